This is an optimization exercise on Yosys and OpenROAD, whose aim is small area, a short achievable clock period and few clock cycles, not a production implementation.
The RTL was checked by simulation tests, not by an equivalence proof against the original design.
The runs stand in the order in which they began. Some may have run side by side, so a run need not build on the results above it, and the first need not be the original design.
The series may have gaps, and a smaller design here may also do less where the tests do not look.
Power and IR drop assume default switching activity.

==> design/flow/design.v <==
module slv_mvblk (
    input  wire        clk,
    input  wire        rst,
    input  wire        in_valid,
    output wire        in_ready,
    input  wire [31:0] in_data,
    output reg         out_valid,
    input  wire        out_ready,
    output reg  [31:0] out_data,
    output reg         out_sat,
    output reg         out_last
);
    localparam [8:0] FRAME_LAST = 9'd272;
    localparam signed [81:0] ACC_MAX = {3'b000, {79{1'b1}}};
    localparam signed [81:0] ACC_MIN = -ACC_MAX;
    localparam signed [143:0] Q_MAX  = 144'sd1 <<< 80;
    localparam signed [143:0] Q_MIN  = -Q_MAX;
    function [31:0] fix_mant;
        input [31:0] m;
        fix_mant = (m == 32'h8000_0000) ? 32'h8000_0001 : m;
    endfunction
    wire adv  = !out_valid || out_ready;
    wire take = in_valid && adv;
    assign in_ready = adv;
    reg [8:0] widx;
    always @(posedge clk) begin
        if (rst)
            widx <= 9'd0;
        else if (take)
            widx <= (widx == FRAME_LAST) ? 9'd0 : widx + 9'd1;
    end
    reg        v0;
    reg [31:0] d0;
    reg [8:0]  i0;
    always @(posedge clk) begin
        if (rst)
            v0 <= 1'b0;
        else if (adv)
            v0 <= take;
        if (adv) begin
            d0 <= in_data;
            i0 <= widx;
        end
    end
    wire       hdr0 = (i0 == 9'd0);
    wire       xw0  = (i0 >= 9'd1) && (i0 <= 9'd16);
    wire       aw0  = (i0 >= 9'd17);
    wire [8:0] xoff = i0 - 9'd1;
    wire [8:0] aoff = i0 - 9'd17;
    wire [3:0] col0 = aoff[3:0];
    wire [3:0] row0 = aoff[7:4];
    reg signed [9:0] s_reg;         
    reg [31:0]       xv [0:15];
    always @(posedge clk) begin
        if (adv && v0 && hdr0)
            s_reg <= $signed({{2{d0[7]}}, d0[7:0]}) + $signed({{2{d0[15]}}, d0[15:8]})
                   - $signed({{2{d0[23]}}, d0[23:16]});
        if (adv && v0 && xw0)
            xv[xoff[3:0]] <= fix_mant(d0);
    end
    reg               v1;
    reg signed [63:0] p1;
    reg signed [9:0]  s1;
    reg               first1, last1, flast1;
    wire [31:0]       a0 = fix_mant(d0);
    always @(posedge clk) begin
        if (rst)
            v1 <= 1'b0;
        else if (adv)
            v1 <= v0 && aw0;
        if (adv) begin
            p1     <= $signed(a0) * $signed(xv[col0]);
            s1     <= s_reg;
            first1 <= (col0 == 4'd0);
            last1  <= (col0 == 4'd15);
            flast1 <= (col0 == 4'd15) && (row0 == 4'd15);
        end
    end
    reg signed [143:0] q_wide;
    reg signed [81:0]  q;
    reg        [62:0]  p_mag;
    reg        [63:0]  r_mag;
    reg        [6:0]   lsh;
    reg        [5:0]   rsh;
    wire signed [63:0] p_neg = -p1;
    wire signed [9:0]  s_neg = -s1;
    always @(*) begin
        q_wide = 144'sd0;
        r_mag  = 64'd0;
        p_mag  = p1[63] ? p_neg[62:0] : p1[62:0];
        lsh    = 7'd0;
        rsh    = 6'd0;
        if (!s1[9]) begin
            lsh    = (s1 > 10'sd81) ? 7'd81 : s1[6:0];
            q_wide = {{80{p1[63]}}, p1} <<< lsh;
            if (q_wide > Q_MAX)
                q = Q_MAX[81:0];
            else if (q_wide < Q_MIN)
                q = Q_MIN[81:0];
            else
                q = q_wide[81:0];
        end else if (s1 < -10'sd62) begin
            q = 82'sd0;
        end else begin
            rsh   = s_neg[5:0];
            r_mag = ({1'b0, p_mag} + (64'd1 << (rsh - 6'd1))) >> rsh;
            q     = p1[63] ? -$signed({18'd0, r_mag}) : $signed({18'd0, r_mag});
        end
    end
    reg signed [79:0] acc;
    reg               acc_sat;
    reg               v2, flast2;
    wire signed [81:0] acc_in  = first1 ? 82'sd0 : {{2{acc[79]}}, acc};
    wire signed [81:0] sum     = acc_in + q;
    wire               sum_hi  = sum > ACC_MAX;
    wire               sum_lo  = sum < ACC_MIN;
    wire signed [81:0] sum_sat = sum_hi ? ACC_MAX : (sum_lo ? ACC_MIN : sum);
    always @(posedge clk) begin
        if (rst)
            v2 <= 1'b0;
        else if (adv)
            v2 <= v1 && last1;
        if (adv) begin
            flast2 <= flast1;
            if (v1) begin
                acc     <= sum_sat[79:0];
                acc_sat <= (first1 ? 1'b0 : acc_sat) | sum_hi | sum_lo;
            end
        end
    end
    wire [79:0] acc_mag = acc[79] ? -acc : acc;
    wire [79:0] rnd_mag = (acc_mag + 80'd1073741824) >> 31;
    wire        rnd_ovf = rnd_mag > 80'd2147483647;
    wire [31:0] rnd_lim = rnd_ovf ? 32'h7FFF_FFFF : rnd_mag[31:0];
    wire [31:0] rnd_val = acc[79] ? -rnd_lim : rnd_lim;
    always @(posedge clk) begin
        if (rst)
            out_valid <= 1'b0;
        else if (adv)
            out_valid <= v2;
        if (adv && v2) begin
            out_data <= rnd_val;
            out_sat  <= acc_sat | rnd_ovf;
            out_last <= flast2;
        end
    end
endmodule
==> design/flow/run.sh <==
#!/bin/bash
# synth_recipe.tcl (not shown) runs the flow's synth.tcl, then flattens the netlist and writes it again
# the make line also repeats each setting of config.mk as NAME=value (left out here)
make -C /OpenROAD-flow-scripts/flow DESIGN_CONFIG=/design/flow/config.mk WORK_HOME=/design/flow/orfs CLKGATE_MAP_FILE= SYNTH_SCRIPT=/design/flow/synth_recipe.tcl finish
==> design/flow/config.mk <==
export PLATFORM = sky130hd
export DESIGN_NAME = slv_mvblk
export DESIGN_NICKNAME = slv_mvblk
export VERILOG_FILES = /design/flow/design.v
export SDC_FILE = /design/flow/constraint.sdc
export NUM_CORES = 4
export LEC_CHECK = 0
export CAP_MARGIN = 20
export CORE_MARGIN = 2
export CORE_UTILIZATION = 40
export SLEW_MARGIN = 20
==> design/flow/constraint.sdc <==
create_clock -name core_clock -period 18.0 [get_ports {clk}]
set_input_delay 3.6000 -clock core_clock [delete_from_list [all_inputs] [get_ports {clk}]]
set_output_delay 3.6000 -clock core_clock [all_outputs]
set_load 0.01 [all_outputs]
==> results of run 1 <==
-- critical path, delay by kind of cell (launching register included) --
family                     cells  cell delay (ns)
AOI/OAI and AO/OA             20             5.14
xor gates and xnor gates       2             0.26
adders and majority gates      2             1.03
buffers and inverters          1             0.30
DFF                            1             0.48
and+or+nand+nor               23             9.72
-- path summary, 6_finish.rpt --
path / cells after the start / from / endpoint
setup reg to reg: 48 / p1[6] / acc[40]
hold reg to reg: 0 / s_reg[4] / s1[4]
hold / removal: 0 / s_reg[4] / s1[4]
setup / recovery: 48 / p1[6] / acc[40]
-- layer usage --
metal	part of all wire	up-vias	wire length, µm
li1	-	36192	-
met1	0.40	42537	155000
met2	0.46	4030	178000
met3	0.076	923	29200
met4	0.055	4	21200
met5	0.000070	-	27
-- layout make-up --
class / instances / area, µm²
Clock inverter: 53 / 561
Tap cell: 3202 / 4010
Timing Repair Buffer: 320 / 2660
Multi-Input combinational cell: 7828 / 67800
Inverter: 1236 / 4640
Sequential cell: 769 / 23000
Clock buffer: 105 / 2240
Fill cell: 23718 / 138000
Antenna cell: 8 / 20.0
-- stage by stage --
stage | setup slack (ns) | hold slack, ns
2_1_floorplan | 3.50 | 0.400
3_5_place_dp | 0.587 | 0.407
4_1_cts | 0.512 | 0.410
6_report | 0.740 | 0.407
3_3_place_gp | 0.716 | 0.407
5_1_grt | 0.0178 | 0.418
-- cells by family (layout without fill, tap and decap cells) --
| kind of cell | count (synthesis) | after routing | synth area share |
|---|---|---|---|
| other | 0 | 8 | 0 |
| DFF | 769 | 769 | 0.235 |
| buffers and inverters | 1966 | 1714 | 0.0759 |
| AOI/OAI and AO/OA | 2295 | 2295 | 0.158 |
| xor gates and xnor gates | 413 | 413 | 0.0371 |
| muxes | 380 | 380 | 0.0635 |
| and+or+nand+nor | 3293 | 3293 | 0.162 |
| adders and majority gates | 1447 | 1447 | 0.269 |
-- placed cells by master (no fill, tap or decap), types with 70 or more instances in the layout --
cell / netlist / final
mux2i_1: 152 / 151
fa_1: 1092 / 1091
a21o_1: 135 / 133
nor2b_1: 162 / 162
a2111oi_0: 86 / 84
xor2_1: 126 / 124
nand4_1: 125 / 125
a211oi_1: 136 / 135
nor2_1: 549 / 543
ha_1: 355 / 353
clkbuf_16: 0 / 86
nand2b_1: 73 / 72
edfxtp_1: 756 / 756
buf_4: 0 / 243
nor3_1: 173 / 172
a31oi_1: 124 / 123
o22ai_1: 93 / 93
nand2_1: 1301 / 1297
inv_1: 1231 / 1230
and2_1: 314 / 299
xnor2_1: 286 / 281
nand3_1: 204 / 204
mux4_2: 189 / 189
o21ai_0: 488 / 488
or3_1: 70 / 70
a21oi_1: 435 / 432
clkdlybuf4s50_1: 0 / 71
==> reports/results.txt, run 1 <==
status: complete, no violations
CP Data Required Time: 18.44 ns
Worst Tran Pin Value: 1.23 ns
clock skew: 0.0787 ns
Yosys warnings: 1
Startpoint Class: flip-flop
grt met3 use: 0.0475
initial antenna violation count: 13
Seq/Total Area, Yosys: 0.235
per-cell routed wire length: 28.3 µm
Yosys reg bits: 769
Mapped Nets: 12046
die area: 249000 µm²
RSZ-0062 raised after global routing: false
cell count after synthesis: 10563
Rel. slew slack: 0.183
max cap viols: 0
GRT busiest layer: met2
CP Max Fanout: 33
CTS max path bufs: 3
Final Max Slew Viols: 0
Remaining DRCs: 0
total track usage: 0.303
Post-DP Area: 102000 µm²
met2 GRT Util: 0.489
final core occ: 0.431
dpl cells: 13355
Num Clock Sinks: 769
final hold violations: 0
most frequent cell after synthesis: nand2_1
largest net degree at the start of global routing: 188
final worst-path cycle share: 0.959
post-route ant nets: 0
hold buffers post-CTS: 0
Unique masters post-synth: 109
vias in the first global route: 84707
crit-path max cell delay: 0.74 ns
Clock transition at path regs: 0.07 ns
Clk Latency, worst-skew pair: 0.75 ns
share of layout cells above drive strength 1: 0.0766
Layout area overhead: 7.17%
CTS Buf Count: 86
share of the synthesized area in the top cell type: 0.232
post-DP HPWL: 294000 µm
Crit Path Category: flip-flop to flip-flop
Post-synth top cells: nand2_1, inv_1, fa_1
core area: 243000 µm²
Cell Area, Synth: 97900 µm²
Initial Util: 0.402
slowest stage cell, crit path: o32ai_1
endpoints failing setup: 0
drt total wl: 383000 µm
synthesized area per cell: 9.27 µm²
Fin Setup TNS: 0 ns
PostCTS Resize Cnt: 0
Final nets: 11724
post-synth top area cell: edfxtp_1
Overflow after GRT: 0
CTS tree: done
H-tree levels: 3
first-pass GRT wire length: 565000 µm
drt first-iter violations: 8706
Vias: 83686
Finished Layout Cells: 13521
Post-synth EDFFs: 756
post-route cell area: 105000 µm²
top post-synthesis cells by area: edfxtp_1, fa_1, nand2_1
met1 usage in global routing: 0.396
Detailed Routing Iterations Pass 1: 6
Setup crit end kind: flip-flop
async set or reset register ratio after synthesis: 0
Final min period: 17.26 ns
Largest register FFs: 512
f_max: 57.9 MHz
Synth Flop Type: edfxtp_1
Die W: 499 µm
critical path arrival: 17.70 ns
Post-CTS Setup Bufs: 0
PortBufs: 71
root cell of the clock tree: clkbuf_16
Reg2Reg Setup Slack: 0.74 ns
I/O pin count: 72
num rows: 181
GP Congestion: 1.03
Hold/Removal Path Class: flip-flop to flip-flop
Die Ht: 499 µm
Vias per Instance: 6.19
Testbench counts, summed over its fixed seeds: cycles 52,448.
Power of run 1 is left out: the tool's default activity adds up to more than one toggle a clock period on the data nets, which glitch-free logic cannot reach.
## Run 2: large edit since run 1, in outline
design/flow/design.v: 147 -> 2027 lines; modules unchanged: 0
  slv_mvblk: edited, 147 -> 2027 lines, shown in part
==> module slv_mvblk, changes in run 2, first 44 of 2137 lines <==
@@ -10,138 +10,2018 @@
     output reg         out_sat,
     output reg         out_last
 );
-    localparam [8:0] FRAME_LAST = 9'd272;
-    localparam signed [81:0] ACC_MAX = {3'b000, {79{1'b1}}};
-    localparam signed [81:0] ACC_MIN = -ACC_MAX;
-    localparam signed [143:0] Q_MAX  = 144'sd1 <<< 80;
-    localparam signed [143:0] Q_MIN  = -Q_MAX;
-    function [31:0] fix_mant;
-        input [31:0] m;
-        fix_mant = (m == 32'h8000_0000) ? 32'h8000_0001 : m;
+    reg        ir;               
+    reg  [8:0] widx;             
+    reg  [3:0] dlt;              
+    reg  [4:0] cd;               
+    reg  [1:0] nrow;             
+    assign in_ready = ir;
+    wire take = in_valid && ir;
+    wire [8:0] widx_inc = (widx == 9'd272) ? 9'd0 : widx + 9'd1;
+    wire       is_a     = (widx >= 9'd17);
+    wire       rowst    = is_a && (widx[3:0] == 4'd1);    
+    wire       is_x0    = (widx == 9'd1);
+    reg [31:0] d0;
+    reg        fx0;              
+    reg        t_hdr, t_x, t_a;
+    reg        slow;             
+    reg  [6:0] kq;               
+    reg  [5:0] kh;               
+    reg  [6:0] shl;              
+    reg        h_busy;
+    reg  [5:0] hcnt;
+    reg        acc_full;
+    wire       xfer  = h_busy && (hcnt == 6'd0) && !out_valid;
+    wire       hload = acc_full && (!h_busy || xfer);
+    wire [1:0] nrow_h = nrow - {1'b0, hload};
+    wire       row_ok = (nrow == 2'd0) ||
+                        (nrow == 2'd1 && (hload || !h_busy ||
+                                          (!out_valid && hcnt <= 6'd4)));
+    wire [3:0] dlt_nt = dlt - 4'd1;
+    wire [3:0] dlt_t  = is_x0 ? 4'd0 : dlt;
+    wire [4:0] cd_nt  = (cd == 5'd0) ? 5'd0 : cd - 5'd1;
+    wire [4:0] cd_t   = (is_a && slow) ? 5'd18 : cd_nt;
+    function ok_word;
==> reports/results.txt, run 2 <==
status: complete, no violations
I/O pin count: 72 (unchanged)
Overflow after GRT: 0 (unchanged)
post-DP HPWL: 175000 µm (-40%)
per-cell routed wire length: 24.4 µm (-14%)
drt first-iter violations: 7696 (-12%)
vias in the first global route: 56959 (-33%)
Vias per Instance: 6.09 (-1.6%)
Initial Util: 0.404 (+0.00112)
Post-DP Area: 70300 µm² (-31%)
Rel. slew slack: 0.175 (-0.00793)
PortBufs: 71 (unchanged)
max cap viols: 0 (unchanged)
Logic pwr share: 0.495
Reg area: 21800 µm² (-5.0%)
Final min period: 5.88 ns (-11.38 ns)
Sw Ratio: 0.419
CP most frequent cell: fa_1
largest net degree at the start of global routing: 100 (-47%)
Seq/Total Area, Yosys: 0.317 (+0.0826)
Startpoint Class: flip-flop
CP delay by family, top: adder cells
hold buffers post-CTS: 0 (unchanged)
Layout area overhead: 8.18%
Num Clock Sinks: 990 (+29%)
Clock transition at path regs: 0.07 ns (about the same)
num rows: 151 (-17%)
Max IR drop VDD: 0.100 mV
critical path arrival: 6.46 ns (-11.24 ns)
synthesized area per cell: 8.33 µm² (-10%)
Vias: 61219 (-27%)
max layer used: met4
endpoints failing setup: 0 (unchanged)
initial antenna violation count: 3 (-10)
slowest stage cell, crit path: clkinv_1
Die W: 418 µm (-16%)
Yosys reg bits: 990 (+29%)
CP Data Required Time: 18.58 ns (+0.14 ns)
CTS tree: done
Post-synth top cells: a21oi_1, dfxtp_1, o21ai_0
Post-CTS Setup Bufs: 0 (unchanged)
final hold violations: 0 (unchanged)
root cell of the clock tree: clkbuf_16
crit-path max cell delay: 0.85 ns (+0.11 ns)
Setup crit end kind: flip-flop
f_max: 170 MHz (+190%)
Final nets: 8492 (-28%)
core area: 170000 µm² (-30%)
PostCTS Resize Cnt: 0 (unchanged)
Yosys warnings: 2 (+1)
Hold/Removal Path Class: flip-flop to flip-flop
Unique masters post-synth: 84 (-23%)
die area: 175000 µm² (-30%)
total track usage: 0.275 (-0.0279)
CP Cell Sequence: buf_4 -> clkinv_1 -> a221oi_1 -> o21ai_0 -> fa_1 -> inv_1 -> fa_1 -> fa_1 -> fa_1 -> fa_1 -> fa_1
Remaining DRCs: 0 (unchanged)
Worst Tran Pin Value: 1.22 ns (-0.00104 ns)
leading cell type in the layout, fill and taps excluded: a21oi_1
RSZ-0062 raised after global routing: false
post-route cell area: 74200 µm² (-29%)
Crit Path Category: flip-flop to flip-flop
Detailed Routing Iterations Pass 1: 6 (unchanged)
final worst-path cycle share: 0.327 (-0.632)
cell count after synthesis: 8225 (-22%)
drt total wl: 245000 µm (-36%)
post-synth top area cell: dfxtp_1
Clk Latency, worst-skew pair: 0.78 ns (+0.03 ns)
Cell Area, Synth: 68600 µm² (-30%)
Mapped Nets: 8976 (-25%)
clock skew: 0.0897 ns (+0.0110 ns)
share of layout cells above drive strength 1: 0.0620 (-0.0146)
CTS max path bufs: 3 (unchanged)
GP Congestion: 0.966 (-6.3%)
first-pass GRT wire length: 369000 µm (-35%)
Pint: 0.00610 W
# fillers: 16660 (-30%)
met3 wire len: 24000 µm (-18%)
H-tree levels: 3 (unchanged)
commonest cells after routing, fill and taps aside: a21oi_1, o21ai_0, dfxtp_1, nand2_1, nor2_1
Flop pwr share: 0.283
met2 WL: 105000 µm (-41%)
P per Cell Area: 142 nW/µm²
clock network power share: 0.222
static leakage: 29.0 nW
Post-synth EDFFs: 192 (-75%)
CP Max Fanout: 62 (+88%)
Multi-input gate area: 41700 µm² (-39%)
CTS Buf Count: 107 (+24%)
async set or reset register ratio after synthesis: 0 (unchanged)
top post-synthesis cells by area: dfxtp_1, fa_1, edfxtp_1
Sw Pwr: 0.00440 W
Largest register FFs: 512 (unchanged)
Fin Setup TNS: 0 ns (unchanged)
share of the synthesized area in the top cell type: 0.233 (+0.00114)
CP Buf/Inv Count: 3 (+2)
most frequent cell after synthesis: a21oi_1
Synth Flop Type: dfxtp_1
Final Max Slew Viols: 0 (unchanged)
met1 WL: 103000 µm (-33%)
post-route ant nets: 0 (unchanged)
Die Ht: 418 µm (-16%)
total power: 0.0105 W
## run 2: layer usage
metal | GRT usage | vias up
met2 | 0.416 | 3237
li1 | - | 27758
met3 | 0.0570 | 570
met5 | 0 | -
met1 | 0.379 | 29654
met4 | 0.121 | 0
## run 2: area by class of cell
| class | count | share of cell area |
|---|---|---|
| multi-input cells | 5829 | 0.562 |
| clock inverters | 57 | 0.0104 |
| well taps | 2218 | 0.0374 |
| diodes | 1 | 0.0000337 |
| inverters | 593 | 0.0300 |
| flip-flops and latches | 990 | 0.294 |
| repair buffers | 220 | 0.0248 |
| clock buffers | 144 | 0.0410 |
## run 2: path summary, 6_finish.rpt
check | start | cells past startpoint | endpoint | slack, ns
setup / recovery | xr[0][17] | 11 | rs[31] | 12.12
hold / removal | xr[6][27] | 0 | xr[5][27] | 0.28
setup reg to reg | xr[0][17] | 11 | rs[31] | 12.12
hold reg to reg | xr[6][27] | 0 | xr[5][27] | 0.28
## run 2: worst reg2reg max path: stages, from the launching register on
cell      delay (ns)
dfxtp_2         0.32
buf_4           0.54
clkinv_1        0.89
a221oi_1        0.49
o21ai_0         0.22
fa_1            0.60
inv_1           0.06
fa_1            0.59
fa_1            0.46
fa_1            0.52
fa_1            0.52
fa_1            0.49
## run 2: logic make-up (layout without fill, tap and decap cells)
logic type,count (synthesis),after routing,synth area share
AO/OA/AOI/OAI,2798,2798,0.251
AND/OR/NAND/NOR,2000,2000,0.128
buffers and inverters,1406,1014,0.0774
flip-flops,990,990,0.317
adder cells (fa/ha/maj),725,725,0.185
XOR/XNOR,224,224,0.0286
multiplexers,82,82,0.0126
other,0,1,0
## run 2: power by group through the flow
stage | Sequential, W | Combinational [W] | Clock [W]
after global routing | 0.00299 | 0.00585 | 0.00247
after floorplan | 0.00286 | 0.00360 | 0
after global placement | 0.00300 | 0.00501 | 0
after detailed placement | 0.00300 | 0.00515 | 0
final | 0.00297 | 0.00519 | 0.00234
after CTS | 0.00296 | 0.00517 | 0.00239
## run 2: through the flow
stage | instances | worst slack, ns | util | hold slack (ns)
floorplan | 8225 | 10.16 | - | 0.310
CTS | 10050 | 12.19 | 0.436 | 0.280
global placement | 9847 | 12.24 | 0.414 | 0.310
finish | 10052 | 12.12 | 0.437 | 0.279
global route | 10051 | 11.88 | 0.437 | 0.293
detailed placement | 9849 | 12.26 | 0.414 | 0.312
Testbench counts for the RTL of run 2, summed over its fixed seeds: cycles 52,498.
==> run 3, diff against run 2 <==
--- a/design/flow/design.v
+++ b/design/flow/design.v
@@ -109,9 +109,22 @@
         end
     endgenerate
     wire [63:0] ms, mc;
-    wire bo0 = mx[0] ^ 1'b0;
-    wire bt0 = (mx[1] & ~mx[0] & ~1'b0) | (~mx[1] & mx[0] & 1'b0);
-    wire bn0 = mx[1];
+    reg  [15:0] ebo, ebt, ebn;
+    always @(posedge clk) begin : booth_enc
+        integer d;
+        reg x2, x1, x0;
+        for (d = 0; d < 16; d = d + 1) begin
+            x2 = xr[1][2*d+1];
+            x1 = xr[1][2*d];
+            x0 = (d == 0) ? 1'b0 : xr[1][2*d-1];
+            ebo[d] <= x1 ^ x0;
+            ebt[d] <= (x2 & ~x1 & ~x0) | (~x2 & x1 & x0);
+            ebn[d] <= x2;
+        end
+    end
+    wire bo0 = ebo[0];
+    wire bt0 = ebt[0];
+    wire bn0 = ebn[0];
     wire pp0_0 = ((bo0 & ma[0]) | (bt0 & 1'b0)) ^ bn0;
     wire pp0_1 = ((bo0 & ma[1]) | (bt0 & ma[0])) ^ bn0;
     wire pp0_2 = ((bo0 & ma[2]) | (bt0 & ma[1])) ^ bn0;
@@ -145,9 +158,9 @@
     wire pp0_30 = ((bo0 & ma[30]) | (bt0 & ma[29])) ^ bn0;
     wire pp0_31 = ((bo0 & ma[31]) | (bt0 & ma[30])) ^ bn0;
     wire pp0_32 = ~(((bo0 & ma[31]) | (bt0 & ma[31])) ^ bn0);
-    wire bo1 = mx[2] ^ mx[1];
-    wire bt1 = (mx[3] & ~mx[2] & ~mx[1]) | (~mx[3] & mx[2] & mx[1]);
-    wire bn1 = mx[3];
+    wire bo1 = ebo[1];
+    wire bt1 = ebt[1];
+    wire bn1 = ebn[1];
     wire pp1_0 = ((bo1 & ma[0]) | (bt1 & 1'b0)) ^ bn1;
     wire pp1_1 = ((bo1 & ma[1]) | (bt1 & ma[0])) ^ bn1;
     wire pp1_2 = ((bo1 & ma[2]) | (bt1 & ma[1])) ^ bn1;
@@ -181,9 +194,9 @@
     wire pp1_30 = ((bo1 & ma[30]) | (bt1 & ma[29])) ^ bn1;
     wire pp1_31 = ((bo1 & ma[31]) | (bt1 & ma[30])) ^ bn1;
     wire pp1_32 = ~(((bo1 & ma[31]) | (bt1 & ma[31])) ^ bn1);
-    wire bo2 = mx[4] ^ mx[3];
-    wire bt2 = (mx[5] & ~mx[4] & ~mx[3]) | (~mx[5] & mx[4] & mx[3]);
-    wire bn2 = mx[5];
+    wire bo2 = ebo[2];
+    wire bt2 = ebt[2];
+    wire bn2 = ebn[2];
     wire pp2_0 = ((bo2 & ma[0]) | (bt2 & 1'b0)) ^ bn2;
     wire pp2_1 = ((bo2 & ma[1]) | (bt2 & ma[0])) ^ bn2;
     wire pp2_2 = ((bo2 & ma[2]) | (bt2 & ma[1])) ^ bn2;
@@ -217,9 +230,9 @@
     wire pp2_30 = ((bo2 & ma[30]) | (bt2 & ma[29])) ^ bn2;
     wire pp2_31 = ((bo2 & ma[31]) | (bt2 & ma[30])) ^ bn2;
     wire pp2_32 = ~(((bo2 & ma[31]) | (bt2 & ma[31])) ^ bn2);
-    wire bo3 = mx[6] ^ mx[5];
-    wire bt3 = (mx[7] & ~mx[6] & ~mx[5]) | (~mx[7] & mx[6] & mx[5]);
-    wire bn3 = mx[7];
+    wire bo3 = ebo[3];
+    wire bt3 = ebt[3];
+    wire bn3 = ebn[3];
     wire pp3_0 = ((bo3 & ma[0]) | (bt3 & 1'b0)) ^ bn3;
     wire pp3_1 = ((bo3 & ma[1]) | (bt3 & ma[0])) ^ bn3;
     wire pp3_2 = ((bo3 & ma[2]) | (bt3 & ma[1])) ^ bn3;
@@ -253,9 +266,9 @@
     wire pp3_30 = ((bo3 & ma[30]) | (bt3 & ma[29])) ^ bn3;
     wire pp3_31 = ((bo3 & ma[31]) | (bt3 & ma[30])) ^ bn3;
     wire pp3_32 = ~(((bo3 & ma[31]) | (bt3 & ma[31])) ^ bn3);
-    wire bo4 = mx[8] ^ mx[7];
-    wire bt4 = (mx[9] & ~mx[8] & ~mx[7]) | (~mx[9] & mx[8] & mx[7]);
-    wire bn4 = mx[9];
+    wire bo4 = ebo[4];
+    wire bt4 = ebt[4];
+    wire bn4 = ebn[4];
     wire pp4_0 = ((bo4 & ma[0]) | (bt4 & 1'b0)) ^ bn4;
     wire pp4_1 = ((bo4 & ma[1]) | (bt4 & ma[0])) ^ bn4;
     wire pp4_2 = ((bo4 & ma[2]) | (bt4 & ma[1])) ^ bn4;
@@ -289,9 +302,9 @@
     wire pp4_30 = ((bo4 & ma[30]) | (bt4 & ma[29])) ^ bn4;
     wire pp4_31 = ((bo4 & ma[31]) | (bt4 & ma[30])) ^ bn4;
     wire pp4_32 = ~(((bo4 & ma[31]) | (bt4 & ma[31])) ^ bn4);
-    wire bo5 = mx[10] ^ mx[9];
-    wire bt5 = (mx[11] & ~mx[10] & ~mx[9]) | (~mx[11] & mx[10] & mx[9]);
-    wire bn5 = mx[11];
+    wire bo5 = ebo[5];
+    wire bt5 = ebt[5];
+    wire bn5 = ebn[5];
     wire pp5_0 = ((bo5 & ma[0]) | (bt5 & 1'b0)) ^ bn5;
     wire pp5_1 = ((bo5 & ma[1]) | (bt5 & ma[0])) ^ bn5;
     wire pp5_2 = ((bo5 & ma[2]) | (bt5 & ma[1])) ^ bn5;
@@ -325,9 +338,9 @@
     wire pp5_30 = ((bo5 & ma[30]) | (bt5 & ma[29])) ^ bn5;
     wire pp5_31 = ((bo5 & ma[31]) | (bt5 & ma[30])) ^ bn5;
     wire pp5_32 = ~(((bo5 & ma[31]) | (bt5 & ma[31])) ^ bn5);
-    wire bo6 = mx[12] ^ mx[11];
-    wire bt6 = (mx[13] & ~mx[12] & ~mx[11]) | (~mx[13] & mx[12] & mx[11]);
-    wire bn6 = mx[13];
+    wire bo6 = ebo[6];
+    wire bt6 = ebt[6];
+    wire bn6 = ebn[6];
     wire pp6_0 = ((bo6 & ma[0]) | (bt6 & 1'b0)) ^ bn6;
     wire pp6_1 = ((bo6 & ma[1]) | (bt6 & ma[0])) ^ bn6;
     wire pp6_2 = ((bo6 & ma[2]) | (bt6 & ma[1])) ^ bn6;
@@ -361,9 +374,9 @@
     wire pp6_30 = ((bo6 & ma[30]) | (bt6 & ma[29])) ^ bn6;
     wire pp6_31 = ((bo6 & ma[31]) | (bt6 & ma[30])) ^ bn6;
     wire pp6_32 = ~(((bo6 & ma[31]) | (bt6 & ma[31])) ^ bn6);
-    wire bo7 = mx[14] ^ mx[13];
-    wire bt7 = (mx[15] & ~mx[14] & ~mx[13]) | (~mx[15] & mx[14] & mx[13]);
-    wire bn7 = mx[15];
+    wire bo7 = ebo[7];
+    wire bt7 = ebt[7];
+    wire bn7 = ebn[7];
     wire pp7_0 = ((bo7 & ma[0]) | (bt7 & 1'b0)) ^ bn7;
     wire pp7_1 = ((bo7 & ma[1]) | (bt7 & ma[0])) ^ bn7;
     wire pp7_2 = ((bo7 & ma[2]) | (bt7 & ma[1])) ^ bn7;
@@ -397,9 +410,9 @@
     wire pp7_30 = ((bo7 & ma[30]) | (bt7 & ma[29])) ^ bn7;
     wire pp7_31 = ((bo7 & ma[31]) | (bt7 & ma[30])) ^ bn7;
     wire pp7_32 = ~(((bo7 & ma[31]) | (bt7 & ma[31])) ^ bn7);
-    wire bo8 = mx[16] ^ mx[15];
-    wire bt8 = (mx[17] & ~mx[16] & ~mx[15]) | (~mx[17] & mx[16] & mx[15]);
-    wire bn8 = mx[17];
+    wire bo8 = ebo[8];
+    wire bt8 = ebt[8];
+    wire bn8 = ebn[8];
     wire pp8_0 = ((bo8 & ma[0]) | (bt8 & 1'b0)) ^ bn8;
     wire pp8_1 = ((bo8 & ma[1]) | (bt8 & ma[0])) ^ bn8;
     wire pp8_2 = ((bo8 & ma[2]) | (bt8 & ma[1])) ^ bn8;
@@ -433,9 +446,9 @@
     wire pp8_30 = ((bo8 & ma[30]) | (bt8 & ma[29])) ^ bn8;
     wire pp8_31 = ((bo8 & ma[31]) | (bt8 & ma[30])) ^ bn8;
     wire pp8_32 = ~(((bo8 & ma[31]) | (bt8 & ma[31])) ^ bn8);
-    wire bo9 = mx[18] ^ mx[17];
-    wire bt9 = (mx[19] & ~mx[18] & ~mx[17]) | (~mx[19] & mx[18] & mx[17]);
-    wire bn9 = mx[19];
+    wire bo9 = ebo[9];
+    wire bt9 = ebt[9];
+    wire bn9 = ebn[9];
     wire pp9_0 = ((bo9 & ma[0]) | (bt9 & 1'b0)) ^ bn9;
     wire pp9_1 = ((bo9 & ma[1]) | (bt9 & ma[0])) ^ bn9;
     wire pp9_2 = ((bo9 & ma[2]) | (bt9 & ma[1])) ^ bn9;
@@ -469,9 +482,9 @@
     wire pp9_30 = ((bo9 & ma[30]) | (bt9 & ma[29])) ^ bn9;
     wire pp9_31 = ((bo9 & ma[31]) | (bt9 & ma[30])) ^ bn9;
     wire pp9_32 = ~(((bo9 & ma[31]) | (bt9 & ma[31])) ^ bn9);
-    wire bo10 = mx[20] ^ mx[19];
-    wire bt10 = (mx[21] & ~mx[20] & ~mx[19]) | (~mx[21] & mx[20] & mx[19]);
-    wire bn10 = mx[21];
+    wire bo10 = ebo[10];
+    wire bt10 = ebt[10];
+    wire bn10 = ebn[10];
     wire pp10_0 = ((bo10 & ma[0]) | (bt10 & 1'b0)) ^ bn10;
     wire pp10_1 = ((bo10 & ma[1]) | (bt10 & ma[0])) ^ bn10;
     wire pp10_2 = ((bo10 & ma[2]) | (bt10 & ma[1])) ^ bn10;
@@ -505,9 +518,9 @@
     wire pp10_30 = ((bo10 & ma[30]) | (bt10 & ma[29])) ^ bn10;
     wire pp10_31 = ((bo10 & ma[31]) | (bt10 & ma[30])) ^ bn10;
     wire pp10_32 = ~(((bo10 & ma[31]) | (bt10 & ma[31])) ^ bn10);
-    wire bo11 = mx[22] ^ mx[21];
-    wire bt11 = (mx[23] & ~mx[22] & ~mx[21]) | (~mx[23] & mx[22] & mx[21]);
-    wire bn11 = mx[23];
+    wire bo11 = ebo[11];
+    wire bt11 = ebt[11];
+    wire bn11 = ebn[11];
     wire pp11_0 = ((bo11 & ma[0]) | (bt11 & 1'b0)) ^ bn11;
     wire pp11_1 = ((bo11 & ma[1]) | (bt11 & ma[0])) ^ bn11;
     wire pp11_2 = ((bo11 & ma[2]) | (bt11 & ma[1])) ^ bn11;
@@ -541,9 +554,9 @@
     wire pp11_30 = ((bo11 & ma[30]) | (bt11 & ma[29])) ^ bn11;
     wire pp11_31 = ((bo11 & ma[31]) | (bt11 & ma[30])) ^ bn11;
     wire pp11_32 = ~(((bo11 & ma[31]) | (bt11 & ma[31])) ^ bn11);
-    wire bo12 = mx[24] ^ mx[23];
-    wire bt12 = (mx[25] & ~mx[24] & ~mx[23]) | (~mx[25] & mx[24] & mx[23]);
-    wire bn12 = mx[25];
+    wire bo12 = ebo[12];
+    wire bt12 = ebt[12];
+    wire bn12 = ebn[12];
     wire pp12_0 = ((bo12 & ma[0]) | (bt12 & 1'b0)) ^ bn12;
     wire pp12_1 = ((bo12 & ma[1]) | (bt12 & ma[0])) ^ bn12;
     wire pp12_2 = ((bo12 & ma[2]) | (bt12 & ma[1])) ^ bn12;
@@ -577,9 +590,9 @@
     wire pp12_30 = ((bo12 & ma[30]) | (bt12 & ma[29])) ^ bn12;
     wire pp12_31 = ((bo12 & ma[31]) | (bt12 & ma[30])) ^ bn12;
     wire pp12_32 = ~(((bo12 & ma[31]) | (bt12 & ma[31])) ^ bn12);
-    wire bo13 = mx[26] ^ mx[25];
-    wire bt13 = (mx[27] & ~mx[26] & ~mx[25]) | (~mx[27] & mx[26] & mx[25]);
-    wire bn13 = mx[27];
+    wire bo13 = ebo[13];
+    wire bt13 = ebt[13];
+    wire bn13 = ebn[13];
     wire pp13_0 = ((bo13 & ma[0]) | (bt13 & 1'b0)) ^ bn13;
     wire pp13_1 = ((bo13 & ma[1]) | (bt13 & ma[0])) ^ bn13;
     wire pp13_2 = ((bo13 & ma[2]) | (bt13 & ma[1])) ^ bn13;
@@ -613,9 +626,9 @@
     wire pp13_30 = ((bo13 & ma[30]) | (bt13 & ma[29])) ^ bn13;
     wire pp13_31 = ((bo13 & ma[31]) | (bt13 & ma[30])) ^ bn13;
     wire pp13_32 = ~(((bo13 & ma[31]) | (bt13 & ma[31])) ^ bn13);
-    wire bo14 = mx[28] ^ mx[27];
-    wire bt14 = (mx[29] & ~mx[28] & ~mx[27]) | (~mx[29] & mx[28] & mx[27]);
-    wire bn14 = mx[29];
+    wire bo14 = ebo[14];
+    wire bt14 = ebt[14];
+    wire bn14 = ebn[14];
     wire pp14_0 = ((bo14 & ma[0]) | (bt14 & 1'b0)) ^ bn14;
     wire pp14_1 = ((bo14 & ma[1]) | (bt14 & ma[0])) ^ bn14;
     wire pp14_2 = ((bo14 & ma[2]) | (bt14 & ma[1])) ^ bn14;
@@ -649,9 +662,9 @@
     wire pp14_30 = ((bo14 & ma[30]) | (bt14 & ma[29])) ^ bn14;
     wire pp14_31 = ((bo14 & ma[31]) | (bt14 & ma[30])) ^ bn14;
     wire pp14_32 = ~(((bo14 & ma[31]) | (bt14 & ma[31])) ^ bn14);
-    wire bo15 = mx[30] ^ mx[29];
-    wire bt15 = (mx[31] & ~mx[30] & ~mx[29]) | (~mx[31] & mx[30] & mx[29]);
-    wire bn15 = mx[31];
+    wire bo15 = ebo[15];
+    wire bt15 = ebt[15];
+    wire bn15 = ebn[15];
     wire pp15_0 = ((bo15 & ma[0]) | (bt15 & 1'b0)) ^ bn15;
     wire pp15_1 = ((bo15 & ma[1]) | (bt15 & ma[0])) ^ bn15;
     wire pp15_2 = ((bo15 & ma[2]) | (bt15 & ma[1])) ^ bn15;
@@ -1906,7 +1919,313 @@
         rc <= mc;
         pv1 <= !rst && t_a;
     end
-    wire [63:0] psum = rs + rc;
+    wire [63:0] psum;
+    wire [63:0] psum_g0 = rs & rc;
+    wire [63:0] psum_p0 = rs ^ rc;
+    wire psum_G1 = psum_g0[1] | (psum_p0[1] & psum_g0[0]);
+    wire psum_P1 = psum_p0[1] & psum_p0[0];
+    wire psum_G2 = psum_g0[3] | (psum_p0[3] & psum_g0[2]);
+    wire psum_P2 = psum_p0[3] & psum_p0[2];
+    wire psum_G3 = psum_g0[5] | (psum_p0[5] & psum_g0[4]);
+    wire psum_P3 = psum_p0[5] & psum_p0[4];
+    wire psum_G4 = psum_g0[7] | (psum_p0[7] & psum_g0[6]);
+    wire psum_P4 = psum_p0[7] & psum_p0[6];
+    wire psum_G5 = psum_g0[9] | (psum_p0[9] & psum_g0[8]);
+    wire psum_P5 = psum_p0[9] & psum_p0[8];
+    wire psum_G6 = psum_g0[11] | (psum_p0[11] & psum_g0[10]);
+    wire psum_P6 = psum_p0[11] & psum_p0[10];
+    wire psum_G7 = psum_g0[13] | (psum_p0[13] & psum_g0[12]);
+    wire psum_P7 = psum_p0[13] & psum_p0[12];
+    wire psum_G8 = psum_g0[15] | (psum_p0[15] & psum_g0[14]);
+    wire psum_P8 = psum_p0[15] & psum_p0[14];
+    wire psum_G9 = psum_g0[17] | (psum_p0[17] & psum_g0[16]);
+    wire psum_P9 = psum_p0[17] & psum_p0[16];
+    wire psum_G10 = psum_g0[19] | (psum_p0[19] & psum_g0[18]);
+    wire psum_P10 = psum_p0[19] & psum_p0[18];
+    wire psum_G11 = psum_g0[21] | (psum_p0[21] & psum_g0[20]);
+    wire psum_P11 = psum_p0[21] & psum_p0[20];
+    wire psum_G12 = psum_g0[23] | (psum_p0[23] & psum_g0[22]);
+    wire psum_P12 = psum_p0[23] & psum_p0[22];
+    wire psum_G13 = psum_g0[25] | (psum_p0[25] & psum_g0[24]);
+    wire psum_P13 = psum_p0[25] & psum_p0[24];
+    wire psum_G14 = psum_g0[27] | (psum_p0[27] & psum_g0[26]);
+    wire psum_P14 = psum_p0[27] & psum_p0[26];
+    wire psum_G15 = psum_g0[29] | (psum_p0[29] & psum_g0[28]);
+    wire psum_P15 = psum_p0[29] & psum_p0[28];
+    wire psum_G16 = psum_g0[31] | (psum_p0[31] & psum_g0[30]);
+    wire psum_P16 = psum_p0[31] & psum_p0[30];
+    wire psum_G17 = psum_g0[33] | (psum_p0[33] & psum_g0[32]);
+    wire psum_P17 = psum_p0[33] & psum_p0[32];
+    wire psum_G18 = psum_g0[35] | (psum_p0[35] & psum_g0[34]);
+    wire psum_P18 = psum_p0[35] & psum_p0[34];
+    wire psum_G19 = psum_g0[37] | (psum_p0[37] & psum_g0[36]);
+    wire psum_P19 = psum_p0[37] & psum_p0[36];
+    wire psum_G20 = psum_g0[39] | (psum_p0[39] & psum_g0[38]);
+    wire psum_P20 = psum_p0[39] & psum_p0[38];
+    wire psum_G21 = psum_g0[41] | (psum_p0[41] & psum_g0[40]);
+    wire psum_P21 = psum_p0[41] & psum_p0[40];
+    wire psum_G22 = psum_g0[43] | (psum_p0[43] & psum_g0[42]);
+    wire psum_P22 = psum_p0[43] & psum_p0[42];
+    wire psum_G23 = psum_g0[45] | (psum_p0[45] & psum_g0[44]);
+    wire psum_P23 = psum_p0[45] & psum_p0[44];
+    wire psum_G24 = psum_g0[47] | (psum_p0[47] & psum_g0[46]);
+    wire psum_P24 = psum_p0[47] & psum_p0[46];
+    wire psum_G25 = psum_g0[49] | (psum_p0[49] & psum_g0[48]);
+    wire psum_P25 = psum_p0[49] & psum_p0[48];
+    wire psum_G26 = psum_g0[51] | (psum_p0[51] & psum_g0[50]);
+    wire psum_P26 = psum_p0[51] & psum_p0[50];
+    wire psum_G27 = psum_g0[53] | (psum_p0[53] & psum_g0[52]);
+    wire psum_P27 = psum_p0[53] & psum_p0[52];
+    wire psum_G28 = psum_g0[55] | (psum_p0[55] & psum_g0[54]);
+    wire psum_P28 = psum_p0[55] & psum_p0[54];
+    wire psum_G29 = psum_g0[57] | (psum_p0[57] & psum_g0[56]);
+    wire psum_P29 = psum_p0[57] & psum_p0[56];
+    wire psum_G30 = psum_g0[59] | (psum_p0[59] & psum_g0[58]);
+    wire psum_P30 = psum_p0[59] & psum_p0[58];
+    wire psum_G31 = psum_g0[61] | (psum_p0[61] & psum_g0[60]);
+    wire psum_P31 = psum_p0[61] & psum_p0[60];
+    wire psum_G32 = psum_g0[63] | (psum_p0[63] & psum_g0[62]);
+    wire psum_P32 = psum_p0[63] & psum_p0[62];
+    wire psum_G33 = psum_G2 | (psum_P2 & psum_G1);
+    wire psum_P33 = psum_P2 & psum_P1;
+    wire psum_G34 = psum_G4 | (psum_P4 & psum_G3);
+    wire psum_P34 = psum_P4 & psum_P3;
+    wire psum_G35 = psum_G6 | (psum_P6 & psum_G5);
+    wire psum_P35 = psum_P6 & psum_P5;
+    wire psum_G36 = psum_G8 | (psum_P8 & psum_G7);
+    wire psum_P36 = psum_P8 & psum_P7;
+    wire psum_G37 = psum_G10 | (psum_P10 & psum_G9);
+    wire psum_P37 = psum_P10 & psum_P9;
+    wire psum_G38 = psum_G12 | (psum_P12 & psum_G11);
+    wire psum_P38 = psum_P12 & psum_P11;
+    wire psum_G39 = psum_G14 | (psum_P14 & psum_G13);
+    wire psum_P39 = psum_P14 & psum_P13;
+    wire psum_G40 = psum_G16 | (psum_P16 & psum_G15);
+    wire psum_P40 = psum_P16 & psum_P15;
+    wire psum_G41 = psum_G18 | (psum_P18 & psum_G17);
+    wire psum_P41 = psum_P18 & psum_P17;
+    wire psum_G42 = psum_G20 | (psum_P20 & psum_G19);
+    wire psum_P42 = psum_P20 & psum_P19;
+    wire psum_G43 = psum_G22 | (psum_P22 & psum_G21);
+    wire psum_P43 = psum_P22 & psum_P21;
+    wire psum_G44 = psum_G24 | (psum_P24 & psum_G23);
+    wire psum_P44 = psum_P24 & psum_P23;
+    wire psum_G45 = psum_G26 | (psum_P26 & psum_G25);
+    wire psum_P45 = psum_P26 & psum_P25;
+    wire psum_G46 = psum_G28 | (psum_P28 & psum_G27);
+    wire psum_P46 = psum_P28 & psum_P27;
+    wire psum_G47 = psum_G30 | (psum_P30 & psum_G29);
+    wire psum_P47 = psum_P30 & psum_P29;
+    wire psum_G48 = psum_G32 | (psum_P32 & psum_G31);
+    wire psum_P48 = psum_P32 & psum_P31;
+    wire psum_G49 = psum_G34 | (psum_P34 & psum_G33);
+    wire psum_P49 = psum_P34 & psum_P33;
+    wire psum_G50 = psum_G36 | (psum_P36 & psum_G35);
+    wire psum_P50 = psum_P36 & psum_P35;
+    wire psum_G51 = psum_G38 | (psum_P38 & psum_G37);
+    wire psum_P51 = psum_P38 & psum_P37;
+    wire psum_G52 = psum_G40 | (psum_P40 & psum_G39);
+    wire psum_P52 = psum_P40 & psum_P39;
+    wire psum_G53 = psum_G42 | (psum_P42 & psum_G41);
+    wire psum_P53 = psum_P42 & psum_P41;
+    wire psum_G54 = psum_G44 | (psum_P44 & psum_G43);
+    wire psum_P54 = psum_P44 & psum_P43;
+    wire psum_G55 = psum_G46 | (psum_P46 & psum_G45);
+    wire psum_P55 = psum_P46 & psum_P45;
+    wire psum_G56 = psum_G48 | (psum_P48 & psum_G47);
+    wire psum_P56 = psum_P48 & psum_P47;
+    wire psum_G57 = psum_G50 | (psum_P50 & psum_G49);
+    wire psum_P57 = psum_P50 & psum_P49;
+    wire psum_G58 = psum_G52 | (psum_P52 & psum_G51);
+    wire psum_P58 = psum_P52 & psum_P51;
+    wire psum_G59 = psum_G54 | (psum_P54 & psum_G53);
+    wire psum_P59 = psum_P54 & psum_P53;
+    wire psum_G60 = psum_G56 | (psum_P56 & psum_G55);
+    wire psum_P60 = psum_P56 & psum_P55;
+    wire psum_G61 = psum_G58 | (psum_P58 & psum_G57);
+    wire psum_P61 = psum_P58 & psum_P57;
+    wire psum_G62 = psum_G60 | (psum_P60 & psum_G59);
+    wire psum_P62 = psum_P60 & psum_P59;
+    wire psum_G63 = psum_G62 | (psum_P62 & psum_G61);
+    wire psum_P63 = psum_P62 & psum_P61;
+    wire psum_G64 = psum_G59 | (psum_P59 & psum_G61);
+    wire psum_P64 = psum_P59 & psum_P61;
+    wire psum_G65 = psum_G51 | (psum_P51 & psum_G57);
+    wire psum_P65 = psum_P51 & psum_P57;
+    wire psum_G66 = psum_G53 | (psum_P53 & psum_G61);
+    wire psum_P66 = psum_P53 & psum_P61;
+    wire psum_G67 = psum_G55 | (psum_P55 & psum_G64);
+    wire psum_P67 = psum_P55 & psum_P64;
+    wire psum_G68 = psum_G35 | (psum_P35 & psum_G49);
+    wire psum_P68 = psum_P35 & psum_P49;
+    wire psum_G69 = psum_G37 | (psum_P37 & psum_G57);
+    wire psum_P69 = psum_P37 & psum_P57;
+    wire psum_G70 = psum_G39 | (psum_P39 & psum_G65);
+    wire psum_P70 = psum_P39 & psum_P65;
+    wire psum_G71 = psum_G41 | (psum_P41 & psum_G61);
+    wire psum_P71 = psum_P41 & psum_P61;
+    wire psum_G72 = psum_G43 | (psum_P43 & psum_G66);
+    wire psum_P72 = psum_P43 & psum_P66;
+    wire psum_G73 = psum_G45 | (psum_P45 & psum_G64);
+    wire psum_P73 = psum_P45 & psum_P64;
+    wire psum_G74 = psum_G47 | (psum_P47 & psum_G67);
+    wire psum_P74 = psum_P47 & psum_P67;
+    wire psum_G75 = psum_G3 | (psum_P3 & psum_G33);
+    wire psum_P75 = psum_P3 & psum_P33;
+    wire psum_G76 = psum_G5 | (psum_P5 & psum_G49);
+    wire psum_P76 = psum_P5 & psum_P49;
+    wire psum_G77 = psum_G7 | (psum_P7 & psum_G68);
+    wire psum_P77 = psum_P7 & psum_P68;
+    wire psum_G78 = psum_G9 | (psum_P9 & psum_G57);
+    wire psum_P78 = psum_P9 & psum_P57;
+    wire psum_G79 = psum_G11 | (psum_P11 & psum_G69);
+    wire psum_P79 = psum_P11 & psum_P69;
+    wire psum_G80 = psum_G13 | (psum_P13 & psum_G65);
+    wire psum_P80 = psum_P13 & psum_P65;
+    wire psum_G81 = psum_G15 | (psum_P15 & psum_G70);
+    wire psum_P81 = psum_P15 & psum_P70;
+    wire psum_G82 = psum_G17 | (psum_P17 & psum_G61);
+    wire psum_P82 = psum_P17 & psum_P61;
+    wire psum_G83 = psum_G19 | (psum_P19 & psum_G71);
+    wire psum_P83 = psum_P19 & psum_P71;
+    wire psum_G84 = psum_G21 | (psum_P21 & psum_G66);
+    wire psum_P84 = psum_P21 & psum_P66;
+    wire psum_G85 = psum_G23 | (psum_P23 & psum_G72);
+    wire psum_P85 = psum_P23 & psum_P72;
+    wire psum_G86 = psum_G25 | (psum_P25 & psum_G64);
+    wire psum_P86 = psum_P25 & psum_P64;
+    wire psum_G87 = psum_G27 | (psum_P27 & psum_G73);
+    wire psum_P87 = psum_P27 & psum_P73;
+    wire psum_G88 = psum_G29 | (psum_P29 & psum_G67);
+    wire psum_P88 = psum_P29 & psum_P67;
+    wire psum_G89 = psum_G31 | (psum_P31 & psum_G74);
+    wire psum_P89 = psum_P31 & psum_P74;
+    wire psum_G90 = psum_g0[2] | (psum_p0[2] & psum_G1);
+    wire psum_P90 = psum_p0[2] & psum_P1;
+    wire psum_G91 = psum_g0[4] | (psum_p0[4] & psum_G33);
+    wire psum_P91 = psum_p0[4] & psum_P33;
+    wire psum_G92 = psum_g0[6] | (psum_p0[6] & psum_G75);
+    wire psum_P92 = psum_p0[6] & psum_P75;
+    wire psum_G93 = psum_g0[8] | (psum_p0[8] & psum_G49);
+    wire psum_P93 = psum_p0[8] & psum_P49;
+    wire psum_G94 = psum_g0[10] | (psum_p0[10] & psum_G76);
+    wire psum_P94 = psum_p0[10] & psum_P76;
+    wire psum_G95 = psum_g0[12] | (psum_p0[12] & psum_G68);
+    wire psum_P95 = psum_p0[12] & psum_P68;
+    wire psum_G96 = psum_g0[14] | (psum_p0[14] & psum_G77);
+    wire psum_P96 = psum_p0[14] & psum_P77;
+    wire psum_G97 = psum_g0[16] | (psum_p0[16] & psum_G57);
+    wire psum_P97 = psum_p0[16] & psum_P57;
+    wire psum_G98 = psum_g0[18] | (psum_p0[18] & psum_G78);
+    wire psum_P98 = psum_p0[18] & psum_P78;
+    wire psum_G99 = psum_g0[20] | (psum_p0[20] & psum_G69);
+    wire psum_P99 = psum_p0[20] & psum_P69;
+    wire psum_G100 = psum_g0[22] | (psum_p0[22] & psum_G79);
+    wire psum_P100 = psum_p0[22] & psum_P79;
+    wire psum_G101 = psum_g0[24] | (psum_p0[24] & psum_G65);
+    wire psum_P101 = psum_p0[24] & psum_P65;
+    wire psum_G102 = psum_g0[26] | (psum_p0[26] & psum_G80);
+    wire psum_P102 = psum_p0[26] & psum_P80;
+    wire psum_G103 = psum_g0[28] | (psum_p0[28] & psum_G70);
+    wire psum_P103 = psum_p0[28] & psum_P70;
+    wire psum_G104 = psum_g0[30] | (psum_p0[30] & psum_G81);
+    wire psum_P104 = psum_p0[30] & psum_P81;
+    wire psum_G105 = psum_g0[32] | (psum_p0[32] & psum_G61);
+    wire psum_P105 = psum_p0[32] & psum_P61;
+    wire psum_G106 = psum_g0[34] | (psum_p0[34] & psum_G82);
+    wire psum_P106 = psum_p0[34] & psum_P82;
+    wire psum_G107 = psum_g0[36] | (psum_p0[36] & psum_G71);
+    wire psum_P107 = psum_p0[36] & psum_P71;
+    wire psum_G108 = psum_g0[38] | (psum_p0[38] & psum_G83);
+    wire psum_P108 = psum_p0[38] & psum_P83;
+    wire psum_G109 = psum_g0[40] | (psum_p0[40] & psum_G66);
+    wire psum_P109 = psum_p0[40] & psum_P66;
+    wire psum_G110 = psum_g0[42] | (psum_p0[42] & psum_G84);
+    wire psum_P110 = psum_p0[42] & psum_P84;
+    wire psum_G111 = psum_g0[44] | (psum_p0[44] & psum_G72);
+    wire psum_P111 = psum_p0[44] & psum_P72;
+    wire psum_G112 = psum_g0[46] | (psum_p0[46] & psum_G85);
+    wire psum_P112 = psum_p0[46] & psum_P85;
+    wire psum_G113 = psum_g0[48] | (psum_p0[48] & psum_G64);
+    wire psum_P113 = psum_p0[48] & psum_P64;
+    wire psum_G114 = psum_g0[50] | (psum_p0[50] & psum_G86);
+    wire psum_P114 = psum_p0[50] & psum_P86;
+    wire psum_G115 = psum_g0[52] | (psum_p0[52] & psum_G73);
+    wire psum_P115 = psum_p0[52] & psum_P73;
+    wire psum_G116 = psum_g0[54] | (psum_p0[54] & psum_G87);
+    wire psum_P116 = psum_p0[54] & psum_P87;
+    wire psum_G117 = psum_g0[56] | (psum_p0[56] & psum_G67);
+    wire psum_P117 = psum_p0[56] & psum_P67;
+    wire psum_G118 = psum_g0[58] | (psum_p0[58] & psum_G88);
+    wire psum_P118 = psum_p0[58] & psum_P88;
+    wire psum_G119 = psum_g0[60] | (psum_p0[60] & psum_G74);
+    wire psum_P119 = psum_p0[60] & psum_P74;
+    wire psum_G120 = psum_g0[62] | (psum_p0[62] & psum_G89);
+    wire psum_P120 = psum_p0[62] & psum_P89;
+    assign psum[0] = psum_p0[0] ^ 1'b0;
+    assign psum[1] = psum_p0[1] ^ psum_g0[0];
+    assign psum[2] = psum_p0[2] ^ psum_G1;
+    assign psum[3] = psum_p0[3] ^ psum_G90;
+    assign psum[4] = psum_p0[4] ^ psum_G33;
+    assign psum[5] = psum_p0[5] ^ psum_G91;
+    assign psum[6] = psum_p0[6] ^ psum_G75;
+    assign psum[7] = psum_p0[7] ^ psum_G92;
+    assign psum[8] = psum_p0[8] ^ psum_G49;
+    assign psum[9] = psum_p0[9] ^ psum_G93;
+    assign psum[10] = psum_p0[10] ^ psum_G76;
+    assign psum[11] = psum_p0[11] ^ psum_G94;
+    assign psum[12] = psum_p0[12] ^ psum_G68;
+    assign psum[13] = psum_p0[13] ^ psum_G95;
+    assign psum[14] = psum_p0[14] ^ psum_G77;
+    assign psum[15] = psum_p0[15] ^ psum_G96;
+    assign psum[16] = psum_p0[16] ^ psum_G57;
+    assign psum[17] = psum_p0[17] ^ psum_G97;
+    assign psum[18] = psum_p0[18] ^ psum_G78;
+    assign psum[19] = psum_p0[19] ^ psum_G98;
+    assign psum[20] = psum_p0[20] ^ psum_G69;
+    assign psum[21] = psum_p0[21] ^ psum_G99;
+    assign psum[22] = psum_p0[22] ^ psum_G79;
+    assign psum[23] = psum_p0[23] ^ psum_G100;
+    assign psum[24] = psum_p0[24] ^ psum_G65;
+    assign psum[25] = psum_p0[25] ^ psum_G101;
+    assign psum[26] = psum_p0[26] ^ psum_G80;
+    assign psum[27] = psum_p0[27] ^ psum_G102;
+    assign psum[28] = psum_p0[28] ^ psum_G70;
+    assign psum[29] = psum_p0[29] ^ psum_G103;
+    assign psum[30] = psum_p0[30] ^ psum_G81;
+    assign psum[31] = psum_p0[31] ^ psum_G104;
+    assign psum[32] = psum_p0[32] ^ psum_G61;
+    assign psum[33] = psum_p0[33] ^ psum_G105;
+    assign psum[34] = psum_p0[34] ^ psum_G82;
+    assign psum[35] = psum_p0[35] ^ psum_G106;
+    assign psum[36] = psum_p0[36] ^ psum_G71;
+    assign psum[37] = psum_p0[37] ^ psum_G107;
+    assign psum[38] = psum_p0[38] ^ psum_G83;
+    assign psum[39] = psum_p0[39] ^ psum_G108;
+    assign psum[40] = psum_p0[40] ^ psum_G66;
+    assign psum[41] = psum_p0[41] ^ psum_G109;
+    assign psum[42] = psum_p0[42] ^ psum_G84;
+    assign psum[43] = psum_p0[43] ^ psum_G110;
+    assign psum[44] = psum_p0[44] ^ psum_G72;
+    assign psum[45] = psum_p0[45] ^ psum_G111;
+    assign psum[46] = psum_p0[46] ^ psum_G85;
+    assign psum[47] = psum_p0[47] ^ psum_G112;
+    assign psum[48] = psum_p0[48] ^ psum_G64;
+    assign psum[49] = psum_p0[49] ^ psum_G113;
+    assign psum[50] = psum_p0[50] ^ psum_G86;
+    assign psum[51] = psum_p0[51] ^ psum_G114;
+    assign psum[52] = psum_p0[52] ^ psum_G73;
+    assign psum[53] = psum_p0[53] ^ psum_G115;
+    assign psum[54] = psum_p0[54] ^ psum_G87;
+    assign psum[55] = psum_p0[55] ^ psum_G116;
+    assign psum[56] = psum_p0[56] ^ psum_G67;
+    assign psum[57] = psum_p0[57] ^ psum_G117;
+    assign psum[58] = psum_p0[58] ^ psum_G88;
+    assign psum[59] = psum_p0[59] ^ psum_G118;
+    assign psum[60] = psum_p0[60] ^ psum_G74;
+    assign psum[61] = psum_p0[61] ^ psum_G119;
+    assign psum[62] = psum_p0[62] ^ psum_G89;
+    assign psum[63] = psum_p0[63] ^ psum_G120;
     wire [63:0] pmsk;
     generate
         for (gj = 0; gj < 64; gj = gj + 1) begin : g_mask
@@ -1954,7 +2273,400 @@
     reg  [5:0] kh_row;
     reg        afl;
     wire [81:0] acc_in = (pcol == 4'd0) ? 82'd0 : acc;
-    wire [81:0] sum    = acc_in + {pr[80], pr};
+    wire [81:0] sum;
+    wire [81:0] pr_x = {pr[80], pr};
+    wire [81:0] sum_g0 = acc_in & pr_x;
+    wire [81:0] sum_p0 = acc_in ^ pr_x;
+    wire sum_G1 = sum_g0[1] | (sum_p0[1] & sum_g0[0]);
+    wire sum_P1 = sum_p0[1] & sum_p0[0];
+    wire sum_G2 = sum_g0[3] | (sum_p0[3] & sum_g0[2]);
+    wire sum_P2 = sum_p0[3] & sum_p0[2];
+    wire sum_G3 = sum_g0[5] | (sum_p0[5] & sum_g0[4]);
+    wire sum_P3 = sum_p0[5] & sum_p0[4];
+    wire sum_G4 = sum_g0[7] | (sum_p0[7] & sum_g0[6]);
+    wire sum_P4 = sum_p0[7] & sum_p0[6];
+    wire sum_G5 = sum_g0[9] | (sum_p0[9] & sum_g0[8]);
+    wire sum_P5 = sum_p0[9] & sum_p0[8];
+    wire sum_G6 = sum_g0[11] | (sum_p0[11] & sum_g0[10]);
+    wire sum_P6 = sum_p0[11] & sum_p0[10];
+    wire sum_G7 = sum_g0[13] | (sum_p0[13] & sum_g0[12]);
+    wire sum_P7 = sum_p0[13] & sum_p0[12];
+    wire sum_G8 = sum_g0[15] | (sum_p0[15] & sum_g0[14]);
+    wire sum_P8 = sum_p0[15] & sum_p0[14];
+    wire sum_G9 = sum_g0[17] | (sum_p0[17] & sum_g0[16]);
+    wire sum_P9 = sum_p0[17] & sum_p0[16];
+    wire sum_G10 = sum_g0[19] | (sum_p0[19] & sum_g0[18]);
+    wire sum_P10 = sum_p0[19] & sum_p0[18];
+    wire sum_G11 = sum_g0[21] | (sum_p0[21] & sum_g0[20]);
+    wire sum_P11 = sum_p0[21] & sum_p0[20];
+    wire sum_G12 = sum_g0[23] | (sum_p0[23] & sum_g0[22]);
+    wire sum_P12 = sum_p0[23] & sum_p0[22];
+    wire sum_G13 = sum_g0[25] | (sum_p0[25] & sum_g0[24]);
+    wire sum_P13 = sum_p0[25] & sum_p0[24];
+    wire sum_G14 = sum_g0[27] | (sum_p0[27] & sum_g0[26]);
+    wire sum_P14 = sum_p0[27] & sum_p0[26];
+    wire sum_G15 = sum_g0[29] | (sum_p0[29] & sum_g0[28]);
+    wire sum_P15 = sum_p0[29] & sum_p0[28];
+    wire sum_G16 = sum_g0[31] | (sum_p0[31] & sum_g0[30]);
+    wire sum_P16 = sum_p0[31] & sum_p0[30];
+    wire sum_G17 = sum_g0[33] | (sum_p0[33] & sum_g0[32]);
+    wire sum_P17 = sum_p0[33] & sum_p0[32];
+    wire sum_G18 = sum_g0[35] | (sum_p0[35] & sum_g0[34]);
+    wire sum_P18 = sum_p0[35] & sum_p0[34];
+    wire sum_G19 = sum_g0[37] | (sum_p0[37] & sum_g0[36]);
+    wire sum_P19 = sum_p0[37] & sum_p0[36];
+    wire sum_G20 = sum_g0[39] | (sum_p0[39] & sum_g0[38]);
+    wire sum_P20 = sum_p0[39] & sum_p0[38];
+    wire sum_G21 = sum_g0[41] | (sum_p0[41] & sum_g0[40]);
+    wire sum_P21 = sum_p0[41] & sum_p0[40];
+    wire sum_G22 = sum_g0[43] | (sum_p0[43] & sum_g0[42]);
+    wire sum_P22 = sum_p0[43] & sum_p0[42];
+    wire sum_G23 = sum_g0[45] | (sum_p0[45] & sum_g0[44]);
+    wire sum_P23 = sum_p0[45] & sum_p0[44];
+    wire sum_G24 = sum_g0[47] | (sum_p0[47] & sum_g0[46]);
+    wire sum_P24 = sum_p0[47] & sum_p0[46];
+    wire sum_G25 = sum_g0[49] | (sum_p0[49] & sum_g0[48]);
+    wire sum_P25 = sum_p0[49] & sum_p0[48];
+    wire sum_G26 = sum_g0[51] | (sum_p0[51] & sum_g0[50]);
+    wire sum_P26 = sum_p0[51] & sum_p0[50];
+    wire sum_G27 = sum_g0[53] | (sum_p0[53] & sum_g0[52]);
+    wire sum_P27 = sum_p0[53] & sum_p0[52];
+    wire sum_G28 = sum_g0[55] | (sum_p0[55] & sum_g0[54]);
+    wire sum_P28 = sum_p0[55] & sum_p0[54];
+    wire sum_G29 = sum_g0[57] | (sum_p0[57] & sum_g0[56]);
+    wire sum_P29 = sum_p0[57] & sum_p0[56];
+    wire sum_G30 = sum_g0[59] | (sum_p0[59] & sum_g0[58]);
+    wire sum_P30 = sum_p0[59] & sum_p0[58];
+    wire sum_G31 = sum_g0[61] | (sum_p0[61] & sum_g0[60]);
+    wire sum_P31 = sum_p0[61] & sum_p0[60];
+    wire sum_G32 = sum_g0[63] | (sum_p0[63] & sum_g0[62]);
+    wire sum_P32 = sum_p0[63] & sum_p0[62];
+    wire sum_G33 = sum_g0[65] | (sum_p0[65] & sum_g0[64]);
+    wire sum_P33 = sum_p0[65] & sum_p0[64];
+    wire sum_G34 = sum_g0[67] | (sum_p0[67] & sum_g0[66]);
+    wire sum_P34 = sum_p0[67] & sum_p0[66];
+    wire sum_G35 = sum_g0[69] | (sum_p0[69] & sum_g0[68]);
+    wire sum_P35 = sum_p0[69] & sum_p0[68];
+    wire sum_G36 = sum_g0[71] | (sum_p0[71] & sum_g0[70]);
+    wire sum_P36 = sum_p0[71] & sum_p0[70];
+    wire sum_G37 = sum_g0[73] | (sum_p0[73] & sum_g0[72]);
+    wire sum_P37 = sum_p0[73] & sum_p0[72];
+    wire sum_G38 = sum_g0[75] | (sum_p0[75] & sum_g0[74]);
+    wire sum_P38 = sum_p0[75] & sum_p0[74];
+    wire sum_G39 = sum_g0[77] | (sum_p0[77] & sum_g0[76]);
+    wire sum_P39 = sum_p0[77] & sum_p0[76];
+    wire sum_G40 = sum_g0[79] | (sum_p0[79] & sum_g0[78]);
+    wire sum_P40 = sum_p0[79] & sum_p0[78];
+    wire sum_G41 = sum_g0[81] | (sum_p0[81] & sum_g0[80]);
+    wire sum_P41 = sum_p0[81] & sum_p0[80];
+    wire sum_G42 = sum_G2 | (sum_P2 & sum_G1);
+    wire sum_P42 = sum_P2 & sum_P1;
+    wire sum_G43 = sum_G4 | (sum_P4 & sum_G3);
+    wire sum_P43 = sum_P4 & sum_P3;
+    wire sum_G44 = sum_G6 | (sum_P6 & sum_G5);
+    wire sum_P44 = sum_P6 & sum_P5;
+    wire sum_G45 = sum_G8 | (sum_P8 & sum_G7);
+    wire sum_P45 = sum_P8 & sum_P7;
+    wire sum_G46 = sum_G10 | (sum_P10 & sum_G9);
+    wire sum_P46 = sum_P10 & sum_P9;
+    wire sum_G47 = sum_G12 | (sum_P12 & sum_G11);
+    wire sum_P47 = sum_P12 & sum_P11;
+    wire sum_G48 = sum_G14 | (sum_P14 & sum_G13);
+    wire sum_P48 = sum_P14 & sum_P13;
+    wire sum_G49 = sum_G16 | (sum_P16 & sum_G15);
+    wire sum_P49 = sum_P16 & sum_P15;
+    wire sum_G50 = sum_G18 | (sum_P18 & sum_G17);
+    wire sum_P50 = sum_P18 & sum_P17;
+    wire sum_G51 = sum_G20 | (sum_P20 & sum_G19);
+    wire sum_P51 = sum_P20 & sum_P19;
+    wire sum_G52 = sum_G22 | (sum_P22 & sum_G21);
+    wire sum_P52 = sum_P22 & sum_P21;
+    wire sum_G53 = sum_G24 | (sum_P24 & sum_G23);
+    wire sum_P53 = sum_P24 & sum_P23;
+    wire sum_G54 = sum_G26 | (sum_P26 & sum_G25);
+    wire sum_P54 = sum_P26 & sum_P25;
+    wire sum_G55 = sum_G28 | (sum_P28 & sum_G27);
+    wire sum_P55 = sum_P28 & sum_P27;
+    wire sum_G56 = sum_G30 | (sum_P30 & sum_G29);
+    wire sum_P56 = sum_P30 & sum_P29;
+    wire sum_G57 = sum_G32 | (sum_P32 & sum_G31);
+    wire sum_P57 = sum_P32 & sum_P31;
+    wire sum_G58 = sum_G34 | (sum_P34 & sum_G33);
+    wire sum_P58 = sum_P34 & sum_P33;
+    wire sum_G59 = sum_G36 | (sum_P36 & sum_G35);
+    wire sum_P59 = sum_P36 & sum_P35;
+    wire sum_G60 = sum_G38 | (sum_P38 & sum_G37);
+    wire sum_P60 = sum_P38 & sum_P37;
+    wire sum_G61 = sum_G40 | (sum_P40 & sum_G39);
+    wire sum_P61 = sum_P40 & sum_P39;
+    wire sum_G62 = sum_G43 | (sum_P43 & sum_G42);
+    wire sum_P62 = sum_P43 & sum_P42;
+    wire sum_G63 = sum_G45 | (sum_P45 & sum_G44);
+    wire sum_P63 = sum_P45 & sum_P44;
+    wire sum_G64 = sum_G47 | (sum_P47 & sum_G46);
+    wire sum_P64 = sum_P47 & sum_P46;
+    wire sum_G65 = sum_G49 | (sum_P49 & sum_G48);
+    wire sum_P65 = sum_P49 & sum_P48;
+    wire sum_G66 = sum_G51 | (sum_P51 & sum_G50);
+    wire sum_P66 = sum_P51 & sum_P50;
+    wire sum_G67 = sum_G53 | (sum_P53 & sum_G52);
+    wire sum_P67 = sum_P53 & sum_P52;
+    wire sum_G68 = sum_G55 | (sum_P55 & sum_G54);
+    wire sum_P68 = sum_P55 & sum_P54;
+    wire sum_G69 = sum_G57 | (sum_P57 & sum_G56);
+    wire sum_P69 = sum_P57 & sum_P56;
+    wire sum_G70 = sum_G59 | (sum_P59 & sum_G58);
+    wire sum_P70 = sum_P59 & sum_P58;
+    wire sum_G71 = sum_G61 | (sum_P61 & sum_G60);
+    wire sum_P71 = sum_P61 & sum_P60;
+    wire sum_G72 = sum_G63 | (sum_P63 & sum_G62);
+    wire sum_P72 = sum_P63 & sum_P62;
+    wire sum_G73 = sum_G65 | (sum_P65 & sum_G64);
+    wire sum_P73 = sum_P65 & sum_P64;
+    wire sum_G74 = sum_G67 | (sum_P67 & sum_G66);
+    wire sum_P74 = sum_P67 & sum_P66;
+    wire sum_G75 = sum_G69 | (sum_P69 & sum_G68);
+    wire sum_P75 = sum_P69 & sum_P68;
+    wire sum_G76 = sum_G71 | (sum_P71 & sum_G70);
+    wire sum_P76 = sum_P71 & sum_P70;
+    wire sum_G77 = sum_G73 | (sum_P73 & sum_G72);
+    wire sum_P77 = sum_P73 & sum_P72;
+    wire sum_G78 = sum_G75 | (sum_P75 & sum_G74);
+    wire sum_P78 = sum_P75 & sum_P74;
+    wire sum_G79 = sum_G78 | (sum_P78 & sum_G77);
+    wire sum_P79 = sum_P78 & sum_P77;
+    wire sum_G80 = sum_G74 | (sum_P74 & sum_G77);
+    wire sum_P80 = sum_P74 & sum_P77;
+    wire sum_G81 = sum_G76 | (sum_P76 & sum_G79);
+    wire sum_P81 = sum_P76 & sum_P79;
+    wire sum_G82 = sum_G64 | (sum_P64 & sum_G72);
+    wire sum_P82 = sum_P64 & sum_P72;
+    wire sum_G83 = sum_G66 | (sum_P66 & sum_G77);
+    wire sum_P83 = sum_P66 & sum_P77;
+    wire sum_G84 = sum_G68 | (sum_P68 & sum_G80);
+    wire sum_P84 = sum_P68 & sum_P80;
+    wire sum_G85 = sum_G70 | (sum_P70 & sum_G79);
+    wire sum_P85 = sum_P70 & sum_P79;
+    wire sum_G86 = sum_G44 | (sum_P44 & sum_G62);
+    wire sum_P86 = sum_P44 & sum_P62;
+    wire sum_G87 = sum_G46 | (sum_P46 & sum_G72);
+    wire sum_P87 = sum_P46 & sum_P72;
+    wire sum_G88 = sum_G48 | (sum_P48 & sum_G82);
+    wire sum_P88 = sum_P48 & sum_P82;
+    wire sum_G89 = sum_G50 | (sum_P50 & sum_G77);
+    wire sum_P89 = sum_P50 & sum_P77;
+    wire sum_G90 = sum_G52 | (sum_P52 & sum_G83);
+    wire sum_P90 = sum_P52 & sum_P83;
+    wire sum_G91 = sum_G54 | (sum_P54 & sum_G80);
+    wire sum_P91 = sum_P54 & sum_P80;
+    wire sum_G92 = sum_G56 | (sum_P56 & sum_G84);
+    wire sum_P92 = sum_P56 & sum_P84;
+    wire sum_G93 = sum_G58 | (sum_P58 & sum_G79);
+    wire sum_P93 = sum_P58 & sum_P79;
+    wire sum_G94 = sum_G60 | (sum_P60 & sum_G85);
+    wire sum_P94 = sum_P60 & sum_P85;
+    wire sum_G95 = sum_G3 | (sum_P3 & sum_G42);
+    wire sum_P95 = sum_P3 & sum_P42;
+    wire sum_G96 = sum_G5 | (sum_P5 & sum_G62);
+    wire sum_P96 = sum_P5 & sum_P62;
+    wire sum_G97 = sum_G7 | (sum_P7 & sum_G86);
+    wire sum_P97 = sum_P7 & sum_P86;
+    wire sum_G98 = sum_G9 | (sum_P9 & sum_G72);
+    wire sum_P98 = sum_P9 & sum_P72;
+    wire sum_G99 = sum_G11 | (sum_P11 & sum_G87);
+    wire sum_P99 = sum_P11 & sum_P87;
+    wire sum_G100 = sum_G13 | (sum_P13 & sum_G82);
+    wire sum_P100 = sum_P13 & sum_P82;
+    wire sum_G101 = sum_G15 | (sum_P15 & sum_G88);
+    wire sum_P101 = sum_P15 & sum_P88;
+    wire sum_G102 = sum_G17 | (sum_P17 & sum_G77);
+    wire sum_P102 = sum_P17 & sum_P77;
+    wire sum_G103 = sum_G19 | (sum_P19 & sum_G89);
+    wire sum_P103 = sum_P19 & sum_P89;
+    wire sum_G104 = sum_G21 | (sum_P21 & sum_G83);
+    wire sum_P104 = sum_P21 & sum_P83;
+    wire sum_G105 = sum_G23 | (sum_P23 & sum_G90);
+    wire sum_P105 = sum_P23 & sum_P90;
+    wire sum_G106 = sum_G25 | (sum_P25 & sum_G80);
+    wire sum_P106 = sum_P25 & sum_P80;
+    wire sum_G107 = sum_G27 | (sum_P27 & sum_G91);
+    wire sum_P107 = sum_P27 & sum_P91;
+    wire sum_G108 = sum_G29 | (sum_P29 & sum_G84);
+    wire sum_P108 = sum_P29 & sum_P84;
+    wire sum_G109 = sum_G31 | (sum_P31 & sum_G92);
+    wire sum_P109 = sum_P31 & sum_P92;
+    wire sum_G110 = sum_G33 | (sum_P33 & sum_G79);
+    wire sum_P110 = sum_P33 & sum_P79;
+    wire sum_G111 = sum_G35 | (sum_P35 & sum_G93);
+    wire sum_P111 = sum_P35 & sum_P93;
+    wire sum_G112 = sum_G37 | (sum_P37 & sum_G85);
+    wire sum_P112 = sum_P37 & sum_P85;
+    wire sum_G113 = sum_G39 | (sum_P39 & sum_G94);
+    wire sum_P113 = sum_P39 & sum_P94;
+    wire sum_G114 = sum_G41 | (sum_P41 & sum_G81);
+    wire sum_P114 = sum_P41 & sum_P81;
+    wire sum_G115 = sum_g0[2] | (sum_p0[2] & sum_G1);
+    wire sum_P115 = sum_p0[2] & sum_P1;
+    wire sum_G116 = sum_g0[4] | (sum_p0[4] & sum_G42);
+    wire sum_P116 = sum_p0[4] & sum_P42;
+    wire sum_G117 = sum_g0[6] | (sum_p0[6] & sum_G95);
+    wire sum_P117 = sum_p0[6] & sum_P95;
+    wire sum_G118 = sum_g0[8] | (sum_p0[8] & sum_G62);
+    wire sum_P118 = sum_p0[8] & sum_P62;
+    wire sum_G119 = sum_g0[10] | (sum_p0[10] & sum_G96);
+    wire sum_P119 = sum_p0[10] & sum_P96;
+    wire sum_G120 = sum_g0[12] | (sum_p0[12] & sum_G86);
+    wire sum_P120 = sum_p0[12] & sum_P86;
+    wire sum_G121 = sum_g0[14] | (sum_p0[14] & sum_G97);
+    wire sum_P121 = sum_p0[14] & sum_P97;
+    wire sum_G122 = sum_g0[16] | (sum_p0[16] & sum_G72);
+    wire sum_P122 = sum_p0[16] & sum_P72;
+    wire sum_G123 = sum_g0[18] | (sum_p0[18] & sum_G98);
+    wire sum_P123 = sum_p0[18] & sum_P98;
+    wire sum_G124 = sum_g0[20] | (sum_p0[20] & sum_G87);
+    wire sum_P124 = sum_p0[20] & sum_P87;
+    wire sum_G125 = sum_g0[22] | (sum_p0[22] & sum_G99);
+    wire sum_P125 = sum_p0[22] & sum_P99;
+    wire sum_G126 = sum_g0[24] | (sum_p0[24] & sum_G82);
+    wire sum_P126 = sum_p0[24] & sum_P82;
+    wire sum_G127 = sum_g0[26] | (sum_p0[26] & sum_G100);
+    wire sum_P127 = sum_p0[26] & sum_P100;
+    wire sum_G128 = sum_g0[28] | (sum_p0[28] & sum_G88);
+    wire sum_P128 = sum_p0[28] & sum_P88;
+    wire sum_G129 = sum_g0[30] | (sum_p0[30] & sum_G101);
+    wire sum_P129 = sum_p0[30] & sum_P101;
+    wire sum_G130 = sum_g0[32] | (sum_p0[32] & sum_G77);
+    wire sum_P130 = sum_p0[32] & sum_P77;
+    wire sum_G131 = sum_g0[34] | (sum_p0[34] & sum_G102);
+    wire sum_P131 = sum_p0[34] & sum_P102;
+    wire sum_G132 = sum_g0[36] | (sum_p0[36] & sum_G89);
+    wire sum_P132 = sum_p0[36] & sum_P89;
+    wire sum_G133 = sum_g0[38] | (sum_p0[38] & sum_G103);
+    wire sum_P133 = sum_p0[38] & sum_P103;
+    wire sum_G134 = sum_g0[40] | (sum_p0[40] & sum_G83);
+    wire sum_P134 = sum_p0[40] & sum_P83;
+    wire sum_G135 = sum_g0[42] | (sum_p0[42] & sum_G104);
+    wire sum_P135 = sum_p0[42] & sum_P104;
+    wire sum_G136 = sum_g0[44] | (sum_p0[44] & sum_G90);
+    wire sum_P136 = sum_p0[44] & sum_P90;
+    wire sum_G137 = sum_g0[46] | (sum_p0[46] & sum_G105);
+    wire sum_P137 = sum_p0[46] & sum_P105;
+    wire sum_G138 = sum_g0[48] | (sum_p0[48] & sum_G80);
+    wire sum_P138 = sum_p0[48] & sum_P80;
+    wire sum_G139 = sum_g0[50] | (sum_p0[50] & sum_G106);
+    wire sum_P139 = sum_p0[50] & sum_P106;
+    wire sum_G140 = sum_g0[52] | (sum_p0[52] & sum_G91);
+    wire sum_P140 = sum_p0[52] & sum_P91;
+    wire sum_G141 = sum_g0[54] | (sum_p0[54] & sum_G107);
+    wire sum_P141 = sum_p0[54] & sum_P107;
+    wire sum_G142 = sum_g0[56] | (sum_p0[56] & sum_G84);
+    wire sum_P142 = sum_p0[56] & sum_P84;
+    wire sum_G143 = sum_g0[58] | (sum_p0[58] & sum_G108);
+    wire sum_P143 = sum_p0[58] & sum_P108;
+    wire sum_G144 = sum_g0[60] | (sum_p0[60] & sum_G92);
+    wire sum_P144 = sum_p0[60] & sum_P92;
+    wire sum_G145 = sum_g0[62] | (sum_p0[62] & sum_G109);
+    wire sum_P145 = sum_p0[62] & sum_P109;
+    wire sum_G146 = sum_g0[64] | (sum_p0[64] & sum_G79);
+    wire sum_P146 = sum_p0[64] & sum_P79;
+    wire sum_G147 = sum_g0[66] | (sum_p0[66] & sum_G110);
+    wire sum_P147 = sum_p0[66] & sum_P110;
+    wire sum_G148 = sum_g0[68] | (sum_p0[68] & sum_G93);
+    wire sum_P148 = sum_p0[68] & sum_P93;
+    wire sum_G149 = sum_g0[70] | (sum_p0[70] & sum_G111);
+    wire sum_P149 = sum_p0[70] & sum_P111;
+    wire sum_G150 = sum_g0[72] | (sum_p0[72] & sum_G85);
+    wire sum_P150 = sum_p0[72] & sum_P85;
+    wire sum_G151 = sum_g0[74] | (sum_p0[74] & sum_G112);
+    wire sum_P151 = sum_p0[74] & sum_P112;
+    wire sum_G152 = sum_g0[76] | (sum_p0[76] & sum_G94);
+    wire sum_P152 = sum_p0[76] & sum_P94;
+    wire sum_G153 = sum_g0[78] | (sum_p0[78] & sum_G113);
+    wire sum_P153 = sum_p0[78] & sum_P113;
+    wire sum_G154 = sum_g0[80] | (sum_p0[80] & sum_G81);
+    wire sum_P154 = sum_p0[80] & sum_P81;
+    assign sum[0] = sum_p0[0] ^ 1'b0;
+    assign sum[1] = sum_p0[1] ^ sum_g0[0];
+    assign sum[2] = sum_p0[2] ^ sum_G1;
+    assign sum[3] = sum_p0[3] ^ sum_G115;
+    assign sum[4] = sum_p0[4] ^ sum_G42;
+    assign sum[5] = sum_p0[5] ^ sum_G116;
+    assign sum[6] = sum_p0[6] ^ sum_G95;
+    assign sum[7] = sum_p0[7] ^ sum_G117;
+    assign sum[8] = sum_p0[8] ^ sum_G62;
+    assign sum[9] = sum_p0[9] ^ sum_G118;
+    assign sum[10] = sum_p0[10] ^ sum_G96;
+    assign sum[11] = sum_p0[11] ^ sum_G119;
+    assign sum[12] = sum_p0[12] ^ sum_G86;
+    assign sum[13] = sum_p0[13] ^ sum_G120;
+    assign sum[14] = sum_p0[14] ^ sum_G97;
+    assign sum[15] = sum_p0[15] ^ sum_G121;
+    assign sum[16] = sum_p0[16] ^ sum_G72;
+    assign sum[17] = sum_p0[17] ^ sum_G122;
+    assign sum[18] = sum_p0[18] ^ sum_G98;
+    assign sum[19] = sum_p0[19] ^ sum_G123;
+    assign sum[20] = sum_p0[20] ^ sum_G87;
+    assign sum[21] = sum_p0[21] ^ sum_G124;
+    assign sum[22] = sum_p0[22] ^ sum_G99;
+    assign sum[23] = sum_p0[23] ^ sum_G125;
+    assign sum[24] = sum_p0[24] ^ sum_G82;
+    assign sum[25] = sum_p0[25] ^ sum_G126;
+    assign sum[26] = sum_p0[26] ^ sum_G100;
+    assign sum[27] = sum_p0[27] ^ sum_G127;
+    assign sum[28] = sum_p0[28] ^ sum_G88;
+    assign sum[29] = sum_p0[29] ^ sum_G128;
+    assign sum[30] = sum_p0[30] ^ sum_G101;
+    assign sum[31] = sum_p0[31] ^ sum_G129;
+    assign sum[32] = sum_p0[32] ^ sum_G77;
+    assign sum[33] = sum_p0[33] ^ sum_G130;
+    assign sum[34] = sum_p0[34] ^ sum_G102;
+    assign sum[35] = sum_p0[35] ^ sum_G131;
+    assign sum[36] = sum_p0[36] ^ sum_G89;
+    assign sum[37] = sum_p0[37] ^ sum_G132;
+    assign sum[38] = sum_p0[38] ^ sum_G103;
+    assign sum[39] = sum_p0[39] ^ sum_G133;
+    assign sum[40] = sum_p0[40] ^ sum_G83;
+    assign sum[41] = sum_p0[41] ^ sum_G134;
+    assign sum[42] = sum_p0[42] ^ sum_G104;
+    assign sum[43] = sum_p0[43] ^ sum_G135;
+    assign sum[44] = sum_p0[44] ^ sum_G90;
+    assign sum[45] = sum_p0[45] ^ sum_G136;
+    assign sum[46] = sum_p0[46] ^ sum_G105;
+    assign sum[47] = sum_p0[47] ^ sum_G137;
+    assign sum[48] = sum_p0[48] ^ sum_G80;
+    assign sum[49] = sum_p0[49] ^ sum_G138;
+    assign sum[50] = sum_p0[50] ^ sum_G106;
+    assign sum[51] = sum_p0[51] ^ sum_G139;
+    assign sum[52] = sum_p0[52] ^ sum_G91;
+    assign sum[53] = sum_p0[53] ^ sum_G140;
+    assign sum[54] = sum_p0[54] ^ sum_G107;
+    assign sum[55] = sum_p0[55] ^ sum_G141;
+    assign sum[56] = sum_p0[56] ^ sum_G84;
+    assign sum[57] = sum_p0[57] ^ sum_G142;
+    assign sum[58] = sum_p0[58] ^ sum_G108;
+    assign sum[59] = sum_p0[59] ^ sum_G143;
+    assign sum[60] = sum_p0[60] ^ sum_G92;
+    assign sum[61] = sum_p0[61] ^ sum_G144;
+    assign sum[62] = sum_p0[62] ^ sum_G109;
+    assign sum[63] = sum_p0[63] ^ sum_G145;
+    assign sum[64] = sum_p0[64] ^ sum_G79;
+    assign sum[65] = sum_p0[65] ^ sum_G146;
+    assign sum[66] = sum_p0[66] ^ sum_G110;
+    assign sum[67] = sum_p0[67] ^ sum_G147;
+    assign sum[68] = sum_p0[68] ^ sum_G93;
+    assign sum[69] = sum_p0[69] ^ sum_G148;
+    assign sum[70] = sum_p0[70] ^ sum_G111;
+    assign sum[71] = sum_p0[71] ^ sum_G149;
+    assign sum[72] = sum_p0[72] ^ sum_G85;
+    assign sum[73] = sum_p0[73] ^ sum_G150;
+    assign sum[74] = sum_p0[74] ^ sum_G112;
+    assign sum[75] = sum_p0[75] ^ sum_G151;
+    assign sum[76] = sum_p0[76] ^ sum_G94;
+    assign sum[77] = sum_p0[77] ^ sum_G152;
+    assign sum[78] = sum_p0[78] ^ sum_G113;
+    assign sum[79] = sum_p0[79] ^ sum_G153;
+    assign sum[80] = sum_p0[80] ^ sum_G81;
+    assign sum[81] = sum_p0[81] ^ sum_G154;
     wire        a_hi   = !acc[81] && (acc[80] || acc[79]);
     wire        a_lo   = acc[81] && !(acc[80] && acc[79] && (acc[78:0] != 79'd0));
     wire [81:0] accc   = a_hi ? {3'b000, {79{1'b1}}} :
==> reports/results.txt, run 3 <==
leading cell type in the layout, fill and taps excluded: dfxtp_1
Vias per Instance: 5.64 (-7.3%)
Reg area: 22400 µm² (+2.7%)
die area: 155000 µm² (-11%)
Final min period: 5.57 ns (-0.305 ns)
DP Worst Slack: 12.42 ns (+0.154 ns)
Worst Tran Pin Value: 1.13 ns (-0.0891 ns)
Die W: 394 µm (-5.7%)
Post-synth top cells: dfxtp_1, inv_1, fa_1
Multi-input gate area: 34700 µm² (-17%)
H-tree levels: 3 (unchanged)
top post-synthesis cells by area: dfxtp_1, fa_1, edfxtp_1
Rel. slew slack: 0.243 (+0.0681)
Overflow after GRT: 0 (unchanged)
GP Congestion: 0.891 (-7.8%)
async set or reset register ratio after synthesis: 0 (unchanged)
f_max: 179 MHz (+5.5%)
Yosys warnings: 2 (unchanged)
clock skew: 0.103 ns (+0.0128 ns)
Remaining DRCs: 0 (unchanged)
final hold violations: 0 (unchanged)
post-synth top area cell: dfxtp_1
endpoints failing setup: 0 (unchanged)
Synth Flop Type: dfxtp_1
final worst-path cycle share: 0.310 (-0.0170)
Hold/Removal Path Class: flip-flop to flip-flop
RSZ-0062 raised after global routing: false
slowest stage cell, crit path: edfxtp_1
largest net degree at the start of global routing: 102 (+2.0%)
Worst Slack Setup Final: 12.43 ns (+0.305 ns)
hold buffers post-CTS: 0 (unchanged)
Post-CTS Setup Bufs: 0 (unchanged)
P per Cell Area: 186 nW/µm² (+32%)
Die Ht: 394 µm (-5.7%)
share of the synthesized area in the top cell type: 0.272 (+0.0394)
drt total wl: 182000 µm (-26%)
Layout area overhead: 10.1%
CP delay by family, top: adder cells
Max IR drop VDD: 0.183 mV (+82%)
Final Max Slew Viols: 0 (unchanged)
post-DP HPWL: 116000 µm (-34%)
post-route ant nets: 0 (unchanged)
commonest cells after routing, fill and taps aside: dfxtp_1, inv_1, fa_1, a22oi_1, xor2_1
critical path arrival: 6.18 ns (-0.28 ns)
vias in the first global route: 44979 (-21%)
static leakage: 27.4 nW (-5.5%)
CP most frequent cell: fa_1
CP Max Fanout: 25 (-60%)
most frequent cell after synthesis: dfxtp_1
max cap viols: 0 (unchanged)
I/O pin count: 72 (unchanged)
CP Buf/Inv Count: 3 (unchanged)
synthesized area per cell: 10.3 µm² (+24%)
cell count after synthesis: 5904 (-28%)
Detailed Routing Iterations Pass 1: 6 (unchanged)
crit-path max cell delay: 0.73 ns (-0.12 ns)
CTS tree: done
initial antenna violation count: 5 (+2)
core area: 152000 µm² (-11%)
Setup crit end kind: flip-flop
status: complete, no violations
CTS Buf Count: 105 (-1.9%)
Yosys reg bits: 1021 (+3.1%)
root cell of the clock tree: clkbuf_16
CTS max path bufs: 3 (unchanged)
share of layout cells above drive strength 1: 0.0717 (+0.00969)
Final nets: 6530 (-23%)
Post-synth EDFFs: 192 (unchanged)
total track usage: 0.232 (-0.0436)
Vias: 44199 (-28%)
Fin Setup TNS: 0 ns (unchanged)
CP Data Required Time: 18.60 ns (+0.02 ns)
Clk Latency, worst-skew pair: 0.80 ns (+0.02 ns)
Mapped Nets: 6722 (-25%)
Cell Area, Synth: 60900 µm² (-11%)
Seq/Total Area, Yosys: 0.367 (+0.0499)
Initial Util: 0.402 (-0.00163)
Num Clock Sinks: 1021 (+3.1%)
Clock transition at path regs: 0.06 ns (about the same)
CP Cell Sequence: or2_2 -> nor2_1 -> nor2b_1 -> o21ai_0 -> nand2b_1 -> a21oi_1 -> ha_1 -> inv_1 -> fa_1 -> inv_1 -> fa_1 -> inv_1 -> fa_1 -> fa_1
drt first-iter violations: 4181 (-46%)
PostCTS Resize Cnt: 0 (unchanged)
num rows: 143 (-5.3%)
# fillers: 14365 (-14%)
Unique masters post-synth: 85 (+1.2%)
first-pass GRT wire length: 278000 µm (-25%)
per-cell routed wire length: 23.2 µm (-4.8%)
Startpoint Class: flip-flop
Largest register FFs: 511 (-0.20%)
PortBufs: 71 (unchanged)
Crit Path Category: flip-flop to flip-flop
## run 3: cell types whose count changed in the layout (fill, tap and decap cells not counted), moves of 125 or more
cell,previous run,this run
nor2_1,706,174
o21ai_0,751,272
a22oi_1,304,503
a221oi_1,222,76
xor2_1,111,439
xnor2_1,111,236
o22ai_1,234,32
nand2_1,723,266
a21oi_1,805,234
## run 3: routing by layer
| layer | vias to the layer above | track usage | routed length, µm |
|---|---|---|---|
| li1 | 19702 | - | - |
| met2 | 2153 | 0.361 | 81500 |
| met3 | 555 | 0.0567 | 17400 |
| met4 | 4 | 0.0896 | 7400 |
| met5 | - | 0 | 22 |
| met1 | 21785 | 0.310 | 75600 |
## run 3: cell families after synthesis
family,share of synthesized area
DFF,0.367
xor gates and xnor gates,0.0977
and+or+nand+nor,0.0725
buffers and inverters,0.0651
adders and majority gates,0.229
AOI/OAI and AO/OA,0.156
muxes,0.0125
## run 3: final cells by class
| cell class | instances | area share |
|---|---|---|
| clock inverters | 57 | 0.0137 |
| well taps | 2030 | 0.0379 |
| diodes | 2 | 0.0000746 |
| inverters | 583 | 0.0326 |
| repair buffers | 170 | 0.0216 |
| flip-flops and latches | 1021 | 0.334 |
| clock buffers | 137 | 0.0432 |
| multi-input cells | 3831 | 0.517 |
## run 3: path summary, 6_finish.rpt
kind	start	to	slack (ns)	cells after the start
min reg2reg	xr[11][28]	xr[10][28]	0.26	0
max	kq[0]	rs[39]	12.43	14
min	xr[11][28]	xr[10][28]	0.26	0
max reg2reg	kq[0]	rs[39]	12.43	14
## run 3: metrics by stage
step,hold slack (ns),utilization,instances,power (W),cell area [µm²]
2_1_floorplan,0.310,-,5904,0.00809,60900
5_1_grt,0.274,0.443,7830,0.0138,67100
3_3_place_gp,0.310,0.417,7635,0.00982,63300
3_5_place_dp,0.312,0.417,7635,0.0102,63300
6_report,0.259,0.443,7831,0.0125,67100
4_1_cts,0.257,0.443,7829,0.0126,67100
## run 3: report_power, final
| part | switching (W) | internal (W) |
|---|---|---|
| sequential | 0.000286 | 0.00292 |
| combinational | 0.00400 | 0.00291 |
| clock | 0.000987 | 0.00139 |
| total | 0.00528 | 0.00721 |
Testbench counts for the RTL of run 3, summed over its fixed seeds: cycles 52,498.
==> run 4, diff against run 3 <==
--- a/design/flow/design.v
+++ b/design/flow/design.v
@@ -25,18 +25,20 @@
     reg        fx0;              
     reg        t_hdr, t_x, t_a;
     reg        slow;             
-    reg  [6:0] kq;               
+    reg  [8:0] thi, ohi;         
+    reg  [7:0] tlo;              
     reg  [5:0] kh;               
     reg  [6:0] shl;              
     reg        h_busy;
     reg  [5:0] hcnt;
     reg        acc_full;
-    wire       xfer  = h_busy && (hcnt == 6'd0) && !out_valid;
+    reg        ov_i;             
+    wire       xfer  = h_busy && (hcnt == 6'd0) && !ov_i;
     wire       hload = acc_full && (!h_busy || xfer);
     wire [1:0] nrow_h = nrow - {1'b0, hload};
     wire       row_ok = (nrow == 2'd0) ||
                         (nrow == 2'd1 && (hload || !h_busy ||
-                                          (!out_valid && hcnt <= 6'd4)));
+                                          (!ov_i && hcnt <= 6'd4)));
     wire [3:0] dlt_nt = dlt - 4'd1;
     wire [3:0] dlt_t  = is_x0 ? 4'd0 : dlt;
     wire [4:0] cd_nt  = (cd == 5'd0) ? 5'd0 : cd - 5'd1;
@@ -83,16 +85,22 @@
     wire signed [9:0] s_new = $signed({{2{d0[7]}}, d0[7:0]}) + $signed({{2{d0[15]}}, d0[15:8]})
                             - $signed({{2{d0[23]}}, d0[23:16]});
     wire        [9:0] s_neg = -s_new;
+    wire        [6:0] kq_new = !s_new[9] ? 7'd0 : (s_neg > 10'd64 ? 7'd64 : s_neg[6:0]);
+    integer i;
     always @(posedge clk) begin
         if (t_hdr) begin
             slow <= !s_new[9] && (s_new != 10'd0);
-            kq   <= !s_new[9] ? 7'd0 : (s_neg > 10'd64 ? 7'd64 : s_neg[6:0]);
+            for (i = 0; i < 9; i = i + 1) begin
+                thi[i] <= (i < kq_new[6:3]);
+                ohi[i] <= (i == kq_new[6:3]);
+            end
+            for (i = 0; i < 8; i = i + 1)
+                tlo[i] <= (i < kq_new[2:0]);
             kh   <= !s_new[9] ? 6'd0 : (s_neg > 10'd38 ? 6'd38 : s_neg[5:0]);
             shl  <= s_new[9] ? 7'd0 : (s_new > 10'sd80 ? 7'd80 : s_new[6:0]);
         end
     end
     reg [31:0] xr [0:15];
-    integer i;
     always @(posedge clk) begin
         for (i = 0; i < 15; i = i + 1)
             xr[i] <= xr[i + 1];
@@ -101,11 +109,15 @@
     wire [31:0] ma = {d0[31:1], d0[0] | fx0};
     wire [31:0] mx = xr[0];
     wire        mneg = ma[31] ^ mx[31];
+    wire [63:0] mk;
     wire [62:0] mb;
     genvar gj;
     generate
+        for (gj = 0; gj < 64; gj = gj + 1) begin : g_mk
+            assign mk[gj] = thi[gj / 8] | (ohi[gj / 8] & tlo[gj % 8]);
+        end
         for (gj = 0; gj < 63; gj = gj + 1) begin : g_bias
-            assign mb[gj] = (kq > gj + 1) ? mneg : ((kq == gj + 1) && !mneg);
+            assign mb[gj] = mk[gj + 1] ? mneg : (mk[gj] && !mneg);
         end
     endgenerate
     wire [63:0] ms, mc;
@@ -2229,7 +2241,7 @@
     wire [63:0] pmsk;
     generate
         for (gj = 0; gj < 64; gj = gj + 1) begin : g_mask
-            assign pmsk[gj] = psum[gj] & (kq <= gj);
+            assign pmsk[gj] = psum[gj] & !mk[gj];
         end
     endgenerate
     reg [80:0] pr;
@@ -2237,35 +2249,28 @@
     reg  [6:0] sc;
     wire       add_now = pfull && (sc == 7'd0);
     wire [80:0] pclamp = {pr[80], {79{~pr[80]}}, 1'b1};
+    wire        sh8   = (sc >= 7'd8);
+    wire        p_ovf = sh8 ? (pr[80:72] != {9{pr[80]}}) : (pr[80] != pr[79]);
     always @(posedge clk) begin
         if (rst) begin
             pfull <= 1'b0;
             sc    <= 7'd0;
         end else if (pv1) begin
-            pr    <= {{17{pmsk[63]}}, pmsk};
             sc    <= slow ? shl : 7'd0;
             pfull <= 1'b1;
         end else if (pfull && sc != 7'd0) begin
-            if (sc >= 7'd8) begin
-                if (pr[80:72] != {9{pr[80]}}) begin
-                    pr <= pclamp;
-                    sc <= 7'd0;
-                end else begin
-                    pr <= {pr[72:0], 8'd0};
-                    sc <= sc - 7'd8;
-                end
-            end else begin
-                if (pr[80] != pr[79]) begin
-                    pr <= pclamp;
-                    sc <= 7'd0;
-                end else begin
-                    pr <= {pr[79:0], 1'b0};
-                    sc <= sc - 7'd1;
-                end
-            end
+            sc    <= p_ovf ? 7'd0 : (sh8 ? sc - 7'd8 : sc - 7'd1);
         end else if (add_now) begin
             pfull <= 1'b0;
         end
+        if (pv1)
+            pr <= {{17{pmsk[63]}}, pmsk};
+        else if (p_ovf)
+            pr <= pclamp;
+        else if (sh8)
+            pr <= {pr[72:0], 8'd0};
+        else
+            pr <= {pr[79:0], 1'b0};
     end
     reg [81:0] acc;
     reg        rsat;
@@ -2730,6 +2735,12 @@
             out_valid <= 1'b1;
         else if (out_ready)
             out_valid <= 1'b0;
+        if (rst)
+            ov_i <= 1'b0;
+        else if (xfer)
+            ov_i <= 1'b1;
+        else if (out_ready)
+            ov_i <= 1'b0;
         if (xfer) begin
             out_data <= y_pos ? 32'h7FFF_FFFF : (y_neg ? 32'h8000_0001 : hsum[31:0]);
             out_sat  <= hsat | y_pos | y_neg;
--- a/design/flow/config.mk
+++ b/design/flow/config.mk
@@ -7,5 +7,5 @@
 export LEC_CHECK = 0
 export CAP_MARGIN = 20
 export CORE_MARGIN = 2
-export CORE_UTILIZATION = 40
+export CORE_UTILIZATION = 60
 export SLEW_MARGIN = 20
==> reports/results.txt, run 4 <==
slowest stage cell, crit path: a2111oi_0
post-route ant nets: 0 (unchanged)
Fin Setup TNS: 0 ns (unchanged)
CTS Buf Count: 103 (-1.9%)
Yosys warnings: 2 (unchanged)
post-DP HPWL: 112000 µm (-3.5%)
dpl cells: 6986 (-8.5%)
critical path arrival: 6.15 ns (-0.03 ns)
Vias per Instance: 6.13 (+8.6%)
Startpoint Class: flip-flop
Final min period: 5.59 ns (+0.0102 ns)
Detailed Routing Iterations Pass 1: 7 (+1)
max cap viols: 0 (unchanged)
Worst Slack Setup Final: 12.41 ns (-0.0102 ns)
drt first-iter violations: 4455 (+6.6%)
Rel. slew slack: 0.274 (+0.0305)
Yosys reg bits: 1037 (+1.6%)
H-tree levels: 3 (unchanged)
Seq/Total Area, Yosys: 0.365 (-0.00249)
num rows: 116 (-19%)
Cell Area, Synth: 60500 µm² (-0.76%)
core area: 100000 µm² (-34%)
post-synth top area cell: dfxtp_1
# fillers: 8109 (-44%)
PostCTS Resize Cnt: 0 (unchanged)
total track usage: 0.336 (+0.104)
Die Ht: 321 µm (-18%)
final hold violations: 0 (unchanged)
Mapped Nets: 6795 (+1.1%)
endpoints failing setup: 0 (unchanged)
share of the synthesized area in the top cell type: 0.301 (+0.0286)
Overflow after GRT: 0 (unchanged)
Clock transition at path regs: 0.07 ns (about the same)
CP Data Required Time: 18.56 ns (-0.04 ns)
post-route cell area: 65500 µm² (-2.3%)
top post-synthesis cells by area: dfxtp_1, fa_1, edfxtp_1
final worst-path cycle share: 0.310 (+0.000567)
per-cell routed wire length: 24.1 µm (+3.6%)
status: complete, no violations
leading cell type in the layout, fill and taps excluded: dfxtp_1
initial antenna violation count: 4 (-1)
clock skew: 0.0411 ns (-0.0615 ns)
Hold/Removal Path Class: flip-flop to flip-flop
synthesized area per cell: 10.1 µm² (-2.0%)
Clk Latency, worst-skew pair: 0.72 ns (-0.08 ns)
f_max: 179 MHz (-0.18%)
worst setup path end: acc[81]
RSZ-0062 raised after global routing: false
first-pass GRT wire length: 265000 µm (-4.8%)
die area: 103000 µm² (-34%)
worst r2r src: pcol[0]
commonest cells after routing, fill and taps aside: dfxtp_1, inv_1, fa_1, a22oi_1, xor2_1
crit-path max cell delay: 0.66 ns (-0.07 ns)
CP most frequent cell: a21oi_1
most frequent cell after synthesis: dfxtp_1
Worst Tran Pin Value: 1.09 ns (-0.0458 ns)
CTS tree: done
async set or reset register ratio after synthesis: 0 (unchanged)
vias in the first global route: 44116 (-1.9%)
Post-DP Area: 61900 µm² (-2.2%)
CP Max Fanout: 85 (+240%)
Setup crit end kind: flip-flop
Die W: 321 µm (-18%)
CP startpoint: pcol[0]
cell count after synthesis: 5978 (+1.3%)
root cell of the clock tree: clkbuf_16
number of diodes: 0 (-2)
Vias: 44012 (-0.42%)
Layout area overhead: 8.36%
Largest register FFs: 511 (unchanged)
Unique masters post-synth: 80 (-5.9%)
Post-synth top cells: dfxtp_1, inv_1, fa_1
Synth Flop Type: dfxtp_1
reg-to-reg endpoint: acc[81]
Remaining DRCs: 0 (unchanged)
share of layout cells above drive strength 1: 0.0707 (-0.00100)
Final nets: 6611 (+1.2%)
Finished Layout Cells: 7179 (-8.3%)
Num Clock Sinks: 1037 (+1.6%)
GP Congestion: 0.957 (+7.4%)
Reg2Reg Depth: 22 (+8)
hold buffers post-CTS: 0 (unchanged)
largest net degree at the start of global routing: 86 (-16%)
DP Worst Slack: 12.37 ns (-0.0511 ns)
PortBufs: 71 (unchanged)
CTS max path bufs: 3 (unchanged)
Initial Util: 0.605 (+0.203)
Crit Path Category: flip-flop to flip-flop
I/O pin count: 72 (unchanged)
critical hold path startpoint: xr[8][9]
Final Max Slew Viols: 0 (unchanged)
drt total wl: 173000 µm (-5.1%)
Post-synth EDFFs: 128 (-33%)
CP Cell Sequence: inv_1 -> ha_1 -> nand2_2 -> buf_4 -> and2_1 -> ha_1 -> a21o_1 -> a21oi_1 -> nor2b_1 -> a2111oi_0 -> a211o_1 -> o21ai_4 -> a31oi_4 -> o31ai_4 -> a2111o_1 -> a31oi_1 -> a21oi_1 -> fa_1 -> xor2_1 -> nand3_1 -> o21ai_0 -> a21oi_1
Post-CTS Setup Bufs: 0 (unchanged)
Reg2Reg Setup Slack: 12.41 ns (about the same)
[run 4: cell types whose count changed after synthesis, sizes merged, moves of 20 or more]
cell and delta:
a311o +20, edfxtp -64, a221oi -57, o21ai +29, dfxtp +80, a21oi +53
o21a -21, o22ai -28, nand2 +110
[run 4: layout make-up]
class | count | area (µm²) | share of cell area
clock inverter | 61 | 805 | 0.0123
multi-input combinational | 3891 | 34500 | 0.527
tap | 1298 | 1620 | 0.0248
sequential | 1037 | 22100 | 0.337
inverter | 590 | 2210 | 0.0338
clock buffer | 131 | 2800 | 0.0427
timing repair buffer | 171 | 1470 | 0.0225
[run 4: per-layer routing]
layer,vias up,track usage,wire length (µm)
li1,19650,-,-
met1,21453,0.447,70100
met2,2306,0.525,77100
met3,597,0.0785,17100
met4,6,0.148,8400
met5,-,0.000946,65
[run 4: logic make-up after synthesis]
family,after synthesis,share of synthesized area
buf+inv,1050,0.0654
flops,1037,0.365
simple gates,1002,0.0807
fa+ha+maj,781,0.231
compound gates,1358,0.147
xor+xnor,665,0.0963
mux,85,0.0153
[run 4: how the worst min path moves through the flow]
stage            endpoint  slack, ns  depth (start not counted)
5_1_grt          xr[7][9]       0.29                          0
2_1_floorplan   xr[10][0]       0.31                          0
3_5_place_dp   xr[13][14]       0.31                          0
6_report         xr[7][9]       0.30                          0
4_1_cts         xr[5][19]       0.30                          0
3_3_place_gp     xr[5][9]       0.31                          0
[run 4: critical path: cells and delay by family, from the launching register on]
kind | cells | cell delay, ns
AO/OA/AOI/OAI | 12 | 2.81
buffers and inverters | 2 | 0.63
AND/OR/NAND/NOR | 4 | 0.44
adder cells (fa/ha/maj) | 3 | 0.88
flip-flops | 1 | 0.39
XOR/XNOR | 1 | 0.21
[run 4: per-stage QoR]
stage	util	hold slack [ns]
floorplan	-	0.310
global placement	0.619	0.310
detailed placement	0.619	0.312
CTS	0.655	0.299
global route	0.655	0.292
finish	0.655	0.297
Testbench counts for the RTL of run 4, summed over its fixed seeds: cycles 52,498.
Power of run 4 is not shown: the default activity estimate is doubtful for this run.
==> run 5, diff against run 4 <==
==> design/flow/flow/run.sh (new file) <==
#!/bin/bash
# Standard layout, with two changes to how it is optimised:
#  - ports are buffered with buf_4 instead of the default delay-type buffer;
#  - repair_timing (after CTS and after global routing) aims for extra setup
#    margin, so the resizer also speeds up paths that already meet 18 ns.
# The clock period, the SDC and every other setting are the standard flow's.
set -euo pipefail
export BUFFER_PORTS_ARGS="-buffer_cell sky130_fd_sc_hd__buf_4"
export SETUP_SLACK_MARGIN=12.8
bash standard.sh > standard_flow.log 2>&1
==> design/flow/standard.sh (new file) <==
#!/bin/bash
# synth_recipe.tcl (not shown) runs the flow's synth.tcl, then flattens the netlist and writes it again
# the make line also repeats each setting of config.mk as NAME=value (left out here)
make -C /OpenROAD-flow-scripts/flow DESIGN_CONFIG=/design/flow/config.mk WORK_HOME=/design/flow/orfs CLKGATE_MAP_FILE= SYNTH_SCRIPT=/design/flow/synth_recipe.tcl "${@:-finish}"
removed: design/flow/run.sh
==> reports/results.txt, run 5 <==
post-synth top area cell: dfxtp_1
most frequent cell after synthesis: dfxtp_1
Clock transition at path regs: 0.06 ns (about the same)
met1 usage in global routing: 0.461 (+0.0146)
critical hold path startpoint: xr[2][30]
Cell Area, Synth: 60500 µm² (unchanged)
CP Data Required Time: 18.57 ns (about the same)
Startpoint Class: flip-flop
Final nets: 6620 (+0.14%)
endpoints failing setup: 0 (unchanged)
final core occ: 0.656 (about the same)
Num Clock Sinks: 1037 (unchanged)
Synth Flop Type: dfxtp_1
Die Ht: 321 µm (unchanged)
minimum hold slack: 0.300 ns (+0.00351 ns)
Unique masters post-synth: 80 (unchanged)
Crit Path Category: flip-flop to flip-flop
CTS max path bufs: 3 (unchanged)
Vias per Instance: 6.15 (+0.38%)
share of layout cells above drive strength 1: 0.0852 (+0.0145)
leading cell type in the layout, fill and taps excluded: dfxtp_1
GP Congestion: 0.941 (-1.7%)
Post-DP Area: 61700 µm² (-0.24%)
total track usage: 0.340 (+0.00413)
Rel. slew slack: 0.316 (+0.0422)
GRT busiest layer: met2
synthesized area per cell: 10.1 µm² (unchanged)
Die W: 321 µm (unchanged)
post-route cell area: 65600 µm² (about the same)
Initial Util: 0.605 (unchanged)
Remaining DRCs: 0 (unchanged)
Yosys warnings: 2 (unchanged)
PortBufs: 71 (unchanged)
I/O pin count: 72 (unchanged)
hold worst-path end: xr[1][30]
H-tree levels: 3 (unchanged)
drt first-iter violations: 4676 (+5.0%)
Reg2Reg Setup Slack: 12.77 ns (+0.35 ns)
final hold violations: 0 (unchanged)
RSZ-0062 raised after global routing: true
Final Max Slew Viols: 0 (unchanged)
CTS tree: done
Post-synth EDFFs: 128 (unchanged)
grt met3 use: 0.0759 (-0.00252)
die area: 103000 µm² (unchanged)
Fin Setup TNS: 0 ns (unchanged)
CP Max Fanout: 26 (-69%)
Setup crit end kind: flip-flop
vias in the first global route: 44238 (+0.28%)
clock skew: 0.0475 ns (+0.00637 ns)
Seq/Total Area, Yosys: 0.365 (unchanged)
Yosys reg bits: 1037 (unchanged)
hold path depth: 0 (unchanged)
Overflow after GRT: 0 (unchanged)
share of the synthesized area in the top cell type: 0.301 (unchanged)
Final min period: 5.23 ns (-0.352 ns)
first-pass GRT wire length: 267000 µm (+0.89%)
f_max: 191 MHz (+6.7%)
num rows: 116 (unchanged)
cell count after synthesis: 5978 (unchanged)
core area: 100000 µm² (unchanged)
worst r2r src: d0[31]
# fillers: 8040 (-0.85%)
max cap viols: 0 (unchanged)
async set or reset register ratio after synthesis: 0 (unchanged)
Detailed Routing Iterations Pass 1: 7 (unchanged)
commonest cells after routing, fill and taps aside: dfxtp_1, inv_1, fa_1, a22oi_1, xor2_1
Clk Latency, worst-skew pair: 0.73 ns (about the same)
root cell of the clock tree: clkbuf_16
critical path arrival: 5.80 ns (-0.35 ns)
final worst-path cycle share: 0.291 (-0.0196)
number of diodes: 0 (unchanged)
Hold/Removal Path Class: flip-flop to flip-flop
reg-to-reg endpoint: rs[40]
per-cell routed wire length: 24.4 µm (+1.6%)
CTS Buf Count: 104 (+0.97%)
Mapped Nets: 6795 (unchanged)
Reg2Reg Depth: 14 (-36%)
drt total wl: 176000 µm (+1.7%)
Post-synth top cells: dfxtp_1, inv_1, fa_1
status: complete, no violations
met2 GRT Util: 0.522 (-0.00297)
Layout area overhead: 8.45% (about the same)
initial antenna violation count: 5 (+1)
Worst Tran Pin Value: 1.03 ns (-0.0633 ns)
Vias: 44242 (+0.52%)
post-route ant nets: 0 (unchanged)
post-DP HPWL: 114000 µm (+1.7%)
largest net degree at the start of global routing: 86 (unchanged)
Largest register FFs: 511 (unchanged)
top post-synthesis cells by area: dfxtp_1, fa_1, edfxtp_1
-- run 5: cell counts after synthesis --
No cell type changed its count.
-- run 5: worst max path at each step --
stage / from / endpoint / depth (start not counted)
CTS: d0[28] / rs[40] / 12
floorplan: in_valid / nrow[1] / 9
global route: d0[31] / rs[40] / 14
finish: d0[31] / rs[40] / 14
global placement: pcol[0] / acc[81] / 23
detailed placement: pcol[0] / acc[81] / 23
-- run 5: worst max-delay path, stage by stage, from the launching register on --
cell,delay [ns]
dfxtp_1,0.31
buf_4,0.27
buf_6,0.33
xor2_1,0.22
buf_4,0.29
nand2_2,0.23
o21ai_0,0.17
a21o_1,0.30
fa_1,0.50
fa_1,0.54
inv_1,0.05
fa_1,0.50
inv_1,0.06
fa_1,0.51
fa_1,0.76
-- run 5: logic make-up after synthesis --
group	count (synthesis)	synth area share
AOI/OAI and AO/OA	1358	0.147
buffers and inverters	1050	0.0654
DFF	1037	0.365
and+or+nand+nor	1002	0.0807
adders and majority gates	781	0.231
xor gates and xnor gates	665	0.0963
muxes	85	0.0153
-- run 5: cell type report --
type / instances / area, µm² / area share
Clock buffer: 142 / 3000 / 0.0457
Clock inverter: 52 / 653 / 0.00996
Inverter: 590 / 2220 / 0.0338
Multi-Input combinational cell: 3891 / 34600 / 0.527
Sequential cell: 1037 / 22100 / 0.337
Tap cell: 1298 / 1620 / 0.0248
Timing Repair Buffer: 179 / 1430 / 0.0217
-- run 5: per-stage QoR --
step / setup WS [ns] / instances
final: 12.77 / 7189
after floorplan: 12.96 / 5978
after global routing: 12.67 / 7189
after detailed placement: 12.46 / 6991
after CTS: 12.81 / 7185
after global placement: 12.48 / 6991
-- run 5: repair_timing --
item	in CTS	in global routing
setup endpoints to repair	12	41
hold buffers	0	0
cloned	0	2
resized for setup	5	23
setup buffers	0	2
pin swaps	0	4
-- run 5: layer usage --
metal	vias to the layer above	part of all wire
met5	-	0
met3	614	0.10
met2	2395	0.44
met4	0	0.053
met1	21587	0.40
li1	19646	-
Power of run 5 is not shown: the default activity estimate is doubtful for this run.
==> run 6, diff against run 5 <==
==> design/flow/flow/run.sh (replaced) <==
#!/bin/bash
# Standard layout (standard.sh, unchanged synthesis), with changes only
# to how it is optimised:
#  - ports are buffered with buf_4 instead of the default delay-type buffer;
#  - repair_timing (after CTS and after global routing) aims for extra setup
#    margin and may change cell footprints, so the resizer also speeds up
#    paths that already meet the 18 ns clock.
# The clock period, the SDC and every other setting are the standard flow's.
set -euo pipefail
bash standard.sh "BUFFER_PORTS_ARGS=-buffer_cell sky130_fd_sc_hd__buf_4" \
    SETUP_SLACK_MARGIN=13.2 MATCH_CELL_FOOTPRINT=0 finish > standard_flow.log 2>&1
==> reports/results.txt, run 6 <==
share of layout cells above drive strength 1: 0.0969 (+0.0116)
Yosys warnings: 2 (unchanged)
Post-synth EDFFs: 128 (unchanged)
Detailed Routing Iterations Pass 1: 7 (unchanged)
drt first-iter violations: 4374 (-6.5%)
Crit Path Category: flip-flop to output pin
met2 GRT Util: 0.538 (+0.0167)
status: complete, no violations
# fillers: 8044 (+0.050%)
vias in the first global route: 45101 (+2.0%)
RSZ-0062 raised after global routing: true
leading cell type in the layout, fill and taps excluded: dfxtp_1
CTS Buf Count: 103 (-0.96%)
drt total wl: 178000 µm (+1.5%)
clock skew: 0.0479 ns (+0.000367 ns)
Fin Setup TNS: 0 ns (unchanged)
dpl cells: 6991 (unchanged)
Cell Area, Synth: 60500 µm² (unchanged)
core area: 100000 µm² (unchanged)
Post-synth top cells: dfxtp_1, inv_1, fa_1
Vias: 44492 (+0.57%)
post-DP HPWL: 114000 µm (-0.53%)
max cap viols: 0 (unchanged)
Worst Tran Pin Value: 0.998 ns (-0.0281 ns)
Rel. slew slack: 0.335 (+0.0187)
Clock transition at path regs: 0.06 ns (about the same)
Largest register FFs: 511 (unchanged)
CP Depth: 1 (-13)
post-route ant nets: 0 (unchanged)
CTS tree: done
commonest cells after routing, fill and taps aside: dfxtp_1, inv_1, fa_1, a22oi_1, xor2_1
final worst-path cycle share: 0.271 (-0.0200)
crit-path max cell delay: 0.41 ns (-0.35 ns)
Layout area overhead: 9.94%
PortBufs: 71 (unchanged)
root cell of the clock tree: clkbuf_16
Num Clock Sinks: 1037 (unchanged)
Hold/Removal Path Class: flip-flop to flip-flop
critical path arrival: 1.27 ns (-4.53 ns)
Worst Slack Setup Final: 13.13 ns (+0.359 ns)
num rows: 116 (unchanged)
met1 usage in global routing: 0.455 (-0.00654)
Die W: 321 µm (unchanged)
GRT busiest layer: met2
Vias per Instance: 6.16 (about the same)
per-cell routed wire length: 24.7 µm (+1.0%)
CP delay by family, top: flip-flops
hold buffers post-CTS: 0 (unchanged)
hold path depth: 0 (unchanged)
Final Max Slew Viols: 0 (unchanged)
GP Congestion: 0.942 (about the same)
Unique masters post-synth: 80 (unchanged)
Final nets: 6653 (+0.50%)
CP Cell Sequence: buf_6
share of the synthesized area in the top cell type: 0.301 (unchanged)
endpoints failing setup: 0 (unchanged)
I/O pin count: 72 (unchanged)
CP Data Required Time: 14.40 ns (-4.17 ns)
final hold violations: 0 (unchanged)
slowest stage cell, crit path: edfxtp_1
Synth Flop Type: dfxtp_1
Initial Util: 0.605 (unchanged)
Die Ht: 321 µm (unchanged)
first-pass GRT wire length: 273000 µm (+2.0%)
initial antenna violation count: 7 (+2)
synthesized area per cell: 10.1 µm² (unchanged)
Yosys reg bits: 1037 (unchanged)
grt met3 use: 0.0915 (+0.0156)
Remaining DRCs: 0 (unchanged)
Seq/Total Area, Yosys: 0.365 (unchanged)
post-synth top area cell: dfxtp_1
DP Worst Slack: 12.41 ns (-0.0519 ns)
Startpoint Class: flip-flop
cell count after synthesis: 5978 (unchanged)
largest net degree at the start of global routing: 85 (-1.2%)
Reg2Reg Depth: 23 (+9)
Overflow after GRT: 0 (unchanged)
Reg2Reg Setup Slack: 13.24 ns (+0.47 ns)
f_max: 205 MHz (+7.4%)
die area: 103000 µm² (unchanged)
H-tree levels: 3 (unchanged)
top post-synthesis cells by area: dfxtp_1, fa_1, edfxtp_1
Setup crit end kind: output pin
CP Max Fanout: 1 (-96%)
CP Buf/Inv Count: 1 (-4)
Final min period: 4.87 ns (-0.359 ns)
async set or reset register ratio after synthesis: 0 (unchanged)
most frequent cell after synthesis: dfxtp_1
Clk Latency, worst-skew pair: 0.73 ns (about the same)
total track usage: 0.346 (+0.00602)
Mapped Nets: 6795 (unchanged)
CTS max path bufs: 3 (unchanged)
Finished Layout Cells: 7225 (+0.50%)
## run 6: cell families after synthesis
kind of cell,synth area share
AO/OA/AOI/OAI,0.147
buffers and inverters,0.0654
flip-flops,0.365
AND/OR/NAND/NOR,0.0807
adder cells (fa/ha/maj),0.231
XOR/XNOR,0.0963
multiplexers,0.0153
## run 6: worst paths after layout
check,startpoint,endpoint
setup / recovery,out_data[4],out_data[4]
hold / removal,xr[2][18],xr[1][18]
setup reg to reg,pcol[0],acc[81]
hold reg to reg,xr[2][18],xr[1][18]
## run 6: per-layer routing
| metal | part of all wire | wire length (µm) |
|---|---|---|
| met3 | 0.11 | 18900 |
| met1 | 0.40 | 71200 |
| met4 | 0.050 | 8940 |
| met2 | 0.44 | 79200 |
| met5 | 0.00046 | 82 |
## run 6: timing repair
item / CTS / global route
gates cloned: 2 / 2
endpoints found under the setup margin: 133 / 135
setup buffers: 3 / 30
hold endpoints to repair: 0 / 0
resized for setup: 63 / 120
pin swaps: 5 / 22
## run 6: area by class of cell
class                      count  area (µm²)  area share
multi-input combinational   3892       34800       0.524
clock buffer                 151        3100      0.0467
antenna                        1        2.50   0.0000376
sequential                  1037       22100       0.333
tap                         1298        1620      0.0244
clock inverter                44         562     0.00845
timing repair buffer         212        2040      0.0307
inverter                     590        2220      0.0334
## run 6: stage by stage
stage | area, µm² | hold WS, ns | utilization
5_1_grt | 66500 | 0.306 | 0.665
4_1_cts | 65700 | 0.310 | 0.657
3_5_place_dp | 61700 | 0.312 | 0.617
3_3_place_gp | 61700 | 0.309 | 0.617
2_1_floorplan | 60500 | 0.310 | -
6_report | 66500 | 0.306 | 0.665
Power of run 6 is not shown: the default activity estimate is doubtful for this run.
==> run 7, diff against run 6 <==
--- a/design/flow/design.v
+++ b/design/flow/design.v
@@ -108,7 +108,9 @@
     end
     wire [31:0] ma = {d0[31:1], d0[0] | fx0};
     wire [31:0] mx = xr[0];
-    wire        mneg = ma[31] ^ mx[31];
+    reg         mneg;            
+    always @(posedge clk)
+        mneg <= in_data[31] ^ xr[1][31];
     wire [63:0] mk;
     wire [62:0] mb;
     genvar gj;
@@ -2277,7 +2279,8 @@
     reg  [3:0] pcol, prow;
     reg  [5:0] kh_row;
     reg        afl;
-    wire [81:0] acc_in = (pcol == 4'd0) ? 82'd0 : acc;
+    reg         pfirst;          
+    wire [81:0] acc_in = pfirst ? 82'd0 : acc;
     wire [81:0] sum;
     wire [81:0] pr_x = {pr[80], pr};
     wire [81:0] sum_g0 = acc_in & pr_x;
@@ -2679,11 +2682,13 @@
     always @(posedge clk) begin
         if (rst) begin
             pcol     <= 4'd0;
+            pfirst   <= 1'b1;
             prow     <= 4'd0;
             acc_full <= 1'b0;
         end else begin
             if (add_now) begin
-                pcol <= pcol + 4'd1;
+                pcol   <= pcol + 4'd1;
+                pfirst <= (pcol == 4'd15);
                 if (pcol == 4'd15)
                     prow <= prow + 4'd1;
             end
==> reports/results.txt, run 7 <==
Yosys reg bits: 1039 (+0.19%)
Final min period: 4.85 ns (-0.0193 ns)
async set or reset register ratio after synthesis: 0 (unchanged)
crit-path max cell delay: 0.42 ns (about the same)
final hold violations: 0 (unchanged)
I/O pin count: 72 (unchanged)
drt first-iter violations: 4664 (+6.6%)
cell count after synthesis: 5992 (+0.23%)
Reg2Reg Depth: 12 (-48%)
total power: 0.0133 W
slowest stage cell, crit path: edfxtp_1
synthesized area per cell: 10.1 µm² (+0.13%)
Detailed Routing Iterations Pass 1: 7 (unchanged)
Finished Layout Cells: 7204 (-0.29%)
root cell of the clock tree: clkbuf_16
Overflow after GRT: 0 (unchanged)
core area: 100000 µm² (+0.14%)
max cap viols: 0 (unchanged)
Multi-input gate area: 34600 µm² (-0.51%)
Initial Util: 0.606 (+0.00135)
Rel. slew slack: 0.346 (+0.0112)
CP Cell Sequence: buf_6
Unique masters post-synth: 83 (+3.8%)
RSZ-0062 raised after global routing: true
Max IR drop VDD: 0.331 mV
H-tree levels: 3 (unchanged)
initial antenna violation count: 3 (-4)
Synth Flop Type: dfxtp_1
Mapped Nets: 6809 (+0.21%)
Vias per Instance: 6.14 (-0.31%)
Clock transition at path regs: 0.07 ns (about the same)
Largest register FFs: 511 (unchanged)
total track usage: 0.342 (-0.00373)
Die Ht: 322 µm (+0.18%)
CTS tree: done
Final Max Slew Viols: 0 (unchanged)
Post-synth top cells: dfxtp_1, inv_1, fa_1
num rows: 116 (unchanged)
Num Clock Sinks: 1039 (+0.19%)
commonest cells after routing, fill and taps aside: dfxtp_1, inv_1, fa_1, a22oi_1, xor2_1
hold path depth: 0 (unchanged)
CP Buf/Inv Count: 1 (unchanged)
status: complete, no violations
per-cell routed wire length: 24.5 µm (-0.82%)
number of diodes: 0 (-1)
Layout area overhead: 8.89%
share of layout cells above drive strength 1: 0.0891 (-0.00780)
Final nets: 6639 (-0.21%)
Post-synth EDFFs: 128 (unchanged)
Setup crit end kind: output pin
CTS Buf Count: 103 (unchanged)
Seq/Total Area, Yosys: 0.364 (-0.000678)
most frequent cell after synthesis: dfxtp_1
endpoints failing setup: 0 (unchanged)
hold buffers post-CTS: 0 (unchanged)
Cell Area, Synth: 60700 µm² (+0.37%)
CP delay by family, top: flip-flops
P per Cell Area: 202 nW/µm²
final worst-path cycle share: 0.270 (-0.00107)
leading cell type in the layout, fill and taps excluded: dfxtp_1
GP Congestion: 0.925 (-1.9%)
post-DP HPWL: 112000 µm (-1.1%)
Yosys warnings: 2 (unchanged)
PortBufs: 71 (unchanged)
post-synth top area cell: dfxtp_1
Reg area: 22200 µm² (+0.18%)
drt total wl: 176000 µm (-1.1%)
Hold/Removal Path Class: flip-flop to flip-flop
critical path arrival: 1.25 ns (-0.02 ns)
CP Depth: 1 (unchanged)
first-pass GRT wire length: 269000 µm (-1.4%)
CP Data Required Time: 14.40 ns (about the same)
Clk Latency, worst-skew pair: 0.70 ns (-0.03 ns)
Crit Path Category: flip-flop to output pin
share of the synthesized area in the top cell type: 0.301 (-0.000445)
largest net degree at the start of global routing: 85 (unchanged)
post-route ant nets: 0 (unchanged)
Remaining DRCs: 0 (unchanged)
clock skew: 0.0359 ns (-0.0120 ns)
die area: 104000 µm² (+0.36%)
f_max: 206 MHz (+0.40%)
top post-synthesis cells by area: dfxtp_1, fa_1, edfxtp_1
static leakage: 27.9 nW
Die W: 322 µm (+0.18%)
CTS max path bufs: 3 (unchanged)
CP Max Fanout: 1 (unchanged)
dpl cells: 7012 (+0.30%)
Vias: 44224 (-0.60%)
vias in the first global route: 44378 (-1.6%)
Startpoint Class: flip-flop
Worst Tran Pin Value: 0.981 ns (-0.0168 ns)
Fin Setup TNS: 0 ns (unchanged)
# fillers: 8026 (-0.22%)
run 7: cell types whose count changed in the layout (fill, tap and decap cells not counted), moves of 19 or more:
cell and delta:
nor2_1 +27, a31oi_1 +36, nand3_1 +30, or3_1 -19
nand2_1 -64, a311o_1 -20, and2_1 -58, o21ai_0 -71
nor2b_1 +64
run 7: what timing repair did:
item | 4_1_cts | 5_1_grt
pin swaps | 1 | 1
setup endpoints to repair | 125 | 136
gates resized for setup | 44 | 79
setup buffers | 1 | 2
endpoints found under the hold margin | 0 | 0
run 7: cell families after synthesis:
kind of cell               synth area share
AOI/OAI and AO/OA                     0.145
xor gates and xnor gates             0.0983
adders and majority gates             0.230
buffers and inverters                0.0672
DFF                                   0.364
muxes                                0.0157
and+or+nand+nor                      0.0801
run 7: final cells by class:
cell class	instances	share of cell area
flip-flops and latches	1039	0.335
inverters	607	0.0345
clock buffers	134	0.0448
clock inverters	55	0.00951
well taps	1298	0.0246
multi-input cells	3877	0.524
repair buffers	194	0.0272
run 7: path summary, 6_finish.rpt:
kind | start | endpoint | slack, ns
hold reg to reg | xr[2][30] | xr[1][30] | 0.31
hold / removal | xr[2][30] | xr[1][30] | 0.31
setup reg to reg | d0[15] | rs[35] | 13.27
setup / recovery | out_data[17] | out_data[17] | 13.15
run 7: metal layers:
metal,track usage,vias to the layer above,wire length (µm)
met2,0.533,2299,78300
li1,-,19744,-
met1,0.457,21627,72400
met3,0.0814,550,17500
met5,0,-,26
met4,0.146,4,8040
run 7: per-stage QoR:
step | util | area [µm²] | setup WS [ns] | hold WS [ns]
5_1_grt | 0.660 | 66100 | 13.11 | 0.319
2_1_floorplan | - | 60700 | 13.12 | 0.310
6_report | 0.660 | 66100 | 13.15 | 0.310
4_1_cts | 0.657 | 65800 | 13.10 | 0.313
3_5_place_dp | 0.619 | 62000 | 12.52 | 0.312
3_3_place_gp | 0.619 | 62000 | 12.65 | 0.310
run 7: report_power, final:
| group | switching, W | total [W] | internal, W |
|---|---|---|---|
| Sequential | 0.000393 | 0.00342 | 0.00303 |
| Combinational | 0.00446 | 0.00766 | 0.00320 |
| Clock | 0.000944 | 0.00225 | 0.00130 |
| Total | 0.00580 | 0.0133 | 0.00754 |
Testbench counts for the RTL of run 7, summed over its fixed seeds: cycles 52,498.
==> run 8, diff against run 7 <==
--- a/design/flow/design.v
+++ b/design/flow/design.v
@@ -32,13 +32,11 @@
     reg        h_busy;
     reg  [5:0] hcnt;
     reg        acc_full;
-    reg        ov_i;             
-    wire       xfer  = h_busy && (hcnt == 6'd0) && !ov_i;
-    wire       hload = acc_full && (!h_busy || xfer);
+    wire       taken = out_valid && out_ready;
+    wire       hload = acc_full && !h_busy;
     wire [1:0] nrow_h = nrow - {1'b0, hload};
     wire       row_ok = (nrow == 2'd0) ||
-                        (nrow == 2'd1 && (hload || !h_busy ||
-                                          (!ov_i && hcnt <= 6'd4)));
+                        (nrow == 2'd1 && (hload || !h_busy || taken));
     wire [3:0] dlt_nt = dlt - 4'd1;
     wire [3:0] dlt_t  = is_x0 ? 4'd0 : dlt;
     wire [4:0] cd_nt  = (cd == 5'd0) ? 5'd0 : cd - 5'd1;
@@ -2712,7 +2710,7 @@
             h_busy <= 1'b0;
         end else if (hload) begin
             h_busy <= 1'b1;
-        end else if (xfer) begin
+        end else if (taken) begin
             h_busy <= 1'b0;
         end
         if (hload) begin
@@ -2736,20 +2734,12 @@
     always @(posedge clk) begin
         if (rst)
             out_valid <= 1'b0;
-        else if (xfer)
-            out_valid <= 1'b1;
-        else if (out_ready)
+        else if (taken)
             out_valid <= 1'b0;
-        if (rst)
-            ov_i <= 1'b0;
-        else if (xfer)
-            ov_i <= 1'b1;
-        else if (out_ready)
-            ov_i <= 1'b0;
-        if (xfer) begin
-            out_data <= y_pos ? 32'h7FFF_FFFF : (y_neg ? 32'h8000_0001 : hsum[31:0]);
-            out_sat  <= hsat | y_pos | y_neg;
-            out_last <= hlast;
-        end
+        else if (h_busy && hcnt == 6'd0)
+            out_valid <= 1'b1;
+        out_data <= y_pos ? 32'h7FFF_FFFF : (y_neg ? 32'h8000_0001 : hsum[31:0]);
+        out_sat  <= hsat | y_pos | y_neg;
+        out_last <= hlast;
     end
 endmodule
==> reports/results.txt, run 8 <==
Rel. slew slack: 0.319 (-0.0272)
Layout area overhead: 8.85% (about the same)
H-tree levels: 3 (unchanged)
Detailed Routing Iterations Pass 1: 6 (-1)
per-cell routed wire length: 24.5 µm (+0.23%)
Yosys warnings: 2 (unchanged)
async set or reset register ratio after synthesis: 0 (unchanged)
top post-synthesis cells by area: dfxtp_1, fa_1, xor2_1
die area: 103000 µm² (-0.96%)
CP Data Required Time: 14.40 ns (about the same)
clock skew: 0.0385 ns (+0.00264 ns)
GP Congestion: 0.913 (-1.3%)
Fin Setup TNS: 0 ns (unchanged)
share of the synthesized area in the top cell type: 0.315 (+0.0143)
Seq/Total Area, Yosys: 0.362 (-0.00209)
Die Ht: 320 µm (-0.48%)
Post-DP Area: 61300 µm² (-1.2%)
synthesized area per cell: 10.1 µm² (-0.15%)
leading cell type in the layout, fill and taps excluded: dfxtp_1
Final Max Slew Viols: 0 (unchanged)
Vias: 43480 (-1.7%)
drt total wl: 175000 µm (-0.51%)
max cap viols: 0 (unchanged)
Cell Area, Synth: 60100 µm² (-0.97%)
Largest register FFs: 511 (unchanged)
PortBufs: 71 (unchanged)
commonest cells after routing, fill and taps aside: dfxtp_1, inv_1, fa_1, a22oi_1, xor2_1
Simple-Gate Fraction of Synth Area: 0.0783 (-0.00186)
CP delay by family, top: flip-flops
Yosys reg bits: 1039 (unchanged)
core area: 99700 µm² (-0.43%)
adder-cell area share of the yosys netlist: 0.232 (+0.00226)
largest family of logic cells by synthesized area: adder cells
num rows: 116 (unchanged)
CP Buf/Inv Count: 1 (unchanged)
Hold/Removal Path Class: flip-flop to flip-flop
I/O pin count: 72 (unchanged)
post-route cell area: 65400 µm² (-1.0%)
CTS Buf Count: 102 (-0.97%)
Initial Util: 0.603 (-0.00326)
Num Clock Sinks: 1039 (unchanged)
largest net degree at the start of global routing: 95 (+12%)
Post-synth top cells: dfxtp_1, inv_1, fa_1
post-synth top area cell: dfxtp_1
share of layout cells above drive strength 1: 0.0899 (+0.000837)
Final min period: 4.79 ns (-0.0598 ns)
Vias per Instance: 6.08 (-0.95%)
post-route ant nets: 0 (unchanged)
Crit Path Category: flip-flop to output pin
hold buffers post-CTS: 0 (unchanged)
Final nets: 6580 (-0.89%)
status: complete, no violations
Remaining DRCs: 0 (unchanged)
Synth Flop Type: dfxtp_1
XOR/XNOR Fraction of Synth Area: 0.0991 (+0.000797)
drt first-iter violations: 4105 (-12%)
CTS max path bufs: 3 (unchanged)
Unique masters post-synth: 89 (+7.2%)
post-DP HPWL: 113000 µm (+0.18%)
vias in the first global route: 44695 (+0.71%)
total track usage: 0.345 (+0.00288)
Compound-Gate Fraction of Synth Area: 0.144 (-0.000350)
Mapped Nets: 6760 (-0.72%)
Setup crit end kind: output pin
initial antenna violation count: 4 (+1)
crit-path max cell delay: 0.36 ns (-0.06 ns)
Clk Latency, worst-skew pair: 0.74 ns (+0.04 ns)
Overflow after GRT: 0 (unchanged)
root cell of the clock tree: clkbuf_16
CP Cell Sequence: buf_6
final worst-path cycle share: 0.266 (-0.00332)
final hold violations: 0 (unchanged)
endpoints failing setup: 0 (unchanged)
slowest stage cell, crit path: dfxtp_4
Clock transition at path regs: 0.06 ns (about the same)
Startpoint Class: flip-flop
cell count after synthesis: 5943 (-0.82%)
most frequent cell after synthesis: dfxtp_1
first-pass GRT wire length: 270000 µm (+0.26%)
CTS tree: done
CP Max Fanout: 2 (+1)
critical path arrival: 1.19 ns (-0.06 ns)
Die W: 320 µm (-0.48%)
Post-synth EDFFs: 94 (-27%)
f_max: 209 MHz (+1.2%)
Worst Tran Pin Value: 1.02 ns (+0.0408 ns)
RSZ-0062 raised after global routing: true
post-synthesis mux area share: 0.0164 (+0.000716)
## run 8: changes by cell type in the layout (fill, tap and decap cells not counted), moves of 19 or more
cell / previous run / this run
buf_4: 116 / 135
o21ai_0: 229 / 252
buf_6: 71 / 40
dfxtp_1: 876 / 903
edfxtp_1: 128 / 94
a21oi_1: 268 / 248
## run 8: cell families after synthesis
family	count (synthesis)
xor gates and xnor gates	679
AOI/OAI and AO/OA	1316
muxes	91
buffers and inverters	1073
and+or+nand+nor	964
adders and majority gates	781
DFF	1039
## run 8: final cells by class
class | instances | area [µm²]
Multi-Input combinational cell | 3831 | 34500
Fill cell | 8082 | 34300
Sequential cell | 1039 | 21800
Clock buffer | 135 | 2940
Inverter | 607 | 2280
Tap cell | 1298 | 1620
Timing Repair Buffer | 182 | 1600
Clock inverter | 57 | 624
Antenna cell | 2 | 5.00
## run 8: layer usage
metal	vias to the layer above	global-route usage	part of all wire
li1	19450	-	-
met1	21271	0.447	0.40
met2	2211	0.543	0.45
met3	542	0.0911	0.11
met4	6	0.158	0.048
met5	-	0	0.00022
## run 8: final timing paths
path / from / to / slack (ns) / cells past startpoint
worst max-delay path: out_valid / out_valid / 13.21 / 1
worst min-delay path: xr[10][29] / xr[9][29] / 0.30 / 0
worst max register to register: pfirst / acc[81] / 13.25 / 18
worst min register to register: xr[10][29] / xr[9][29] / 0.30 / 0
## run 8: what timing repair did
action,4_1_cts,5_1_grt
setup endpoints to repair,95,74
setup buffers,4,9
gates cloned,1,1
endpoints found under the hold margin,0,0
resized for setup,30,66
pin swaps,0,7
## run 8: stage by stage
stage | utilization | setup WS (ns) | instances | hold WS, ns
after global placement | 0.615 | 12.09 | 6942 | 0.309
final | 0.656 | 13.21 | 7151 | 0.303
after CTS | 0.652 | 13.07 | 7139 | 0.301
after floorplan | - | 13.04 | 5943 | 0.310
after global routing | 0.656 | 13.07 | 7149 | 0.297
after detailed placement | 0.615 | 12.10 | 6942 | 0.312
Testbench counts for the RTL of run 8, summed over its fixed seeds: cycles 52,498.
Power of run 8 is not shown: the default activity estimate is doubtful for this run.
==> run 9, diff against run 8 <==
--- a/design/flow/flow/run.sh
+++ b/design/flow/flow/run.sh
@@ -8,4 +8,4 @@
 # The clock period, the SDC and every other setting are the standard flow's.
 set -euo pipefail
 bash standard.sh "BUFFER_PORTS_ARGS=-buffer_cell sky130_fd_sc_hd__buf_4" \
-    SETUP_SLACK_MARGIN=13.2 MATCH_CELL_FOOTPRINT=0 finish > standard_flow.log 2>&1
+    SETUP_SLACK_MARGIN=13.3 MATCH_CELL_FOOTPRINT=0 finish > standard_flow.log 2>&1
--- a/design/flow/config.mk
+++ b/design/flow/config.mk
@@ -7,5 +7,5 @@
 export LEC_CHECK = 0
 export CAP_MARGIN = 20
 export CORE_MARGIN = 2
-export CORE_UTILIZATION = 60
+export CORE_UTILIZATION = 68
 export SLEW_MARGIN = 20
==> reports/results.txt, run 9 <==
Vias per Instance: 6.34 (+4.3%)
Yosys reg bits: 1039 (unchanged)
number of diodes: 0 (-2)
H-tree levels: 3 (unchanged)
slowest stage cell, crit path: dfxtp_4
hold buffers post-CTS: 0 (unchanged)
Final Max Slew Viols: 0 (unchanged)
core area: 88000 µm² (-12%)
CTS Buf Count: 100 (-2.0%)
Overflow after GRT: 0 (unchanged)
final worst-path cycle share: 0.266 (about the same)
final hold violations: 0 (unchanged)
DP Worst Slack: 12.11 ns (+0.0166 ns)
Fin Setup TNS: 0 ns (unchanged)
async set or reset register ratio after synthesis: 0 (unchanged)
minimum hold slack: 0.293 ns (-0.0105 ns)
cell count after synthesis: 5943 (unchanged)
# fillers: 6153 (-24%)
leading cell type in the layout, fill and taps excluded: dfxtp_1
Mapped Nets: 6760 (unchanged)
Die Ht: 301 µm (-6.0%)
Reg2Reg Setup Slack: 13.35 ns (+0.10 ns)
Detailed Routing Iterations Pass 1: 8 (+2)
die area: 90800 µm² (-12%)
PortBufs: 71 (unchanged)
CP delay by family, top: flip-flops
Synth Flop Type: dfxtp_1
Yosys warnings: 2 (unchanged)
critical path arrival: 1.20 ns (about the same)
Vias: 44470 (+2.3%)
Layout area overhead: 9.41%
Die W: 301 µm (-6.0%)
share of layout cells above drive strength 1: 0.0963 (+0.00637)
drt first-iter violations: 4991 (+22%)
hold worst-path end: xr[6][28]
Clock transition at path regs: 0.06 ns (about the same)
Post-synth top cells: dfxtp_1, inv_1, fa_1
critical hold path startpoint: xr[7][28]
share of the synthesized area in the top cell type: 0.315 (unchanged)
Hold/Removal Path Class: flip-flop to flip-flop
most frequent cell after synthesis: dfxtp_1
num rows: 109 (-6.0%)
Reg2Reg Depth: 12 (-6)
largest net degree at the start of global routing: 93 (-2.1%)
Largest register FFs: 511 (unchanged)
post-route ant nets: 0 (unchanged)
Worst Tran Pin Value: 1.13 ns (+0.112 ns)
Num Clock Sinks: 1039 (unchanged)
clock skew: 0.0549 ns (+0.0164 ns)
post-synth top area cell: dfxtp_1
status: complete, no violations
hold path depth: 0 (unchanged)
CP startpoint: out_valid
reg-to-reg endpoint: rs[37]
CTS tree: done
drt total wl: 175000 µm (-0.53%)
commonest cells after routing, fill and taps aside: dfxtp_1, inv_1, fa_1, a22oi_1, xor2_1
Final min period: 4.80 ns (+0.000100 ns)
Cell Area, Synth: 60100 µm² (unchanged)
Unique masters post-synth: 89 (unchanged)
Clk Latency, worst-skew pair: 0.74 ns (about the same)
CP Data Required Time: 14.40 ns (about the same)
post-DP HPWL: 111000 µm (-1.4%)
Post-synth EDFFs: 94 (unchanged)
worst r2r src: tlo[6]
total track usage: 0.385 (+0.0396)
Startpoint Class: flip-flop
per-cell routed wire length: 24.9 µm (+1.4%)
Crit Path Category: flip-flop to output pin
root cell of the clock tree: clkbuf_16
GP Congestion: 0.928 (+1.6%)
top post-synthesis cells by area: dfxtp_1, fa_1, xor2_1
I/O pin count: 72 (unchanged)
vias in the first global route: 45360 (+1.5%)
Seq/Total Area, Yosys: 0.362 (unchanged)
CTS max path bufs: 3 (unchanged)
Initial Util: 0.683 (+0.0805)
initial antenna violation count: 2 (-2)
crit-path max cell delay: 0.35 ns (about the same)
CP Max Fanout: 2 (unchanged)
Final nets: 6581 (+0.015%)
CP Cell Sequence: buf_6
f_max: 209 MHz (about the same)
first-pass GRT wire length: 267000 µm (-1.1%)
Rel. slew slack: 0.244 (-0.0749)
synthesized area per cell: 10.1 µm² (unchanged)
RSZ-0062 raised after global routing: true
max cap viols: 0 (unchanged)
Worst Slack Setup Final: 13.21 ns (-0.000100 ns)
Remaining DRCs: 0 (unchanged)
Setup crit end kind: output pin
CP Buf/Inv Count: 1 (unchanged)
endpoints failing setup: 0 (unchanged)
-- run 9: cell families after synthesis --
logic type / after synthesis / share of synthesized area
AO/OA/AOI/OAI: 1316 / 0.144
adder cells (fa/ha/maj): 781 / 0.232
flip-flops: 1039 / 0.362
AND/OR/NAND/NOR: 964 / 0.0783
multiplexers: 91 / 0.0164
buffers and inverters: 1073 / 0.0677
XOR/XNOR: 679 / 0.0991
-- run 9: how the worst max path moves through the flow --
stage          slack [ns]  depth (start not counted)   endpoint
2_1_floorplan       13.04                         10    nrow[1]
3_3_place_gp        12.13                         18    acc[81]
3_5_place_dp        12.11                         18    acc[81]
5_1_grt             13.15                         18    acc[81]
6_report            13.21                          1  out_valid
4_1_cts             13.17                          1  out_valid
-- run 9: cell type report --
| class | count | area (µm²) | share of cell area |
|---|---|---|---|
| repair buffers | 185 | 1990 | 0.0302 |
| well taps | 1165 | 1460 | 0.0222 |
| clock inverters | 44 | 687 | 0.0104 |
| inverters | 607 | 2280 | 0.0347 |
| multi-input cells | 3831 | 34500 | 0.525 |
| clock buffers | 142 | 2920 | 0.0445 |
| flip-flops and latches | 1039 | 21900 | 0.333 |
-- run 9: metal layers --
| metal | global-route usage | vias to the layer above | routed length (µm) |
|---|---|---|---|
| met4 | 0.200 | 4 | 10000 |
| met1 | 0.483 | 21597 | 65700 |
| met5 | 0 | - | 27 |
| met3 | 0.105 | 725 | 19800 |
| met2 | 0.610 | 2636 | 79100 |
| li1 | - | 19508 | - |
-- run 9: timing repair --
item | CTS | global route
gates resized for setup | 108 | 127
pin swaps | 1 | 13
hold endpoints to repair | 0 | 0
setup buffers | 5 | 13
cloned | 1 | 2
setup endpoints to repair | 147 | 110
-- run 9: metrics by stage --
step                      instances  cell area (µm²)  utilization
final                          7013            65700        0.747
after global routing           7013            65700        0.747
after CTS                      6998            65100        0.740
after detailed placement       6806            61100        0.695
after global placement         6806            61100        0.695
after floorplan                5943            60100            -
Power of run 9 is not shown: the default activity estimate is doubtful for this run.
==> run 10, diff against run 9 <==
--- a/design/flow/config.mk
+++ b/design/flow/config.mk
@@ -5,7 +5,8 @@
 export SDC_FILE = /design/flow/constraint.sdc
 export NUM_CORES = 4
 export LEC_CHECK = 0
-export CAP_MARGIN = 20
+export CAP_MARGIN = 10
 export CORE_MARGIN = 2
 export CORE_UTILIZATION = 68
-export SLEW_MARGIN = 20
+export CTS_BUF_LIST = sky130_fd_sc_hd__clkbuf_8 sky130_fd_sc_hd__clkbuf_16
+export SLEW_MARGIN = 10
==> reports/results.txt, run 10 <==
status: complete, no violations
Yosys warnings: 2 (unchanged)
final worst-path cycle share: 0.266 (-0.000878)
CP Data Required Time: 14.40 ns (about the same)
vias in the first global route: 45399 (+0.086%)
worst r2r src: tlo[6]
Post-synth EDFFs: 94 (unchanged)
CP Buf/Inv Count: 1 (unchanged)
Reg2Reg Depth: 12 (unchanged)
Rel. slew slack: 0.234 (-0.00964)
slowest stage cell, crit path: dfxtp_2
drt total wl: 175000 µm (+0.46%)
f_max: 209 MHz (+0.33%)
drt first-iter violations: 5195 (+4.1%)
total track usage: 0.385 (about the same)
Overflow after GRT: 0 (unchanged)
root cell of the clock tree: clkbuf_16
met1 WL: 65500 µm (-0.17%)
post-synth top area cell: dfxtp_1
num rows: 109 (unchanged)
Final Max Slew Viols: 0 (unchanged)
Mapped Nets: 6760 (unchanged)
async set or reset register ratio after synthesis: 0 (unchanged)
Seq/Total Area, Yosys: 0.362 (unchanged)
initial antenna violation count: 3 (+1)
Largest register FFs: 511 (unchanged)
cell count after synthesis: 5943 (unchanged)
Num Clock Sinks: 1039 (unchanged)
Clk Latency, worst-skew pair: 0.73 ns (about the same)
top post-synthesis cells by area: dfxtp_1, fa_1, xor2_1
Unique masters post-synth: 89 (unchanged)
met2 WL: 78800 µm (-0.28%)
post-DP HPWL: 111000 µm (about the same)
die area: 90800 µm² (unchanged)
CTS Buf Count: 101 (+1.0%)
final hold violations: 0 (unchanged)
Synth Flop Type: dfxtp_1
crit-path max cell delay: 0.35 ns (about the same)
Die Ht: 301 µm (unchanged)
critical hold path startpoint: xr[8][29]
PortBufs: 71 (unchanged)
Yosys reg bits: 1039 (unchanged)
GP Congestion: 0.928 (unchanged)
DP Worst Slack: 12.13 ns (+0.0161 ns)
# fillers: 6166 (+0.21%)
Final nets: 6587 (+0.091%)
Worst Tran Pin Value: 1.15 ns (+0.0145 ns)
minimum hold slack: 0.315 ns (+0.0228 ns)
Fin Setup TNS: 0 ns (unchanged)
Worst Slack Setup Final: 13.22 ns (+0.0158 ns)
CP Max Fanout: 2 (unchanged)
leading cell type in the layout, fill and taps excluded: dfxtp_1
Clock transition at path regs: 0.06 ns (about the same)
largest net degree at the start of global routing: 93 (unchanged)
Setup crit end kind: output pin
Final min period: 4.78 ns (-0.0158 ns)
CP Cell Sequence: buf_6
Cell Area, Synth: 60100 µm² (unchanged)
Crit Path Category: flip-flop to output pin
Reg2Reg Setup Slack: 13.30 ns (-0.05 ns)
Vias per Instance: 6.39 (+0.70%)
endpoints failing setup: 0 (unchanged)
Hold/Removal Path Class: flip-flop to flip-flop
H-tree levels: 3 (unchanged)
Vias: 44853 (+0.86%)
Startpoint Class: flip-flop
first-pass GRT wire length: 267000 µm (+0.24%)
Post-synth top cells: dfxtp_1, inv_1, fa_1
share of the synthesized area in the top cell type: 0.315 (unchanged)
CP delay by family, top: flip-flops
I/O pin count: 72 (unchanged)
hold path depth: 0 (unchanged)
core area: 88000 µm² (unchanged)
synthesized area per cell: 10.1 µm² (unchanged)
critical path arrival: 1.18 ns (-0.02 ns)
CTS tree: done
hold worst-path end: xr[7][29]
met3 wire len: 19900 µm (+0.72%)
Layout area overhead: 9.59%
Detailed Routing Iterations Pass 1: 8 (unchanged)
post-route ant nets: 0 (unchanged)
commonest cells after routing, fill and taps aside: dfxtp_1, inv_1, fa_1, a22oi_1, xor2_1
Initial Util: 0.683 (unchanged)
Remaining DRCs: 0 (unchanged)
hold buffers post-CTS: 0 (unchanged)
reg-to-reg endpoint: rs[37]
RSZ-0062 raised after global routing: true
share of layout cells above drive strength 1: 0.0982 (+0.00192)
max cap viols: 0 (unchanged)
Die W: 301 µm (unchanged)
most frequent cell after synthesis: dfxtp_1
clock skew: 0.0537 ns (-0.00122 ns)
per-cell routed wire length: 25.0 µm (+0.31%)
max layer used: met5
final core occ: 0.749 (+0.00120)
CTS max path bufs: 3 (unchanged)
## run 10: cell counts after synthesis
No cell type changed its count.
## run 10: layout make-up
class / count / area (µm²) / area share
multi-input cells: 3831 / 34500 / 0.525
flip-flops and latches: 1039 / 21900 / 0.332
clock buffers: 124 / 2870 / 0.0435
inverters: 607 / 2280 / 0.0346
repair buffers: 190 / 2080 / 0.0315
well taps: 1165 / 1460 / 0.0221
clock inverters: 65 / 734 / 0.0112
diodes: 3 / 7.51 / 0.000114
## run 10: worst max-delay path by stage
stage                         start   endpoint  cells after the start
after floorplan            in_valid    nrow[1]                     10
after global placement       pfirst    acc[81]                     18
after detailed placement     pfirst    acc[81]                     18
after CTS                 out_valid  out_valid                      1
after global routing      out_valid  out_valid                      1
final                     out_valid  out_valid                      1
## run 10: kinds of logic after synthesis
family	Yosys count	share of synthesized area
AND/OR/NAND/NOR	964	0.0783
buffers and inverters	1073	0.0677
multiplexers	91	0.0164
AO/OA/AOI/OAI	1316	0.144
adder cells (fa/ha/maj)	781	0.232
XOR/XNOR	679	0.0991
flip-flops	1039	0.362
## run 10: stage by stage
| stage | area, µm² | cells |
|---|---|---|
| 6_report | 65800 | 7024 |
| 5_1_grt | 65800 | 7021 |
| 4_1_cts | 65100 | 7002 |
| 3_5_place_dp | 61100 | 6806 |
| 3_3_place_gp | 61100 | 6806 |
| 2_1_floorplan | 60100 | 5943 |
## run 10: routing by layer
layer  global-route usage  up-vias
met5                    0        -
met4                0.206        2
met3                0.102      768
met2                0.610     2749
met1                0.484    21830
li1                     -    19504
## run 10: repair_timing
item                                    in CTS  in global routing
cloned                                       1                  4
setup buffers                                6                 15
pin swaps                                    1                 10
endpoints found under the setup margin     153                111
gates resized for setup                    110                130
Power of run 10 is not shown: the default activity estimate is doubtful for this run.
==> run 11, diff against run 10 <==
==> design/flow/config.mk (replaced) <==
export PLATFORM = sky130hd
export DESIGN_NAME = slv_mvblk
export DESIGN_NICKNAME = slv_mvblk
export VERILOG_FILES = /design/flow/design.v
export SDC_FILE = /design/flow/constraint.sdc
export NUM_CORES = 4
export LEC_CHECK = 0
export CAP_MARGIN = 20
export CORE_MARGIN = 2
export CORE_UTILIZATION = 76
export SLEW_MARGIN = 20
==> reports/results.txt, run 11 <==
status: complete, no violations
RSZ-0062 raised after global routing: true
Num Clock Sinks: 1039 (unchanged)
most frequent cell after synthesis: dfxtp_1
Largest register FFs: 511 (unchanged)
Synth Flop Type: dfxtp_1
Crit Path Category: flip-flop to flip-flop
f_max: 208 MHz (-0.47%)
root cell of the clock tree: clkbuf_16
per-cell routed wire length: 26.4 µm (+5.8%)
Unique masters post-synth: 89 (unchanged)
reg-to-reg endpoint: rs[38]
async set or reset register ratio after synthesis: 0 (unchanged)
synthesized area per cell: 10.1 µm² (unchanged)
Final Max Slew Viols: 0 (unchanged)
initial antenna violation count: 4 (+1)
Fin Setup TNS: 0 ns (unchanged)
max cap viols: 0 (unchanged)
vias in the first global route: 47500 (+4.6%)
num rows: 103 (-5.5%)
Remaining DRCs: 0 (unchanged)
Setup crit end kind: flip-flop
post-route ant nets: 0 (unchanged)
Hold/Removal Path Class: flip-flop to flip-flop
I/O pin count: 72 (unchanged)
first-pass GRT wire length: 273000 µm (+2.1%)
Vias per Instance: 6.72 (+5.2%)
Startpoint Class: flip-flop
Layout area overhead: 8.44%
drt total wl: 182000 µm (+3.8%)
Mapped Nets: 6760 (unchanged)
Cell Area, Synth: 60100 µm² (unchanged)
leading cell type in the layout, fill and taps excluded: dfxtp_1
hold path depth: 0 (unchanged)
final hold violations: 0 (unchanged)
Post-synth EDFFs: 94 (unchanged)
Yosys reg bits: 1039 (unchanged)
endpoints failing setup: 0 (unchanged)
Clock transition at path regs: 0.07 ns (about the same)
Clk Latency, worst-skew pair: 0.72 ns (about the same)
Yosys warnings: 2 (unchanged)
Worst Tran Pin Value: 1.05 ns (-0.0963 ns)
hold buffers post-CTS: 0 (unchanged)
PortBufs: 71 (unchanged)
GP Congestion: 0.946 (+2.0%)
Die W: 285 µm (-5.3%)
critical hold path startpoint: xr[3][2]
total track usage: 0.435 (+0.0500)
Detailed Routing Iterations Pass 1: 12 (+4)
Reg2Reg Setup Slack: 13.20 ns (-0.10 ns)
Overflow after GRT: 0 (unchanged)
hold worst-path end: xr[2][2]
post-synth top area cell: dfxtp_1
Vias: 46301 (+3.2%)
share of layout cells above drive strength 1: 0.0934 (-0.00474)
Final nets: 6577 (-0.15%)
commonest cells after routing, fill and taps aside: dfxtp_1, inv_1, fa_1, a22oi_1, xor2_1
cell count after synthesis: 5943 (unchanged)
Reg2Reg Depth: 11 (-1)
H-tree levels: 3 (unchanged)
final worst-path cycle share: 0.267 (+0.00126)
CP Data Required Time: 18.58 ns (+4.18 ns)
CP Max Fanout: 33 (+31)
Rel. slew slack: 0.295 (+0.0604)
drt first-iter violations: 6215 (+20%)
CTS Buf Count: 99 (-2.0%)
dpl cells: 6692 (-1.7%)
Post-synth top cells: dfxtp_1, inv_1, fa_1
CTS tree: done
Finished Layout Cells: 6895 (-1.8%)
core area: 78600 µm² (-11%)
top post-synthesis cells by area: dfxtp_1, fa_1, xor2_1
clock skew: 0.0481 ns (-0.00562 ns)
CTS max path bufs: 3 (unchanged)
post-DP HPWL: 111000 µm (about the same)
worst r2r src: ebo[7]
die area: 81300 µm² (-10%)
share of the synthesized area in the top cell type: 0.315 (unchanged)
Initial Util: 0.764 (+0.0813)
largest net degree at the start of global routing: 98 (+5.4%)
critical path arrival: 5.38 ns (+4.20 ns)
Seq/Total Area, Yosys: 0.362 (unchanged)
Final min period: 4.80 ns (+0.0227 ns)
Die Ht: 285 µm (-5.3%)
-- run 11: cell count changes in the layout (fill, tap and decap cells not counted), sizes merged --
cell,before,now
inv,627,615
clkbuf,136,141
bufinv,9,5
clkinvlp,7,4
buf,178,179
diode,3,2
-- run 11: cells by family after synthesis --
group           Yosys count  synth area share
compound gates         1316             0.144
xor+xnor                679            0.0991
fa+ha+maj               781             0.232
buf+inv                1073            0.0677
flops                  1039             0.362
mux                      91            0.0164
simple gates            964            0.0783
-- run 11: layer usage --
| layer | GRT usage | vias up | wire (µm) |
|---|---|---|---|
| met1 | 0.532 | 22038 | 63400 |
| met3 | 0.140 | 1198 | 23800 |
| met2 | 0.677 | 3592 | 81400 |
| met5 | 0.00698 | - | 133 |
| met4 | 0.257 | 8 | 13200 |
| li1 | - | 19465 | - |
-- run 11: through the flow --
| stage | setup WS, ns | utilization | hold slack [ns] | area, µm² |
|---|---|---|---|---|
| global route | 13.17 | 0.829 | 0.298 | 65200 |
| global placement | 12.78 | 0.775 | 0.310 | 61000 |
| detailed placement | 12.72 | 0.775 | 0.312 | 61000 |
| finish | 13.20 | 0.829 | 0.310 | 65200 |
| CTS | 13.22 | 0.822 | 0.298 | 64600 |
| floorplan | 13.04 | - | 0.310 | 60100 |
-- run 11: cell type report --
cell class,count,area [µm²]
multi-input cells,3831,34500
flip-flops and latches,1039,21900
fillers,4481,13500
clock buffers,138,2820
inverters,607,2280
repair buffers,182,1850
well taps,1050,1310
clock inverters,46,534
diodes,2,5.00
-- run 11: how the worst max path moves through the flow --
| stage | from | endpoint | slack (ns) |
|---|---|---|---|
| after global routing | pfirst | acc[81] | 13.17 |
| final | ebo[7] | rs[38] | 13.20 |
| after floorplan | in_valid | nrow[1] | 13.04 |
| after CTS | ir | in_ready | 13.22 |
| after global placement | pfirst | acc[81] | 12.78 |
| after detailed placement | pfirst | acc[81] | 12.72 |
-- run 11: worst max-delay path, cell delays in order, from the launching register on --
cell     delay (ns)
dfxtp_4        0.74
a22oi_1        0.29
xor2_1         0.36
fa_1           0.52
fa_1           0.52
inv_1          0.06
fa_1           0.53
inv_1          0.06
fa_1           0.53
inv_1          0.05
fa_1           0.50
fa_1           0.49
-- run 11: what timing repair did --
item	4_1_cts	5_1_grt
setup buffers	2	14
resized for setup	103	119
setup endpoints to repair	118	137
pin swaps	1	10
gates cloned	0	1
Power of run 11 is not shown: the default activity estimate is doubtful for this run.

==> afterwards: timing with drivers on the ports <==
Ports are ideal in the flow. The routed layouts listed here were re-timed in OpenROAD.
Step 1 sets driving cells, clkbuf_16 on the clock port and buf_2 on the other inputs (assumed; they add their load-dependent delay and slew).
Step 2 moves the port delays by t, midway between the first and last clock arrival at a register: inputs arrive t later, outputs are due t later. That takes back most of the time a late clock gives input paths.
Three values: ideal ports, drivers, drivers and shift; two values: the first two.
| run | shift t [ns] | slack for setup (ns) | hold slack, ns |
|---|---|---|---|
| run 1 | 0.811 | 0.740 / 0.740 / 0.740 | 0.407 / 0.407 / 0.407 |
| run 2 | 0.819 | 12.120 / 12.120 / 12.120 | 0.279 / 0.279 / 0.279 |
| run 3 | 0.824 | 12.425 / 12.425 / 12.373 | 0.259 / 0.259 / 0.259 |
| run 4 | 0.770 | 12.415 / 12.415 / 12.337 | 0.297 / 0.297 / 0.297 |
| run 5 | 0.786 | 12.767 / 12.767 / 12.681 | 0.300 / 0.300 / 0.300 |
| run 6 | 0.774 | 13.126 / 13.055 / 12.840 | 0.306 / 0.306 / 0.306 |
| run 7 | 0.760 | 13.145 / 13.071 / 12.980 | 0.310 / 0.310 / 0.310 |
| run 8 | 0.794 | 13.205 / 13.126 / 12.926 | 0.303 / 0.303 / 0.303 |
| run 9 | 0.786 | 13.205 / 13.131 / 12.927 | 0.293 / 0.293 / 0.293 |
| run 10 | 0.775 | 13.221 / 13.149 / 12.925 | 0.315 / 0.315 / 0.315 |
| run 11 | 0.766 | 13.198 / 13.163 / 12.920 | 0.310 / 0.310 / 0.310 |
After both steps setup and hold are still met in every run listed. The setup slack of run 10, which loses most, moves by -0.072 ns with the drivers and by -0.296 ns with both steps.
